What follows belongs to an exercise in optimizing a design on an open flow for small area, a short achievable clock period and few clock cycles per item; a production flow would make more cautious choices.
At most, simulation tests tie the RTL to the original design; equivalence was not proved.
Order is by start time. A run may have started before the one above it ended, and the first run may already hold edits.
Not every run is shown, and edits may drop behaviour that the tests do not exercise.
No functional check of the RTL was part of runs 2 to 4 and 7 to 9.
Power and IR drop assume default switching activity.

[constraint.sdc]
create_clock -name core_clock -period 12.0 [get_ports {clk}]
set_input_delay 2.4000 -clock core_clock [delete_from_list [all_inputs] [get_ports {clk}]]
set_output_delay 2.4000 -clock core_clock [all_outputs]
set_load 0.01 [all_outputs]
[design.v]
module spindle_lane (
    input  wire        clk,
    input  wire        rst,
    input  wire        in_valid,
    output wire        in_ready,
    input  wire [2:0]  in_op,
    input  wire        in_acc,
    input  wire [15:0] in_a,
    input  wire [1:0]  in_a_tag,
    input  wire [15:0] in_b,
    input  wire [1:0]  in_b_tag,
    input  wire [3:0]  in_shift,
    input  wire        in_i32,
    output reg         out_valid,
    output reg  [31:0] out_data,
    output reg  [1:0]  out_tag,
    output reg         out_cond_valid,
    output reg  [1:0]  out_cond
);
    localparam [2:0] OP_CLR   = 3'd0;
    localparam [2:0] OP_ADD   = 3'd1;
    localparam [2:0] OP_SUB   = 3'd2;
    localparam [2:0] OP_MAC   = 3'd3;
    localparam [2:0] OP_MSUB  = 3'd4;
    localparam [2:0] OP_CMP   = 3'd5;
    localparam [2:0] OP_SIGN  = 3'd6;
    localparam [2:0] OP_STORE = 3'd7;
    localparam TAG_SAT = 0;
    localparam TAG_INV = 1;
    reg [39:0] acc_x     [0:1];
    reg [1:0]  acc_guard;
    reg [1:0]  acc_gneg;      
    reg [1:0]  acc_inv;
    assign in_ready = 1'b1;
    wire step = in_valid & in_ready;
    wire [39:0] x       = acc_x[in_acc];
    wire [39:0] y       = acc_x[~in_acc];
    wire        x_guard = acc_guard[in_acc];
    wire        x_gneg  = acc_gneg[in_acc];
    wire        x_inv   = acc_inv[in_acc];
    wire        y_guard = acc_guard[~in_acc];
    wire        y_inv   = acc_inv[~in_acc];
    wire signed [15:0] a_s = in_a;
    wire signed [15:0] b_s = in_b;
    wire signed [31:0] prod    = a_s * b_s;
    wire signed [31:0] a_shift = {{1{a_s[15]}}, a_s, 15'd0};
    reg signed [31:0] addend;
    reg               reads_b;
    always @(*) begin
        reads_b = 1'b0;
        case (in_op)
            OP_ADD:  addend = a_shift;
            OP_SUB:  addend = -a_shift;
            OP_MAC:  begin addend = prod;  reads_b = 1'b1; end
            OP_MSUB: begin addend = -prod; reads_b = 1'b1; end
            default: addend = 32'sd0;
        endcase
    end
    wire is_arith = (in_op == OP_ADD) || (in_op == OP_SUB) ||
                    (in_op == OP_MAC) || (in_op == OP_MSUB);
    wire signed [40:0] sum      = $signed({x[39], x}) + $signed({{9{addend[31]}}, addend});
    wire               overflow = sum[40] != sum[39];
    wire               reads_inv = in_a_tag[TAG_INV] | (reads_b & in_b_tag[TAG_INV]);
    wire signed [4:0]  n_s     = {in_shift[3], in_shift};
    wire        [4:0]  sh      = 5'sd15 - n_s;
    wire signed [39:0] v_full  = $signed(x) >>> sh;
    reg  [31:0] st_data;
    reg  [1:0]  st_tag;
    always @(*) begin
        if (x_guard) begin
            if (in_i32)
                st_data = x_gneg ? 32'h8000_0000 : 32'h7fff_ffff;
            else
                st_data = x_gneg ? 32'hffff_8000 : 32'h0000_7fff;
            st_tag = 2'b11;
        end else begin
            st_tag[TAG_INV] = x_inv;
            st_tag[TAG_SAT] = 1'b0;
            if (in_i32) begin
                if (v_full > 40'sh00_7fff_ffff) begin
                    st_data = 32'h7fff_ffff;
                    st_tag[TAG_SAT] = 1'b1;
                end else if (v_full < -40'sh00_8000_0000) begin
                    st_data = 32'h8000_0000;
                    st_tag[TAG_SAT] = 1'b1;
                end else begin
                    st_data = v_full[31:0];
                end
            end else begin
                if (v_full > 40'sh00_0000_7fff) begin
                    st_data = 32'h0000_7fff;
                    st_tag[TAG_SAT] = 1'b1;
                end else if (v_full < -40'sh00_0000_8000) begin
                    st_data = 32'hffff_8000;
                    st_tag[TAG_SAT] = 1'b1;
                end else begin
                    st_data = {{16{v_full[15]}}, v_full[15:0]};
                end
            end
        end
    end
    wire [40:0] abs_x  = x[39] ? -{1'b1, x} : {1'b0, x};
    wire        cmp_gt = $signed({1'b0, abs_x}) > $signed({{2{y[39]}}, y});
    wire        x_zero = (x == 40'd0);
    always @(posedge clk) begin
        if (rst) begin
            acc_x[0]  <= 40'd0;
            acc_x[1]  <= 40'd0;
            acc_guard <= 2'b00;
            acc_gneg  <= 2'b00;
            acc_inv   <= 2'b00;
            out_valid <= 1'b0;
        end else begin
            out_valid <= 1'b0;
            if (step) begin
                case (in_op)
                    OP_CLR: begin
                        acc_x[in_acc]     <= 40'd0;
                        acc_guard[in_acc] <= 1'b0;
                        acc_gneg[in_acc]  <= 1'b0;
                        acc_inv[in_acc]   <= 1'b0;
                    end
                    OP_CMP: begin
                        out_valid      <= 1'b1;
                        out_cond_valid <= ~(x_guard | x_inv | y_guard | y_inv);
                        out_cond       <= {1'b0, cmp_gt};
                    end
                    OP_SIGN: begin
                        out_valid      <= 1'b1;
                        out_cond_valid <= ~(x_guard | x_inv);
                        out_cond       <= x_zero ? 2'b00 : (x[39] ? 2'b11 : 2'b01);
                    end
                    OP_STORE: begin
                        out_valid <= 1'b1;
                        out_data  <= st_data;
                        out_tag   <= st_tag;
                    end
                    default: begin
                        if (is_arith) begin
                            acc_x[in_acc] <= sum[39:0];
                            if (overflow && !x_guard) begin
                                acc_guard[in_acc] <= 1'b1;
                                acc_gneg[in_acc]  <= addend[31];
                            end
                            if (reads_inv)
                                acc_inv[in_acc] <= 1'b1;
                        end
                    end
                endcase
            end
        end
    end
endmodule
[config.mk]
export PLATFORM = sky130hd
export DESIGN_NAME = spindle_lane
export DESIGN_NICKNAME = spindle_lane
export VERILOG_FILES = /design/flow/design.v
export SDC_FILE = /design/flow/constraint.sdc
export NUM_CORES = 4
export LEC_CHECK = 0
export CAP_MARGIN = 20
export CORE_MARGIN = 2
export CORE_UTILIZATION = 40
export SLEW_MARGIN = 20
[run.sh]
#!/bin/bash
# synth_recipe.tcl (not shown) runs the flow's synth.tcl, then flattens the netlist and writes it again
# the make line also repeats each setting of config.mk as NAME=value (left out here)
make -C /OpenROAD-flow-scripts/flow DESIGN_CONFIG=/design/flow/config.mk WORK_HOME=/design/flow/orfs CLKGATE_MAP_FILE= SYNTH_SCRIPT=/design/flow/synth_recipe.tcl finish
==> notes.md, run 1 <==
relative max-transition margin=37.7%; FF+latch count, synth=124; via count=19418; critical path's most frequent cell=inv_1; maximum clock insertion buffer count=2; # IOs=a little under 90; Main synth FF type=edfxtp_1; initial core utilization=40.5%; area grow syn2layout=15.1%; post-synthesis sequential area ratio=~16%; Clock transition at path regs=around 0.070 ns; hold violation count in the final report=0; slowest cell delay on critical path=0.54 ns; Clock Skew=just over 0.02 ns; Cell Area, Synth=22900 sq um; CP Depth=between 40 and 50; WHS=approximately 0.5 ns; R2R cell count=21; share of cells above drive strength 1=~11%; # DRC=0; Post-DP Area=25600 sq um; Final nets=approximately 3300; Worst setup SP type=input port; R2R setup slack=6.65 ns; Port Buf Inserts=83; fin crit share=96.1%; ant diodes=0; CP startpoint=in_a[2]; FF-to-FF Start=acc_x[0][2]; Max Clk Rate=between 80 and 90 MHz; Cells after Synth=roughly 2700; CTS Root Cell=clkbuf_16; crit path time final=about 12 ns; H-tree depth=4; post-DR vias/cell=5.36; GRT Total Usage=roughly 21%; initial antenna violation count=0; ANT nets after route=0; WP data arrival=~12 ns; CTS tree=built; Distinct cells, synth=roughly 90; largest net degree at the start of global routing=59; worst-margin pin slew=between 0.9 and 1 ns; Net Count, Synth=~3200; clk sinks=approximately 120; worst skew pair latency=0.44 ns; fin. max-slew vios=0; GRT overflow=0; Avg Cell Area, Syn=roughly 8.5 sq um; Placeable Area=~56000 sq um; Required @ worst endpoint=approximately 12 ns; commonest non-fill, non-tap cell in the layout=inv_1; First DRT Iteration DRCs=between 1000 and 1500; final WL=about 61000 microns; Crit Path Category=in2reg; die outline width=around 240 microns; largest cells by area after synthesis=fa_1 (23%), edfxtp_1 (15%), ha_1 (8.5%); hold path startpoint=acc_gneg[1]; most frequent cells in the layout=inv_1 (381), nand2_1 (284), fa_1 (263); Top Family by Delay on Critical Path=adder cells; FILL cells=5432; CTS buffer count=17; Worst setup EP type=flop; number of global-route vias before repair=between 20000 and 25000; # setup viols final=0; Synthesis Warnings=1; FF-to-FF End=out_cond[0]; Synth top area share=a little under a quarter; Wirelength per Cell=about 17 microns; Place WS=-0.168 ns; area leader, netlist=fa_1; critical path's slowest cell=fa_1; ys async rst share=0%; GP Congestion=0.909; EDFF count, synth=around 120; design area=about 26000 sq um; Max Cap Viol=0; num rows=87; Final WS setup=~0.46 ns; crit-path max FO=8; die area=a little under 60000 sq um; CTS Hold Buffers Added=0; Detail Placement HPWL=just over 50000 microns; Worst Hold Class=reg2reg; drt pass-1 iters=9; Die Y=243 microns; status=finished clean; first-pass GRT wire length=99900 microns; CP bufs+invs=11; Critical Path End=acc_gneg[0]
[tightest hold or removal path, delay by kind of cell (launching register included)]
kind | cells | cell delay, ns
and+or+nand+nor | 2 | 0.13
DFF | 1 | 0.32
[flip-flops by register name, indices dropped and copies added (netlist names), named ones only]
name	count
acc_gneg	2
out_tag	2
out_valid	1
out_data	32
out_cond_valid	1
out_cond	2
acc_x	80
[logic make-up (layout without fill, tap and decap cells)]
logic type | Yosys count | after routing | share of synthesized area (%)
simple gates | 858 | 858 | 18.3
compound gates | 507 | 507 | 13.9
buf+inv | 517 | 685 | 8.62
other cells | 1 | 1 | 0.0164
xor+xnor | 123 | 123 | 4.71
fa+ha+maj | 419 | 419 | 31.5
mux | 152 | 152 | 6.99
flops | 124 | 124 | 16.0
[metal layers]
layer	track usage (%)	wire, microns	part of all wire (%)
met5	0	0	0
met4	7.20	1930	3.2
met3	2.31	2440	4.0
met2	37.2	30100	50
met1	25.7	26200	43
[cells in the mapped netlist (9+ instances only)]
cell type / instances
o211ai_1: 22
nand3_1: 34
nor2_1: 193
buf_1: 10
nand2b_1: 30
mux2_2: 32
xor2_1: 36
or2_2: 10
nand4_1: 34
o221ai_1: 12
clkbuf_1: 115
inv_1: 381
a31oi_1: 16
a21o_1: 34
edfxtp_1: 117
nand2_1: 285
a211oi_1: 14
a22oi_1: 9
nor4_1: 16
and3_1: 16
o22ai_1: 9
xnor2_1: 87
fa_1: 263
o31ai_1: 19
o21ai_0: 154
and2_1: 128
nor2b_1: 15
nor3_1: 45
or3_1: 23
o21a_1: 15
ha_1: 156
a21oi_1: 136
mux2i_1: 116
[worst min-delay path by stage]
stage / endpoint / slack (ns) / depth (start not counted)
after floorplan: acc_gneg[1] / 0.46 / 2
after global placement: flop / 0.47 / 2
after detailed placement: acc_gneg[1] / 0.48 / 2
after CTS: acc_gneg[1] / 0.49 / 2
after global routing: acc_gneg[1] / 0.52 / 2
final: acc_gneg[1] / 0.49 / 2
[timing repair]
action / in CTS / in global routing
gates resized for setup: 0 / 26
setup buffers: 0 / 4
hold endpoints to repair: 0 / 0
endpoints found under the setup margin: 0 / 18
[metrics by stage]
step                instances  setup TNS [ns]  utilization (%)
global route             3625         -0.0245             46.6
finish                   3625               0             46.6
floorplan                2701               0                -
global placement         3588          -0.254             45.3
detailed placement       3588          -0.512             45.3
CTS                      3620               0             46.4
[layout make-up]
class | instances | area [sq um] | share of cell area, %
timing repair buffer | 272 | 2370 | 9.00
tap | 756 | 946 | 3.59
multi-input combinational | 2060 | 17400 | 65.9
clock inverter | 13 | 98.8 | 0.375
sequential | 124 | 3650 | 13.9
inverter | 381 | 1430 | 5.43
clock buffer | 19 | 475 | 1.80
Testbench counts, summed over its fixed seeds: cycles 24,087, items 24,079.
Power of run 1 is left out: the tool's default activity adds up to more than one toggle a clock period on the data nets, which glitch-free logic cannot reach.
==> run 2: changes to the inputs <==
==> design.v (replaced) <==
module spindle_lane (
    input  wire        clk,
    input  wire        rst,
    input  wire        in_valid,
    output wire        in_ready,
    input  wire [2:0]  in_op,
    input  wire        in_acc,
    input  wire [15:0] in_a,
    input  wire [1:0]  in_a_tag,
    input  wire [15:0] in_b,
    input  wire [1:0]  in_b_tag,
    input  wire [3:0]  in_shift,
    input  wire        in_i32,
    output reg         out_valid,
    output reg  [31:0] out_data,
    output reg  [1:0]  out_tag,
    output reg         out_cond_valid,
    output reg  [1:0]  out_cond
);
    localparam [2:0] OP_CLR   = 3'd0;
    localparam [2:0] OP_ADD   = 3'd1;
    localparam [2:0] OP_SUB   = 3'd2;
    localparam [2:0] OP_MAC   = 3'd3;
    localparam [2:0] OP_MSUB  = 3'd4;
    localparam [2:0] OP_CMP   = 3'd5;
    localparam [2:0] OP_SIGN  = 3'd6;
    localparam [2:0] OP_STORE = 3'd7;
    assign in_ready = 1'b1;
    reg        a_v;
    reg [2:0]  a_op;
    reg        a_acc;
    reg [15:0] a_a, a_b;
    reg        a_ainv, a_binv;
    reg [3:0]  a_shift;
    reg        a_i32;
    always @(posedge clk) begin
        a_v     <= in_valid & ~rst;
        a_op    <= in_op;
        a_acc   <= in_acc;
        a_a     <= in_a;
        a_b     <= in_b;
        a_ainv  <= in_a_tag[1];
        a_binv  <= in_b_tag[1];
        a_shift <= in_shift;
        a_i32   <= in_i32;
    end
    wire is_add  = (a_op == OP_ADD);
    wire is_sub  = (a_op == OP_SUB);
    wire is_mac  = (a_op == OP_MAC);
    wire is_msub = (a_op == OP_MSUB);
    wire addsub  = is_add | is_sub;
    wire flip    = is_add | is_msub;
    wire [16:0] bx = {a_b, 1'b0};
    wire [16:0] ax = {a_a[15], a_a};      
    wire [7:0]  bone, btwo, bneg;
    wire [16:0] pp0, pp1, pp2, pp3, pp4, pp5, pp6, pp7;
    genvar gi;
    generate
        for (gi = 0; gi < 8; gi = gi + 1) begin : g_booth
            wire b2 = bx[2*gi+2];
            wire b1 = bx[2*gi+1];
            wire b0 = bx[2*gi];
            wire one_b = b1 ^ b0;
            wire two_b = (b2 & ~b1 & ~b0) | (~b2 & b1 & b0);
            if (gi == 7) begin : g_top
                assign bone[gi] = one_b & ~addsub;
                assign btwo[gi] = two_b | addsub;
                assign bneg[gi] = (b2 | addsub) ^ flip;
            end else begin : g_low
                assign bone[gi] = one_b & ~addsub;
                assign btwo[gi] = two_b & ~addsub;
                assign bneg[gi] = (b2 & ~addsub) ^ flip;
            end
        end
    endgenerate
    function [16:0] ppsel(input one, input two, input neg, input [16:0] m);
        ppsel = (({17{one}} & m) | ({17{two}} & {m[15:0], 1'b0})) ^ {17{neg}};
    endfunction
    assign pp0 = ppsel(bone[0], btwo[0], bneg[0], ax);
    assign pp1 = ppsel(bone[1], btwo[1], bneg[1], ax);
    assign pp2 = ppsel(bone[2], btwo[2], bneg[2], ax);
    assign pp3 = ppsel(bone[3], btwo[3], bneg[3], ax);
    assign pp4 = ppsel(bone[4], btwo[4], bneg[4], ax);
    assign pp5 = ppsel(bone[5], btwo[5], bneg[5], ax);
    assign pp6 = ppsel(bone[6], btwo[6], bneg[6], ax);
    assign pp7 = ppsel(bone[7], btwo[7], bneg[7], ax);
    wire [40:0] ps, pc;
    wire hs0 = pp0[10] ^ pp1[8];
    wire hc0 = pp0[10] & pp1[8];
    wire hs1 = pp0[11] ^ pp1[9];
    wire hc1 = pp0[11] & pp1[9];
    wire fs0 = pp0[12] ^ pp1[10] ^ pp2[8];
    wire fc0 = (pp0[12] & pp1[10]) | (pp0[12] & pp2[8]) | (pp1[10] & pp2[8]);
    wire hs2 = pp3[6] ^ pp4[4];
    wire hc2 = pp3[6] & pp4[4];
    wire fs1 = pp0[13] ^ pp1[11] ^ pp2[9];
    wire fc1 = (pp0[13] & pp1[11]) | (pp0[13] & pp2[9]) | (pp1[11] & pp2[9]);
    wire hs3 = pp3[7] ^ pp4[5];
    wire hc3 = pp3[7] & pp4[5];
    wire fs2 = pp0[14] ^ pp1[12] ^ pp2[10];
    wire fc2 = (pp0[14] & pp1[12]) | (pp0[14] & pp2[10]) | (pp1[12] & pp2[10]);
    wire fs3 = pp3[8] ^ pp4[6] ^ pp5[4];
    wire fc3 = (pp3[8] & pp4[6]) | (pp3[8] & pp5[4]) | (pp4[6] & pp5[4]);
    wire hs4 = pp6[2] ^ pp7[0];
    wire hc4 = pp6[2] & pp7[0];
    wire fs4 = pp0[15] ^ pp1[13] ^ pp2[11];
    wire fc4 = (pp0[15] & pp1[13]) | (pp0[15] & pp2[11]) | (pp1[13] & pp2[11]);
    wire fs5 = pp3[9] ^ pp4[7] ^ pp5[5];
    wire fc5 = (pp3[9] & pp4[7]) | (pp3[9] & pp5[5]) | (pp4[7] & pp5[5]);
    wire hs5 = pp6[3] ^ pp7[1];
    wire hc5 = pp6[3] & pp7[1];
    wire fs6 = ~pp0[16] ^ pp1[14] ^ pp2[12];
    wire fc6 = (~pp0[16] & pp1[14]) | (~pp0[16] & pp2[12]) | (pp1[14] & pp2[12]);
    wire fs7 = pp3[10] ^ pp4[8] ^ pp5[6];
    wire fc7 = (pp3[10] & pp4[8]) | (pp3[10] & pp5[6]) | (pp4[8] & pp5[6]);
    wire fs8 = pp6[4] ^ pp7[2] ^ 1'b1;
    wire fc8 = (pp6[4] & pp7[2]) | (pp6[4] & 1'b1) | (pp7[2] & 1'b1);
    wire fs9 = pp1[15] ^ pp2[13] ^ pp3[11];
    wire fc9 = (pp1[15] & pp2[13]) | (pp1[15] & pp3[11]) | (pp2[13] & pp3[11]);
    wire fs10 = pp4[9] ^ pp5[7] ^ pp6[5];
    wire fc10 = (pp4[9] & pp5[7]) | (pp4[9] & pp6[5]) | (pp5[7] & pp6[5]);
    wire hs6 = pp7[3] ^ 1'b1;
    wire hc6 = pp7[3] & 1'b1;
    wire fs11 = ~pp1[16] ^ pp2[14] ^ pp3[12];
    wire fc11 = (~pp1[16] & pp2[14]) | (~pp1[16] & pp3[12]) | (pp2[14] & pp3[12]);
    wire fs12 = pp4[10] ^ pp5[8] ^ pp6[6];
    wire fc12 = (pp4[10] & pp5[8]) | (pp4[10] & pp6[6]) | (pp5[8] & pp6[6]);
    wire fs13 = pp2[15] ^ pp3[13] ^ pp4[11];
    wire fc13 = (pp2[15] & pp3[13]) | (pp2[15] & pp4[11]) | (pp3[13] & pp4[11]);
    wire hs7 = pp5[9] ^ pp6[7];
    wire hc7 = pp5[9] & pp6[7];
    wire fs14 = ~pp2[16] ^ pp3[14] ^ pp4[12];
    wire fc14 = (~pp2[16] & pp3[14]) | (~pp2[16] & pp4[12]) | (pp3[14] & pp4[12]);
    wire hs8 = pp3[15] ^ pp4[13];
    wire hc8 = pp3[15] & pp4[13];
    wire hs9 = pp0[6] ^ pp1[4];
    wire hc9 = pp0[6] & pp1[4];
    wire hs10 = pp0[7] ^ pp1[5];
    wire hc10 = pp0[7] & pp1[5];
    wire fs15 = pp0[8] ^ pp1[6] ^ pp2[4];
    wire fc15 = (pp0[8] & pp1[6]) | (pp0[8] & pp2[4]) | (pp1[6] & pp2[4]);
    wire hs11 = pp3[2] ^ pp4[0];
    wire hc11 = pp3[2] & pp4[0];
    wire fs16 = pp0[9] ^ pp1[7] ^ pp2[5];
    wire fc16 = (pp0[9] & pp1[7]) | (pp0[9] & pp2[5]) | (pp1[7] & pp2[5]);
    wire hs12 = pp3[3] ^ pp4[1];
    wire hc12 = pp3[3] & pp4[1];
    wire fs17 = hs0 ^ pp2[6] ^ pp3[4];
    wire fc17 = (hs0 & pp2[6]) | (hs0 & pp3[4]) | (pp2[6] & pp3[4]);
    wire fs18 = pp4[2] ^ pp5[0] ^ bneg[5];
    wire fc18 = (pp4[2] & pp5[0]) | (pp4[2] & bneg[5]) | (pp5[0] & bneg[5]);
    wire fs19 = hs1 ^ pp2[7] ^ pp3[5];
    wire fc19 = (hs1 & pp2[7]) | (hs1 & pp3[5]) | (pp2[7] & pp3[5]);
    wire fs20 = pp4[3] ^ pp5[1] ^ hc0;
    wire fc20 = (pp4[3] & pp5[1]) | (pp4[3] & hc0) | (pp5[1] & hc0);
    wire fs21 = fs0 ^ hs2 ^ pp5[2];
    wire fc21 = (fs0 & hs2) | (fs0 & pp5[2]) | (hs2 & pp5[2]);
    wire fs22 = pp6[0] ^ bneg[6] ^ hc1;
    wire fc22 = (pp6[0] & bneg[6]) | (pp6[0] & hc1) | (bneg[6] & hc1);
    wire fs23 = fs1 ^ hs3 ^ pp5[3];
    wire fc23 = (fs1 & hs3) | (fs1 & pp5[3]) | (hs3 & pp5[3]);
    wire fs24 = pp6[1] ^ fc0 ^ hc2;
    wire fc24 = (pp6[1] & fc0) | (pp6[1] & hc2) | (fc0 & hc2);
    wire fs25 = fs2 ^ fs3 ^ hs4;
    wire fc25 = (fs2 & fs3) | (fs2 & hs4) | (fs3 & hs4);
    wire fs26 = bneg[7] ^ fc1 ^ hc3;
    wire fc26 = (bneg[7] & fc1) | (bneg[7] & hc3) | (fc1 & hc3);
    wire fs27 = fs4 ^ fs5 ^ hs5;
    wire fc27 = (fs4 & fs5) | (fs4 & hs5) | (fs5 & hs5);
    wire fs28 = fc2 ^ fc3 ^ hc4;
    wire fc28 = (fc2 & fc3) | (fc2 & hc4) | (fc3 & hc4);
    wire fs29 = fs6 ^ fs7 ^ fs8;
    wire fc29 = (fs6 & fs7) | (fs6 & fs8) | (fs7 & fs8);
    wire fs30 = fc4 ^ fc5 ^ hc5;
    wire fc30 = (fc4 & fc5) | (fc4 & hc5) | (fc5 & hc5);
    wire fs31 = fs9 ^ fs10 ^ hs6;
    wire fc31 = (fs9 & fs10) | (fs9 & hs6) | (fs10 & hs6);
    wire fs32 = fc6 ^ fc7 ^ fc8;
    wire fc32 = (fc6 & fc7) | (fc6 & fc8) | (fc7 & fc8);
    wire fs33 = fs11 ^ fs12 ^ pp7[4];
    wire fc33 = (fs11 & fs12) | (fs11 & pp7[4]) | (fs12 & pp7[4]);
    wire fs34 = fc9 ^ fc10 ^ hc6;
    wire fc34 = (fc9 & fc10) | (fc9 & hc6) | (fc10 & hc6);
    wire fs35 = fs13 ^ hs7 ^ pp7[5];
    wire fc35 = (fs13 & hs7) | (fs13 & pp7[5]) | (hs7 & pp7[5]);
    wire fs36 = fc11 ^ fc12 ^ 1'b1;
    wire fc36 = (fc11 & fc12) | (fc11 & 1'b1) | (fc12 & 1'b1);
    wire fs37 = fs14 ^ pp5[10] ^ pp6[8];
    wire fc37 = (fs14 & pp5[10]) | (fs14 & pp6[8]) | (pp5[10] & pp6[8]);
    wire fs38 = pp7[6] ^ fc13 ^ hc7;
    wire fc38 = (pp7[6] & fc13) | (pp7[6] & hc7) | (fc13 & hc7);
    wire fs39 = hs8 ^ pp5[11] ^ pp6[9];
    wire fc39 = (hs8 & pp5[11]) | (hs8 & pp6[9]) | (pp5[11] & pp6[9]);
    wire fs40 = pp7[7] ^ fc14 ^ 1'b1;
    wire fc40 = (pp7[7] & fc14) | (pp7[7] & 1'b1) | (fc14 & 1'b1);
    wire fs41 = ~pp3[16] ^ pp4[14] ^ pp5[12];
    wire fc41 = (~pp3[16] & pp4[14]) | (~pp3[16] & pp5[12]) | (pp4[14] & pp5[12]);
    wire fs42 = pp6[10] ^ pp7[8] ^ hc8;
    wire fc42 = (pp6[10] & pp7[8]) | (pp6[10] & hc8) | (pp7[8] & hc8);
    wire fs43 = pp4[15] ^ pp5[13] ^ pp6[11];
    wire fc43 = (pp4[15] & pp5[13]) | (pp4[15] & pp6[11]) | (pp5[13] & pp6[11]);
    wire hs13 = pp7[9] ^ 1'b1;
    wire hc13 = pp7[9] & 1'b1;
    wire fs44 = ~pp4[16] ^ pp5[14] ^ pp6[12];
    wire fc44 = (~pp4[16] & pp5[14]) | (~pp4[16] & pp6[12]) | (pp5[14] & pp6[12]);
    wire hs14 = pp5[15] ^ pp6[13];
    wire hc14 = pp5[15] & pp6[13];
    wire hs15 = pp0[4] ^ pp1[2];
    wire hc15 = pp0[4] & pp1[2];
    wire hs16 = pp0[5] ^ pp1[3];
    wire hc16 = pp0[5] & pp1[3];
    wire fs45 = hs9 ^ pp2[2] ^ pp3[0];
    wire fc45 = (hs9 & pp2[2]) | (hs9 & pp3[0]) | (pp2[2] & pp3[0]);
    wire fs46 = hs10 ^ pp2[3] ^ pp3[1];
    wire fc46 = (hs10 & pp2[3]) | (hs10 & pp3[1]) | (pp2[3] & pp3[1]);
    wire fs47 = fs15 ^ hs11 ^ bneg[4];
    wire fc47 = (fs15 & hs11) | (fs15 & bneg[4]) | (hs11 & bneg[4]);
    wire fs48 = fs16 ^ hs12 ^ fc15;
    wire fc48 = (fs16 & hs12) | (fs16 & fc15) | (hs12 & fc15);
    wire fs49 = fs17 ^ fs18 ^ fc16;
    wire fc49 = (fs17 & fs18) | (fs17 & fc16) | (fs18 & fc16);
    wire fs50 = fs19 ^ fs20 ^ fc17;
    wire fc50 = (fs19 & fs20) | (fs19 & fc17) | (fs20 & fc17);
    wire fs51 = fs21 ^ fs22 ^ fc19;
    wire fc51 = (fs21 & fs22) | (fs21 & fc19) | (fs22 & fc19);
    wire fs52 = fs23 ^ fs24 ^ fc21;
    wire fc52 = (fs23 & fs24) | (fs23 & fc21) | (fs24 & fc21);
    wire fs53 = fs25 ^ fs26 ^ fc23;
    wire fc53 = (fs25 & fs26) | (fs25 & fc23) | (fs26 & fc23);
    wire fs54 = fs27 ^ fs28 ^ fc25;
    wire fc54 = (fs27 & fs28) | (fs27 & fc25) | (fs28 & fc25);
    wire fs55 = fs29 ^ fs30 ^ fc27;
    wire fc55 = (fs29 & fs30) | (fs29 & fc27) | (fs30 & fc27);
    wire fs56 = fs31 ^ fs32 ^ fc29;
    wire fc56 = (fs31 & fs32) | (fs31 & fc29) | (fs32 & fc29);
    wire fs57 = fs33 ^ fs34 ^ fc31;
    wire fc57 = (fs33 & fs34) | (fs33 & fc31) | (fs34 & fc31);
    wire fs58 = fs35 ^ fs36 ^ fc33;
    wire fc58 = (fs35 & fs36) | (fs35 & fc33) | (fs36 & fc33);
    wire fs59 = fs37 ^ fs38 ^ fc35;
    wire fc59 = (fs37 & fs38) | (fs37 & fc35) | (fs38 & fc35);
    wire fs60 = fs39 ^ fs40 ^ fc37;
    wire fc60 = (fs39 & fs40) | (fs39 & fc37) | (fs40 & fc37);
    wire fs61 = fs41 ^ fs42 ^ fc39;
    wire fc61 = (fs41 & fs42) | (fs41 & fc39) | (fs42 & fc39);
    wire fs62 = fs43 ^ hs13 ^ fc41;
    wire fc62 = (fs43 & hs13) | (fs43 & fc41) | (hs13 & fc41);
    wire fs63 = fs44 ^ pp7[10] ^ fc43;
    wire fc63 = (fs44 & pp7[10]) | (fs44 & fc43) | (pp7[10] & fc43);
    wire fs64 = hs14 ^ pp7[11] ^ fc44;
    wire fc64 = (hs14 & pp7[11]) | (hs14 & fc44) | (pp7[11] & fc44);
    wire fs65 = ~pp5[16] ^ pp6[14] ^ pp7[12];
    wire fc65 = (~pp5[16] & pp6[14]) | (~pp5[16] & pp7[12]) | (pp6[14] & pp7[12]);
    wire hs17 = pp6[15] ^ pp7[13];
    wire hc17 = pp6[15] & pp7[13];
    wire hs18 = pp0[2] ^ pp1[0];
    wire hc18 = pp0[2] & pp1[0];
    wire hs19 = pp0[3] ^ pp1[1];
    wire hc19 = pp0[3] & pp1[1];
    wire fs66 = hs15 ^ pp2[0] ^ bneg[2];
    wire fc66 = (hs15 & pp2[0]) | (hs15 & bneg[2]) | (pp2[0] & bneg[2]);
    wire fs67 = hs16 ^ pp2[1] ^ hc15;
    wire fc67 = (hs16 & pp2[1]) | (hs16 & hc15) | (pp2[1] & hc15);
    wire fs68 = fs45 ^ bneg[3] ^ hc16;
    wire fc68 = (fs45 & bneg[3]) | (fs45 & hc16) | (bneg[3] & hc16);
    wire fs69 = fs46 ^ hc9 ^ fc45;
    wire fc69 = (fs46 & hc9) | (fs46 & fc45) | (hc9 & fc45);
    wire fs70 = fs47 ^ hc10 ^ fc46;
    wire fc70 = (fs47 & hc10) | (fs47 & fc46) | (hc10 & fc46);
    wire fs71 = fs48 ^ hc11 ^ fc47;
    wire fc71 = (fs48 & hc11) | (fs48 & fc47) | (hc11 & fc47);
    wire fs72 = fs49 ^ hc12 ^ fc48;
    wire fc72 = (fs49 & hc12) | (fs49 & fc48) | (hc12 & fc48);
    wire fs73 = fs50 ^ fc18 ^ fc49;
    wire fc73 = (fs50 & fc18) | (fs50 & fc49) | (fc18 & fc49);
    wire fs74 = fs51 ^ fc20 ^ fc50;
    wire fc74 = (fs51 & fc20) | (fs51 & fc50) | (fc20 & fc50);
    wire fs75 = fs52 ^ fc22 ^ fc51;
    wire fc75 = (fs52 & fc22) | (fs52 & fc51) | (fc22 & fc51);
    wire fs76 = fs53 ^ fc24 ^ fc52;
    wire fc76 = (fs53 & fc24) | (fs53 & fc52) | (fc24 & fc52);
    wire fs77 = fs54 ^ fc26 ^ fc53;
    wire fc77 = (fs54 & fc26) | (fs54 & fc53) | (fc26 & fc53);
    wire fs78 = fs55 ^ fc28 ^ fc54;
    wire fc78 = (fs55 & fc28) | (fs55 & fc54) | (fc28 & fc54);
    wire fs79 = fs56 ^ fc30 ^ fc55;
    wire fc79 = (fs56 & fc30) | (fs56 & fc55) | (fc30 & fc55);
    wire fs80 = fs57 ^ fc32 ^ fc56;
    wire fc80 = (fs57 & fc32) | (fs57 & fc56) | (fc32 & fc56);
    wire fs81 = fs58 ^ fc34 ^ fc57;
    wire fc81 = (fs58 & fc34) | (fs58 & fc57) | (fc34 & fc57);
    wire fs82 = fs59 ^ fc36 ^ fc58;
    wire fc82 = (fs59 & fc36) | (fs59 & fc58) | (fc36 & fc58);
    wire fs83 = fs60 ^ fc38 ^ fc59;
    wire fc83 = (fs60 & fc38) | (fs60 & fc59) | (fc38 & fc59);
    wire fs84 = fs61 ^ fc40 ^ fc60;
    wire fc84 = (fs61 & fc40) | (fs61 & fc60) | (fc40 & fc60);
    wire fs85 = fs62 ^ fc42 ^ fc61;
    wire fc85 = (fs62 & fc42) | (fs62 & fc61) | (fc42 & fc61);
    wire fs86 = fs63 ^ hc13 ^ fc62;
    wire fc86 = (fs63 & hc13) | (fs63 & fc62) | (hc13 & fc62);
    wire fs87 = fs64 ^ fc63 ^ 1'b1;
    wire fc87 = (fs64 & fc63) | (fs64 & 1'b1) | (fc63 & 1'b1);
    wire fs88 = fs65 ^ hc14 ^ fc64;
    wire fc88 = (fs65 & hc14) | (fs65 & fc64) | (hc14 & fc64);
    wire fs89 = hs17 ^ fc65 ^ 1'b1;
    wire fc89 = (hs17 & fc65) | (hs17 & 1'b1) | (fc65 & 1'b1);
    wire fs90 = ~pp6[16] ^ pp7[14] ^ hc17;
    wire fc90 = (~pp6[16] & pp7[14]) | (~pp6[16] & hc17) | (pp7[14] & hc17);
    wire hs20 = pp7[15] ^ 1'b1;
    wire hc20 = pp7[15] & 1'b1;
    assign ps = {1'b1, 1'b1, 1'b1, 1'b1, 1'b1, 1'b1, 1'b1, 1'b1, 1'b1, 1'b1, ~pp7[16], hs20, fs90, fs89, fs88, fs87, fs86, fs85, fs84, fs83, fs82, fs81, fs80, fs79, fs78, fs77, fs76, fs75, fs74, fs73, fs72, fs71, fs70, fs69, fs68, fs67, fs66, hs19, hs18, pp0[1], pp0[0]};
    assign pc = {1'b0, 1'b0, 1'b0, 1'b0, 1'b0, 1'b0, 1'b0, 1'b0, 1'b0, 1'b0, hc20, fc90, fc89, fc88, fc87, fc86, fc85, fc84, fc83, fc82, fc81, fc80, fc79, fc78, fc77, fc76, fc75, fc74, fc73, fc72, fc71, fc70, fc69, fc68, fc67, fc66, hc19, hc18, bneg[1], 1'b0, bneg[0]};
    wire reads_inv = a_ainv | ((is_mac | is_msub) & a_binv);
    reg        b_arith, b_clr, b_cmp, b_sign, b_store;
    reg        b_acc, b_inv;
    reg [3:0]  b_shift;
    reg        b_i32;
    reg [40:0] b_ps, b_pc;
    always @(posedge clk) begin
        b_arith <= a_v & ~rst & (is_add | is_sub | is_mac | is_msub);
        b_clr   <= a_v & ~rst & (a_op == OP_CLR);
        b_cmp   <= a_v & ~rst & (a_op == OP_CMP);
        b_sign  <= a_v & ~rst & (a_op == OP_SIGN);
        b_store <= a_v & ~rst & (a_op == OP_STORE);
        b_acc   <= a_acc;
        b_inv   <= reads_inv;
        b_shift <= a_shift;
        b_i32   <= a_i32;
        b_ps    <= ps;
        b_pc    <= pc;
    end
    reg [40:0] acc0, acc1;
    reg [1:0]  acc_guard, acc_gneg, acc_inv;
    wire [40:0] x = b_acc ? acc1 : acc0;
    wire [40:0] y = b_acc ? acc0 : acc1;
    wire x_gr  = b_acc ? acc_guard[1] : acc_guard[0];
    wire y_gr  = b_acc ? acc_guard[0] : acc_guard[1];
    wire x_gn  = b_acc ? acc_gneg[1]  : acc_gneg[0];
    wire x_inv = b_acc ? acc_inv[1]   : acc_inv[0];
    wire y_inv = b_acc ? acc_inv[0]   : acc_inv[1];
    wire x_guard = x_gr | (x[40] ^ x[39]);
    wire y_guard = y_gr | (y[40] ^ y[39]);
    wire x_gneg  = x_gr ? x_gn : x[40];
    wire [40:0] sum = x + b_ps + b_pc;
    wire        sx     = x[40];
    wire [40:0] yy     = sx ? y : ~y;
    wire [41:0] cz     = {x[40], x} + {yy[40], yy};
    wire        cmp_gt = sx ? cz[41] : ~cz[41];
    wire        x_zero = (x == 41'd0);
    wire [3:0]         sk = {b_shift[3], ~b_shift[2:0]};
    wire signed [31:0] xs = x[39:8];
    wire signed [31:0] v  = xs >>> sk;
    wire q_hi = ~v[31] & (|v[30:15]);
    wire q_lo =  v[31] & ~(&v[30:15]);
    reg [31:0] st_data;
    reg [1:0]  st_tag;
    always @(*) begin
        if (x_guard) begin
            if (b_i32)
                st_data = x_gneg ? 32'h8000_0000 : 32'h7fff_ffff;
            else
                st_data = x_gneg ? 32'hffff_8000 : 32'h0000_7fff;
            st_tag = 2'b11;
        end else if (b_i32) begin
            st_data = v;
            st_tag  = {x_inv, 1'b0};
        end else if (q_hi) begin
            st_data = 32'h0000_7fff;
            st_tag  = {x_inv, 1'b1};
        end else if (q_lo) begin
            st_data = 32'hffff_8000;
            st_tag  = {x_inv, 1'b1};
        end else begin
            st_data = {{16{v[15]}}, v[15:0]};
            st_tag  = {x_inv, 1'b0};
        end
    end
    wire wr0 = ~b_acc & (b_arith | b_clr);
    wire wr1 =  b_acc & (b_arith | b_clr);
    wire [40:0] acc_new = b_clr ? 41'd0 : sum;
    always @(posedge clk) begin
        if (rst) begin
            acc0      <= 41'd0;
            acc1      <= 41'd0;
            acc_guard <= 2'b00;
            acc_gneg  <= 2'b00;
            acc_inv   <= 2'b00;
        end else begin
            if (wr0) begin
                acc0         <= acc_new;
                acc_guard[0] <= ~b_clr & x_guard;
                acc_gneg[0]  <= ~b_clr & x_gneg;
                acc_inv[0]   <= ~b_clr & (x_inv | b_inv);
            end
            if (wr1) begin
                acc1         <= acc_new;
                acc_guard[1] <= ~b_clr & x_guard;
                acc_gneg[1]  <= ~b_clr & x_gneg;
                acc_inv[1]   <= ~b_clr & (x_inv | b_inv);
            end
        end
    end
    always @(posedge clk) begin
        out_valid      <= ~rst & (b_cmp | b_sign | b_store);
        out_data       <= st_data;
        out_tag        <= st_tag;
        out_cond_valid <= b_cmp ? ~(x_guard | x_inv | y_guard | y_inv)
                                : ~(x_guard | x_inv);
        out_cond       <= b_cmp ? {1'b0, cmp_gt}
                                : (x_zero ? 2'b00 : (x[40] ? 2'b11 : 2'b01));
    end
endmodule
==> run 2 against run 1 <==
- still clean
- flip-flop and latch count up 119
- via count is 21% lower
- count of clock-buffer cells in the layout up 16
- critical path type is now reg2reg
- critical endpoint is now b_ps[14]
==> notes.md, run 2 <==
GP Congestion=approximately 0.90; ys async rst share=0%; area grow syn2layout=12.7%; Wirelength per Cell=18.1 microns; Max Cap Viol=0; GRT overflow=0; RSZ-0062 raised after global routing=false; CP bufs+invs=1; CTS buffer count=30; WL met2=about 23000 microns; H-tree depth=1; post-CTS sizing=0; critical path's most frequent cell=fa_1; fin. max-slew vios=0; number of global-route vias before repair=15046; Die Y=between 200 and 250 microns; status=finished clean; CTS tree=built; FF/Latch Area=roughly 5000 sq um; Net Count, Synth=between 2000 and 2500; # setup viols final=0; Distinct cells, synth=between 70 and 80; Port Buf Inserts=83; EDFF count, synth=0; GRT Total Usage=around a fifth; mux cell area share after synthesis=9.04%; die outline width=about 220 microns; # IOs=between 80 and 90; die area=a little under 50000 sq um; Worst setup SP type=flop; Crit Path Category=reg2reg; Simple-Gate Fraction of Synth Area=a little under an eighth; crit path time final=5.66 ns; leakage power=between 8 and 9 nW; critical path's slowest cell=dfxtp_1; FF+latch count, synth=roughly 240; met3 WL=2580 microns; Clock Skew=between 0.02 and 0.03 ns; post-synthesis sequential area ratio=between 20 and 30%; initial core utilization=between 40% and 50%; Max Clk Rate=177 MHz; slowest cell delay on critical path=0.91 ns; num rows=between 70 and 80; via count=around 15000; clk sinks=approximately 240; ant diodes=0; Worst Hold Class=reg2reg; Final nets=~2400; Worst VDD drop=0.000115 V; largest cells by area after synthesis=dfxtp_1 (26%), fa_1 (12%), ha_1 (7.0%); CTS Root Cell=clkbuf_16; WP data arrival=about 6.1 ns; multi-input logic area=13000 sq um; Required @ worst endpoint=between 10 and 15 ns; Clock transition at path regs=0.06 ns; first-pass GRT wire length=~81000 microns; most frequent cells in the layout=dfxtp_1 (241), nand2_1 (192), xnor2_1 (150); Final WS setup=approximately 6.3 ns; # DRC=0; worst-margin pin slew=about 0.93 ns; ANT nets after route=0; CTS Hold Buffers Added=0; post-synthesis compound-gate area fraction=between 10% and 20%; hold violation count in the final report=0; Post-synth top cells=dfxtp_1 (243), nand2_1 (192), xnor2_1 (150); maximum clock insertion buffer count=3; FILL cells=4503; Placeable Area=between 40000 and 50000 sq um; Max Used Layer=met4; Synth top area share=around a quarter; WHS=approximately 0.33 ns; Cells after Synth=2132; largest net degree at the start of global routing=84; xor and xnor area share after synthesis=about 9.9%; count leader, synth=dfxtp_1; share of cells above drive strength 1=8.72%; Avg Cell Area, Syn=between 8 and 9 sq um; crit-path cells=nor2_1 > maj3_1 > a21oi_1 > clkinv_1 > xnor2_1 > fa_1 > fa_1 > fa_1 > fa_1; fin crit share=roughly 47%; wl on met1=22500 microns; relative max-transition margin=a little under two fifths; area leader, netlist=dfxtp_1; worst skew pair latency=roughly 0.60 ns; Worst setup EP type=flop; largest registers=acc0: 41 flops, acc1: 41 flops, out_data: 32 flops; First DRT Iteration DRCs=roughly 1200; # Post-CTS Setup Buffers=0; Main synth FF type=dfxtp_1; largest family of logic cells by synthesized area=adder cells; Top Family by Delay on Critical Path=adder cells; drt pass-1 iters=5; Detail Placement HPWL=36900 microns; post-DR vias/cell=between 5 and 6; commonest non-fill, non-tap cell in the layout=dfxtp_1; Place WS=approximately 6.3 ns; Final Power=between 4 and 5 mW; post-synthesis adder-cell area fraction=about a fifth; final WL=between 40000 and 50000 microns; PD cells=approximately 230 nW/um^2; crit-path max FO=18; setup_tns=0 ns; Cell Area, Synth=between 15000 and 20000 sq um; Synthesis Warnings=1; initial antenna violation count=0
==> run 2: changes by cell type in the layout (fill, tap and decap cells not counted), moves of 25 or more <==
cell and change:
inv_1 -257, ha_1 -48, xnor2_1 +64, nand2b_1 -25, o21ai_0 -58, xor2_1 +29
and2_1 -126, nand2_1 -92, a22oi_1 +113, dfxtp_1 +234, buf_4 -143, fa_1 -149
nor2_1 -78, edfxtp_1 -117
==> run 2: stage by stage <==
stage | utilization [%] | area (sq um) | std cells
5_1_grt | 45.8 | 21300 | 2752
2_1_floorplan | - | 18900 | 2132
3_5_place_dp | 43.3 | 20200 | 2698
6_report | 45.8 | 21300 | 2752
3_3_place_gp | 43.3 | 20200 | 2698
4_1_cts | 45.8 | 21300 | 2752
==> run 2: worst paths after layout <==
| kind | from | to | slack [ns] | depth (start not counted) |
|---|---|---|---|---|
| worst min register to register | a_i32 | b_i32 | 0.33 | 0 |
| worst min-delay path | a_i32 | b_i32 | 0.33 | 0 |
| worst max register to register | a_op[2] | b_ps[14] | 6.34 | 9 |
| worst max-delay path | a_op[2] | b_ps[14] | 6.34 | 9 |
==> run 2: worst register-to-register path: stages (launching register included) <==
cell and delay [ns]:
dfxtp_1 0.91, nor2_1 0.38, maj3_1 0.44, a21oi_1 0.56, clkinv_1 0.80, xnor2_1 0.47
fa_1 0.46, fa_1 0.51, fa_1 0.52, fa_1 0.49
==> run 2: power breakdown <==
part | internal [mW] | switching, mW | leakage, nW
Clock | 0.640 | 0.373 | 0.546
Sequential | 0.991 | 0.109 | 2.01
Combinational | 1.18 | 1.66 | 6.25
Total | 2.81 | 2.14 | 8.81
==> run 2: logic make-up (layout without fill, tap and decap cells) <==
family,Yosys count,count (layout)
buffers and inverters,291,304
AO/OA/AOI/OAI,523,523
AND/OR/NAND/NOR,482,482
flip-flops,243,243
XOR/XNOR,213,213
other,1,1
adder cells (fa/ha/maj),227,227
multiplexers,152,152
==> run 2: cell type report <==
class	instances	share of cell area, %
sequential	243	22.9
clock inverter	19	1.43
inverter	130	2.29
timing repair buffer	120	5.18
clock buffer	35	3.85
tap	607	3.56
multi-input combinational	1598	60.8
==> run 2: routing by layer <==
layer	GRT usage, %	vias up
li1	-	7416
met1	26.3	7282
met2	33.1	452
met3	2.99	119
met4	7.14	0
met5	0	-
==> run 3: changes to the inputs <==
--- a/design.v
+++ b/design.v
@@ -28,2 +28,25 @@
     assign in_ready = 1'b1;
+    wire in_addsub = (in_op == OP_ADD) | (in_op == OP_SUB);
+    wire in_flip   = (in_op == OP_ADD) | (in_op == OP_MSUB);
+    wire [16:0] bx = {in_b, 1'b0};
+    wire [7:0]  d_one, d_two, d_neg;
+    genvar gi;
+    generate
+        for (gi = 0; gi < 8; gi = gi + 1) begin : g_booth
+            wire b2 = bx[2*gi+2];
+            wire b1 = bx[2*gi+1];
+            wire b0 = bx[2*gi];
+            wire one_b = b1 ^ b0;
+            wire two_b = (b2 & ~b1 & ~b0) | (~b2 & b1 & b0);
+            if (gi == 7) begin : g_top
+                assign d_one[gi] = one_b & ~in_addsub;
+                assign d_two[gi] = two_b | in_addsub;
+                assign d_neg[gi] = (b2 | in_addsub) ^ in_flip;
+            end else begin : g_low
+                assign d_one[gi] = one_b & ~in_addsub;
+                assign d_two[gi] = two_b & ~in_addsub;
+                assign d_neg[gi] = (b2 & ~in_addsub) ^ in_flip;
+            end
+        end
+    endgenerate
     reg        a_v;
@@ -31,3 +54,4 @@
     reg        a_acc;
-    reg [15:0] a_a, a_b;
+    reg [15:0] a_a;
+    reg [7:0]  bone, btwo, bneg;
     reg        a_ainv, a_binv;
@@ -40,3 +64,5 @@
         a_a     <= in_a;
-        a_b     <= in_b;
+        bone    <= d_one;
+        btwo    <= d_two;
+        bneg    <= d_neg;
         a_ainv  <= in_a_tag[1];
@@ -50,27 +76,4 @@
     wire is_msub = (a_op == OP_MSUB);
-    wire addsub  = is_add | is_sub;
-    wire flip    = is_add | is_msub;
-    wire [16:0] bx = {a_b, 1'b0};
     wire [16:0] ax = {a_a[15], a_a};      
-    wire [7:0]  bone, btwo, bneg;
     wire [16:0] pp0, pp1, pp2, pp3, pp4, pp5, pp6, pp7;
-    genvar gi;
-    generate
-        for (gi = 0; gi < 8; gi = gi + 1) begin : g_booth
-            wire b2 = bx[2*gi+2];
-            wire b1 = bx[2*gi+1];
-            wire b0 = bx[2*gi];
-            wire one_b = b1 ^ b0;
-            wire two_b = (b2 & ~b1 & ~b0) | (~b2 & b1 & b0);
-            if (gi == 7) begin : g_top
-                assign bone[gi] = one_b & ~addsub;
-                assign btwo[gi] = two_b | addsub;
-                assign bneg[gi] = (b2 | addsub) ^ flip;
-            end else begin : g_low
-                assign bone[gi] = one_b & ~addsub;
-                assign btwo[gi] = two_b & ~addsub;
-                assign bneg[gi] = (b2 & ~addsub) ^ flip;
-            end
-        end
-    endgenerate
     function [16:0] ppsel(input one, input two, input neg, input [16:0] m);
@@ -315,3 +318,3 @@
     reg        b_arith, b_clr, b_cmp, b_sign, b_store;
-    reg        b_acc, b_inv;
+    reg        b_inv;
     reg [3:0]  b_shift;
@@ -325,3 +328,2 @@
         b_store <= a_v & ~rst & (a_op == OP_STORE);
-        b_acc   <= a_acc;
         b_inv   <= reads_inv;
@@ -332,14 +334,14 @@
     end
-    reg [40:0] acc0, acc1;
-    reg [1:0]  acc_guard, acc_gneg, acc_inv;
-    wire [40:0] x = b_acc ? acc1 : acc0;
-    wire [40:0] y = b_acc ? acc0 : acc1;
-    wire x_gr  = b_acc ? acc_guard[1] : acc_guard[0];
-    wire y_gr  = b_acc ? acc_guard[0] : acc_guard[1];
-    wire x_gn  = b_acc ? acc_gneg[1]  : acc_gneg[0];
-    wire x_inv = b_acc ? acc_inv[1]   : acc_inv[0];
-    wire y_inv = b_acc ? acc_inv[0]   : acc_inv[1];
-    wire x_guard = x_gr | (x[40] ^ x[39]);
-    wire y_guard = y_gr | (y[40] ^ y[39]);
-    wire x_gneg  = x_gr ? x_gn : x[40];
+    reg [40:0] xr, yr;
+    reg        xr_g, xr_gn, xr_inv;    
+    reg        yr_g, yr_gn, yr_inv;    
+    reg        xmap;
+    reg        rst_q;
+    wire [40:0] x = xr;
+    wire [40:0] y = yr;
+    wire x_inv = xr_inv;
+    wire y_inv = yr_inv;
+    wire x_guard = xr_g | (x[40] ^ x[39]);
+    wire y_guard = yr_g | (y[40] ^ y[39]);
+    wire x_gneg  = xr_g ? xr_gn : x[40];
     wire [40:0] sum = x + b_ps + b_pc;
@@ -378,26 +380,27 @@
     end
-    wire wr0 = ~b_acc & (b_arith | b_clr);
-    wire wr1 =  b_acc & (b_arith | b_clr);
-    wire [40:0] acc_new = b_clr ? 41'd0 : sum;
+    wire        keep  = ~b_clr & ~rst_q;         
+    wire        nx_g  = keep & (b_arith ? x_guard : xr_g);
+    wire        nx_gn = keep & (b_arith ? x_gneg  : xr_gn);
+    wire        nx_inv = keep & (xr_inv | (b_arith & b_inv));
+    wire [40:0] nx_hold = keep ? xr : 41'd0;
+    wire [40:0] ny      = rst_q ? 41'd0 : yr;
+    wire        ny_g    = ~rst_q & yr_g;
+    wire        ny_gn   = ~rst_q & yr_gn;
+    wire        ny_inv  = ~rst_q & yr_inv;
+    wire same    = (a_acc == xmap);              
+    wire add_x   =  same & b_arith & ~rst_q;     
+    wire add_y   = ~same & b_arith & ~rst_q;     
+    wire [40:0] xr_alt = same ? nx_hold : ny;
+    wire [40:0] yr_alt = same ? ny : nx_hold;
     always @(posedge clk) begin
-        if (rst) begin
-            acc0      <= 41'd0;
-            acc1      <= 41'd0;
-            acc_guard <= 2'b00;
-            acc_gneg  <= 2'b00;
-            acc_inv   <= 2'b00;
-        end else begin
-            if (wr0) begin
-                acc0         <= acc_new;
-                acc_guard[0] <= ~b_clr & x_guard;
-                acc_gneg[0]  <= ~b_clr & x_gneg;
-                acc_inv[0]   <= ~b_clr & (x_inv | b_inv);
-            end
-            if (wr1) begin
-                acc1         <= acc_new;
-                acc_guard[1] <= ~b_clr & x_guard;
-                acc_gneg[1]  <= ~b_clr & x_gneg;
-                acc_inv[1]   <= ~b_clr & (x_inv | b_inv);
-            end
-        end
+        rst_q  <= rst;
+        xmap   <= a_acc;
+        xr     <= add_x ? sum : xr_alt;
+        yr     <= add_y ? sum : yr_alt;
+        xr_g   <= same ? nx_g   : ny_g;
+        xr_gn  <= same ? nx_gn  : ny_gn;
+        xr_inv <= same ? nx_inv : ny_inv;
+        yr_g   <= same ? ny_g   : nx_g;
+        yr_gn  <= same ? ny_gn  : nx_gn;
+        yr_inv <= same ? ny_inv : nx_inv;
     end
==> flow/run.sh (new file) <==
#!/bin/bash
set -euo pipefail
bash standard.sh SETUP_SLACK_MARGIN=8.6 finish > standard.log 2>&1
==> standard.sh (new file) <==
#!/bin/bash
# synth_recipe.tcl (not shown) runs the flow's synth.tcl, then flattens the netlist and writes it again
# the make line also repeats each setting of config.mk as NAME=value (left out here)
make -C /OpenROAD-flow-scripts/flow DESIGN_CONFIG=/design/flow/config.mk WORK_HOME=/design/flow/orfs CLKGATE_MAP_FILE= SYNTH_SCRIPT=/design/flow/synth_recipe.tcl "${@:-finish}"
removed: run.sh
==> run 3 against run 2 <==
- clock power down 4%
- clock skew grew 0.0082 ns
- power grew 16%
- global-route usage is 1.8 points higher
- die area is 2.0% lower
- critical path depth rose by 7
- setup slack gained 2.1 ns
- synthesized cell count decreased by 0.84%
- critical path type unchanged
- largest power group unchanged
==> notes.md, run 3 <==
status=finished clean; GRT overflow=0; global-route met3 utilization=under 10%; # setup viols final=0; commonest non-fill, non-tap cell in the layout=dfxtp_1; FF+latch count, synth=around 250; Detail Placement HPWL=~37000 microns; combinational share of power=between 60% and 70%; # DRC=0; Finished Core Util=between 40% and 50%; Cells after Synth=approximately 2100; Die Y=between 200 and 250 microns; crit-path cells=inv_2 > fa_2 > inv_2 > ha_4 > inv_2 > fa_2 > nand2b_4 > a21oi_4 > o311ai_4 > a2111oi_4 > nor3b_2 > o21ai_2 > o221ai_4 > mux2_4 > o211ai_1 > o22ai_1; Post-synth top cells=dfxtp_1 (252), nand2_1 (158), xnor2_1 (151); ANT nets after route=0; num rows=a little under 80; EDFF count, synth=0; CP startpoint=xr[0]; Max Clk Rate=around 280 MHz; clock share of power=between 10% and 20%; crit path time final=~3.6 ns; Clock Skew=between 0.03 and 0.04 ns; WHS Endpoint=b_shift[0]; area leader, netlist=dfxtp_1; Worst setup SP type=flop; Main synth FF type=dfxtp_1; via count=15387; most frequent cells in the layout=dfxtp_1 (195), nand2_1 (157), a22oi_1 (148); drt pass-1 iters=6; Distinct cells, synth=just under 90; FF-to-FF End=xr[39]; FILL cells=4279; setup_tns=0 ns; GRT Total Usage=a little over a fifth; share of cells above drive strength 1=15.8%; R2R cell count=16; largest cells by area after synthesis=dfxtp_1 (27%), fa_1 (12%), ha_1 (7.2%); Crit Path Category=reg2reg; WHS Path Cells=0; critical path's slowest cell=a2111oi_4; switching power=around 2.5 mW; worst-margin pin slew=about 1.1 ns; hold path startpoint=a_shift[0]; PD cells=between 200 and 300 nW/um^2; Clock transition at path regs=roughly 0.060 ns; RSZ-0062 raised after global routing=true; clk sinks=about 250; Avg Cell Area, Syn=between 8 and 9 sq um; post-DR vias/cell=approximately 5.6; WP data arrival=around 4 ns; Cell Area, Synth=between 15000 and 20000 sq um; Placeable Area=~46000 sq um; largest net degree at the start of global routing=75; initial antenna violation count=0; CTS Root Cell=clkbuf_16; CTS Hold Buffers Added=0; count leader, synth=dfxtp_1; global route hottest layer=met2; Synthesis Warnings=1; GR met2 Demand/Resource=approximately 36%; R2R setup slack=~8.4 ns; Synth top area share=between 20 and 30%; die outline width=approximately 220 microns; ys async rst share=0%; Port Buf Inserts=just over 80; Net Count, Synth=between 2000 and 2500; area grow syn2layout=17.4%; first-pass GRT wire length=83700 microns; final WL=around 52000 microns; crit-path max FO=2; Worst Hold Class=reg2reg; leakage power=~9 nW; met1 usage=28.4%; relative max-transition margin=between 20% and 30%; First DRT Iteration DRCs=around 1400; post-synthesis sequential area ratio=between 20% and 30%; # IOs=87; hold violation count in the final report=0; Wirelength per Cell=19.0 microns; FF-to-FF Start=xr[0]; number of global-route vias before repair=15483; fin crit share=between 20 and 30%; initial core utilization=40.6%; Worst setup EP type=flop; Net Sw Frac=43.8%; sequential power share=around a fifth; FF/Latch Area=5220 sq um; multi-input logic area=around 13000 sq um; fin. max-slew vios=0; maximum clock insertion buffer count=3; ant diodes=0; CTS tree=built; Power Internal=between 3 and 4 mW; H-tree depth=1; Worst VDD drop=about 0.00015 V; worst skew pair latency=roughly 0.58 ns; largest registers=xr: 41 flops, yr: 41 flops, out_data: 32 flops; GP Congestion=0.918; Final nets=2398; slowest cell delay on critical path=0.46 ns; die area=a little under 50000 sq um; CTS buffer count=29; Required @ worst endpoint=12.43 ns; critical path's most frequent cell=inv_2; Max Cap Viol=0
-- run 3: worst max-delay path, delay by kind of cell, from the launching register on --
kind | cells | cell delay, ns
DFF | 1 | 0.37
AOI/OAI and AO/OA | 7 | 1.48
adders and majority gates | 3 | 0.84
muxes | 1 | 0.33
and+or+nand+nor | 2 | 0.27
buffers and inverters | 3 | 0.15
-- run 3: power groups by stage --
stage | clock network, mW | logic, mW | registers (mW)
6_report | 0.973 | 3.58 | 1.19
5_1_grt | 1.03 | 3.99 | 1.21
4_1_cts | 0.994 | 3.29 | 1.20
2_1_floorplan | 0 | 2.25 | 1.14
3_5_place_dp | 0 | 2.90 | 1.22
3_3_place_gp | 0 | 2.84 | 1.21
-- run 3: how the worst max path moves through the flow --
stage               end  slack [ns]  cells after the start
2_1_floorplan  b_ps[13]        8.60                     11
3_3_place_gp    bneg[7]        7.68                      7
3_5_place_dp    bneg[7]        7.64                      7
4_1_cts          xr[39]        8.36                     16
5_1_grt          yr[37]        8.28                     17
6_report         xr[39]        8.41                     16
-- run 3: layer usage --
metal / vias up / wire (microns)
met4: 0 / 2010
li1: 7374 / -
met1: 7375 / 23200
met2: 510 / 24100
met5: - / 0
met3: 128 / 2990
-- run 3: metrics by stage --
step | hold slack [ns] | cell area [sq um] | worst slack [ns] | power (mW) | instances
2_1_floorplan | 0.310 | 18600 | 8.60 | 3.40 | 2114
3_3_place_gp | 0.313 | 19600 | 7.68 | 4.05 | 2652
3_5_place_dp | 0.313 | 19600 | 7.64 | 4.11 | 2652
4_1_cts | 0.327 | 21200 | 8.36 | 5.49 | 2736
5_1_grt | 0.329 | 21700 | 8.28 | 6.23 | 2752
6_report | 0.326 | 21700 | 8.41 | 5.74 | 2752
-- run 3: layout make-up --
class                      count  share of cell area [%]
clock inverter                15                    1.13
inverter                     144                    2.49
clock buffer                  38                    3.77
multi-input combinational   1549                    59.3
sequential                   252                    24.0
tap                          600                    3.45
timing repair buffer         154                    5.80
-- run 3: cell families after synthesis --
logic type | Yosys count | share of synthesized area [%]
compound gates | 601 | 21.3
simple gates | 446 | 11.0
buf+inv | 313 | 6.92
flops | 252 | 27.2
xor+xnor | 221 | 10.5
fa+ha+maj | 220 | 19.5
mux | 60 | 3.62
other cells | 1 | 0.0203
-- run 3: repair_timing --
| action | CTS | global route |
|---|---|---|
| endpoints found under the setup margin | 144 | 118 |
| resized for setup | 299 | 93 |
| setup buffers | 31 | 16 |
| pin swaps | 47 | 56 |
==> run 4: changes to the inputs <==
==> run.sh (new file) <==
#!/bin/bash
# synth_recipe.tcl (not shown) runs the flow's synth.tcl, then flattens the netlist and writes it again
# the make line also repeats each setting of config.mk as NAME=value (left out here)
make -C /OpenROAD-flow-scripts/flow DESIGN_CONFIG=/design/flow/config.mk WORK_HOME=/design/flow/orfs CLKGATE_MAP_FILE= SYNTH_SCRIPT=/design/flow/synth_recipe.tcl finish
removed: flow/run.sh
removed: standard.sh
==> run 4 against run 3 <==
- still clean
- clock power is 2.2% lower
- core utilization shrank 2.4 points
- die area did not move
- register-to-register slack worse by 1.0 ns
- flip-flop and latch count did not move
- cell area fell by 5.1%
- largest cell class unchanged
==> notes.md, run 4 <==
Max Cap Viol=0; R2R setup slack=7.37 ns; ys async rst share=0%; GRT Total Usage=roughly a fifth; Clock transition at path regs=around 0.060 ns; drt pass-1 iters=6; Port Buf Inserts=83; WHS Path Cells=0; setup_tns=0 ns; leakage power=roughly 8.3 nW; switching power=between 2 and 2.5 mW; largest registers=xr: 41 flops, yr: 41 flops, out_data: 32 flops; GP Congestion=0.904; critical path's most frequent cell=inv_1; Wirelength per Cell=between 15 and 20 microns; count leader, synth=dfxtp_1; commonest non-fill, non-tap cell in the layout=dfxtp_1; Worst VDD drop=around 0.00014 V; fin. max-slew vios=0; Clock Skew=about 0.031 ns; slowest cell delay on critical path=roughly 0.84 ns; # Post-CTS Setup Buffers=0; share of cells above drive strength 1=about 5.7%; FILL cells=~4400; FF+latch count, synth=roughly 250; WHS Endpoint=b_shift[0]; Die Y=approximately 220 microns; Net Count, Synth=about 2400; Required @ worst endpoint=12.44 ns; ANT nets after route=0; Cell Area, Synth=around 19000 sq um; initial antenna violation count=0; hold path startpoint=a_shift[0]; Non-Filler Instances=between 2000 and 3000; # IOs=between 80 and 90; num rows=78; Post-synth top cells=dfxtp_1 (252), nand2_1 (158), xnor2_1 (151); Net Sw Frac=roughly 44%; largest cells by area after synthesis=dfxtp_1 (27%), fa_1 (12%), ha_1 (7.2%); Worst setup SP type=flop; die outline width=approximately 220 microns; First DRT Iteration DRCs=between 1000 and 1500; die area=approximately 48000 sq um; RSZ-0062 raised after global routing=false; CTS buffer count=30; Final nets=~2400; worst skew pair latency=roughly 0.6 ns; crit-path cells=inv_1 > fa_1 > inv_1 > ha_1 > inv_1 > fa_1 > nand2b_1 > a21oi_1 > o311ai_2 > a2111oi_0 > nor3b_1 > o21ai_1 > o221ai_1 > mux2_1 > o211ai_1 > o22ai_1; # DRC=0; # setup viols final=0; final WL=around 50000 microns; Post-DP Area=about 20000 sq um; hold violation count in the final report=0; CTS Root Cell=clkbuf_16; post-DR vias/cell=about 5.5; H-tree depth=1; crit path time final=about 4.6 ns; most frequent cells in the layout=dfxtp_1 (249), nand2_1 (158), a22oi_1 (150), xnor2_1 (150), nor2_1 (146); R2R cell count=16; Worst setup EP type=flop; Detail Placement HPWL=about 37000 microns; GRT overflow=0; CTS Hold Buffers Added=0; number of global-route vias before repair=14801; first-pass GRT wire length=between 80000 and 90000 microns; post-CTS sizing=0; Max Clk Rate=between 200 and 250 MHz; fin crit share=38.6%; Crit Path Category=reg2reg; via count=between 10000 and 15000; largest net degree at the start of global routing=75; clock share of power=19.1%; area leader, netlist=dfxtp_1; Distinct cells, synth=between 80 and 90; combinational share of power=a little under three fifths; Power Internal=2.78 mW; maximum clock insertion buffer count=3; cell count after placement=2651; Synth top area share=27.2%; FF-to-FF Start=xr[0]; WP data arrival=5.07 ns; PD cells=approximately 240 nW/um^2; Cells after Synth=2114; clk sinks=~250; Avg Cell Area, Syn=8.76 sq um; CTS tree=built; crit-path max FO=5; ant diodes=0; worst-margin pin slew=1.11 ns; Main synth FF type=dfxtp_1; Worst Hold Class=reg2reg; FF-to-FF End=xr[39]; design area=20600 sq um; sequential power share=between 20% and 30%; post-synthesis sequential area ratio=between 20% and 30%; initial core utilization=~41%; Placeable Area=about 46000 sq um; status=finished clean; relative max-transition margin=25.6%; Synthesis Warnings=1; area grow syn2layout=11.4%; EDFF count, synth=0; critical path's slowest cell=a2111oi_0
## run 4: cell counts after synthesis
No cell type changed its count.
## run 4: layout make-up
class,count,area (sq um),share of cell area [%]
well taps,600,751,3.64
repair buffers,107,1010,4.90
clock inverters,17,206,1.00
inverters,144,542,2.63
clock buffers,38,851,4.12
multi-input cells,1549,12200,59.2
flip-flops and latches,252,5050,24.5
## run 4: how the worst max path moves through the flow
stage	start	to	slack, ns	cells after the start
after floorplan	xr[0]	xr[39]	8.36	16
after global placement	xr[0]	xr[39]	7.26	16
after detailed placement	xr[0]	xr[39]	7.32	16
after CTS	xr[0]	xr[39]	7.29	16
after global routing	xr[0]	xr[39]	7.17	16
final	xr[0]	xr[39]	7.37	16
## run 4: logic make-up (layout without fill, tap and decap cells)
group / after synthesis / after routing / synth area share, %
AO/OA/AOI/OAI: 601 / 601 / 21.3
flip-flops: 252 / 252 / 27.2
AND/OR/NAND/NOR: 446 / 446 / 11.0
buffers and inverters: 313 / 306 / 6.92
XOR/XNOR: 221 / 221 / 10.5
multiplexers: 60 / 60 / 3.62
other: 1 / 1 / 0.0203
adder cells (fa/ha/maj): 220 / 220 / 19.5
## run 4: power groups by stage
stage / Clock (mW) / Sequential [mW] / Combinational [mW]
after floorplan: 0 / 1.14 / 2.23
after global placement: 0 / 1.21 / 2.79
after detailed placement: 0 / 1.22 / 2.83
after CTS: 0.978 / 1.20 / 2.84
after global routing: 1.02 / 1.22 / 3.25
final: 0.952 / 1.20 / 2.84
## run 4: worst max-delay path: cells and delay by family, from the launching register on
family / cells / cell delay [ns]
buffers and inverters: 3 / 0.23
DFF: 1 / 0.48
muxes: 1 / 0.37
and+or+nand+nor: 2 / 0.31
adders and majority gates: 3 / 0.99
AOI/OAI and AO/OA: 7 / 2.10
## run 4: routing by layer
metal / GRT usage [%] / up-vias / wire [microns] / share of wire [%]
met1: 28.2 / 7110 / 22900 / 46
met2: 35.0 / 449 / 23200 / 46
met5: 0 / - / 0 / 0
met4: 6.62 / 0 / 1390 / 2.8
met3: 2.79 / 87 / 2640 / 5.3
li1: - / 7285 / - / -
## run 4: through the flow
step                      total power, mW  utilization (%)  setup slack [ns]  hold WS (ns)
final                                4.99             45.3              7.37         0.325
after global routing                 5.49             45.3              7.17         0.332
after CTS                            5.02             45.3              7.29         0.327
after detailed placement             4.05             42.9              7.32         0.312
after global placement               4.01             42.9              7.26         0.314
after floorplan                      3.37                -              8.36         0.310
==> run 5: changes to the inputs <==
--- a/design.v
+++ b/design.v
@@ -346,3 +346,12 @@
     wire x_gneg  = xr_g ? xr_gn : x[40];
-    wire [40:0] sum = x + b_ps + b_pc;
+    wire [30:0] cs_s = x[30:0] ^ b_ps[30:0] ^ b_pc[30:0];
+    wire [30:0] cs_c = (x[30:0] & b_ps[30:0]) | (x[30:0] & b_pc[30:0]) |
+                       (b_ps[30:0] & b_pc[30:0]);
+    wire [31:0] lo   = {1'b0, cs_s} + {1'b0, cs_c[29:0], 1'b0};
+    wire [9:0]  x_hi = x[40:31];
+    wire [9:0]  hi_m = x_hi - 10'd1;
+    wire [9:0]  hi_p = x_hi + 10'd1;
+    wire [9:0]  hi_a = cs_c[30] ? x_hi : hi_m;    
+    wire [9:0]  hi_b = cs_c[30] ? hi_p : x_hi;    
+    wire [40:0] sum  = {lo[31] ? hi_b : hi_a, lo[30:0]};
     wire        sx     = x[40];
==> flow/run.sh (new file) <==
#!/bin/bash
# The standard layout (standard.sh: ORFS synthesis to finish), with
# these make settings on top:
#  - CTS_*: clock-tree clustering;
set -euo pipefail
bash standard.sh SETUP_SLACK_MARGIN=8.7 CORE_UTILIZATION=70 PLACE_DENSITY=0.78 CTS_CLUSTER_SIZE=25 CTS_CLUSTER_DIAMETER=200 'BUFFER_PORTS_ARGS=-buffer_cell sky130_fd_sc_hd__buf_1' finish > standard.log 2>&1
==> standard.sh (new file) <==
#!/bin/bash
# synth_recipe.tcl (not shown) runs the flow's synth.tcl, then flattens the netlist and writes it again
# the make line also repeats each setting of config.mk as NAME=value (left out here)
make -C /OpenROAD-flow-scripts/flow DESIGN_CONFIG=/design/flow/config.mk WORK_HOME=/design/flow/orfs CLKGATE_MAP_FILE= SYNTH_SCRIPT=/design/flow/synth_recipe.tcl "${@:-finish}"
removed: run.sh
==> run 5 against run 4 <==
- still clean on timing, DRC and antenna
- cell count shrank 15%
- global-route usage increased by 13 points
- die area decreased by 44%
- via count is 0.40% lower
- clock skew down 0.0032 ns
- synthesized cell count is 5.9% lower
==> notes.md, run 5 <==
status=finished clean; GRT overflow=0; slowest cell delay on critical path=0.34 ns; most frequent cells in the layout=dfxtp_1 (173), xnor2_1 (156), a22oi_1 (143); initial core utilization=roughly 70%; Final WS setup=8.65 ns; WHS=between 0.3 and 0.4 ns; Required @ worst endpoint=~9.6 ns; R2R cell count=11; Distinct cells, synth=79; CTS Hold Buffers Added=0; ys async rst share=0%; EDFF count, synth=0; WP data arrival=0.95 ns; Top Family by Delay on Critical Path=flip-flops; # setup viols final=0; commonest non-fill, non-tap cell in the layout=dfxtp_1; setup_tns=0 ns; switching power=between 2 and 2.5 mW; Wirelength per Cell=~20 microns; share of cells above drive strength 1=between 10% and 20%; Cell Area, Synth=roughly 18000 sq um; largest registers=xr: 41 flops, yr: 41 flops, out_data: 32 flops; die outline width=roughly 160 microns; Clock Skew=roughly 0.027 ns; Finished Core Util=77.8%; count leader, synth=dfxtp_1; worst skew pair latency=0.50 ns; Max Clk Rate=~300 MHz; Post-DP Area=18200 sq um; area leader, netlist=dfxtp_1; H-tree depth=1; critical path's slowest cell=dfxtp_2; post-synthesis adder-cell area fraction=around a fifth; R2R setup slack=8.69 ns; CP bufs+invs=1; Post-synth top cells=dfxtp_1 (252), xnor2_1 (159), a22oi_1 (145); first-pass GRT wire length=around 73000 microns; Main synth FF type=dfxtp_1; fin. max-slew vios=0; Power Internal=2.58 mW; Worst setup EP type=primary output; PD cells=about 240 nW/um^2; initial antenna violation count=0; number of global-route vias before repair=~14000; Worst VDD drop=roughly 0.00017 V; CTS Root Cell=clkbuf_16; Simple-Gate Fraction of Synth Area=between 10% and 20%; largest cells by area after synthesis=dfxtp_1 (28%), fa_1 (13%), xnor2_1 (7.7%); largest net degree at the start of global routing=between 60 and 70; RSZ-0062 raised after global routing=true; hold violation count in the final report=0; Die Y=164 microns; Detail Placement HPWL=between 30000 and 40000 microns; CTS tree=built; ANT nets after route=0; combinational share of power=63.7%; via count=~15000; First DRT Iteration DRCs=~1300; crit-path max FO=1; clk sinks=roughly 250; GRT Total Usage=~34%; num rows=58; maximum clock insertion buffer count=3; Cells after Synth=1990; Max Cap Viol=0; Final nets=2236; xor and xnor area share after synthesis=10.6%; post-synthesis sequential area ratio=28.0%; drt pass-1 iters=8; CTS buffer count=14; Crit Path Category=reg2out; Synth top area share=between 20 and 30%; design area=around 20000 sq um; leakage power=about 8.1 nW; Net Sw Frac=between 40% and 50%; Avg Cell Area, Syn=9.06 sq um; clock share of power=a little over a tenth; Non-Filler Instances=2309; FF+latch count, synth=252; post-synthesis compound-gate area fraction=between 10% and 20%; worst-margin pin slew=1.12 ns; CP Depth=1; ant diodes=0; WHS Path Cells=0; Placeable Area=between 20000 and 30000 sq um; # IOs=87; largest family of logic cells by synthesized area=compound AO/OA/AOI/OAI gates; Worst setup SP type=flop; cell count after placement=approximately 2300; GP Congestion=approximately 0.98; final WL=approximately 46000 microns; crit-path cells=buf_6; # DRC=0; Place WS=slightly below 8 ns; sequential power share=about 25%; mux cell area share after synthesis=between 5 and 6%; area grow syn2layout=8.95%; Port Buf Inserts=83; Worst Hold Class=reg2reg; post-DR vias/cell=between 6 and 7; Synthesis Warnings=1; crit path time final=roughly 3.3 ns; fin crit share=27.9%; relative max-transition margin=between 20 and 30%; die area=27100 sq um; Final Power=approximately 4.7 mW; Clock transition at path regs=~0.10 ns; Net Count, Synth=2247
run 5: changes by cell type after synthesis, sizes merged, moves of 8 or more:
| cell | before | now |
|---|---|---|
| buf | 33 | 21 |
| o21ai | 146 | 101 |
| a21o | 22 | 36 |
| clkbuf | 133 | 141 |
| a21oi | 141 | 122 |
| xnor2 | 151 | 159 |
| xor2 | 70 | 60 |
| nand2 | 158 | 124 |
| inv | 143 | 134 |
| mux2i | 41 | 49 |
| ha | 106 | 95 |
run 5: layout make-up:
cell class                      instances  area (sq um)
Clock buffer                           15           375
Sequential cell                       252          5250
Timing Repair inverter                  1          5.00
Clock inverter                          1          30.0
Timing Repair Buffer                  135           887
Tap cell                              330           413
Fill cell                            1777          5610
Multi-Input combinational cell       1441         12200
Inverter                              134           507
run 5: final timing paths:
kind / from / endpoint
hold reg to reg: a_shift[1] / b_shift[1]
setup reg to reg: xr[2] / yr[20]
setup / recovery: out_data[8] / out_data[8]
hold / removal: a_shift[1] / b_shift[1]
run 5: logic make-up after synthesis:
group | count (synthesis)
AOI/OAI and AO/OA | 531
xor gates and xnor gates | 219
adders and majority gates | 209
buffers and inverters | 297
DFF | 252
muxes | 75
other | 1
and+or+nand+nor | 406
run 5: worst reg2reg max path, delay by kind of cell (launching register included):
kind / cells / cell delay [ns]
fa+ha+maj: 2 / 0.77
simple gates: 3 / 0.70
compound gates: 5 / 1.16
flops: 1 / 0.38
xor+xnor: 1 / 0.15
run 5: power groups by stage:
stage	combinational [mW]	clock, mW	sequential (mW)
2_1_floorplan	1.98	0	1.14
3_3_place_gp	2.47	0	1.21
3_5_place_dp	2.54	0	1.21
4_1_cts	2.70	0.520	1.20
5_1_grt	3.35	0.546	1.22
6_report	3.00	0.510	1.20
run 5: repair_timing:
item	in CTS	in global routing
setup endpoints to repair	142	123
pin swaps	14	28
endpoints found under the hold margin	0	0
cloned	0	1
setup buffers	6	27
resized for setup	143	112
run 5: metal layers:
metal | share of wire (%) | track usage, % | up-vias
met3 | 7.3 | 3.59 | 163
met2 | 48 | 57.7 | 699
met5 | 0 | 0 | -
met1 | 40 | 42.9 | 7143
met4 | 4.5 | 14.7 | 0
li1 | - | - | 6867
Testbench counts for the RTL of run 5, summed over its fixed seeds: cycles 24,103, items 24,079.
==> run 6: changes to the inputs <==
==> flow/run.sh (replaced) <==
#!/bin/bash
# The standard layout (standard.sh: ORFS synthesis to finish), with
# these make settings on top:
#  - CTS_*: clock-tree clustering;
set -euo pipefail
bash standard.sh SETUP_SLACK_MARGIN=8.7 CORE_UTILIZATION=80 PLACE_DENSITY=0.86 CTS_CLUSTER_SIZE=25 CTS_CLUSTER_DIAMETER=200 'BUFFER_PORTS_ARGS=-buffer_cell sky130_fd_sc_hd__buf_1' finish > standard.log 2>&1
==> run 6 against run 5 <==
- highest routed layer unchanged
- clock power is 2% higher
- still clean on timing, DRC and antenna
- core utilization up 12 points
- combinational power is 15% higher
- hold slack better by 0.018 ns
- critical path type is now reg2reg
- setup slack got worse by 0.26 ns
- synthesized cell count did not move
- global-route usage up 6.4 points
- maximum frequency is 7.2% lower
- largest cell class unchanged
- critical endpoint is now xr[17]
- sequential power about the same
- clock skew hardly changed
==> notes.md, run 6 <==
design area=approximately 20000 sq um; GRT overflow=0; CTS Hold Buffers Added=0; share of cells above drive strength 1=roughly 16%; multi-input logic area=between 10000 and 15000 sq um; Port Buf Inserts=83; FF-to-FF End=xr[17]; ANT nets after route=0; hold path startpoint=a_i32; setup_tns=0 ns; FF+latch count, synth=252; WHS Path Cells=0; crit path time final=~3.6 ns; ys async rst share=0%; GP Congestion=roughly 0.97; Net Count, Synth=2247; drt pass-1 iters=17; RSZ-0062 raised after global routing=true; crit-path cells=fa_1 > buf_4 > fa_2 > a211oi_4 > o21ai_2 > a21oi_4 > a21o_1 > buf_4 > o21bai_1 > a21oi_1 > xnor2_1 > a222oi_1 > inv_1; Crit Path Category=reg2reg; die area=23800 sq um; initial core utilization=between 80 and 90%; FF/Latch Area=between 5000 and 6000 sq um; FILL cells=996; fin. max-slew vios=0; Post-synth top cells=dfxtp_1 (252), xnor2_1 (159), a22oi_1 (145); area leader, netlist=dfxtp_1; maximum clock insertion buffer count=3; num rows=54; final WL=around 54000 microns; Final nets=between 2000 and 2500; Detail Placement HPWL=32700 microns; # setup viols final=0; Worst setup EP type=flop; ant diodes=0; number of global-route vias before repair=~15000; CP bufs+invs=3; initial antenna violation count=0; # DRC=0; critical path's most frequent cell=buf_4; fin crit share=between 30% and 40%; H-tree depth=1; PD cells=approximately 260 nW/um^2; Synthesis Warnings=1; worst-margin pin slew=roughly 1.1 ns; area grow syn2layout=9.43%; count leader, synth=dfxtp_1; Die Y=around 150 microns; Distinct cells, synth=79; CTS tree=built; EDFF count, synth=0; commonest non-fill, non-tap cell in the layout=dfxtp_1; Worst Hold Class=reg2reg; Wirelength per Cell=around 24 microns; Worst VDD drop=around 0.00021 V; CP startpoint=b_ps[2]; worst skew pair latency=between 0.5 and 0.6 ns; Final Power=a little over 5 mW; Top Family by Delay on Critical Path=compound AO/OA/AOI/OAI gates; crit-path max FO=3; Finished Core Util=between 80% and 90%; Synth top area share=~28%; critical path's slowest cell=fa_1; R2R cell count=13; first-pass GRT wire length=approximately 77000 microns; Required @ worst endpoint=12.39 ns; relative max-transition margin=between 20 and 30%; Max Cap Viol=0; Avg Cell Area, Syn=between 9 and 10 sq um; die outline width=between 150 and 200 microns; WP data arrival=approximately 4 ns; Main synth FF type=dfxtp_1; Post-DP Area=about 18000 sq um; most frequent cells in the layout=dfxtp_1 (170), xnor2_1 (155), a22oi_1 (141); FF-to-FF Start=b_ps[2]; Max Clk Rate=roughly 280 MHz; leakage power=between 8 and 9 nW; Worst setup SP type=flop; largest cells by area after synthesis=dfxtp_1 (28%), fa_1 (13%), xnor2_1 (7.7%); Place WS=roughly 7.9 ns; clk sinks=252; slowest cell delay on critical path=between 0.5 and 0.6 ns; Clock Skew=around 0.027 ns; WHS Endpoint=b_i32; GRT Total Usage=~40%; status=finished clean; Placeable Area=between 20000 and 25000 sq um; Cell Area, Synth=around 18000 sq um; R2R setup slack=8.39 ns; largest registers=xr: 41 flops, yr: 41 flops, out_data: 32 flops; CTS buffer count=14; Final WS setup=roughly 8.4 ns; largest net degree at the start of global routing=63; # IOs=87; CTS Root Cell=clkbuf_16; hold violation count in the final report=0; post-synthesis sequential area ratio=approximately 28%; via count=16173; Cells after Synth=between 1500 and 2000; First DRT Iteration DRCs=roughly 1900; post-DR vias/cell=7.13; Clock transition at path regs=~0.10 ns
-- run 6: cell count changes in the layout (fill, tap and decap cells not counted), sizes merged --
cell  delta
buf     +10
-- run 6: worst max path at each step --
stage          slack, ns  endpoint  depth (start not counted)
6_report            8.39    xr[17]                         13
4_1_cts             8.61  b_ps[16]                          7
3_5_place_dp        7.86    yr[38]                         12
5_1_grt             8.27    xr[17]                         13
3_3_place_gp        7.69    yr[38]                         11
2_1_floorplan       8.64  b_ps[14]                         10
-- run 6: per-layer routing --
metal  GRT usage, %  share of wire, %  routed length, microns
met5              0                 0                       0
met4           22.4               7.4                    4000
met3           7.16                11                    6240
met2           68.7                47                   25500
met1           47.4                34                   18500
-- run 6: cell type report --
type / count / area share [%]
well taps: 280 / 1.78
multi-input cells: 1441 / 62.1
clock buffers: 15 / 1.90
repair inverters: 1 / 0.0254
clock inverters: 1 / 0.152
flip-flops and latches: 252 / 26.7
inverters: 134 / 2.57
repair buffers: 145 / 4.83
-- run 6: timing repair --
item / in CTS / in global routing
endpoints found under the setup margin: 142 / 107
gates cloned: 0 / 1
setup buffers: 11 / 34
pin swaps: 15 / 40
gates resized for setup: 143 / 141
-- run 6: cell families (layout without fill, tap and decap cells) --
family,count (synthesis),in the layout,share of synthesized area (%)
adder cells (fa/ha/maj),209,209,19.2
AO/OA/AOI/OAI,531,531,19.8
multiplexers,75,75,5.09
XOR/XNOR,219,219,10.6
AND/OR/NAND/NOR,406,406,10.4
buffers and inverters,297,296,6.84
other,1,1,0.0208
flip-flops,252,252,28.0
-- run 6: per-stage QoR --
stage | hold slack (ns) | std cells
final | 0.336 | 2269
after global placement | 0.310 | 2206
after CTS | 0.335 | 2234
after global routing | 0.344 | 2269
after floorplan | 0.310 | 1990
after detailed placement | 0.315 | 2207
-- run 6: power by group --
group,switching [mW],internal [mW]
logic,2.01,1.45
registers,0.189,1.03
clock network,0.288,0.230
==> run 7: changes to the inputs <==
--- a/design.v
+++ b/design.v
@@ -55,3 +55,4 @@
     reg [15:0] a_a;
-    reg [7:0]  bone, btwo, bneg;
+    reg [7:0]  bone, btwo, bneg;       
+    reg [7:0]  bone_h, btwo_h, bneg_h;  
     reg        a_ainv, a_binv;
@@ -67,2 +68,5 @@
         bneg    <= d_neg;
+        bone_h  <= d_one & {8{in_valid}};
+        btwo_h  <= d_two & {8{in_valid}};
+        bneg_h  <= d_neg & {8{in_valid}};
         a_ainv  <= in_a_tag[1];
@@ -78,13 +82,16 @@
     wire [16:0] pp0, pp1, pp2, pp3, pp4, pp5, pp6, pp7;
-    function [16:0] ppsel(input one, input two, input neg, input [16:0] m);
-        ppsel = (({17{one}} & m) | ({17{two}} & {m[15:0], 1'b0})) ^ {17{neg}};
+    function [16:0] ppsel(input one, input two, input neg,
+                          input one_h, input two_h, input neg_h,
+                          input [16:0] m);
+        ppsel = {(({8{one_h}} & m[16:9]) | ({8{two_h}} & m[15:8])) ^ {8{neg_h}},
+                 (({9{one}}   & m[8:0])  | ({9{two}}   & {m[7:0], 1'b0})) ^ {9{neg}}};
     endfunction
-    assign pp0 = ppsel(bone[0], btwo[0], bneg[0], ax);
-    assign pp1 = ppsel(bone[1], btwo[1], bneg[1], ax);
-    assign pp2 = ppsel(bone[2], btwo[2], bneg[2], ax);
-    assign pp3 = ppsel(bone[3], btwo[3], bneg[3], ax);
-    assign pp4 = ppsel(bone[4], btwo[4], bneg[4], ax);
-    assign pp5 = ppsel(bone[5], btwo[5], bneg[5], ax);
-    assign pp6 = ppsel(bone[6], btwo[6], bneg[6], ax);
-    assign pp7 = ppsel(bone[7], btwo[7], bneg[7], ax);
+    assign pp0 = ppsel(bone[0], btwo[0], bneg[0], bone_h[0], btwo_h[0], bneg_h[0], ax);
+    assign pp1 = ppsel(bone[1], btwo[1], bneg[1], bone_h[1], btwo_h[1], bneg_h[1], ax);
+    assign pp2 = ppsel(bone[2], btwo[2], bneg[2], bone_h[2], btwo_h[2], bneg_h[2], ax);
+    assign pp3 = ppsel(bone[3], btwo[3], bneg[3], bone_h[3], btwo_h[3], bneg_h[3], ax);
+    assign pp4 = ppsel(bone[4], btwo[4], bneg[4], bone_h[4], btwo_h[4], bneg_h[4], ax);
+    assign pp5 = ppsel(bone[5], btwo[5], bneg[5], bone_h[5], btwo_h[5], bneg_h[5], ax);
+    assign pp6 = ppsel(bone[6], btwo[6], bneg[6], bone_h[6], btwo_h[6], bneg_h[6], ax);
+    assign pp7 = ppsel(bone[7], btwo[7], bneg[7], bone_h[7], btwo_h[7], bneg_h[7], ax);
     wire [40:0] ps, pc;
==> flow/run.sh (replaced) <==
#!/bin/bash
# The standard layout (standard.sh: ORFS synthesis to finish), with
# these make settings on top:
#  - CTS_*: clock-tree clustering;
set -euo pipefail
bash standard.sh SETUP_SLACK_MARGIN=8.7 CORE_UTILIZATION=70 PLACE_DENSITY=0.78 CTS_CLUSTER_SIZE=25 CTS_CLUSTER_DIAMETER=200 'BUFFER_PORTS_ARGS=-buffer_cell sky130_fd_sc_hd__buf_1' finish > standard.log 2>&1
==> run 7 against run 6 <==
- hold slack got worse by 0.019 ns
- sequential power is 7% higher
- clock power increased by 4.2%
- clock skew down 0.0030 ns
- global-route usage down 6.6 points
- area after synthesis grew 5.3%
==> notes.md, run 7 <==
setup_tns=0 ns; post-DR vias/cell=approximately 6.5; largest registers=xr: 41 flops, yr: 41 flops, out_data: 32 flops; switching power=roughly 2.1 mW; largest cells by area after synthesis=dfxtp_1 (29%), fa_1 (12%), xnor2_1 (7.2%); final WL=48500 microns; slowest cell delay on critical path=~0.33 ns; Worst Hold Class=reg2reg; CTS Hold Buffers Added=0; multi-input logic area=between 10000 and 15000 sq um; post-synthesis sequential area ratio=between 20% and 30%; clock share of power=between 10% and 20%; via count=15674; Required @ worst endpoint=about 9.6 ns; Detail Placement HPWL=about 35000 microns; Clock transition at path regs=0.11 ns; RSZ-0062 raised after global routing=true; Port Buf Inserts=83; critical path's slowest cell=dfxtp_1; die outline width=169 microns; First DRT Iteration DRCs=around 1600; relative max-transition margin=27.9%; FF/Latch Area=around 5700 sq um; Worst setup EP type=primary output; worst skew pair latency=0.51 ns; cell count after placement=between 2000 and 2500; FF+latch count, synth=approximately 280; die area=28400 sq um; sequential power share=about 28%; crit-path max FO=1; FILL cells=~2000; # IOs=87; Distinct cells, synth=80; # setup viols final=0; H-tree depth=1; fin crit share=around 28%; Synth top area share=between 20% and 30%; drt pass-1 iters=7; combinational share of power=60.9%; design area=~20000 sq um; most frequent cells in the layout=dfxtp_1 (207), xnor2_1 (155), nand2_1 (147); ANT nets after route=0; Synthesis Warnings=1; clk sinks=approximately 280; Worst VDD drop=between 0.0001 and 0.00015 V; Max Cap Viol=0; Wirelength per Cell=between 20 and 25 microns; Net Sw Frac=44.9%; Non-Filler Instances=around 2400; area leader, netlist=dfxtp_1; EDFF count, synth=0; Cells after Synth=2121; crit-path cells=buf_2; Post-DP Area=19200 sq um; # DRC=0; CTS tree=built; Net Count, Synth=2378; ys async rst share=0%; maximum clock insertion buffer count=3; Max Clk Rate=just under 300 MHz; crit path time final=3.37 ns; Main synth FF type=dfxtp_1; hold violation count in the final report=0; GRT Total Usage=between 30 and 40%; worst-margin pin slew=~1.1 ns; first-pass GRT wire length=77200 microns; num rows=60; leakage power=8.20 nW; ant diodes=0; CTS Root Cell=clkbuf_16; WP data arrival=roughly 0.97 ns; largest net degree at the start of global routing=67; area grow syn2layout=7.06%; Crit Path Category=reg2out; count leader, synth=dfxtp_1; GP Congestion=about 0.93; Placeable Area=26800 sq um; PD cells=233 nW/um^2; Avg Cell Area, Syn=8.95 sq um; CTS buffer count=15; Cell Area, Synth=about 19000 sq um; status=finished clean; GRT overflow=0; CP bufs+invs=1; commonest non-fill, non-tap cell in the layout=dfxtp_1; fin. max-slew vios=0; Final nets=roughly 2300; Clock Skew=roughly 0.024 ns; Post-synth top cells=dfxtp_1 (276), clkbuf_1 (159), xnor2_1 (157); Top Family by Delay on Critical Path=flip-flops; share of cells above drive strength 1=about an eighth; Die Y=between 150 and 200 microns; Worst setup SP type=flop; initial antenna violation count=0; Power Internal=2.61 mW; number of global-route vias before repair=15383; initial core utilization=between 70% and 80%
[run 7: through the flow]
step / hold slack [ns] / util, % / power (mW) / setup WS [ns]
2_1_floorplan: 0.310 / - / 3.26 / 8.69
3_3_place_gp: 0.312 / 71.6 / 3.76 / 7.91
3_5_place_dp: 0.312 / 71.6 / 3.89 / 7.86
4_1_cts: 0.332 / 74.7 / 4.62 / 8.64
5_1_grt: 0.322 / 75.8 / 5.12 / 8.58
6_report: 0.317 / 75.8 / 4.73 / 8.63
[run 7: metal layers]
layer	part of all wire, %	up-vias	GRT usage [%]
li1	-	7274	-
met1	39	7502	40.1
met2	49	733	58.5
met3	7.5	165	5.17
met4	4.8	0	16.0
met5	0	-	0
[run 7: final cells by class]
type	count	share of cell area, %
tap	341	2.10
inverter	125	2.33
timing repair buffer	121	3.72
clock buffer	16	1.87
clock inverter	2	0.191
multi-input combinational	1536	61.8
sequential	276	28.0
[run 7: final timing paths]
kind | startpoint | slack, ns | depth (start not counted) | end
max | out_data[3] | 8.63 | 1 | out_data[3]
min | a_shift[0] | 0.32 | 0 | b_shift[0]
max reg2reg | xr[5] | 8.64 | 11 | xr[39]
min reg2reg | a_shift[0] | 0.32 | 0 | b_shift[0]
[run 7: power by group through the flow]
stage / clock, mW / sequential [mW] / combinational [mW]
finish: 0.540 / 1.31 / 2.88
global route: 0.579 / 1.33 / 3.21
CTS: 0.547 / 1.31 / 2.76
detailed placement: 0 / 1.33 / 2.56
global placement: 0 / 1.32 / 2.44
floorplan: 0 / 1.23 / 2.03
[run 7: timing repair]
item,CTS,global route
resized for setup,125,77
hold endpoints to repair,0,0
pin swaps,11,11
endpoints found under the setup margin,152,117
setup buffers,12,9
cloned,0,2
[run 7: cells by family (layout without fill, tap and decap cells)]
| group | after synthesis | count (layout) | synth area share [%] |
|---|---|---|---|
| flip-flops | 276 | 276 | 29.1 |
| AO/OA/AOI/OAI | 576 | 577 | 20.2 |
| other | 1 | 1 | 0.0198 |
| AND/OR/NAND/NOR | 468 | 469 | 11.6 |
| adder cells (fa/ha/maj) | 209 | 209 | 18.3 |
| buffers and inverters | 311 | 264 | 6.51 |
| multiplexers | 63 | 63 | 4.20 |
| XOR/XNOR | 217 | 217 | 10.0 |
==> run 8: changes to the inputs <==
--- a/design.v
+++ b/design.v
@@ -55,4 +55,3 @@
     reg [15:0] a_a;
-    reg [7:0]  bone, btwo, bneg;       
-    reg [7:0]  bone_h, btwo_h, bneg_h;  
+    reg [7:0]  bone, btwo, bneg;
     reg        a_ainv, a_binv;
@@ -68,5 +67,2 @@
         bneg    <= d_neg;
-        bone_h  <= d_one & {8{in_valid}};
-        btwo_h  <= d_two & {8{in_valid}};
-        bneg_h  <= d_neg & {8{in_valid}};
         a_ainv  <= in_a_tag[1];
@@ -82,16 +78,13 @@
     wire [16:0] pp0, pp1, pp2, pp3, pp4, pp5, pp6, pp7;
-    function [16:0] ppsel(input one, input two, input neg,
-                          input one_h, input two_h, input neg_h,
-                          input [16:0] m);
-        ppsel = {(({8{one_h}} & m[16:9]) | ({8{two_h}} & m[15:8])) ^ {8{neg_h}},
-                 (({9{one}}   & m[8:0])  | ({9{two}}   & {m[7:0], 1'b0})) ^ {9{neg}}};
+    function [16:0] ppsel(input one, input two, input neg, input [16:0] m);
+        ppsel = (({17{one}} & m) | ({17{two}} & {m[15:0], 1'b0})) ^ {17{neg}};
     endfunction
-    assign pp0 = ppsel(bone[0], btwo[0], bneg[0], bone_h[0], btwo_h[0], bneg_h[0], ax);
-    assign pp1 = ppsel(bone[1], btwo[1], bneg[1], bone_h[1], btwo_h[1], bneg_h[1], ax);
-    assign pp2 = ppsel(bone[2], btwo[2], bneg[2], bone_h[2], btwo_h[2], bneg_h[2], ax);
-    assign pp3 = ppsel(bone[3], btwo[3], bneg[3], bone_h[3], btwo_h[3], bneg_h[3], ax);
-    assign pp4 = ppsel(bone[4], btwo[4], bneg[4], bone_h[4], btwo_h[4], bneg_h[4], ax);
-    assign pp5 = ppsel(bone[5], btwo[5], bneg[5], bone_h[5], btwo_h[5], bneg_h[5], ax);
-    assign pp6 = ppsel(bone[6], btwo[6], bneg[6], bone_h[6], btwo_h[6], bneg_h[6], ax);
-    assign pp7 = ppsel(bone[7], btwo[7], bneg[7], bone_h[7], btwo_h[7], bneg_h[7], ax);
+    assign pp0 = ppsel(bone[0], btwo[0], bneg[0], ax);
+    assign pp1 = ppsel(bone[1], btwo[1], bneg[1], ax);
+    assign pp2 = ppsel(bone[2], btwo[2], bneg[2], ax);
+    assign pp3 = ppsel(bone[3], btwo[3], bneg[3], ax);
+    assign pp4 = ppsel(bone[4], btwo[4], bneg[4], ax);
+    assign pp5 = ppsel(bone[5], btwo[5], bneg[5], ax);
+    assign pp6 = ppsel(bone[6], btwo[6], bneg[6], ax);
+    assign pp7 = ppsel(bone[7], btwo[7], bneg[7], ax);
     wire [40:0] ps, pc;
@@ -356,3 +349,159 @@
                        (b_ps[30:0] & b_pc[30:0]);
-    wire [31:0] lo   = {1'b0, cs_s} + {1'b0, cs_c[29:0], 1'b0};
+    wire [30:0] ad_a = cs_s;
+    wire [30:0] ad_b = {cs_c[29:0], 1'b0};
+    wire [30:0] ad_p = ad_a ^ ad_b;
+    wire [30:0] ad_g = ad_a & ad_b;
+    wire [30:0] ad_c;                     
+    wire pg0_1_g = ad_g[1] | (ad_p[1] & ad_g[0]);
+    wire pg0_1_p = ad_p[1] & ad_p[0];
+    wire pg0_3_g = ad_g[3] | (ad_p[3] & ad_g[2]);
+    wire pg0_3_p = ad_p[3] & ad_p[2];
+    wire pg0_5_g = ad_g[5] | (ad_p[5] & ad_g[4]);
+    wire pg0_5_p = ad_p[5] & ad_p[4];
+    wire pg0_7_g = ad_g[7] | (ad_p[7] & ad_g[6]);
+    wire pg0_7_p = ad_p[7] & ad_p[6];
+    wire pg0_9_g = ad_g[9] | (ad_p[9] & ad_g[8]);
+    wire pg0_9_p = ad_p[9] & ad_p[8];
+    wire pg0_11_g = ad_g[11] | (ad_p[11] & ad_g[10]);
+    wire pg0_11_p = ad_p[11] & ad_p[10];
+    wire pg0_13_g = ad_g[13] | (ad_p[13] & ad_g[12]);
+    wire pg0_13_p = ad_p[13] & ad_p[12];
+    wire pg0_15_g = ad_g[15] | (ad_p[15] & ad_g[14]);
+    wire pg0_15_p = ad_p[15] & ad_p[14];
+    wire pg0_17_g = ad_g[17] | (ad_p[17] & ad_g[16]);
+    wire pg0_17_p = ad_p[17] & ad_p[16];
+    wire pg0_19_g = ad_g[19] | (ad_p[19] & ad_g[18]);
+    wire pg0_19_p = ad_p[19] & ad_p[18];
+    wire pg0_21_g = ad_g[21] | (ad_p[21] & ad_g[20]);
+    wire pg0_21_p = ad_p[21] & ad_p[20];
+    wire pg0_23_g = ad_g[23] | (ad_p[23] & ad_g[22]);
+    wire pg0_23_p = ad_p[23] & ad_p[22];
+    wire pg0_25_g = ad_g[25] | (ad_p[25] & ad_g[24]);
+    wire pg0_25_p = ad_p[25] & ad_p[24];
+    wire pg0_27_g = ad_g[27] | (ad_p[27] & ad_g[26]);
+    wire pg0_27_p = ad_p[27] & ad_p[26];
+    wire pg0_29_g = ad_g[29] | (ad_p[29] & ad_g[28]);
+    wire pg0_29_p = ad_p[29] & ad_p[28];
+    wire pg1_2_g = ad_g[2] | (ad_p[2] & pg0_1_g);
+    wire pg1_2_p = ad_p[2] & pg0_1_p;
+    wire pg1_3_g = pg0_3_g | (pg0_3_p & pg0_1_g);
+    wire pg1_3_p = pg0_3_p & pg0_1_p;
+    wire pg1_6_g = ad_g[6] | (ad_p[6] & pg0_5_g);
+    wire pg1_6_p = ad_p[6] & pg0_5_p;
+    wire pg1_7_g = pg0_7_g | (pg0_7_p & pg0_5_g);
+    wire pg1_7_p = pg0_7_p & pg0_5_p;
+    wire pg1_10_g = ad_g[10] | (ad_p[10] & pg0_9_g);
+    wire pg1_10_p = ad_p[10] & pg0_9_p;
+    wire pg1_11_g = pg0_11_g | (pg0_11_p & pg0_9_g);
+    wire pg1_11_p = pg0_11_p & pg0_9_p;
+    wire pg1_14_g = ad_g[14] | (ad_p[14] & pg0_13_g);
+    wire pg1_14_p = ad_p[14] & pg0_13_p;
+    wire pg1_15_g = pg0_15_g | (pg0_15_p & pg0_13_g);
+    wire pg1_15_p = pg0_15_p & pg0_13_p;
+    wire pg1_18_g = ad_g[18] | (ad_p[18] & pg0_17_g);
+    wire pg1_18_p = ad_p[18] & pg0_17_p;
+    wire pg1_19_g = pg0_19_g | (pg0_19_p & pg0_17_g);
+    wire pg1_19_p = pg0_19_p & pg0_17_p;
+    wire pg1_22_g = ad_g[22] | (ad_p[22] & pg0_21_g);
+    wire pg1_22_p = ad_p[22] & pg0_21_p;
+    wire pg1_23_g = pg0_23_g | (pg0_23_p & pg0_21_g);
+    wire pg1_23_p = pg0_23_p & pg0_21_p;
+    wire pg1_26_g = ad_g[26] | (ad_p[26] & pg0_25_g);
+    wire pg1_26_p = ad_p[26] & pg0_25_p;
+    wire pg1_27_g = pg0_27_g | (pg0_27_p & pg0_25_g);
+    wire pg1_27_p = pg0_27_p & pg0_25_p;
+    wire pg1_30_g = ad_g[30] | (ad_p[30] & pg0_29_g);
+    wire pg1_30_p = ad_p[30] & pg0_29_p;
+    wire pg2_4_g = ad_g[4] | (ad_p[4] & pg1_3_g);
+    wire pg2_4_p = ad_p[4] & pg1_3_p;
+    wire pg2_5_g = pg0_5_g | (pg0_5_p & pg1_3_g);
+    wire pg2_5_p = pg0_5_p & pg1_3_p;
+    wire pg2_6_g = pg1_6_g | (pg1_6_p & pg1_3_g);
+    wire pg2_6_p = pg1_6_p & pg1_3_p;
+    wire pg2_7_g = pg1_7_g | (pg1_7_p & pg1_3_g);
+    wire pg2_7_p = pg1_7_p & pg1_3_p;
+    wire pg2_12_g = ad_g[12] | (ad_p[12] & pg1_11_g);
+    wire pg2_12_p = ad_p[12] & pg1_11_p;
+    wire pg2_13_g = pg0_13_g | (pg0_13_p & pg1_11_g);
+    wire pg2_13_p = pg0_13_p & pg1_11_p;
+    wire pg2_14_g = pg1_14_g | (pg1_14_p & pg1_11_g);
+    wire pg2_14_p = pg1_14_p & pg1_11_p;
+    wire pg2_15_g = pg1_15_g | (pg1_15_p & pg1_11_g);
+    wire pg2_15_p = pg1_15_p & pg1_11_p;
+    wire pg2_20_g = ad_g[20] | (ad_p[20] & pg1_19_g);
+    wire pg2_20_p = ad_p[20] & pg1_19_p;
+    wire pg2_21_g = pg0_21_g | (pg0_21_p & pg1_19_g);
+    wire pg2_21_p = pg0_21_p & pg1_19_p;
+    wire pg2_22_g = pg1_22_g | (pg1_22_p & pg1_19_g);
+    wire pg2_22_p = pg1_22_p & pg1_19_p;
+    wire pg2_23_g = pg1_23_g | (pg1_23_p & pg1_19_g);
+    wire pg2_23_p = pg1_23_p & pg1_19_p;
+    wire pg2_28_g = ad_g[28] | (ad_p[28] & pg1_27_g);
+    wire pg2_28_p = ad_p[28] & pg1_27_p;
+    wire pg2_29_g = pg0_29_g | (pg0_29_p & pg1_27_g);
+    wire pg2_29_p = pg0_29_p & pg1_27_p;
+    wire pg2_30_g = pg1_30_g | (pg1_30_p & pg1_27_g);
+    wire pg2_30_p = pg1_30_p & pg1_27_p;
+    wire pg3_8_g = ad_g[8] | (ad_p[8] & pg2_7_g);
+    wire pg3_8_p = ad_p[8] & pg2_7_p;
+    wire pg3_9_g = pg0_9_g | (pg0_9_p & pg2_7_g);
+    wire pg3_9_p = pg0_9_p & pg2_7_p;
+    wire pg3_10_g = pg1_10_g | (pg1_10_p & pg2_7_g);
+    wire pg3_10_p = pg1_10_p & pg2_7_p;
+    wire pg3_11_g = pg1_11_g | (pg1_11_p & pg2_7_g);
+    wire pg3_11_p = pg1_11_p & pg2_7_p;
+    wire pg3_12_g = pg2_12_g | (pg2_12_p & pg2_7_g);
+    wire pg3_12_p = pg2_12_p & pg2_7_p;
+    wire pg3_13_g = pg2_13_g | (pg2_13_p & pg2_7_g);
+    wire pg3_13_p = pg2_13_p & pg2_7_p;
+    wire pg3_14_g = pg2_14_g | (pg2_14_p & pg2_7_g);
+    wire pg3_14_p = pg2_14_p & pg2_7_p;
+    wire pg3_15_g = pg2_15_g | (pg2_15_p & pg2_7_g);
+    wire pg3_15_p = pg2_15_p & pg2_7_p;
+    wire pg3_24_g = ad_g[24] | (ad_p[24] & pg2_23_g);
+    wire pg3_24_p = ad_p[24] & pg2_23_p;
+    wire pg3_25_g = pg0_25_g | (pg0_25_p & pg2_23_g);
+    wire pg3_25_p = pg0_25_p & pg2_23_p;
+    wire pg3_26_g = pg1_26_g | (pg1_26_p & pg2_23_g);
+    wire pg3_26_p = pg1_26_p & pg2_23_p;
+    wire pg3_27_g = pg1_27_g | (pg1_27_p & pg2_23_g);
+    wire pg3_27_p = pg1_27_p & pg2_23_p;
+    wire pg3_28_g = pg2_28_g | (pg2_28_p & pg2_23_g);
+    wire pg3_28_p = pg2_28_p & pg2_23_p;
+    wire pg3_29_g = pg2_29_g | (pg2_29_p & pg2_23_g);
+    wire pg3_29_p = pg2_29_p & pg2_23_p;
+    wire pg3_30_g = pg2_30_g | (pg2_30_p & pg2_23_g);
+    wire pg3_30_p = pg2_30_p & pg2_23_p;
+    wire pg4_16_g = ad_g[16] | (ad_p[16] & pg3_15_g);
+    wire pg4_16_p = ad_p[16] & pg3_15_p;
+    wire pg4_17_g = pg0_17_g | (pg0_17_p & pg3_15_g);
+    wire pg4_17_p = pg0_17_p & pg3_15_p;
+    wire pg4_18_g = pg1_18_g | (pg1_18_p & pg3_15_g);
+    wire pg4_18_p = pg1_18_p & pg3_15_p;
+    wire pg4_19_g = pg1_19_g | (pg1_19_p & pg3_15_g);
+    wire pg4_19_p = pg1_19_p & pg3_15_p;
+    wire pg4_20_g = pg2_20_g | (pg2_20_p & pg3_15_g);
+    wire pg4_20_p = pg2_20_p & pg3_15_p;
+    wire pg4_21_g = pg2_21_g | (pg2_21_p & pg3_15_g);
+    wire pg4_21_p = pg2_21_p & pg3_15_p;
+    wire pg4_22_g = pg2_22_g | (pg2_22_p & pg3_15_g);
+    wire pg4_22_p = pg2_22_p & pg3_15_p;
+    wire pg4_23_g = pg2_23_g | (pg2_23_p & pg3_15_g);
+    wire pg4_23_p = pg2_23_p & pg3_15_p;
+    wire pg4_24_g = pg3_24_g | (pg3_24_p & pg3_15_g);
+    wire pg4_24_p = pg3_24_p & pg3_15_p;
+    wire pg4_25_g = pg3_25_g | (pg3_25_p & pg3_15_g);
+    wire pg4_25_p = pg3_25_p & pg3_15_p;
+    wire pg4_26_g = pg3_26_g | (pg3_26_p & pg3_15_g);
+    wire pg4_26_p = pg3_26_p & pg3_15_p;
+    wire pg4_27_g = pg3_27_g | (pg3_27_p & pg3_15_g);
+    wire pg4_27_p = pg3_27_p & pg3_15_p;
+    wire pg4_28_g = pg3_28_g | (pg3_28_p & pg3_15_g);
+    wire pg4_28_p = pg3_28_p & pg3_15_p;
+    wire pg4_29_g = pg3_29_g | (pg3_29_p & pg3_15_g);
+    wire pg4_29_p = pg3_29_p & pg3_15_p;
+    wire pg4_30_g = pg3_30_g | (pg3_30_p & pg3_15_g);
+    wire pg4_30_p = pg3_30_p & pg3_15_p;
+    assign ad_c = {pg4_30_g, pg4_29_g, pg4_28_g, pg4_27_g, pg4_26_g, pg4_25_g, pg4_24_g, pg4_23_g, pg4_22_g, pg4_21_g, pg4_20_g, pg4_19_g, pg4_18_g, pg4_17_g, pg4_16_g, pg3_15_g, pg3_14_g, pg3_13_g, pg3_12_g, pg3_11_g, pg3_10_g, pg3_9_g, pg3_8_g, pg2_7_g, pg2_6_g, pg2_5_g, pg2_4_g, pg1_3_g, pg1_2_g, pg0_1_g, ad_g[0]};
+    wire [31:0] lo   = {ad_c[30], ad_p ^ {ad_c[29:0], 1'b0}};
     wire [9:0]  x_hi = x[40:31];
==> run 8 against run 7 <==
- count of clock-buffer cells in the layout decreased by 1
- clock skew increased by 0.0098 ns
- cell area decreased by 3.9%
- sequential share of layout area decreased by 1.1 points
- die area decreased by 5.7%
- maximum frequency decreased by 1.7%
- sequential power decreased by 8%
- flip-flop and latch count decreased by 24
- power decreased by 3.2%
- still clean on timing, DRC and antenna
- first-iteration DRC count decreased by 8.1%
- core utilization increased by 1.9 points
- cell count decreased by 5.7%
==> notes.md, run 8 <==
largest net degree at the start of global routing=68; Cell Area, Synth=around 18000 sq um; drt pass-1 iters=5; design area=approximately 20000 sq um; Max Cap Viol=0; Cells after Synth=around 2000; critical path's most frequent cell=mux2_4; num rows=between 50 and 60; Net Count, Synth=about 2200; largest cells by area after synthesis=dfxtp_1 (28%), fa_1 (13%), xnor2_1 (7.4%); # DRC=0; Worst Hold Class=reg2reg; die area=between 20000 and 30000 sq um; die outline width=164 microns; post-DR vias/cell=between 6 and 7; GRT Total Usage=between 30% and 40%; clk sinks=roughly 250; fin crit share=28.5%; R2R cell count=11; share of cells above drive strength 1=15.0%; WP data arrival=slightly below 4 ns; Distinct cells, synth=73; hold violation count in the final report=0; FILL cells=about 1700; Top Family by Delay on Critical Path=simple AND/OR/NAND/NOR gates; R2R setup slack=between 8 and 9 ns; relative max-transition margin=a little under a third; slowest cell delay on critical path=about 0.45 ns; Final WS setup=approximately 8.6 ns; Post-synth top cells=dfxtp_1 (252), xnor2_1 (151), a22oi_1 (147); FF-to-FF End=yr[32]; GP Congestion=between 0.9 and 1; area grow syn2layout=9.21%; EDFF count, synth=0; count leader, synth=dfxtp_1; worst skew pair latency=~0.50 ns; crit-path cells=fa_1 > ha_2 > and4_4 > nand3_1 > nand3b_1 > nand3_2 > and3b_2 > a21o_4 > mux2_4 > mux2_4 > o21ai_2; First DRT Iteration DRCs=1503; Final Power=4.58 mW; cell count after placement=around 2200; via count=about 15000; Max Clk Rate=292 MHz; Wirelength per Cell=roughly 21 microns; Die Y=164 microns; CTS tree=built; Non-Filler Instances=between 2000 and 2500; Clock transition at path regs=roughly 0.10 ns; maximum clock insertion buffer count=3; leakage power=~8.0 nW; Required @ worst endpoint=approximately 12 ns; critical path's slowest cell=fa_1; Synth top area share=roughly 28%; most frequent cells in the layout=dfxtp_1 (183), xnor2_1 (149), a22oi_1 (145); commonest non-fill, non-tap cell in the layout=dfxtp_1; Clock Skew=0.0339 ns; final WL=47300 microns; Place WS=7.84 ns; Final nets=roughly 2200; FF/Latch Area=around 5300 sq um; H-tree depth=1; number of global-route vias before repair=14599; Crit Path Category=reg2reg; Worst VDD drop=0.000154 V; crit path time final=between 3 and 4 ns; status=finished clean; Detail Placement HPWL=around 32000 microns; RSZ-0062 raised after global routing=true; FF-to-FF Start=xr[13]; crit-path max FO=8; CP bufs+invs=0; fin. max-slew vios=0; Worst setup EP type=flop; ANT nets after route=0; GRT overflow=0; WHS Path Cells=0; ant diodes=0; post-synthesis sequential area ratio=~28%; CTS Root Cell=clkbuf_16; ys async rst share=0%; Avg Cell Area, Syn=around 9 sq um; FF+latch count, synth=approximately 250; initial core utilization=just over 70%; first-pass GRT wire length=73700 microns; Synthesis Warnings=1; Main synth FF type=dfxtp_1; Worst setup SP type=flop; # IOs=87; Post-DP Area=18100 sq um; worst-margin pin slew=a little over 1 ns; # setup viols final=0; WHS Endpoint=b_shift[0]; area leader, netlist=dfxtp_1; setup_tns=0 ns; CTS buffer count=14; largest registers=xr: 41 flops, yr: 41 flops, out_data: 32 flops; hold path startpoint=a_shift[0]; PD cells=approximately 230 nW/um^2; Port Buf Inserts=between 80 and 90; multi-input logic area=between 10000 and 15000 sq um; initial antenna violation count=0; Placeable Area=25100 sq um
[run 8: cell count changes in the layout (fill, tap and decap cells not counted), sizes merged, moves of 11 or more]
| cell | before | now |
|---|---|---|
| a21oi | 142 | 114 |
| and2 | 32 | 5 |
| dfxtp | 276 | 252 |
| nand2 | 148 | 126 |
| inv | 123 | 143 |
| o21ai | 113 | 100 |
| nand3 | 32 | 20 |
| buf | 121 | 132 |
| nor3 | 33 | 22 |
[run 8: cell families (layout without fill, tap and decap cells)]
kind of cell,Yosys count,after routing,synth area share (%)
AO/OA/AOI/OAI,499,500,18.9
XOR/XNOR,214,214,10.5
adder cells (fa/ha/maj),212,212,19.8
buffers and inverters,311,294,6.84
flip-flops,252,252,28.2
multiplexers,66,66,5.13
other,1,1,0.0210
AND/OR/NAND/NOR,410,410,10.7
[run 8: cell type report]
cell class / instances / area share [%]
Timing Repair inverter: 1 / 0.0256
Clock buffer: 15 / 1.92
Timing Repair Buffer: 132 / 4.23
Multi-Input combinational cell: 1403 / 61.8
Inverter: 145 / 2.83
Tap cell: 330 / 2.11
Clock inverter: 1 / 0.154
Sequential cell: 252 / 26.9
[run 8: metal layers]
layer	global-route usage, %	share of wire [%]	vias up	wire, microns
met5	0	0	-	0
met4	18.4	5.2	0	2460
met3	4.52	7.7	215	3650
met2	59.5	49	788	23300
met1	41.8	38	7053	17900
li1	-	-	6753	-
[run 8: worst max path at each step]
| stage | start | end | slack (ns) | cells after the start |
|---|---|---|---|---|
| 2_1_floorplan | bone[5] | b_ps[18] | 8.69 | 11 |
| 3_3_place_gp | xr[12] | xr[32] | 7.94 | 12 |
| 3_5_place_dp | xr[12] | xr[32] | 7.84 | 12 |
| 4_1_cts | bone[0] | b_ps[13] | 8.64 | 9 |
| 5_1_grt | b_ps[11] | yr[37] | 8.55 | 11 |
| 6_report | xr[13] | yr[32] | 8.58 | 11 |
[run 8: worst register-to-register path: cells and delay by family (launching register included)]
family / cells / cell delay, ns
compound gates: 2 / 0.35
fa+ha+maj: 2 / 0.84
flops: 1 / 0.44
mux: 2 / 0.61
simple gates: 5 / 1.14
[run 8: power breakdown]
part	internal [mW]	leakage [nW]	total (mW)	switching, mW
sequential	1.03	2.12	1.20	0.169
clock	0.229	0.196	0.510	0.281
combinational	1.29	5.67	2.88	1.59
total	2.54	7.99	4.58	2.04
[run 8: timing repair]
item | in CTS | in global routing
setup buffers | 9 | 18
hold buffers | 0 | 0
gates cloned | 1 | 1
resized for setup | 133 | 117
endpoints found under the setup margin | 148 | 103
pin swaps | 8 | 34
[run 8: stage by stage]
| stage | hold slack [ns] | utilization [%] |
|---|---|---|
| floorplan | 0.310 | - |
| global route | 0.340 | 77.8 |
| CTS | 0.335 | 75.2 |
| finish | 0.333 | 77.8 |
| detailed placement | 0.315 | 72.2 |
| global placement | 0.311 | 72.2 |
==> run 9: changes to the inputs <==
--- a/design.v
+++ b/design.v
@@ -316,2 +316,4 @@
     assign pc = {1'b0, 1'b0, 1'b0, 1'b0, 1'b0, 1'b0, 1'b0, 1'b0, 1'b0, 1'b0, hc20, fc90, fc89, fc88, fc87, fc86, fc85, fc84, fc83, fc82, fc81, fc80, fc79, fc78, fc77, fc76, fc75, fc74, fc73, fc72, fc71, fc70, fc69, fc68, fc67, fc66, hc19, hc18, bneg[1], 1'b0, bneg[0]};
+    localparam LO = 8;
+    wire [LO:0] plo = {1'b0, ps[LO-1:0]} + {1'b0, pc[LO-1:0]};
     wire reads_inv = a_ainv | ((is_mac | is_msub) & a_binv);
@@ -321,3 +323,4 @@
     reg        b_i32;
-    reg [40:0] b_ps, b_pc;
+    reg [40:0] b_ps, b_pc;         
+    reg [LO:0] b_plo;              
     always @(posedge clk) begin
@@ -333,2 +336,3 @@
         b_pc    <= pc;
+        b_plo   <= plo;
     end
@@ -346,162 +350,7 @@
     wire x_gneg  = xr_g ? xr_gn : x[40];
-    wire [30:0] cs_s = x[30:0] ^ b_ps[30:0] ^ b_pc[30:0];
-    wire [30:0] cs_c = (x[30:0] & b_ps[30:0]) | (x[30:0] & b_pc[30:0]) |
-                       (b_ps[30:0] & b_pc[30:0]);
-    wire [30:0] ad_a = cs_s;
-    wire [30:0] ad_b = {cs_c[29:0], 1'b0};
-    wire [30:0] ad_p = ad_a ^ ad_b;
-    wire [30:0] ad_g = ad_a & ad_b;
-    wire [30:0] ad_c;                     
-    wire pg0_1_g = ad_g[1] | (ad_p[1] & ad_g[0]);
-    wire pg0_1_p = ad_p[1] & ad_p[0];
-    wire pg0_3_g = ad_g[3] | (ad_p[3] & ad_g[2]);
-    wire pg0_3_p = ad_p[3] & ad_p[2];
-    wire pg0_5_g = ad_g[5] | (ad_p[5] & ad_g[4]);
-    wire pg0_5_p = ad_p[5] & ad_p[4];
-    wire pg0_7_g = ad_g[7] | (ad_p[7] & ad_g[6]);
-    wire pg0_7_p = ad_p[7] & ad_p[6];
-    wire pg0_9_g = ad_g[9] | (ad_p[9] & ad_g[8]);
-    wire pg0_9_p = ad_p[9] & ad_p[8];
-    wire pg0_11_g = ad_g[11] | (ad_p[11] & ad_g[10]);
-    wire pg0_11_p = ad_p[11] & ad_p[10];
-    wire pg0_13_g = ad_g[13] | (ad_p[13] & ad_g[12]);
-    wire pg0_13_p = ad_p[13] & ad_p[12];
-    wire pg0_15_g = ad_g[15] | (ad_p[15] & ad_g[14]);
-    wire pg0_15_p = ad_p[15] & ad_p[14];
-    wire pg0_17_g = ad_g[17] | (ad_p[17] & ad_g[16]);
-    wire pg0_17_p = ad_p[17] & ad_p[16];
-    wire pg0_19_g = ad_g[19] | (ad_p[19] & ad_g[18]);
-    wire pg0_19_p = ad_p[19] & ad_p[18];
-    wire pg0_21_g = ad_g[21] | (ad_p[21] & ad_g[20]);
-    wire pg0_21_p = ad_p[21] & ad_p[20];
-    wire pg0_23_g = ad_g[23] | (ad_p[23] & ad_g[22]);
-    wire pg0_23_p = ad_p[23] & ad_p[22];
-    wire pg0_25_g = ad_g[25] | (ad_p[25] & ad_g[24]);
-    wire pg0_25_p = ad_p[25] & ad_p[24];
-    wire pg0_27_g = ad_g[27] | (ad_p[27] & ad_g[26]);
-    wire pg0_27_p = ad_p[27] & ad_p[26];
-    wire pg0_29_g = ad_g[29] | (ad_p[29] & ad_g[28]);
-    wire pg0_29_p = ad_p[29] & ad_p[28];
-    wire pg1_2_g = ad_g[2] | (ad_p[2] & pg0_1_g);
-    wire pg1_2_p = ad_p[2] & pg0_1_p;
-    wire pg1_3_g = pg0_3_g | (pg0_3_p & pg0_1_g);
-    wire pg1_3_p = pg0_3_p & pg0_1_p;
-    wire pg1_6_g = ad_g[6] | (ad_p[6] & pg0_5_g);
-    wire pg1_6_p = ad_p[6] & pg0_5_p;
-    wire pg1_7_g = pg0_7_g | (pg0_7_p & pg0_5_g);
-    wire pg1_7_p = pg0_7_p & pg0_5_p;
-    wire pg1_10_g = ad_g[10] | (ad_p[10] & pg0_9_g);
-    wire pg1_10_p = ad_p[10] & pg0_9_p;
-    wire pg1_11_g = pg0_11_g | (pg0_11_p & pg0_9_g);
-    wire pg1_11_p = pg0_11_p & pg0_9_p;
-    wire pg1_14_g = ad_g[14] | (ad_p[14] & pg0_13_g);
-    wire pg1_14_p = ad_p[14] & pg0_13_p;
-    wire pg1_15_g = pg0_15_g | (pg0_15_p & pg0_13_g);
-    wire pg1_15_p = pg0_15_p & pg0_13_p;
-    wire pg1_18_g = ad_g[18] | (ad_p[18] & pg0_17_g);
-    wire pg1_18_p = ad_p[18] & pg0_17_p;
-    wire pg1_19_g = pg0_19_g | (pg0_19_p & pg0_17_g);
-    wire pg1_19_p = pg0_19_p & pg0_17_p;
-    wire pg1_22_g = ad_g[22] | (ad_p[22] & pg0_21_g);
-    wire pg1_22_p = ad_p[22] & pg0_21_p;
-    wire pg1_23_g = pg0_23_g | (pg0_23_p & pg0_21_g);
-    wire pg1_23_p = pg0_23_p & pg0_21_p;
-    wire pg1_26_g = ad_g[26] | (ad_p[26] & pg0_25_g);
-    wire pg1_26_p = ad_p[26] & pg0_25_p;
-    wire pg1_27_g = pg0_27_g | (pg0_27_p & pg0_25_g);
-    wire pg1_27_p = pg0_27_p & pg0_25_p;
-    wire pg1_30_g = ad_g[30] | (ad_p[30] & pg0_29_g);
-    wire pg1_30_p = ad_p[30] & pg0_29_p;
-    wire pg2_4_g = ad_g[4] | (ad_p[4] & pg1_3_g);
-    wire pg2_4_p = ad_p[4] & pg1_3_p;
-    wire pg2_5_g = pg0_5_g | (pg0_5_p & pg1_3_g);
-    wire pg2_5_p = pg0_5_p & pg1_3_p;
-    wire pg2_6_g = pg1_6_g | (pg1_6_p & pg1_3_g);
-    wire pg2_6_p = pg1_6_p & pg1_3_p;
-    wire pg2_7_g = pg1_7_g | (pg1_7_p & pg1_3_g);
-    wire pg2_7_p = pg1_7_p & pg1_3_p;
-    wire pg2_12_g = ad_g[12] | (ad_p[12] & pg1_11_g);
-    wire pg2_12_p = ad_p[12] & pg1_11_p;
-    wire pg2_13_g = pg0_13_g | (pg0_13_p & pg1_11_g);
-    wire pg2_13_p = pg0_13_p & pg1_11_p;
-    wire pg2_14_g = pg1_14_g | (pg1_14_p & pg1_11_g);
-    wire pg2_14_p = pg1_14_p & pg1_11_p;
-    wire pg2_15_g = pg1_15_g | (pg1_15_p & pg1_11_g);
-    wire pg2_15_p = pg1_15_p & pg1_11_p;
-    wire pg2_20_g = ad_g[20] | (ad_p[20] & pg1_19_g);
-    wire pg2_20_p = ad_p[20] & pg1_19_p;
-    wire pg2_21_g = pg0_21_g | (pg0_21_p & pg1_19_g);
-    wire pg2_21_p = pg0_21_p & pg1_19_p;
-    wire pg2_22_g = pg1_22_g | (pg1_22_p & pg1_19_g);
-    wire pg2_22_p = pg1_22_p & pg1_19_p;
-    wire pg2_23_g = pg1_23_g | (pg1_23_p & pg1_19_g);
-    wire pg2_23_p = pg1_23_p & pg1_19_p;
-    wire pg2_28_g = ad_g[28] | (ad_p[28] & pg1_27_g);
-    wire pg2_28_p = ad_p[28] & pg1_27_p;
-    wire pg2_29_g = pg0_29_g | (pg0_29_p & pg1_27_g);
-    wire pg2_29_p = pg0_29_p & pg1_27_p;
-    wire pg2_30_g = pg1_30_g | (pg1_30_p & pg1_27_g);
-    wire pg2_30_p = pg1_30_p & pg1_27_p;
-    wire pg3_8_g = ad_g[8] | (ad_p[8] & pg2_7_g);
-    wire pg3_8_p = ad_p[8] & pg2_7_p;
-    wire pg3_9_g = pg0_9_g | (pg0_9_p & pg2_7_g);
-    wire pg3_9_p = pg0_9_p & pg2_7_p;
-    wire pg3_10_g = pg1_10_g | (pg1_10_p & pg2_7_g);
-    wire pg3_10_p = pg1_10_p & pg2_7_p;
-    wire pg3_11_g = pg1_11_g | (pg1_11_p & pg2_7_g);
-    wire pg3_11_p = pg1_11_p & pg2_7_p;
-    wire pg3_12_g = pg2_12_g | (pg2_12_p & pg2_7_g);
-    wire pg3_12_p = pg2_12_p & pg2_7_p;
-    wire pg3_13_g = pg2_13_g | (pg2_13_p & pg2_7_g);
-    wire pg3_13_p = pg2_13_p & pg2_7_p;
-    wire pg3_14_g = pg2_14_g | (pg2_14_p & pg2_7_g);
-    wire pg3_14_p = pg2_14_p & pg2_7_p;
-    wire pg3_15_g = pg2_15_g | (pg2_15_p & pg2_7_g);
-    wire pg3_15_p = pg2_15_p & pg2_7_p;
-    wire pg3_24_g = ad_g[24] | (ad_p[24] & pg2_23_g);
-    wire pg3_24_p = ad_p[24] & pg2_23_p;
-    wire pg3_25_g = pg0_25_g | (pg0_25_p & pg2_23_g);
-    wire pg3_25_p = pg0_25_p & pg2_23_p;
-    wire pg3_26_g = pg1_26_g | (pg1_26_p & pg2_23_g);
-    wire pg3_26_p = pg1_26_p & pg2_23_p;
-    wire pg3_27_g = pg1_27_g | (pg1_27_p & pg2_23_g);
-    wire pg3_27_p = pg1_27_p & pg2_23_p;
-    wire pg3_28_g = pg2_28_g | (pg2_28_p & pg2_23_g);
-    wire pg3_28_p = pg2_28_p & pg2_23_p;
-    wire pg3_29_g = pg2_29_g | (pg2_29_p & pg2_23_g);
-    wire pg3_29_p = pg2_29_p & pg2_23_p;
-    wire pg3_30_g = pg2_30_g | (pg2_30_p & pg2_23_g);
-    wire pg3_30_p = pg2_30_p & pg2_23_p;
-    wire pg4_16_g = ad_g[16] | (ad_p[16] & pg3_15_g);
-    wire pg4_16_p = ad_p[16] & pg3_15_p;
-    wire pg4_17_g = pg0_17_g | (pg0_17_p & pg3_15_g);
-    wire pg4_17_p = pg0_17_p & pg3_15_p;
-    wire pg4_18_g = pg1_18_g | (pg1_18_p & pg3_15_g);
-    wire pg4_18_p = pg1_18_p & pg3_15_p;
-    wire pg4_19_g = pg1_19_g | (pg1_19_p & pg3_15_g);
-    wire pg4_19_p = pg1_19_p & pg3_15_p;
-    wire pg4_20_g = pg2_20_g | (pg2_20_p & pg3_15_g);
-    wire pg4_20_p = pg2_20_p & pg3_15_p;
-    wire pg4_21_g = pg2_21_g | (pg2_21_p & pg3_15_g);
-    wire pg4_21_p = pg2_21_p & pg3_15_p;
-    wire pg4_22_g = pg2_22_g | (pg2_22_p & pg3_15_g);
-    wire pg4_22_p = pg2_22_p & pg3_15_p;
-    wire pg4_23_g = pg2_23_g | (pg2_23_p & pg3_15_g);
-    wire pg4_23_p = pg2_23_p & pg3_15_p;
-    wire pg4_24_g = pg3_24_g | (pg3_24_p & pg3_15_g);
-    wire pg4_24_p = pg3_24_p & pg3_15_p;
-    wire pg4_25_g = pg3_25_g | (pg3_25_p & pg3_15_g);
-    wire pg4_25_p = pg3_25_p & pg3_15_p;
-    wire pg4_26_g = pg3_26_g | (pg3_26_p & pg3_15_g);
-    wire pg4_26_p = pg3_26_p & pg3_15_p;
-    wire pg4_27_g = pg3_27_g | (pg3_27_p & pg3_15_g);
-    wire pg4_27_p = pg3_27_p & pg3_15_p;
-    wire pg4_28_g = pg3_28_g | (pg3_28_p & pg3_15_g);
-    wire pg4_28_p = pg3_28_p & pg3_15_p;
-    wire pg4_29_g = pg3_29_g | (pg3_29_p & pg3_15_g);
-    wire pg4_29_p = pg3_29_p & pg3_15_p;
-    wire pg4_30_g = pg3_30_g | (pg3_30_p & pg3_15_g);
-    wire pg4_30_p = pg3_30_p & pg3_15_p;
-    assign ad_c = {pg4_30_g, pg4_29_g, pg4_28_g, pg4_27_g, pg4_26_g, pg4_25_g, pg4_24_g, pg4_23_g, pg4_22_g, pg4_21_g, pg4_20_g, pg4_19_g, pg4_18_g, pg4_17_g, pg4_16_g, pg3_15_g, pg3_14_g, pg3_13_g, pg3_12_g, pg3_11_g, pg3_10_g, pg3_9_g, pg3_8_g, pg2_7_g, pg2_6_g, pg2_5_g, pg2_4_g, pg1_3_g, pg1_2_g, pg0_1_g, ad_g[0]};
-    wire [31:0] lo   = {ad_c[30], ad_p ^ {ad_c[29:0], 1'b0}};
+    wire [30:LO] cs_s = x[30:LO] ^ b_ps[30:LO] ^ b_pc[30:LO];
+    wire [30:LO] cs_c = (x[30:LO] & b_ps[30:LO]) | (x[30:LO] & b_pc[30:LO]) |
+                        (b_ps[30:LO] & b_pc[30:LO]);
+    wire [31:0]  lo   = {1'b0, cs_s, x[LO-1:0]} +
+                        {1'b0, cs_c[29:LO], b_plo[LO:0]};
     wire [9:0]  x_hi = x[40:31];
==> run 9 against run 8 <==
- still clean
- power up 6.3%
- clock power down 6.1%
- register-to-register slack better by 0.02 ns
- via count up 3.9%
- combinational power up 11%
- non-clock buffer count up 12
- critical path depth up 1
- cell count up 3.8%
- synthesized cell count up 3.8%
- die area up 1.1%
- sequential power about the same
==> notes.md, run 9 <==
status=finished clean; setup_tns=0 ns; ant diodes=0; critical path's slowest cell=fa_1; Synthesis Warnings=1; RSZ-0062 raised after global routing=true; FF+latch count, synth=246; # DRC=0; First DRT Iteration DRCs=approximately 1500; Max Clk Rate=about 300 MHz; Net Count, Synth=2298; crit-path cells=fa_1 > ha_4 > a21oi_2 > o21ai_1 > a31oi_2 > o211ai_1 > buf_4 > a2111o_1 > a21oi_4 > o22ai_4 > a221oi_2 > o22ai_1; Avg Cell Area, Syn=between 8 and 9 sq um; number of global-route vias before repair=14801; FILL cells=1762; area leader, netlist=dfxtp_1; Cells after Synth=roughly 2000; ANT nets after route=0; Cell Area, Synth=18100 sq um; post-DR vias/cell=6.50; GRT overflow=0; maximum clock insertion buffer count=3; crit-path max FO=5; num rows=58; # setup viols final=0; Crit Path Category=reg2reg; H-tree depth=1; CTS tree=built; # IOs=87; CTS Root Cell=clkbuf_16; CTS buffer count=13; Finished Core Util=between 70 and 80%; cell count after placement=about 2300; WP data arrival=between 3 and 4 ns; most frequent cells in the layout=dfxtp_1 (176), xnor2_1 (169), a22oi_1 (152); Placeable Area=between 20000 and 30000 sq um; largest registers=xr: 41 flops, yr: 41 flops, out_data: 32 flops; Wirelength per Cell=20.5 microns; worst-margin pin slew=approximately 1.2 ns; EDFF count, synth=0; Post-synth top cells=dfxtp_1 (246), xnor2_1 (173), a22oi_1 (153); Clock Skew=~0.018 ns; count leader, synth=dfxtp_1; Max Cap Viol=0; PD cells=approximately 250 nW/um^2; Distinct cells, synth=80; final WL=between 40000 and 50000 microns; post-synthesis sequential area ratio=a little over a quarter; CTS Hold Buffers Added=0; leakage power=between 7 and 8 nW; first-pass GRT wire length=76300 microns; Worst setup EP type=flop; initial antenna violation count=0; GRT Total Usage=a little over a third; largest cells by area after synthesis=dfxtp_1 (27%), fa_1 (12%), xnor2_1 (8.4%); Clock transition at path regs=around 0.10 ns; Main synth FF type=dfxtp_1; ys async rst share=0%; via count=15383; relative max-transition margin=around 18%; Synth top area share=between 20% and 30%; area grow syn2layout=9.25%; fin crit share=approximately 28%; worst skew pair latency=0.49 ns; slowest cell delay on critical path=approximately 0.58 ns; Port Buf Inserts=83; Worst Hold Class=reg2reg; clk sinks=roughly 250; die outline width=about 160 microns; die area=around 27000 sq um; Worst setup SP type=flop; drt pass-1 iters=8; WHS=0.332 ns; share of cells above drive strength 1=14.9%; Top Family by Delay on Critical Path=compound AO/OA/AOI/OAI gates; hold violation count in the final report=0; CP bufs+invs=1; Detail Placement HPWL=approximately 34000 microns; commonest non-fill, non-tap cell in the layout=dfxtp_1; initial core utilization=a little over 70%; Final nets=around 2300; largest net degree at the start of global routing=around 70; Worst VDD drop=between 0.0001 and 0.00015 V; GP Congestion=0.919; crit path time final=3.41 ns; fin. max-slew vios=0; Die Y=between 150 and 200 microns; Non-Filler Instances=approximately 2400; Required @ worst endpoint=12.36 ns
run 9: cell types whose count changed in the layout (fill, tap and decap cells not counted), moves of 8 or more:
cell,before,now
o21ai_2,13,4
nor2_1,129,140
buf_4,43,54
dfxtp_4,48,34
ha_1,80,93
dfxtp_2,21,36
fa_1,116,107
xor2_1,61,52
xnor2_1,149,169
o21ai_0,72,105
inv_1,139,121
o21a_1,3,11
nand2_1,126,145
run 9: power by group:
part	total, mW	switching (mW)	internal, mW
logic	3.19	1.77	1.42
clock network	0.479	0.261	0.218
registers	1.20	0.191	1.01
total	4.87	2.22	2.65
run 9: metal layers:
metal / wire, microns / GRT usage [%] / vias up
li1: - / - / 7116
met1: 19100 / 44.7 / 7286
met2: 23100 / 59.3 / 802
met3: 4080 / 5.17 / 179
met4: 2330 / 17.5 / 0
met5: 0 / 0 / -
run 9: worst paths after layout:
check                                start          to  slack (ns)  depth (start not counted)
worst min-delay path            a_shift[1]  b_shift[1]        0.33                          0
worst max register to register     b_ps[8]      xr[36]        8.59                         12
worst max-delay path               b_ps[8]      xr[36]        8.59                         12
worst min register to register  a_shift[1]  b_shift[1]        0.33                          0
run 9: kinds of logic after synthesis:
kind of cell / synth area share (%)
AO/OA/AOI/OAI: 20.9
AND/OR/NAND/NOR: 10.8
buffers and inverters: 6.33
flip-flops: 27.2
XOR/XNOR: 11.0
adder cells (fa/ha/maj): 19.0
multiplexers: 4.64
other: 0.0207
run 9: final cells by class:
type	count	area (sq um)	share of cell area, %
multi-input cells	1505	12400	63.0
flip-flops and latches	246	5100	25.8
repair buffers	144	952	4.82
well taps	330	413	2.09
inverters	125	479	2.43
clock buffers	13	325	1.65
clock inverters	1	30.0	0.152
repair inverters	2	10.0	0.0507
run 9: through the flow:
stage               power (mW)  instance area (sq um)  worst slack [ns]
CTS                       4.63                  19200              8.59
global route              5.26                  19800              8.47
detailed placement        3.89                  18300              7.73
global placement          3.80                  18300              7.79
floorplan                 3.21                  18100              8.65
finish                    4.87                  19800              8.59
run 9: worst reg2reg max path, stage by stage, from the launching register on:
cell	delay, ns
dfxtp_2	0.34
fa_1	0.58
ha_4	0.23
a21oi_2	0.13
o21ai_1	0.10
a31oi_2	0.17
o211ai_1	0.19
buf_4	0.18
a2111o_1	0.56
a21oi_4	0.29
o22ai_4	0.13
a221oi_2	0.26
o22ai_1	0.13
run 9: repair_timing:
| action | in CTS | in global routing |
|---|---|---|
| cloned | 1 | 2 |
| gates resized for setup | 149 | 97 |
| setup endpoints to repair | 137 | 121 |
| setup buffers | 19 | 22 |
| pin swaps | 25 | 23 |
==> run 10: changes to the inputs <==
--- a/design.v
+++ b/design.v
@@ -316,4 +316,2 @@
     assign pc = {1'b0, 1'b0, 1'b0, 1'b0, 1'b0, 1'b0, 1'b0, 1'b0, 1'b0, 1'b0, hc20, fc90, fc89, fc88, fc87, fc86, fc85, fc84, fc83, fc82, fc81, fc80, fc79, fc78, fc77, fc76, fc75, fc74, fc73, fc72, fc71, fc70, fc69, fc68, fc67, fc66, hc19, hc18, bneg[1], 1'b0, bneg[0]};
-    localparam LO = 8;
-    wire [LO:0] plo = {1'b0, ps[LO-1:0]} + {1'b0, pc[LO-1:0]};
     wire reads_inv = a_ainv | ((is_mac | is_msub) & a_binv);
@@ -323,4 +321,3 @@
     reg        b_i32;
-    reg [40:0] b_ps, b_pc;         
-    reg [LO:0] b_plo;              
+    reg [40:0] b_ps, b_pc;
     always @(posedge clk) begin
@@ -336,3 +333,2 @@
         b_pc    <= pc;
-        b_plo   <= plo;
     end
@@ -350,7 +346,6 @@
     wire x_gneg  = xr_g ? xr_gn : x[40];
-    wire [30:LO] cs_s = x[30:LO] ^ b_ps[30:LO] ^ b_pc[30:LO];
-    wire [30:LO] cs_c = (x[30:LO] & b_ps[30:LO]) | (x[30:LO] & b_pc[30:LO]) |
-                        (b_ps[30:LO] & b_pc[30:LO]);
-    wire [31:0]  lo   = {1'b0, cs_s, x[LO-1:0]} +
-                        {1'b0, cs_c[29:LO], b_plo[LO:0]};
+    wire [30:0] cs_s = x[30:0] ^ b_ps[30:0] ^ b_pc[30:0];
+    wire [30:0] cs_c = (x[30:0] & b_ps[30:0]) | (x[30:0] & b_pc[30:0]) |
+                       (b_ps[30:0] & b_pc[30:0]);
+    wire [31:0] lo   = {1'b0, cs_s} + {1'b0, cs_c[29:0], 1'b0};
     wire [9:0]  x_hi = x[40:31];
==> flow/run.sh (replaced) <==
#!/bin/bash
# The standard layout (standard.sh: ORFS synthesis to finish), with
# these make settings on top:
#  - CTS_*: clock-tree clustering;
set -euo pipefail
bash standard.sh SETUP_SLACK_MARGIN=8.5 CORE_UTILIZATION=70 PLACE_DENSITY=0.78 CTS_CLUSTER_SIZE=25 CTS_CLUSTER_DIAMETER=200 'BUFFER_PORTS_ARGS=-buffer_cell sky130_fd_sc_hd__buf_1' finish > standard.log 2>&1
==> run 10 against run 9 <==
- setup slack lost 0.012 ns
- core utilization shrank 2.9 points
- cell area shrank 3.7%
- clock skew grew 0.011 ns
- register-to-register slack is essentially flat
- global-route usage shrank 1.9 points
==> notes.md, run 10 <==
status=finished clean; area grow syn2layout=5.48%; RSZ-0062 raised after global routing=true; ys async rst share=0%; PD cells=between 200 and 250 nW/um^2; Synth top area share=roughly 28%; cell count after placement=2259; GRT overflow=0; Main synth FF type=dfxtp_1; wl on met1=~18000 microns; fin crit share=approximately 28%; fin. max-slew vios=0; post-DR vias/cell=around 6.4; Max Clk Rate=between 200 and 300 MHz; Port Buf Inserts=83; Final WS setup=8.58 ns; Clock transition at path regs=roughly 0.10 ns; EDFF count, synth=0; drt pass-1 iters=6; Worst VDD drop=0.000149 V; Finished Core Util=around three quarters; crit-path max FO=7; via count=14686; WP data arrival=3.82 ns; Required @ worst endpoint=12.40 ns; relative max-transition margin=30.8%; largest cells by area after synthesis=dfxtp_1 (28%), fa_1 (13%), xnor2_1 (7.7%); # IOs=between 80 and 90; hold path startpoint=a_shift[3]; Clock Skew=around 0.029 ns; Max Cap Viol=0; Wirelength per Cell=between 15 and 20 microns; Avg Cell Area, Syn=approximately 9.1 sq um; Die Y=about 160 microns; ANT nets after route=0; Net Count, Synth=between 2000 and 2500; num rows=between 50 and 60; CTS tree=built; clk sinks=252; post-synthesis sequential area ratio=between 20 and 30%; final WL=about 46000 microns; initial antenna violation count=0; Place WS=slightly below 8 ns; design area=around 19000 sq um; Crit Path Category=reg2reg; H-tree depth=1; FF-to-FF End=yr[38]; Worst Hold Class=reg2reg; Max Used Layer=met4; GRT Total Usage=between 30% and 40%; initial core utilization=71.4%; met3 WL=approximately 3600 microns; Worst setup EP type=flop; WL met2=22000 microns; FF-to-FF Start=xr[25]; most frequent cells in the layout=dfxtp_1 (200), xnor2_1 (156), a22oi_1 (145); worst skew pair latency=0.50 ns; Final Power=~4.5 mW; worst-margin pin slew=1.04 ns; GP Congestion=0.956; share of cells above drive strength 1=a little under a tenth; die outline width=roughly 160 microns; leakage power=just under 8 nW; WHS=roughly 0.34 ns; Placeable Area=25300 sq um; Synthesis Warnings=1; first-pass GRT wire length=around 72000 microns; count leader, synth=dfxtp_1; crit path time final=about 3.4 ns; Detail Placement HPWL=32300 microns; FF+latch count, synth=about 250; R2R setup slack=between 8 and 9 ns; Post-DP Area=around 18000 sq um; largest net degree at the start of global routing=63; number of global-route vias before repair=about 14000; die area=about 27000 sq um; largest registers=xr: 41 flops, yr: 41 flops, out_data: 32 flops; Distinct cells, synth=79; Worst setup SP type=flop; Cell Area, Synth=approximately 18000 sq um; R2R cell count=10; setup_tns=0 ns; # DRC=0; First DRT Iteration DRCs=between 1000 and 1500; hold violation count in the final report=0; commonest non-fill, non-tap cell in the layout=dfxtp_1; Non-Filler Instances=between 2000 and 2500; maximum clock insertion buffer count=3; CTS Root Cell=clkbuf_16; Cells after Synth=1990; # setup viols final=0; CTS buffer count=14; Post-synth top cells=dfxtp_1 (252), xnor2_1 (159), a22oi_1 (145); ant diodes=0; WHS Endpoint=b_shift[3]; Final nets=2217; WHS Path Cells=0; area leader, netlist=dfxtp_1
run 10: changes by cell type after synthesis, sizes merged, moves of 10 or more:
cell / delta
mux2i: +15
a21o: +12
a21oi: +10
xnor2: -14
o21ai: -29
nand2: -22
run 10: area by class of cell:
class	instances	area (sq um)
clock buffer	15	375
clock inverter	1	30.0
fill	1853	6230
inverter	134	503
multi-input combinational	1441	12000
sequential	252	5130
tap	330	413
timing repair buffer	117	571
run 10: kinds of logic after synthesis:
group	count (synthesis)	synth area share [%]
fa+ha+maj	209	19.2
simple gates	406	10.4
flops	252	28.0
xor+xnor	219	10.6
compound gates	531	19.8
mux	75	5.09
buf+inv	297	6.84
other cells	1	0.0208
run 10: timing repair:
item,4_1_cts,5_1_grt
setup buffers,3,11
endpoints found under the setup margin,62,67
pin swaps,3,19
gates resized for setup,55,49
cloned,0,1
hold buffers,0,0
run 10: layer usage:
metal | vias to the layer above | track usage, %
met5 | - | 0
met1 | 7029 | 42.1
met4 | 0 | 14.5
met3 | 163 | 5.05
li1 | 6813 | -
met2 | 681 | 57.2
run 10: worst max-delay path by stage:
stage	depth (start not counted)	slack (ns)	startpoint	to
global route	11	8.46	xr[2]	yr[20]
global placement	4	7.91	in_op[0]	btwo[5]
floorplan	5	8.53	in_op[0]	bone[1]
detailed placement	4	7.82	in_op[0]	bone[5]
finish	10	8.58	xr[25]	yr[38]
CTS	9	8.51	a_a[4]	b_ps[15]
run 10: where the power goes:
part           internal, mW  switching, mW  total [mW]
Clock                 0.230          0.281       0.511
Combinational          1.20           1.63        2.83
Sequential             1.03          0.172        1.20
run 10: critical path, cell delays in order (launching register included):
cell and delay [ns]:
dfxtp_1 0.62, fa_1 0.50, ha_1 0.42, nand3_1 0.17, nor3_1 0.34, o21ai_2 0.16
a21oi_2 0.22, buf_6 0.15, mux2_2 0.37, a21o_1 0.19, a21o_1 0.17
Testbench counts for the RTL of run 10, summed over its fixed seeds: cycles 24,103, items 24,079.
==> run 11: changes to the inputs <==
==> flow/run.sh (replaced) <==
#!/bin/bash
# The standard layout (standard.sh: ORFS synthesis to finish), with
# these make settings on top:
#  - CTS_*: clock-tree clustering;
set -euo pipefail
bash standard.sh SETUP_SLACK_MARGIN=8.3 CORE_UTILIZATION=70 PLACE_DENSITY=0.78 CTS_CLUSTER_SIZE=25 CTS_CLUSTER_DIAMETER=200 'BUFFER_PORTS_ARGS=-buffer_cell sky130_fd_sc_hd__buf_1' finish > standard.log 2>&1
==> run 11 against run 10 <==
- via count down 0.22%
- hold slack worse by 0.0066 ns
- largest cell class unchanged
- setup slack worse by 0.21 ns
==> notes.md, run 11 <==
number of global-route vias before repair=~14000; num rows=58; First DRT Iteration DRCs=between 1000 and 1500; Cell Area, Synth=18000 sq um; first-pass GRT wire length=about 72000 microns; CTS Hold Buffers Added=0; post-DR vias/cell=approximately 6.4; count leader, synth=dfxtp_1; Port Buf Inserts=83; Detail Placement HPWL=32200 microns; WP data arrival=a little over 4 ns; critical path's slowest cell=dfxtp_1; Die Y=164 microns; most frequent cells in the layout=dfxtp_1 (230), xnor2_1 (157), a22oi_1 (145); clk sinks=252; Synth top area share=around 28%; crit-path cells=a22oi_1 > xor2_1 > fa_1 > inv_1 > fa_1 > inv_1 > fa_1 > inv_1 > fa_1; hold violation count in the final report=0; fin. max-slew vios=0; Final nets=2205; Max Cap Viol=0; slowest cell delay on critical path=slightly above 0.8 ns; crit path time final=between 3 and 4 ns; GRT Total Usage=33.4%; RSZ-0062 raised after global routing=false; Crit Path Category=reg2reg; relative max-transition margin=roughly a quarter; CTS buffer count=14; share of cells above drive strength 1=under 10%; Clock Skew=0.0290 ns; Net Count, Synth=2247; drt pass-1 iters=6; # setup viols final=0; Placeable Area=~25000 sq um; cell count after placement=between 2000 and 2500; post-synthesis sequential area ratio=between 20% and 30%; worst skew pair latency=between 0.5 and 0.6 ns; Wirelength per Cell=between 15 and 20 microns; H-tree depth=1; crit-path max FO=16; GP Congestion=around 0.94; Worst setup SP type=flop; die area=approximately 27000 sq um; largest cells by area after synthesis=dfxtp_1 (28%), fa_1 (13%), xnor2_1 (7.7%); via count=14653; Final Power=approximately 4.4 mW; Worst Hold Class=reg2reg; maximum clock insertion buffer count=3; Finished Core Util=between 70% and 80%; CTS tree=built; Clock transition at path regs=about 0.10 ns; ant diodes=0; initial core utilization=71.4%; final WL=around 45000 microns; Required @ worst endpoint=roughly 12 ns; Max Clk Rate=about 280 MHz; CTS Root Cell=clkbuf_16; # DRC=0; Main synth FF type=dfxtp_1; critical path's most frequent cell=fa_1; largest registers=xr: 41 flops, yr: 41 flops, out_data: 32 flops; area leader, netlist=dfxtp_1; ys async rst share=0%; EDFF count, synth=0; FILL cells=~2000; leakage power=7.75 nW; ANT nets after route=0; status=finished clean; Distinct cells, synth=79; Avg Cell Area, Syn=just over 9 sq um; initial antenna violation count=0; GRT overflow=0; area grow syn2layout=3.90%; Worst VDD drop=between 0.0001 and 0.00015 V; Non-Filler Instances=roughly 2300; PD cells=about 230 nW/um^2; commonest non-fill, non-tap cell in the layout=dfxtp_1; Synthesis Warnings=1; die outline width=164 microns; Cells after Synth=roughly 2000; setup_tns=0 ns; Worst setup EP type=flop; Post-synth top cells=dfxtp_1 (252), xnor2_1 (159), a22oi_1 (145); worst-margin pin slew=about 1.1 ns; FF+latch count, synth=~250; # IOs=slightly below 90; fin crit share=between 30% and 40%; largest net degree at the start of global routing=63
## run 11: cell counts after synthesis
No cell type changed its count.
## run 11: through the flow
stage,cell area (sq um),hold WS (ns),setup slack (ns)
floorplan,18000,0.310,8.43
global placement,18200,0.314,7.63
detailed placement,18200,0.315,7.82
CTS,18700,0.333,8.32
global route,18700,0.345,8.30
finish,18700,0.333,8.37
## run 11: worst paths after layout
path | start | endpoint | slack (ns) | cells past startpoint
worst min register to register | a_shift[0] | b_shift[0] | 0.33 | 0
worst min-delay path | a_shift[0] | b_shift[0] | 0.33 | 0
worst max-delay path | btwo[5] | b_ps[18] | 8.37 | 9
worst max register to register | btwo[5] | b_ps[18] | 8.37 | 9
## run 11: cell families (layout without fill, tap and decap cells)
| family | Yosys count | count (layout) | share of synthesized area, % |
|---|---|---|---|
| multiplexers | 75 | 75 | 5.09 |
| AND/OR/NAND/NOR | 406 | 406 | 10.4 |
| XOR/XNOR | 219 | 219 | 10.6 |
| adder cells (fa/ha/maj) | 209 | 209 | 19.2 |
| AO/OA/AOI/OAI | 531 | 532 | 19.8 |
| other | 1 | 1 | 0.0208 |
| flip-flops | 252 | 252 | 28.0 |
| buffers and inverters | 297 | 254 | 6.84 |
## run 11: area by class of cell
class / instances / area, sq um / area share (%)
Clock buffer: 14 / 350 / 1.87
Clock inverter: 2 / 46.3 / 0.247
Inverter: 134 / 503 / 2.68
Multi-Input combinational cell: 1442 / 11900 / 63.4
Sequential cell: 252 / 5070 / 27.1
Tap cell: 330 / 413 / 2.20
Timing Repair Buffer: 104 / 469 / 2.50
## run 11: where the power goes
part           total [mW]  switching [mW]  internal (mW)
Sequential           1.19           0.170           1.02
Clock               0.504           0.285          0.218
Combinational        2.66            1.55           1.11
## run 11: timing repair
item                                    in CTS  in global routing
resized for setup                            6                 30
pin swaps                                    2                  4
endpoints found under the setup margin      26                 58
setup buffers                                2                  0
cloned                                       1                  0
## run 11: metal layers
metal	vias up	global-route usage, %	wire, microns
li1	6796	-	-
met1	6976	42.8	18400
met2	718	57.2	21300
met3	163	4.22	3640
met4	0	14.1	2000
met5	-	0	0
## run 11: worst max-delay path: cells and delay by family, from the launching register on
kind | cells | cell delay [ns]
fa+ha+maj | 4 | 2.11
flops | 1 | 0.82
compound gates | 1 | 0.24
xor+xnor | 1 | 0.21
buf+inv | 3 | 0.17
==> run 12: changes to the inputs <==
==> flow/run.sh (replaced) <==
#!/bin/bash
# The standard layout (standard.sh: ORFS synthesis to finish), with
# these make settings on top:
#  - CTS_*: clock-tree clustering;
set -euo pipefail
bash standard.sh SETUP_SLACK_MARGIN=8.6 CORE_UTILIZATION=70 PLACE_DENSITY=0.78 CTS_CLUSTER_SIZE=25 CTS_CLUSTER_DIAMETER=200 'BUFFER_PORTS_ARGS=-buffer_cell sky130_fd_sc_hd__buf_1' finish > standard.log 2>&1
==> run 12 against run 11 <==
- power grew 5.1%
- cell area is 2.4% higher
- clock power is 1% higher
- synthesized cell count is the same
- register-to-register slack improved by 0.26 ns
- count of clock-buffer cells in the layout is 1 higher
- area after synthesis stayed put
- setup slack gained 0.26 ns
- global-route usage increased by 0.31 points
- die area stayed put
- wire length rose by 1.5%
- cell count rose by 0.79%
- largest power group unchanged
- highest routed layer unchanged
==> notes.md, run 12 <==
Max Clk Rate=a little under 300 MHz; status=finished clean; first-pass GRT wire length=72800 microns; WP data arrival=around 0.97 ns; Cells after Synth=slightly below 2000; largest family of logic cells by synthesized area=compound AO/OA/AOI/OAI gates; Die Y=about 160 microns; ANT nets after route=0; H-tree depth=1; Post-synth top cells=dfxtp_1 (252), xnor2_1 (159), a22oi_1 (145); Required @ worst endpoint=approximately 9.6 ns; RSZ-0062 raised after global routing=true; maximum clock insertion buffer count=3; Distinct cells, synth=a little under 80; initial antenna violation count=0; Clock transition at path regs=roughly 0.090 ns; Worst setup SP type=flop; Synth top area share=~28%; CTS buffer count=14; via count=around 15000; die outline width=roughly 160 microns; post-synthesis sequential area ratio=28.0%; mux cell area share after synthesis=5.09%; share of cells above drive strength 1=a little over a tenth; Post-DP Area=around 18000 sq um; GP Congestion=0.957; CTS tree=built; xor and xnor area share after synthesis=between 10% and 20%; largest registers=xr: 41 flops, yr: 41 flops, out_data: 32 flops; GRT Total Usage=about a third; Max Cap Viol=0; FF+latch count, synth=252; final WL=~46000 microns; die area=between 20000 and 30000 sq um; crit-path max FO=1; # DRC=0; Final Power=around 4.6 mW; count leader, synth=dfxtp_1; Crit Path Category=reg2out; CTS Hold Buffers Added=0; Simple-Gate Fraction of Synth Area=~10%; design area=19200 sq um; EDFF count, synth=0; Port Buf Inserts=83; Finished Core Util=between 70% and 80%; Place WS=7.98 ns; commonest non-fill, non-tap cell in the layout=dfxtp_1; crit path time final=~3.4 ns; post-synthesis adder-cell area fraction=around a fifth; PD cells=between 200 and 250 nW/um^2; # setup viols final=0; setup_tns=0 ns; ant diodes=0; Detail Placement HPWL=between 30000 and 40000 microns; worst skew pair latency=~0.50 ns; ys async rst share=0%; Cell Area, Synth=around 18000 sq um; num rows=58; Main synth FF type=dfxtp_1; post-synthesis compound-gate area fraction=19.8%; CP bufs+invs=1; CTS Root Cell=clkbuf_16; largest net degree at the start of global routing=between 60 and 70; Worst VDD drop=~0.00017 V; Final nets=approximately 2200; most frequent cells in the layout=dfxtp_1 (193), xnor2_1 (157), a22oi_1 (145); critical path's slowest cell=dfxtp_1; clk sinks=around 250; area grow syn2layout=6.36%; Avg Cell Area, Syn=slightly above 9 sq um; Final WS setup=about 8.6 ns; Worst Hold Class=reg2reg; initial core utilization=71.4%; First DRT Iteration DRCs=approximately 1500; post-DR vias/cell=6.45; number of global-route vias before repair=14453; Top Family by Delay on Critical Path=flip-flops; fin. max-slew vios=0; GRT overflow=0; Clock Skew=0.0344 ns; Synthesis Warnings=1; largest cells by area after synthesis=dfxtp_1 (28%), fa_1 (13%), xnor2_1 (7.7%); area leader, netlist=dfxtp_1; relative max-transition margin=32.0%; crit-path cells=buf_1; Wirelength per Cell=about 20 microns; drt pass-1 iters=5; Net Count, Synth=between 2000 and 2500; fin crit share=between 20% and 30%; # IOs=slightly below 90; leakage power=between 7 and 8 nW; Placeable Area=approximately 25000 sq um; Worst setup EP type=primary output; hold violation count in the final report=0; slowest cell delay on critical path=0.33 ns; worst-margin pin slew=just over 1 ns
-- run 12: power breakdown --
| group | total, mW | switching, mW | internal (mW) | leakage [nW] |
|---|---|---|---|---|
| Sequential | 1.20 | 0.171 | 1.03 | 2.12 |
| Clock | 0.511 | 0.282 | 0.230 | 0.196 |
| Combinational | 2.87 | 1.62 | 1.25 | 5.61 |
-- run 12: worst register-to-register path, stage by stage, from the launching register on --
cell and delay, ns:
dfxtp_2 0.62, a22oi_1 0.20, xor2_1 0.20, fa_1 0.55, inv_1 0.05, fa_1 0.50
inv_1 0.06, fa_1 0.53, inv_1 0.06, fa_1 0.47
-- run 12: layout make-up --
type	instances	area, sq um
Clock buffer	15	375
Clock inverter	1	30.0
Fill cell	1853	6080
Inverter	134	503
Multi-Input combinational cell	1442	12000
Sequential cell	252	5180
Tap cell	330	413
Timing Repair Buffer	122	637
-- run 12: kinds of logic (layout without fill, tap and decap cells) --
group	Yosys count	in the layout
muxes	75	75
xor gates and xnor gates	219	219
and+or+nand+nor	406	406
buffers and inverters	297	272
DFF	252	252
AOI/OAI and AO/OA	531	532
other	1	1
adders and majority gates	209	209
-- run 12: what timing repair did --
action	CTS	global route
cloned	1	0
setup endpoints to repair	68	99
pin swaps	7	17
hold endpoints to repair	0	0
setup buffers	7	12
resized for setup	63	87
-- run 12: per-layer routing --
metal | part of all wire, % | GRT usage (%) | vias to the layer above | wire length [microns]
met1 | 40 | 42.2 | 7131 | 18600
met2 | 49 | 59.1 | 706 | 22500
li1 | - | - | 6848 | -
met3 | 6.8 | 3.67 | 134 | 3130
met5 | 0 | 0 | - | 0
met4 | 4.0 | 14.7 | 0 | 1860
-- run 12: worst paths after layout --
check	from	endpoint	slack, ns	depth (start not counted)
worst max-delay path	out_data[14]	out_data[14]	8.63	1
worst min register to register	a_shift[3]	b_shift[3]	0.34	0
worst min-delay path	a_shift[3]	b_shift[3]	0.34	0
worst max register to register	bone[4]	b_ps[18]	8.63	9
-- run 12: through the flow --
| step | hold slack (ns) | std cells |
|---|---|---|
| floorplan | 0.310 | 1990 |
| global placement | 0.314 | 2260 |
| detailed placement | 0.315 | 2260 |
| CTS | 0.337 | 2284 |
| global route | 0.342 | 2296 |
| finish | 0.335 | 2296 |
==> run 13: changes to the inputs <==
==> flow/run.sh (replaced) <==
#!/bin/bash
# The standard layout (standard.sh: ORFS synthesis to finish), with
# these make settings on top:
#  - CTS_*: clock-tree clustering;
set -euo pipefail
bash standard.sh SETUP_SLACK_MARGIN=8.6 CORE_UTILIZATION=70 PLACE_DENSITY=0.78 CTS_CLUSTER_SIZE=32 CTS_CLUSTER_DIAMETER=200 'BUFFER_PORTS_ARGS=-buffer_cell sky130_fd_sc_hd__buf_1' finish > standard.log 2>&1
==> run 13 against run 12 <==
- sequential power hardly changed
- count of clock-buffer cells in the layout is 4 lower
- first-iteration DRC count is 13% higher
- global-route usage is 0.12 points higher
- die area stayed put
- critical endpoint is now xr[30]
- highest routed layer unchanged
- synthesized cell count stayed put
- still clean on timing, DRC and antenna
==> notes.md, run 13 <==
Cell Area, Synth=approximately 18000 sq um; Clock Skew=between 0.01 and 0.015 ns; ANT nets after route=0; count leader, synth=dfxtp_1; Avg Cell Area, Syn=between 9 and 10 sq um; CP Depth=11; Max Clk Rate=a little under 300 MHz; Crit Path Category=reg2reg; hold path startpoint=a_shift[3]; drt pass-1 iters=6; die outline width=164 microns; FF+latch count, synth=roughly 250; Worst VDD drop=0.000162 V; R2R cell count=11; WHS=roughly 0.34 ns; FF-to-FF End=xr[30]; crit-path max FO=4; Net Count, Synth=2247; WHS Endpoint=b_shift[3]; status=finished clean; Port Buf Inserts=83; EDFF count, synth=0; Top Family by Delay on Critical Path=simple AND/OR/NAND/NOR gates; setup_tns=0 ns; final WL=~46000 microns; crit-path cells=fa_2 > ha_4 > a21o_1 > a21oi_2 > nor4_2 > or4b_4 > nand4_1 > nand3b_1 > a21oi_2 > xor2_2 > o221ai_1; multi-input logic area=12100 sq um; most frequent cells in the layout=dfxtp_1 (194), xnor2_1 (157), a22oi_1 (145); initial core utilization=71.4%; largest registers=xr: 41 flops, yr: 41 flops, out_data: 32 flops; fin crit share=28.1%; FF-to-FF Start=xr[2]; WHS Path Cells=0; via count=between 10000 and 15000; Detail Placement HPWL=approximately 32000 microns; maximum clock insertion buffer count=3; Wirelength per Cell=20.1 microns; Distinct cells, synth=between 70 and 80; num rows=58; initial antenna violation count=0; critical path's most frequent cell=a21oi_2; Required @ worst endpoint=~12 ns; Worst setup EP type=flop; critical path's slowest cell=fa_2; largest net degree at the start of global routing=63; Placeable Area=between 20000 and 30000 sq um; FILL cells=around 1900; commonest non-fill, non-tap cell in the layout=dfxtp_1; clk sinks=252; Final nets=2219; RSZ-0062 raised after global routing=true; Synth top area share=28.0%; global-route met3 utilization=3.49%; # setup viols final=0; Main synth FF type=dfxtp_1; GP Congestion=around 0.96; area grow syn2layout=5.97%; CTS buffer count=11; FF/Latch Area=roughly 5200 sq um; CTS tree=built; die area=about 27000 sq um; R2R setup slack=around 8.6 ns; Worst setup SP type=flop; area leader, netlist=dfxtp_1; post-synthesis sequential area ratio=28.0%; crit path time final=around 3.4 ns; PD cells=237 nW/um^2; WP data arrival=3.71 ns; Post-synth top cells=dfxtp_1 (252), xnor2_1 (159), a22oi_1 (145); Clock transition at path regs=0.12 ns; slowest cell delay on critical path=between 0.6 and 0.7 ns; First DRT Iteration DRCs=roughly 1600; worst skew pair latency=roughly 0.5 ns; worst-margin pin slew=between 1 and 1.5 ns; number of global-route vias before repair=14422; largest cells by area after synthesis=dfxtp_1 (28%), fa_1 (13%), xnor2_1 (7.7%); Max Cap Viol=0; ys async rst share=0%; Die Y=between 150 and 200 microns; GR met2 Demand/Resource=about three fifths; H-tree depth=1; # DRC=0; CTS Root Cell=clkbuf_16; Cells after Synth=approximately 2000; hold violation count in the final report=0; leakage power=between 7 and 8 nW; Synthesis Warnings=1; ant diodes=0; global route hottest layer=met2; CP bufs+invs=0; relative max-transition margin=between 30 and 40%; first-pass GRT wire length=around 73000 microns; share of cells above drive strength 1=11.2%; # IOs=87; fin. max-slew vios=0; GRT Total Usage=approximately a third; Worst Hold Class=reg2reg; GRT overflow=0; met1 usage=between 40% and 50%; post-DR vias/cell=about 6.5; Finished Core Util=about three quarters
run 13: worst max-delay path by stage:
| stage | to | from |
|---|---|---|
| floorplan | b_ps[13] | a_a[12] |
| global placement | yr[38] | xr[14] |
| detailed placement | bneg[5] | in_op[2] |
| CTS | yr[38] | xr[4] |
| global route | xr[30] | xr[2] |
| finish | xr[30] | xr[2] |
run 13: through the flow:
stage          total power [mW]  instances  cell area (sq um)  worst slack, ns
2_1_floorplan              3.12       1990              18000             8.60
3_5_place_dp               3.77       2260              18200             7.98
6_report                   4.53       2291              19100             8.62
3_3_place_gp               3.68       2260              18200             7.63
4_1_cts                    4.33       2280              18700             8.59
5_1_grt                    4.93       2291              19100             8.52
run 13: routing by layer:
layer / share of wire (%) / wire, microns
met5: 0 / 0
met3: 7.4 / 3420
met2: 48 / 22100
met4: 4.7 / 2160
met1: 40 / 18300
run 13: worst register-to-register path, cell delays in order (launching register included):
cell and delay, ns:
dfxtp_4 0.39, fa_2 0.63, ha_4 0.21, a21o_1 0.16, a21oi_2 0.22, nor4_2 0.07, or4b_4 0.59, nand4_1 0.10
nand3b_1 0.20, a21oi_2 0.24, xor2_2 0.26, o221ai_1 0.16
run 13: logic make-up (layout without fill, tap and decap cells):
| kind of cell | after synthesis | after routing | share of synthesized area [%] |
|---|---|---|---|
| buffers and inverters | 297 | 267 | 6.84 |
| DFF | 252 | 252 | 28.0 |
| adders and majority gates | 209 | 209 | 19.2 |
| AOI/OAI and AO/OA | 531 | 532 | 19.8 |
| xor gates and xnor gates | 219 | 219 | 10.6 |
| and+or+nand+nor | 406 | 406 | 10.4 |
| muxes | 75 | 75 | 5.09 |
| other | 1 | 1 | 0.0208 |
run 13: area by class of cell:
cell class | instances | area share, %
clock inverter | 1 | 0.157
timing repair buffer | 121 | 3.30
tap | 330 | 2.16
inverter | 134 | 2.63
sequential | 252 | 27.1
multi-input combinational | 1442 | 63.2
clock buffer | 11 | 1.44
run 13: report_power, final:
group	leakage (nW)	switching [mW]	internal [mW]
combinational	5.62	1.63	1.25
clock	0.150	0.259	0.190
sequential	2.12	0.170	1.03
run 13: repair_timing:
item	4_1_cts	5_1_grt
setup buffers	7	11
hold endpoints to repair	0	0
cloned	1	0
pin swaps	7	17
setup endpoints to repair	70	85
hold buffers	0	0
gates resized for setup	67	90

==> what the ideal ports hide <==
Ports are ideal in the flow. The routed layouts listed here were re-timed in OpenROAD. Step 1 (the two cells are an assumption about what drives the block):
set clk [get_ports {clk}]
set_driving_cell -lib_cell sky130_fd_sc_hd__clkbuf_16 $clk
set_driving_cell -lib_cell sky130_fd_sc_hd__buf_2 [delete_from_list [all_inputs] $clk]
Step 2 times the ports against the registers' clock, not the clock port: input delays grow and output delays shrink by t, the midpoint of the rising clock arrivals with the driver on. Slacks: no drivers / after step 1 / after step 2; pairs: no drivers / after step 1.
run	t (ns)	slack for setup (ns)	slew at the worst register clock pin (ns)
run 1	0.485	0.465 / 0.491 / 0.006	0.07 / 0.07
run 2	0.639	6.336 / 6.336 / 6.336	0.07 / 0.07
run 3	0.613	8.413 / 8.413 / 8.163	0.07 / 0.07
run 4	0.625	7.366 / 7.366 / 7.366	0.07 / 0.07
run 5	0.534	8.651 / 8.605 / 8.389	0.10 / 0.10
run 6	0.549	8.393 / 8.393 / 8.326	0.10 / 0.10
run 7	0.557	8.634 / 8.579 / 8.241	0.11 / 0.11
run 8	0.533	8.576 / 8.576 / 8.396	0.10 / 0.10
run 9	0.536	8.594 / 8.594 / 8.367	0.10 / 0.10
run 10	0.536	8.582 / 8.565 / 8.106	0.10 / 0.10
run 11	0.547	8.371 / 8.371 / 7.938	0.10 / 0.10
run 12	0.536	8.631 / 8.580 / 8.272	0.10 / 0.10
run 13	0.531	8.622 / 8.577 / 8.288	0.12 / 0.12
After both steps every run listed still meets setup and hold. For run 10, which loses most, drivers alone change the setup slack by -0.017 ns; drivers and shift together by -0.476 ns.
